Source: an optimization exercise on an open RTL-to-GDS flow (aim: small area, a short achievable clock period and few clock cycles per item). Production flows keep margins and buffers that such runs may drop.
In this exercise RTL edits were held to simulation tests only and were not proved equivalent to the original.
Runs are listed by start time; runs that overlapped did not see each other's results, and the first one shown may already differ from the original design.
Not every run is shown, and edits may drop behaviour that the tests do not exercise.

==> design/flow/run.sh <==
#!/bin/bash
# synth_recipe.tcl (not shown) runs the flow's synth.tcl, then flattens the netlist and writes it again
# the make line also repeats each setting of config.mk as NAME=value (left out here)
make -C /OpenROAD-flow-scripts/flow DESIGN_CONFIG=/design/flow/config.mk WORK_HOME=/design/flow/orfs CLKGATE_MAP_FILE= SYNTH_SCRIPT=/design/flow/synth_recipe.tcl finish
==> design/flow/config.mk <==
export PLATFORM = sky130hd
export DESIGN_NAME = olx_fpu32
export DESIGN_NICKNAME = olx_fpu32
export VERILOG_FILES = /design/flow/design.v
export SDC_FILE = /design/flow/constraint.sdc
export NUM_CORES = 4
export LEC_CHECK = 0
export CAP_MARGIN = 20
export CORE_MARGIN = 2
export CORE_UTILIZATION = 40
export SLEW_MARGIN = 20
==> design/flow/constraint.sdc <==
create_clock -name core_clock -period 32.0 [get_ports {clk}]
set_input_delay 6.4000 -clock core_clock [delete_from_list [all_inputs] [get_ports {clk}]]
set_output_delay 6.4000 -clock core_clock [all_outputs]
set_load 0.01 [all_outputs]
==> design/flow/design.v <==
module fpu32_fma (
    input  wire [31:0] a,
    input  wire [31:0] b,
    input  wire [31:0] c,
    output reg  [31:0] r
);
    localparam [31:0] QNAN = 32'h7FC0_0000;
    wire        sa = a[31], sb = b[31], sc = c[31];
    wire [7:0]  xa = a[30:23], xb = b[30:23], xc = c[30:23];
    wire [22:0] fa = a[22:0],  fb = b[22:0],  fc = c[22:0];
    wire a_nan  = (xa == 8'hFF) && (fa != 0);
    wire b_nan  = (xb == 8'hFF) && (fb != 0);
    wire c_nan  = (xc == 8'hFF) && (fc != 0);
    wire a_inf  = (xa == 8'hFF) && (fa == 0);
    wire b_inf  = (xb == 8'hFF) && (fb == 0);
    wire c_inf  = (xc == 8'hFF) && (fc == 0);
    wire a_zero = (xa == 8'h00) && (fa == 0);
    wire b_zero = (xb == 8'h00) && (fb == 0);
    wire c_zero = (xc == 8'h00) && (fc == 0);
    wire [23:0] siga_raw = {xa != 0, fa};
    wire [23:0] sigb_raw = {xb != 0, fb};
    wire [23:0] sigc_raw = {xc != 0, fc};
    wire signed [11:0] ea_raw = (xa == 0) ? -12'sd126 : $signed({4'b0, xa}) - 12'sd127;
    wire signed [11:0] eb_raw = (xb == 0) ? -12'sd126 : $signed({4'b0, xb}) - 12'sd127;
    wire signed [11:0] ec_raw = (xc == 0) ? -12'sd126 : $signed({4'b0, xc}) - 12'sd127;
    function [4:0] lzc24;
        input [23:0] v;
        integer i;
        begin
            lzc24 = 5'd24;
            for (i = 0; i <= 23; i = i + 1)
                if (v[i])
                    lzc24 = 5'd23 - i[4:0];
        end
    endfunction
    wire [4:0] lza = lzc24(siga_raw);
    wire [4:0] lzb = lzc24(sigb_raw);
    wire [4:0] lzc = lzc24(sigc_raw);
    wire [23:0] siga = siga_raw << lza;
    wire [23:0] sigb = sigb_raw << lzb;
    wire [23:0] sigc = sigc_raw << lzc;
    wire signed [11:0] ea = ea_raw - $signed({7'b0, lza});
    wire signed [11:0] eb = eb_raw - $signed({7'b0, lzb});
    wire signed [11:0] ec = ec_raw - $signed({7'b0, lzc});
    wire        sp   = sa ^ sb;
    wire [47:0] mp   = siga * sigb;
    wire signed [11:0] ep = ea + eb;
    wire [47:0] mc   = {1'b0, sigc, 23'b0};
    wire signed [11:0] d_pc = ep - ec;
    wire        p_big = c_zero || (d_pc >= 0);
    wire [47:0] m_big   = p_big ? mp : mc;
    wire [47:0] m_small = p_big ? (c_zero ? 48'd0 : mc) : mp;
    wire signed [11:0] e_big = p_big ? ep : ec;
    wire        s_big   = p_big ? sp : sc;
    wire [11:0] d_abs   = p_big ? d_pc : -d_pc;
    wire [6:0]  d_sh    = (d_abs > 12'd51) ? 7'd51 : d_abs[6:0];
    wire [101:0] small_wide = {m_small, 3'b000, 51'b0} >> d_sh;
    wire         small_st   = |small_wide[50:0];
    wire [51:0]  w_big      = {m_big, 4'b0000};
    wire [51:0]  w_small    = {small_wide[101:51], small_st};
    wire        eff_sub = sp ^ sc;
    wire [52:0] sum     = {1'b0, w_big} + {1'b0, w_small};
    wire [52:0] diff    = {1'b0, w_big} - {1'b0, w_small};
    wire        neg     = eff_sub && diff[52];
    wire [52:0] mag     = eff_sub ? (neg ? -diff : diff) : sum;
    wire        s_res   = s_big ^ neg;
    function [5:0] lead53;
        input [52:0] v;
        integer i;
        begin
            lead53 = 6'd0;
            for (i = 0; i <= 52; i = i + 1)
                if (v[i])
                    lead53 = i[5:0];
        end
    endfunction
    wire [5:0]  lead     = lead53(mag);
    wire signed [11:0] sh_norm = 12'sd52 - $signed({6'b0, lead});   
    wire signed [11:0] sh_sub  = e_big + 12'sd128;                 
    wire        is_normal = (sh_sub >= sh_norm);
    wire signed [11:0] biased  = e_big + 12'sd77 + $signed({6'b0, lead});
    reg  [52:0] nrm;
    reg         nrm_st;
    reg  [11:0] rsh;
    always @* begin
        nrm_st = 1'b0;
        rsh    = 12'd0;
        if (is_normal)
            nrm = mag << sh_norm[5:0];
        else if (sh_sub >= 0)
            nrm = mag << sh_sub[5:0];
        else begin
            rsh    = (-sh_sub > 12'sd54) ? 12'd54 : -sh_sub;
            nrm    = mag >> rsh[5:0];
            nrm_st = |(mag & ((53'd1 << rsh[5:0]) - 53'd1));
        end
    end
    wire [23:0] kept   = nrm[52:29];
    wire        rbit   = nrm[28];
    wire        stbit  = (|nrm[27:0]) | nrm_st;
    wire        up     = rbit & (stbit | kept[0]);
    wire [24:0] mant   = {1'b0, kept} + {24'd0, up};
    wire [11:0] ebase  = is_normal ? biased - 12'sd1 : 12'sd0;
    wire [34:0] pk = {ebase, 23'b0} + {10'd0, mant};
    wire        ovf    = (pk[34:23] >= 12'd255);
    wire [31:0] rounded = ovf ? {s_res, 8'hFF, 23'd0} : {s_res, pk[30:0]};
    wire p_nan  = a_nan || b_nan || (a_inf && b_zero) || (b_inf && a_zero);
    wire p_inf  = a_inf || b_inf;
    wire p_zero = a_zero || b_zero;
    always @* begin
        if (p_nan || c_nan)
            r = QNAN;
        else if (p_inf)
            r = (c_inf && (sc != sp)) ? QNAN : {sp, 8'hFF, 23'd0};
        else if (c_inf)
            r = {sc, 8'hFF, 23'd0};
        else if (p_zero)
            r = c_zero ? {sp & sc, 31'd0} : c;
        else if (mag == 53'd0)
            r = 32'd0;
        else
            r = rounded;
    end
endmodule
module olx_fpu32 (
    input  wire        clk,
    input  wire        rst,
    input  wire        in_valid,
    output wire        in_ready,
    input  wire [3:0]  in_op,
    input  wire [31:0] in_a,
    input  wire [31:0] in_b,
    input  wire [31:0] in_c,
    output reg         out_valid,
    output reg  [31:0] out_result
);
    localparam [3:0] OP_FADD = 4'h0, OP_FSUB = 4'h1, OP_FMUL = 4'h2,
                     OP_FMIN = 4'h5, OP_FMAX = 4'h6, OP_FMADD = 4'h7,
                     OP_FEQ = 4'h8, OP_FLT = 4'h9, OP_FLE = 4'hA,
                     OP_FNEG = 4'hB, OP_FABS = 4'hC;
    localparam [31:0] ONE = 32'h3F80_0000, NEG_ZERO = 32'h8000_0000,
                      QNAN = 32'h7FC0_0000;
    assign in_ready = 1'b1;
    reg        v_q;
    reg [3:0]  op_q;
    reg [31:0] a_q, b_q, c_q;
    always @(posedge clk) begin
        if (rst)
            v_q <= 1'b0;
        else
            v_q <= in_valid;
        if (in_valid) begin
            op_q <= in_op;
            a_q  <= in_a;
            b_q  <= in_b;
            c_q  <= in_c;
        end
    end
    reg [31:0] fa, fb, fc;
    always @* begin
        case (op_q)
            OP_FADD: begin fa = a_q; fb = ONE; fc = b_q; end
            OP_FSUB: begin fa = a_q; fb = ONE; fc = {~b_q[31], b_q[30:0]}; end
            OP_FMUL: begin fa = a_q; fb = b_q; fc = NEG_ZERO; end
            default: begin fa = a_q; fb = b_q; fc = c_q; end
        endcase
    end
    wire [31:0] fma_r;
    fpu32_fma u_fma (.a(fa), .b(fb), .c(fc), .r(fma_r));
    wire a_nan  = (a_q[30:23] == 8'hFF) && (a_q[22:0] != 0);
    wire b_nan  = (b_q[30:23] == 8'hFF) && (b_q[22:0] != 0);
    wire both_zero = (a_q[30:0] == 0) && (b_q[30:0] == 0);
    reg a_lt_b;
    always @* begin
        if (a_q[31] != b_q[31])
            a_lt_b = a_q[31];
        else if (a_q[31])
            a_lt_b = a_q[30:0] > b_q[30:0];
        else
            a_lt_b = a_q[30:0] < b_q[30:0];
    end
    wire a_eq_b = (a_q == b_q);
    wire feq = !a_nan && !b_nan && (a_eq_b || both_zero);
    wire flt = !a_nan && !b_nan && a_lt_b && !both_zero;
    wire fle = feq || flt;
    reg [31:0] minmax;
    always @* begin
        if (a_nan && b_nan)
            minmax = QNAN;
        else if (a_nan)
            minmax = b_q;
        else if (b_nan)
            minmax = a_q;
        else if (op_q == OP_FMIN)
            minmax = (a_lt_b || a_eq_b) ? a_q : b_q;
        else
            minmax = (!a_lt_b) ? a_q : b_q;
    end
    reg [31:0] result;
    always @* begin
        case (op_q)
            OP_FMIN, OP_FMAX: result = minmax;
            OP_FEQ:           result = {31'd0, feq};
            OP_FLT:           result = {31'd0, flt};
            OP_FLE:           result = {31'd0, fle};
            OP_FNEG:          result = {~a_q[31], a_q[30:0]};
            OP_FABS:          result = {1'b0, a_q[30:0]};
            default:          result = fma_r;
        endcase
    end
    always @(posedge clk) begin
        if (rst)
            out_valid <= 1'b0;
        else
            out_valid <= v_q;
        if (v_q)
            out_result <= result;
    end
endmodule
==> summary.md, run 1 <==
| Metric | Value |
|---|---|
| # hold bufs at CTS | `0` |
| Vias per inst | `6.797` |
| Post-synthesis sequential area ratio | `0.06250` |
| DRT Pass-1 Iters | `13` |
| Worst r2r dst | `out_result[9]` |
| CP arrival | `about 31000 ps` |
| Hold Crit Class | `reg2reg` |
| CTS root buf | `clkbuf_16` |
| Fin Hold WS | `460.0 ps` |
| Crit-path max cell delay | `900 ps` |
| Maximum capacitance violations | `0` |
| Cts repair resizes | `0` |
| Compound-Gate Fraction of Synth Area | `0.2853` |
| Post-Synthesis Cells | `9019` |
| Outcome | `timing/DRC/antenna clean` |
| Most frequent cell after synthesis | `nor2_1` |
| Largest family of logic cells by synthesized area | `compound AO/OA/AOI/OAI gates` |
| Synth top area share | `0.1553` |
| Initial DRC count | `around 10000` |
| Clock tree buffer depth | `2` |
| Via count | `approximately 74000` |
| Final Instance Area | `0.06841 sq mm` |
| Largest net degree at the start of global routing | `79` |
| Post-route ant nets | `0` |
| Crit-path slowest cell | `a2111oi_0` |
| Top Ports | `roughly 140` |
| Dpl hpwl | `between 200 and 300 mm` |
| Synthesized flop and latch total | `roughly 130` |
| Slew headroom | `0.1863` |
| Reg2reg setup slack | `between 1000 and 1500 ps` |
| Final setup vio count | `0` |
| Minimum clock period | `30970 ps` |
| DR DRC count | `0` |
| Top FF cell, synth | `edfxtp_1` |
| Vias in the first global route | `69738` |
| Post-Synthesis Cell Area | `0.06406 sq mm` |
| Final core occ | `0.4309` |
| Share of post-route cells with drive strength above 1 | `0.07307` |
| CTS buffer count | `17` |
| Die ar. | `around 0.16 sq mm` |
| DRT Wirelength | `341.4 mm` |
| Worst-Skew Late Latency | `440 ps` |
| Worst min-delay path startpoint | `v_q` |
| Crit Path Class | `reg2reg` |
| Adder-cell share of the synthesized area | `0.2280` |
| R2r startpoint | `op_q[1]` |
| Mux contribution to synthesized area | `0.05914` |
| TritonCTS clock tree | `done` |
| CP endpoint kind | `flop` |
| Net Count, Synth | `9991` |
| Post-synthesis simple-gate area fraction | `0.2440` |
| Row cnt | `146` |
| Most used cell, CP | `inv_1` |
| Measured slew at the worst slew-check pin | `around 1200 ps` |
| Setup crit start kind | `flop` |
| CTS clk-pin slew, worst paths | `about 70 ps` |
| Syn. warnings | `2` |
| Die width | `404.2 um` |
| Area of the core | `0.1587 sq mm` |
| Final Hold Fails | `0` |
| Fin crit share | `0.9680` |
| Grt ovf | `0` |
| Synth top cells by count | `nor2_1 (1067), nand2_1 (966), inv_1 (793)` |
| Hold EP | `out_valid` |
| Chip height | `about 400 um` |
| First-pass GRT wire length | `about 490 mm` |
| Initial antenna violation count | `8` |
| Fmax | `0.03228 GHz` |
| RSZ-0062 raised after global routing | `false` |
| EDFF count, synth | `132` |
| Post-synth cell types | `130` |
| RePlAce Congestion | `1.066` |
| Final setup skew | `around 10 ps` |
| Hold Path Depth | `1` |
| WP data required | `32180 ps` |
| Gr usage total | `0.4023` |
| Ys async rst share | `0` |
| H-tree depth | `4` |
| NumNets Final | `9786` |
| Placed Area | `0.06775 sq mm` |
| Reg2reg path depth | `87` |
| # clock sinks | `134` |
| Max Transition Viols Final | `0` |
| Synth area leader | `fa_1` |
| Wire per inst | `between 30 and 40 um` |
| Worst-path fanout max | `71` |
| Final TNS setup | `0 ps` |
| Synthesized area per cell | `between 7 and 8 sq um` |
| Layout Area Growth over Synthesis | `6.787%` |
| PortBufs | `approximately 140` |
| Initial Util | `0.4035` |
| Xor/xnor cell area share of the yosys netlist | `0.03238` |
| Largest cells by area after synthesis | `fa_1 (16%), ha_1 (7.3%), nor2_1 (6.3%), edfxtp_1 (6.2%), nand2_1 (5.7%)` |
==> cell usage in the layout (no fill, tap or decap), drive strengths merged, types with 209 or more instances in the layout <==
| cell type | count |
|---|---|
| buf | 263 |
| nor3 | 287 |
| mux2i | 209 |
| ha | 372 |
| nand2 | 967 |
| o21ai | 553 |
| a21oi | 617 |
| nor2 | 1072 |
| fa | 497 |
| inv | 809 |
| nand3 | 252 |
==> logic make-up (layout without fill, tap and decap cells) <==
| family | after synthesis | in the layout |
|---|---|---|
| AO/OA/AOI/OAI | 2675 | 2675 |
| XOR/XNOR | 233 | 233 |
| adder cells (fa/ha/maj) | 869 | 869 |
| buffers and inverters | 1432 | 1240 |
| flip-flops | 134 | 134 |
| multiplexers | 322 | 322 |
| other | 1 | 3 |
| AND/OR/NAND/NOR | 3353 | 3353 |
==> through the flow <==
step	instances	worst slack (ps)
global route	10900	1.599
finish	10901	1025
global placement	10865	2747
floorplan	9019	5866
CTS	10898	2194
detailed placement	10866	2347
==> worst max path at each step <==
stage                           to  startpoint  cells past startpoint
global route         out_result[6]     op_q[1]                     98
global placement     out_result[3]     op_q[1]                     87
detailed placement   out_result[9]     op_q[1]                     98
finish               out_result[9]     op_q[1]                     87
floorplan           out_result[13]     op_q[1]                    116
CTS                  out_result[9]     op_q[1]                     98
==> worst max-delay path: cells and delay by family (launching register included) <==
family	cells	cell delay, ps
AND/OR/NAND/NOR	29	9100
multiplexers	1	600
flip-flops	1	560
AO/OA/AOI/OAI	27	10450
adder cells (fa/ha/maj)	12	5120
buffers and inverters	16	4020
XOR/XNOR	2	720
==> state kept, by name, indices dropped and copies added, names as in the netlist <==
name and cells:
out_result 32, c_q 32, a_q 32, b_q 32, op_q 4, v_q 1
out_valid 1
==> repair_timing <==
action                                  4_1_cts  5_1_grt
hold endpoints to repair                      0        0
setup buffers                                 0        0
endpoints found under the setup margin        0        9
==> routing by layer <==
| metal | vias up | GRT usage | routed length, um |
|---|---|---|---|
| met1 | 35938 | 0.5175 | 132200 |
| met5 | - | 0 | 41 |
| li1 | 32054 | - | - |
| met3 | 1123 | 0.07738 | 34620 |
| met2 | 4974 | 0.6261 | 149400 |
| met4 | 6 | 0.2362 | 25160 |
==> area by class of cell <==
cell class,instances,area [sq um]
fill,16483,90340
multi-input combinational,7453,54810
sequential,134,4004
timing repair buffer,397,3319
inverter,811,3049
tap,2072,2592
clock buffer,19,432.9
clock inverter,13,195.2
antenna,2,5.005
Testbench counts, summed over its fixed seeds: cycles 80,004, items 80,000.
Power of run 1 is not shown: default switching activity piles up to over one toggle a cycle in this logic, so the estimate is an artifact.
==> run 2: too many edits to list; what changed since run 1 <==
design/flow/design.v: 219 -> 2913 lines; modules unchanged: 0
  fpu32_csa: new, 1842 lines, shown in part
  fpu32_cadd: new, 607 lines, not shown
  fpu32_lzc: new, 263 lines
  olx_fpu32: edited, 95 -> 201 lines
  removed: fpu32_fma
==> module fpu32_csa as of run 2, first 56 of 1842 lines <==
module fpu32_csa (
    input  wire [23:0] ma,
    input  wire [23:0] mb,
    input  wire [76:0] crow,
    output wire [76:0] s,
    output wire [76:0] k
);
    wire pp0_0 = ma[0] & mb[0];
    wire pp0_1 = ma[1] & mb[0];
    wire pp0_2 = ma[2] & mb[0];
    wire pp0_3 = ma[3] & mb[0];
    wire pp0_4 = ma[4] & mb[0];
    wire pp0_5 = ma[5] & mb[0];
    wire pp0_6 = ma[6] & mb[0];
    wire pp0_7 = ma[7] & mb[0];
    wire pp0_8 = ma[8] & mb[0];
    wire pp0_9 = ma[9] & mb[0];
    wire pp0_10 = ma[10] & mb[0];
    wire pp0_11 = ma[11] & mb[0];
    wire pp0_12 = ma[12] & mb[0];
    wire pp0_13 = ma[13] & mb[0];
    wire pp0_14 = ma[14] & mb[0];
    wire pp0_15 = ma[15] & mb[0];
    wire pp0_16 = ma[16] & mb[0];
    wire pp0_17 = ma[17] & mb[0];
    wire pp0_18 = ma[18] & mb[0];
    wire pp0_19 = ma[19] & mb[0];
    wire pp0_20 = ma[20] & mb[0];
    wire pp0_21 = ma[21] & mb[0];
    wire pp0_22 = ma[22] & mb[0];
    wire pp0_23 = ma[23] & mb[0];
    wire pp1_0 = ma[0] & mb[1];
    wire pp1_1 = ma[1] & mb[1];
    wire pp1_2 = ma[2] & mb[1];
    wire pp1_3 = ma[3] & mb[1];
    wire pp1_4 = ma[4] & mb[1];
    wire pp1_5 = ma[5] & mb[1];
    wire pp1_6 = ma[6] & mb[1];
    wire pp1_7 = ma[7] & mb[1];
    wire pp1_8 = ma[8] & mb[1];
    wire pp1_9 = ma[9] & mb[1];
    wire pp1_10 = ma[10] & mb[1];
    wire pp1_11 = ma[11] & mb[1];
    wire pp1_12 = ma[12] & mb[1];
    wire pp1_13 = ma[13] & mb[1];
    wire pp1_14 = ma[14] & mb[1];
    wire pp1_15 = ma[15] & mb[1];
    wire pp1_16 = ma[16] & mb[1];
    wire pp1_17 = ma[17] & mb[1];
    wire pp1_18 = ma[18] & mb[1];
    wire pp1_19 = ma[19] & mb[1];
    wire pp1_20 = ma[20] & mb[1];
    wire pp1_21 = ma[21] & mb[1];
    wire pp1_22 = ma[22] & mb[1];
    wire pp1_23 = ma[23] & mb[1];
    wire pp2_0 = ma[0] & mb[2];
==> module fpu32_lzc as of run 2 <==
module fpu32_lzc (
    input  wire [76:0] x,
    output wire [6:0] z,
    output wire        nz
);
    wire [127:0] xp = {x, 1'b1, 50'b0};
    wire v0_0 = xp[1] | xp[0];
    wire [0:0] z0_0 = ~xp[1];
    wire v0_1 = xp[3] | xp[2];
    wire [0:0] z0_1 = ~xp[3];
    wire v0_2 = xp[5] | xp[4];
    wire [0:0] z0_2 = ~xp[5];
    wire v0_3 = xp[7] | xp[6];
    wire [0:0] z0_3 = ~xp[7];
    wire v0_4 = xp[9] | xp[8];
    wire [0:0] z0_4 = ~xp[9];
    wire v0_5 = xp[11] | xp[10];
    wire [0:0] z0_5 = ~xp[11];
    wire v0_6 = xp[13] | xp[12];
    wire [0:0] z0_6 = ~xp[13];
    wire v0_7 = xp[15] | xp[14];
    wire [0:0] z0_7 = ~xp[15];
    wire v0_8 = xp[17] | xp[16];
    wire [0:0] z0_8 = ~xp[17];
    wire v0_9 = xp[19] | xp[18];
    wire [0:0] z0_9 = ~xp[19];
    wire v0_10 = xp[21] | xp[20];
    wire [0:0] z0_10 = ~xp[21];
    wire v0_11 = xp[23] | xp[22];
    wire [0:0] z0_11 = ~xp[23];
    wire v0_12 = xp[25] | xp[24];
    wire [0:0] z0_12 = ~xp[25];
    wire v0_13 = xp[27] | xp[26];
    wire [0:0] z0_13 = ~xp[27];
    wire v0_14 = xp[29] | xp[28];
    wire [0:0] z0_14 = ~xp[29];
    wire v0_15 = xp[31] | xp[30];
    wire [0:0] z0_15 = ~xp[31];
    wire v0_16 = xp[33] | xp[32];
    wire [0:0] z0_16 = ~xp[33];
    wire v0_17 = xp[35] | xp[34];
    wire [0:0] z0_17 = ~xp[35];
    wire v0_18 = xp[37] | xp[36];
    wire [0:0] z0_18 = ~xp[37];
    wire v0_19 = xp[39] | xp[38];
    wire [0:0] z0_19 = ~xp[39];
    wire v0_20 = xp[41] | xp[40];
    wire [0:0] z0_20 = ~xp[41];
    wire v0_21 = xp[43] | xp[42];
    wire [0:0] z0_21 = ~xp[43];
    wire v0_22 = xp[45] | xp[44];
    wire [0:0] z0_22 = ~xp[45];
    wire v0_23 = xp[47] | xp[46];
    wire [0:0] z0_23 = ~xp[47];
    wire v0_24 = xp[49] | xp[48];
    wire [0:0] z0_24 = ~xp[49];
    wire v0_25 = xp[51] | xp[50];
    wire [0:0] z0_25 = ~xp[51];
    wire v0_26 = xp[53] | xp[52];
    wire [0:0] z0_26 = ~xp[53];
    wire v0_27 = xp[55] | xp[54];
    wire [0:0] z0_27 = ~xp[55];
    wire v0_28 = xp[57] | xp[56];
    wire [0:0] z0_28 = ~xp[57];
    wire v0_29 = xp[59] | xp[58];
    wire [0:0] z0_29 = ~xp[59];
    wire v0_30 = xp[61] | xp[60];
    wire [0:0] z0_30 = ~xp[61];
    wire v0_31 = xp[63] | xp[62];
    wire [0:0] z0_31 = ~xp[63];
    wire v0_32 = xp[65] | xp[64];
    wire [0:0] z0_32 = ~xp[65];
    wire v0_33 = xp[67] | xp[66];
    wire [0:0] z0_33 = ~xp[67];
    wire v0_34 = xp[69] | xp[68];
    wire [0:0] z0_34 = ~xp[69];
    wire v0_35 = xp[71] | xp[70];
    wire [0:0] z0_35 = ~xp[71];
    wire v0_36 = xp[73] | xp[72];
    wire [0:0] z0_36 = ~xp[73];
    wire v0_37 = xp[75] | xp[74];
    wire [0:0] z0_37 = ~xp[75];
    wire v0_38 = xp[77] | xp[76];
    wire [0:0] z0_38 = ~xp[77];
    wire v0_39 = xp[79] | xp[78];
    wire [0:0] z0_39 = ~xp[79];
    wire v0_40 = xp[81] | xp[80];
    wire [0:0] z0_40 = ~xp[81];
    wire v0_41 = xp[83] | xp[82];
    wire [0:0] z0_41 = ~xp[83];
    wire v0_42 = xp[85] | xp[84];
    wire [0:0] z0_42 = ~xp[85];
    wire v0_43 = xp[87] | xp[86];
    wire [0:0] z0_43 = ~xp[87];
    wire v0_44 = xp[89] | xp[88];
    wire [0:0] z0_44 = ~xp[89];
    wire v0_45 = xp[91] | xp[90];
    wire [0:0] z0_45 = ~xp[91];
    wire v0_46 = xp[93] | xp[92];
    wire [0:0] z0_46 = ~xp[93];
    wire v0_47 = xp[95] | xp[94];
    wire [0:0] z0_47 = ~xp[95];
    wire v0_48 = xp[97] | xp[96];
    wire [0:0] z0_48 = ~xp[97];
    wire v0_49 = xp[99] | xp[98];
    wire [0:0] z0_49 = ~xp[99];
    wire v0_50 = xp[101] | xp[100];
    wire [0:0] z0_50 = ~xp[101];
    wire v0_51 = xp[103] | xp[102];
    wire [0:0] z0_51 = ~xp[103];
    wire v0_52 = xp[105] | xp[104];
    wire [0:0] z0_52 = ~xp[105];
    wire v0_53 = xp[107] | xp[106];
    wire [0:0] z0_53 = ~xp[107];
    wire v0_54 = xp[109] | xp[108];
    wire [0:0] z0_54 = ~xp[109];
    wire v0_55 = xp[111] | xp[110];
    wire [0:0] z0_55 = ~xp[111];
    wire v0_56 = xp[113] | xp[112];
    wire [0:0] z0_56 = ~xp[113];
    wire v0_57 = xp[115] | xp[114];
    wire [0:0] z0_57 = ~xp[115];
    wire v0_58 = xp[117] | xp[116];
    wire [0:0] z0_58 = ~xp[117];
    wire v0_59 = xp[119] | xp[118];
    wire [0:0] z0_59 = ~xp[119];
    wire v0_60 = xp[121] | xp[120];
    wire [0:0] z0_60 = ~xp[121];
    wire v0_61 = xp[123] | xp[122];
    wire [0:0] z0_61 = ~xp[123];
    wire v0_62 = xp[125] | xp[124];
    wire [0:0] z0_62 = ~xp[125];
    wire v0_63 = xp[127] | xp[126];
    wire [0:0] z0_63 = ~xp[127];
    wire v1_0 = v0_1 | v0_0;
    wire [1:0] z1_0 = v0_1 ? {1'b0, z0_1} : {1'b1, z0_0};
    wire v1_1 = v0_3 | v0_2;
    wire [1:0] z1_1 = v0_3 ? {1'b0, z0_3} : {1'b1, z0_2};
    wire v1_2 = v0_5 | v0_4;
    wire [1:0] z1_2 = v0_5 ? {1'b0, z0_5} : {1'b1, z0_4};
    wire v1_3 = v0_7 | v0_6;
    wire [1:0] z1_3 = v0_7 ? {1'b0, z0_7} : {1'b1, z0_6};
    wire v1_4 = v0_9 | v0_8;
    wire [1:0] z1_4 = v0_9 ? {1'b0, z0_9} : {1'b1, z0_8};
    wire v1_5 = v0_11 | v0_10;
    wire [1:0] z1_5 = v0_11 ? {1'b0, z0_11} : {1'b1, z0_10};
    wire v1_6 = v0_13 | v0_12;
    wire [1:0] z1_6 = v0_13 ? {1'b0, z0_13} : {1'b1, z0_12};
    wire v1_7 = v0_15 | v0_14;
    wire [1:0] z1_7 = v0_15 ? {1'b0, z0_15} : {1'b1, z0_14};
    wire v1_8 = v0_17 | v0_16;
    wire [1:0] z1_8 = v0_17 ? {1'b0, z0_17} : {1'b1, z0_16};
    wire v1_9 = v0_19 | v0_18;
    wire [1:0] z1_9 = v0_19 ? {1'b0, z0_19} : {1'b1, z0_18};
    wire v1_10 = v0_21 | v0_20;
    wire [1:0] z1_10 = v0_21 ? {1'b0, z0_21} : {1'b1, z0_20};
    wire v1_11 = v0_23 | v0_22;
    wire [1:0] z1_11 = v0_23 ? {1'b0, z0_23} : {1'b1, z0_22};
    wire v1_12 = v0_25 | v0_24;
    wire [1:0] z1_12 = v0_25 ? {1'b0, z0_25} : {1'b1, z0_24};
    wire v1_13 = v0_27 | v0_26;
    wire [1:0] z1_13 = v0_27 ? {1'b0, z0_27} : {1'b1, z0_26};
    wire v1_14 = v0_29 | v0_28;
    wire [1:0] z1_14 = v0_29 ? {1'b0, z0_29} : {1'b1, z0_28};
    wire v1_15 = v0_31 | v0_30;
    wire [1:0] z1_15 = v0_31 ? {1'b0, z0_31} : {1'b1, z0_30};
    wire v1_16 = v0_33 | v0_32;
    wire [1:0] z1_16 = v0_33 ? {1'b0, z0_33} : {1'b1, z0_32};
    wire v1_17 = v0_35 | v0_34;
    wire [1:0] z1_17 = v0_35 ? {1'b0, z0_35} : {1'b1, z0_34};
    wire v1_18 = v0_37 | v0_36;
    wire [1:0] z1_18 = v0_37 ? {1'b0, z0_37} : {1'b1, z0_36};
    wire v1_19 = v0_39 | v0_38;
    wire [1:0] z1_19 = v0_39 ? {1'b0, z0_39} : {1'b1, z0_38};
    wire v1_20 = v0_41 | v0_40;
    wire [1:0] z1_20 = v0_41 ? {1'b0, z0_41} : {1'b1, z0_40};
    wire v1_21 = v0_43 | v0_42;
    wire [1:0] z1_21 = v0_43 ? {1'b0, z0_43} : {1'b1, z0_42};
    wire v1_22 = v0_45 | v0_44;
    wire [1:0] z1_22 = v0_45 ? {1'b0, z0_45} : {1'b1, z0_44};
    wire v1_23 = v0_47 | v0_46;
    wire [1:0] z1_23 = v0_47 ? {1'b0, z0_47} : {1'b1, z0_46};
    wire v1_24 = v0_49 | v0_48;
    wire [1:0] z1_24 = v0_49 ? {1'b0, z0_49} : {1'b1, z0_48};
    wire v1_25 = v0_51 | v0_50;
    wire [1:0] z1_25 = v0_51 ? {1'b0, z0_51} : {1'b1, z0_50};
    wire v1_26 = v0_53 | v0_52;
    wire [1:0] z1_26 = v0_53 ? {1'b0, z0_53} : {1'b1, z0_52};
    wire v1_27 = v0_55 | v0_54;
    wire [1:0] z1_27 = v0_55 ? {1'b0, z0_55} : {1'b1, z0_54};
    wire v1_28 = v0_57 | v0_56;
    wire [1:0] z1_28 = v0_57 ? {1'b0, z0_57} : {1'b1, z0_56};
    wire v1_29 = v0_59 | v0_58;
    wire [1:0] z1_29 = v0_59 ? {1'b0, z0_59} : {1'b1, z0_58};
    wire v1_30 = v0_61 | v0_60;
    wire [1:0] z1_30 = v0_61 ? {1'b0, z0_61} : {1'b1, z0_60};
    wire v1_31 = v0_63 | v0_62;
    wire [1:0] z1_31 = v0_63 ? {1'b0, z0_63} : {1'b1, z0_62};
    wire v2_0 = v1_1 | v1_0;
    wire [2:0] z2_0 = v1_1 ? {1'b0, z1_1} : {1'b1, z1_0};
    wire v2_1 = v1_3 | v1_2;
    wire [2:0] z2_1 = v1_3 ? {1'b0, z1_3} : {1'b1, z1_2};
    wire v2_2 = v1_5 | v1_4;
    wire [2:0] z2_2 = v1_5 ? {1'b0, z1_5} : {1'b1, z1_4};
    wire v2_3 = v1_7 | v1_6;
    wire [2:0] z2_3 = v1_7 ? {1'b0, z1_7} : {1'b1, z1_6};
    wire v2_4 = v1_9 | v1_8;
    wire [2:0] z2_4 = v1_9 ? {1'b0, z1_9} : {1'b1, z1_8};
    wire v2_5 = v1_11 | v1_10;
    wire [2:0] z2_5 = v1_11 ? {1'b0, z1_11} : {1'b1, z1_10};
    wire v2_6 = v1_13 | v1_12;
    wire [2:0] z2_6 = v1_13 ? {1'b0, z1_13} : {1'b1, z1_12};
    wire v2_7 = v1_15 | v1_14;
    wire [2:0] z2_7 = v1_15 ? {1'b0, z1_15} : {1'b1, z1_14};
    wire v2_8 = v1_17 | v1_16;
    wire [2:0] z2_8 = v1_17 ? {1'b0, z1_17} : {1'b1, z1_16};
    wire v2_9 = v1_19 | v1_18;
    wire [2:0] z2_9 = v1_19 ? {1'b0, z1_19} : {1'b1, z1_18};
    wire v2_10 = v1_21 | v1_20;
    wire [2:0] z2_10 = v1_21 ? {1'b0, z1_21} : {1'b1, z1_20};
    wire v2_11 = v1_23 | v1_22;
    wire [2:0] z2_11 = v1_23 ? {1'b0, z1_23} : {1'b1, z1_22};
    wire v2_12 = v1_25 | v1_24;
    wire [2:0] z2_12 = v1_25 ? {1'b0, z1_25} : {1'b1, z1_24};
    wire v2_13 = v1_27 | v1_26;
    wire [2:0] z2_13 = v1_27 ? {1'b0, z1_27} : {1'b1, z1_26};
    wire v2_14 = v1_29 | v1_28;
    wire [2:0] z2_14 = v1_29 ? {1'b0, z1_29} : {1'b1, z1_28};
    wire v2_15 = v1_31 | v1_30;
    wire [2:0] z2_15 = v1_31 ? {1'b0, z1_31} : {1'b1, z1_30};
    wire v3_0 = v2_1 | v2_0;
    wire [3:0] z3_0 = v2_1 ? {1'b0, z2_1} : {1'b1, z2_0};
    wire v3_1 = v2_3 | v2_2;
    wire [3:0] z3_1 = v2_3 ? {1'b0, z2_3} : {1'b1, z2_2};
    wire v3_2 = v2_5 | v2_4;
    wire [3:0] z3_2 = v2_5 ? {1'b0, z2_5} : {1'b1, z2_4};
    wire v3_3 = v2_7 | v2_6;
    wire [3:0] z3_3 = v2_7 ? {1'b0, z2_7} : {1'b1, z2_6};
    wire v3_4 = v2_9 | v2_8;
    wire [3:0] z3_4 = v2_9 ? {1'b0, z2_9} : {1'b1, z2_8};
    wire v3_5 = v2_11 | v2_10;
    wire [3:0] z3_5 = v2_11 ? {1'b0, z2_11} : {1'b1, z2_10};
    wire v3_6 = v2_13 | v2_12;
    wire [3:0] z3_6 = v2_13 ? {1'b0, z2_13} : {1'b1, z2_12};
    wire v3_7 = v2_15 | v2_14;
    wire [3:0] z3_7 = v2_15 ? {1'b0, z2_15} : {1'b1, z2_14};
    wire v4_0 = v3_1 | v3_0;
    wire [4:0] z4_0 = v3_1 ? {1'b0, z3_1} : {1'b1, z3_0};
    wire v4_1 = v3_3 | v3_2;
    wire [4:0] z4_1 = v3_3 ? {1'b0, z3_3} : {1'b1, z3_2};
    wire v4_2 = v3_5 | v3_4;
    wire [4:0] z4_2 = v3_5 ? {1'b0, z3_5} : {1'b1, z3_4};
    wire v4_3 = v3_7 | v3_6;
    wire [4:0] z4_3 = v3_7 ? {1'b0, z3_7} : {1'b1, z3_6};
    wire v5_0 = v4_1 | v4_0;
    wire [5:0] z5_0 = v4_1 ? {1'b0, z4_1} : {1'b1, z4_0};
    wire v5_1 = v4_3 | v4_2;
    wire [5:0] z5_1 = v4_3 ? {1'b0, z4_3} : {1'b1, z4_2};
    wire v6_0 = v5_1 | v5_0;
    wire [6:0] z6_0 = v5_1 ? {1'b0, z5_1} : {1'b1, z5_0};
    assign z = z6_0;
    assign nz = |x;
endmodule
==> module olx_fpu32 as of run 2 <==
module olx_fpu32 (
    input  wire        clk,
    input  wire        rst,
    input  wire        in_valid,
    output wire        in_ready,
    input  wire [3:0]  in_op,
    input  wire [31:0] in_a,
    input  wire [31:0] in_b,
    input  wire [31:0] in_c,
    output reg         out_valid,
    output reg  [31:0] out_result
);
    localparam [3:0] OP_FADD = 4'h0, OP_FSUB = 4'h1, OP_FMUL = 4'h2,
                     OP_FMIN = 4'h5, OP_FMAX = 4'h6, OP_FMADD = 4'h7,
                     OP_FEQ = 4'h8, OP_FLT = 4'h9, OP_FLE = 4'hA,
                     OP_FNEG = 4'hB, OP_FABS = 4'hC;
    localparam [31:0] QNAN = 32'h7FC0_0000;
    assign in_ready = 1'b1;
    reg        v0;
    reg [3:0]  op0;
    reg [31:0] a0, b0, c0;
    always @(posedge clk) begin
        v0  <= in_valid & ~rst;
        op0 <= in_op;
        a0  <= in_a;
        b0  <= in_b;
        c0  <= in_c;
    end
    wire op_add = (op0 == OP_FADD);
    wire op_sub = (op0 == OP_FSUB);
    wire op_mul = (op0 == OP_FMUL);
    wire op_fma = op_add | op_sub | op_mul | (op0 == OP_FMADD) |
                  (op0 == 4'h3) | (op0 == 4'h4) | (op0 >= 4'hD);
    wire [31:0] fa = a0;
    wire [31:0] fb = (op_add | op_sub) ? 32'h3F80_0000 : b0;
    wire [31:0] fc = op_add ? b0 :
                     op_sub ? {~b0[31], b0[30:0]} :
                     op_mul ? 32'h8000_0000 : c0;
    wire        sa = fa[31], sb = fb[31], sc = fc[31];
    wire [7:0]  xa = fa[30:23], xb = fb[30:23], xc = fc[30:23];
    wire        xa_z = (xa == 8'h00), xb_z = (xb == 8'h00), xc_z = (xc == 8'h00);
    wire        xa_m = (xa == 8'hFF), xb_m = (xb == 8'hFF), xc_m = (xc == 8'hFF);
    wire        fa_z = (fa[22:0] == 23'd0), fb_z = (fb[22:0] == 23'd0), fc_z = (fc[22:0] == 23'd0);
    wire a_nan = xa_m & ~fa_z, b_nan = xb_m & ~fb_z, c_nan = xc_m & ~fc_z;
    wire a_inf = xa_m & fa_z,  b_inf = xb_m & fb_z,  c_inf = xc_m & fc_z;
    wire a_zero = xa_z & fa_z, b_zero = xb_z & fb_z, c_zero = xc_z & fc_z;
    wire sp = sa ^ sb;
    wire eff_sub = sp ^ sc;
    wire [23:0] ma = {~xa_z, fa[22:0]};
    wire [23:0] mb = {~xb_z, fb[22:0]};
    wire [23:0] mc = {~xc_z, fc[22:0]};
    wire [7:0]  ea = {xa[7:1], xa[0] | xa_z};
    wire [7:0]  eb = {xb[7:1], xb[0] | xb_z};
    wire [7:0]  ec = {xc[7:1], xc[0] | xc_z};
    wire [8:0]  eab = {1'b0, ea} + {1'b0, eb};                    
    wire        p_tiny = (eab <= 9'd101);                          
    wire signed [10:0] sh_raw = $signed({2'b0, eab}) - $signed({3'b0, ec}) - 11'sd100;
    wire        sh_neg = sh_raw[10];
    wire [6:0]  sh = sh_neg ? 7'd0 : (sh_raw[9:7] != 3'b0) ? 7'd127 : sh_raw[6:0];
    wire [8:0]  es = sh_neg ? {1'b0, ec} - 9'd1 : eab - 9'd101;
    wire [100:0] cw = {mc, 77'b0} >> sh;
    reg  [23:0] cmask;
    integer j;
    always @* begin
        for (j = 0; j < 24; j = j + 1)
            cmask[j] = (sh >= 53 + j);
    end
    wire        c_st = |(mc & cmask);
    wire [76:0] c_al = {cw[100:25], c_st};
    wire [76:0] crow = c_al ^ {77{eff_sub}};
    wire [76:0] t_s, t_k;
    fpu32_csa u_csa (.ma(ma), .mb(mb), .crow(crow), .s(t_s), .k(t_k));
    wire p_nan  = a_nan | b_nan | (a_inf & b_zero) | (b_inf & a_zero);
    wire p_inf  = a_inf | b_inf;
    wire p_zero = a_zero | b_zero;
    reg  [31:0] fspec;
    reg         fspec_sel;
    always @* begin
        fspec_sel = 1'b1;
        if (p_nan | c_nan)
            fspec = QNAN;
        else if (p_inf)
            fspec = (c_inf & (sc != sp)) ? QNAN : {sp, 8'hFF, 23'd0};
        else if (c_inf)
            fspec = {sc, 8'hFF, 23'd0};
        else if (p_zero)
            fspec = c_zero ? {sp & sc, 31'd0} : fc;
        else if (p_tiny)
            fspec = c_zero ? {sp, 31'd0} : fc;
        else begin
            fspec = 32'd0;
            fspec_sel = 1'b0;
        end
    end
    wire an = (a0[30:23] == 8'hFF) & (a0[22:0] != 23'd0);
    wire bn = (b0[30:23] == 8'hFF) & (b0[22:0] != 23'd0);
    wire both_zero = (a0[30:0] == 31'd0) & (b0[30:0] == 31'd0);
    wire mag_lt = a0[30:0] < b0[30:0];
    wire mag_eq = a0[30:0] == b0[30:0];
    wire a_eq_b = mag_eq & (a0[31] == b0[31]);
    wire a_lt_b = (a0[31] != b0[31]) ? a0[31] :
                  a0[31] ? ~(mag_lt | mag_eq) : mag_lt;
    wire feq = ~an & ~bn & (a_eq_b | both_zero);
    wire flt = ~an & ~bn & a_lt_b & ~both_zero;
    wire fle = feq | flt;
    reg [31:0] oth;
    always @* begin
        case (op0)
            OP_FMIN, OP_FMAX: begin
                if (an & bn)
                    oth = QNAN;
                else if (an)
                    oth = b0;
                else if (bn)
                    oth = a0;
                else if (op0 == OP_FMIN)
                    oth = (a_lt_b | a_eq_b) ? a0 : b0;
                else
                    oth = ~a_lt_b ? a0 : b0;
            end
            OP_FEQ:  oth = {31'd0, feq};
            OP_FLT:  oth = {31'd0, flt};
            OP_FLE:  oth = {31'd0, fle};
            OP_FNEG: oth = {~a0[31], a0[30:0]};
            default: oth = {1'b0, a0[30:0]};
        endcase
    end
    wire        spec_sel1 = ~op_fma | fspec_sel;
    wire [31:0] spec_val1 = op_fma ? fspec : oth;
    reg        v1;
    reg [76:0] s1, k1;
    reg        sp1, sub1;
    reg [8:0]  es1;
    reg        ssel1;
    reg [31:0] sval1;
    always @(posedge clk) begin
        v1    <= v0 & ~rst;
        s1    <= t_s;
        k1    <= t_k;
        sp1   <= sp;
        sub1  <= eff_sub;
        es1   <= es;
        ssel1 <= spec_sel1;
        sval1 <= spec_val1;
    end
    wire [77:0] sum0, sum1;
    fpu32_cadd u_add (.a(s1), .b(k1), .sum0(sum0), .sum1(sum1));
    wire        pos = sum1[77];
    wire [76:0] xm = ~sub1 ? sum0[76:0] : pos ? sum1[76:0] : ~sum0[76:0];
    wire        sres = sp1 ^ (sub1 & ~pos);
    wire [6:0]  lz;
    wire        nz;
    fpu32_lzc u_lzc (.x(xm), .z(lz), .nz(nz));
    reg        v2;
    reg [76:0] x2;
    reg [6:0]  lz2;
    reg [8:0]  es2;
    reg        sres2;
    reg        ssel2;
    reg [31:0] sval2;
    always @(posedge clk) begin
        v2    <= v1 & ~rst;
        x2    <= xm;
        lz2   <= lz;
        es2   <= es1;
        sres2 <= sres;
        ssel2 <= ssel1 | ~nz;
        sval2 <= ssel1 ? sval1 : 32'd0;     
    end
    wire [9:0]  eb3 = {1'b0, es2} - {3'b0, lz2};    
    wire        normal = ~eb3[9];
    wire [6:0]  nsh = normal ? lz2 : es2[6:0];
    wire [76:0] y6 = nsh[6] ? {x2[12:0], 64'b0} : x2;
    wire [76:0] y5 = nsh[5] ? {y6[44:0], 32'b0} : y6;
    wire [76:0] y4 = nsh[4] ? {y5[60:0], 16'b0} : y5;
    wire [76:0] y3 = nsh[3] ? {y4[68:0], 8'b0}  : y4;
    wire [76:0] y2 = nsh[2] ? {y3[72:0], 4'b0}  : y3;
    wire [76:0] y1 = nsh[1] ? {y2[74:0], 2'b0}  : y2;
    wire [76:0] y0 = nsh[0] ? {y1[75:0], 1'b0}  : y1;
    reg  [51:0] smask;
    integer i;
    always @* begin
        for (i = 0; i < 52; i = i + 1)
            smask[i] = ({1'b0, nsh} + i[7:0] <= 8'd51);
    end
    wire        st3  = |(x2[51:0] & smask);
    wire [23:0] kept = y0[76:53];
    wire        rbit = y0[52];
    wire        up   = rbit & (st3 | kept[0]);
    wire [24:0] mant = {1'b0, kept} + {24'd0, up};
    wire [9:0]  ebase = normal ? eb3 : 10'd0;
    wire [9:0]  efld = ebase + {8'd0, mant[24:23]};
    wire        ovf = (efld >= 10'd255);
    wire [31:0] rounded = ovf ? {sres2, 8'hFF, 23'd0} :
                                {sres2, efld[7:0], mant[22:0]};
    wire [31:0] result = ssel2 ? sval2 : rounded;
    always @(posedge clk) begin
        out_valid  <= v2 & ~rst;
        out_result <= result;
    end
endmodule
==> run 2 against run 1 <==
  * Worst setup slack improved by 21000 ps
  * Core utilization increased by 0.89 points
  * Hold slack got worse by 130 ps
  * Final area decreased by 23%
  * Via count decreased by 39%
  * Clock-buffer cell count increased by 47
  * Register-to-register slack improved by 21000 ps
  * Global-route usage decreased by 9.4 points
  * Routed wire length decreased by 44%
  * Sequential share of layout area increased by 11 points
  * Die area decreased by 24%
  * Area after synthesis decreased by 25%
  * Largest cell class unchanged
==> summary.md, run 2 <==
| Metric | Value |
|---|---|
| Reg2reg setup slack | `22050 ps` |
| Largest registers | `s1 (77), x2 (77), k1 (47)` |
| Initial antenna violation count | `6` |
| Largest cells by area after synthesis | `fa_1 (23%), dfxtp_1 (18%), inv_1 (6.0%), and3_1 (5.9%), ha_1 (4.2%)` |
| Via count | `between 40000 and 50000` |
| # clock sinks | `431` |
| FF/Latch Area | `0.008646 sq mm` |
| Largest net degree at the start of global routing | `~230` |
| Post-synth cell types | `112` |
| First-pass GRT wire length | `roughly 290 mm` |
| Area of the core | `0.1200 sq mm` |
| Maximum capacitance violations | `0` |
| Worst r2r dst | `out_result[14]` |
| # fillers | `between 10000 and 15000` |
| Wire per inst | `26.12 um` |
| Synth top cells by count | `inv_1 (767), fa_1 (556), and3_1 (456)` |
| NumNets Final | `6540` |
| Commonest non-fill, non-tap cell in the layout | `inv_1` |
| Top Ports | `137` |
| Syn. warnings | `1` |
| Hold Crit Class | `reg2reg` |
| Row cnt | `127` |
| Synthesized area per cell | `8.313 sq um` |
| Fin crit share | `0.3109` |
| Fin Hold WS | `325.3 ps` |
| Grt ovf | `0` |
| EDFF count, synth | `0` |
| Post-synthesis sequential area ratio | `0.1785` |
| Synth area leader | `fa_1` |
| DR DRC count | `0` |
| Share of post-route cells with drive strength above 1 | `0.06099` |
| Max Transition Viols Final | `0` |
| Initial DRC count | `5034` |
| CP arrival | `about 10000 ps` |
| Net Count, Synth | `6637` |
| Routed wl met3 | `17.31 mm` |
| Reg2reg path depth | `35` |
| Ys async rst share | `0` |
| Postcts setup bufs | `0` |
| Most frequent cells in the layout | `inv_1 (766), fa_1 (556), and3_1 (456)` |
| CTS clk-pin slew, worst paths | `60 ps` |
| Final Hold Fails | `0` |
| Vias in the first global route | `44155` |
| Layout Area Growth over Synthesis | `9.132%` |
| Minimum clock period | `roughly 10000 ps` |
| Post-Synthesis Cells | `5816` |
| Outcome | `timing/DRC/antenna clean` |
| RSZ-0062 raised after global routing | `false` |
| CTS root buf | `clkbuf_16` |
| RePlAce Congestion | `1.009` |
| Fmax | `~0.10 GHz` |
| Synthesized flop and latch total | `~430` |
| PortBufs | `135` |
| Worst-Skew Late Latency | `670 ps` |
| Hold Path Depth | `0` |
| Post-route ant nets | `0` |
| Final setup skew | `66.51 ps` |
| Vias per inst | `6.108` |
| Die ar. | `0.1237 sq mm` |
| Worst min-delay path startpoint | `es1[7]` |
| Synth top area share | `0.2302` |
| CP endpoint kind | `flop` |
| Crit-path max cell delay | `890 ps` |
| Measured slew at the worst slew-check pin | `1250 ps` |
| Crit-path slowest cell | `o31ai_4` |
| Top layer in use | `met5` |
| Die width | `351.7 um` |
| Slew headroom | `0.1558` |
| Dpl hpwl | `142.6 mm` |
| Clock tree buffer depth | `3` |
| Final setup vio count | `0` |
| Worst-path fanout max | `between 50 and 60` |
| Chip height | `roughly 350 um` |
| WP data required | `32490 ps` |
| Final TNS setup | `0 ps` |
| Multi-input gate area | `0.03527 sq mm` |
| H-tree depth | `2` |
| Setup crit start kind | `flop` |
| R2r startpoint | `lz2[3]` |
| DRT Pass-1 Iters | `6` |
| Crit Path Class | `reg2reg` |
| Initial Util | `0.4030` |
| Metal-1 WL | `a little under 80 mm` |
| # hold bufs at CTS | `0` |
| Most frequent cell after synthesis | `inv_1` |
| DRT Wirelength | `192.4 mm` |
| Cts repair resizes | `0` |
| Gr usage total | `0.3086` |
| WL met2 | `84.81 mm` |
| TritonCTS clock tree | `done` |
| Post-Synthesis Cell Area | `0.04835 sq mm` |
| CTS buffer count | `50` |
| Top FF cell, synth | `dfxtp_1` |
| Hold EP | `es2[7]` |
-- run 2: cell count changes after synthesis, moves of 132 or more --
cell      before  now
nor2_1      1067  326
nand2_1      966  357
dfxtp_1        2  431
and3_1        90  456
a21oi_1      614  290
o21ai_0      500  232
ha_1         372  162
clkbuf_1     441  305
edfxtp_1     132    0
-- run 2: area by class of cell --
cell class	count	share of cell area
clock inverter	22	0.005810
tap	1612	0.03822
antenna	1	0.00004742
sequential	431	0.1639
clock buffer	66	0.02618
timing repair buffer	250	0.04245
multi-input combinational	4212	0.6684
inverter	774	0.05506
-- run 2: worst max-delay path by stage --
| stage | start | to | slack [ps] | cells past startpoint |
|---|---|---|---|---|
| floorplan | op0[1] | s1[26] | 24490 | 30 |
| global placement | lz2[5] | out_result[21] | 22290 | 34 |
| detailed placement | lz2[5] | out_result[14] | 22160 | 34 |
| CTS | lz2[5] | out_result[14] | 22130 | 34 |
| global route | lz2[3] | out_result[14] | 21010 | 35 |
| finish | lz2[3] | out_result[14] | 22050 | 35 |
-- run 2: worst max-delay path, delay by kind of cell (launching register included) --
family | cells | cell delay [ps]
AOI/OAI and AO/OA | 10 | 3160
buffers and inverters | 6 | 2230
and+or+nand+nor | 15 | 2910
adders and majority gates | 3 | 840
DFF | 1 | 440
muxes | 1 | 160
-- run 2: metrics by stage --
| step | instance area (sq um) | utilization | setup slack [ps] | std cells |
|---|---|---|---|---|
| finish | 52770 | 0.4398 | 22050 | 7368 |
| global route | 52760 | 0.4398 | 21010 | 7367 |
| CTS | 52760 | 0.4398 | 22130 | 7367 |
| detailed placement | 51070 | 0.4257 | 22160 | 7279 |
| global placement | 51070 | 0.4257 | 22290 | 7279 |
| floorplan | 48350 | - | 24490 | 5816 |
-- run 2: cells by family (layout without fill, tap and decap cells) --
kind of cell / count (synthesis) / count (layout) / share of synthesized area
other: 1 / 2 / 0.00007756
multiplexers: 151 / 151 / 0.03245
AO/OA/AOI/OAI: 1273 / 1273 / 0.1800
buffers and inverters: 1173 / 1112 / 0.09528
AND/OR/NAND/NOR: 1857 / 1857 / 0.2032
XOR/XNOR: 211 / 211 / 0.03822
adder cells (fa/ha/maj): 719 / 719 / 0.2723
flip-flops: 431 / 431 / 0.1785
-- run 2: metal layers --
metal  GRT usage  vias up
met5           0        -
met1      0.4185    22069
met4      0.1543        2
li1            -    19867
met2      0.4763     2503
met3     0.04979      561
Testbench counts for the RTL of run 2, summed over its fixed seeds: cycles 80,012, items 80,000.
Power of run 2 is not shown: the default activity estimate is doubtful for this run.
--- run 3: outline of the changes from run 2 ---
design/flow/design.v: 2913 -> 2943 lines; modules unchanged: 1
  fpu32_csa: edited, 1842 -> 1844 lines, shown in part
  fpu32_cadd: edited, 607 -> 615 lines, not shown
  fpu32_fa: new, 4 lines
  fpu32_ha: new, 4 lines
  olx_fpu32: edited, 201 -> 213 lines
==> module fpu32_csa as of run 3, first 56 of 1844 lines <==
module fpu32_csa (
    input  wire [23:0] ma,
    input  wire [23:0] mb,
    input  wire [77:0] crow,
    output wire [77:0] s,
    output wire [77:0] k
);
    wire pp0_0 = ma[0] & mb[0];
    wire pp0_1 = ma[1] & mb[0];
    wire pp0_2 = ma[2] & mb[0];
    wire pp0_3 = ma[3] & mb[0];
    wire pp0_4 = ma[4] & mb[0];
    wire pp0_5 = ma[5] & mb[0];
    wire pp0_6 = ma[6] & mb[0];
    wire pp0_7 = ma[7] & mb[0];
    wire pp0_8 = ma[8] & mb[0];
    wire pp0_9 = ma[9] & mb[0];
    wire pp0_10 = ma[10] & mb[0];
    wire pp0_11 = ma[11] & mb[0];
    wire pp0_12 = ma[12] & mb[0];
    wire pp0_13 = ma[13] & mb[0];
    wire pp0_14 = ma[14] & mb[0];
    wire pp0_15 = ma[15] & mb[0];
    wire pp0_16 = ma[16] & mb[0];
    wire pp0_17 = ma[17] & mb[0];
    wire pp0_18 = ma[18] & mb[0];
    wire pp0_19 = ma[19] & mb[0];
    wire pp0_20 = ma[20] & mb[0];
    wire pp0_21 = ma[21] & mb[0];
    wire pp0_22 = ma[22] & mb[0];
    wire pp0_23 = ma[23] & mb[0];
    wire pp1_0 = ma[0] & mb[1];
    wire pp1_1 = ma[1] & mb[1];
    wire pp1_2 = ma[2] & mb[1];
    wire pp1_3 = ma[3] & mb[1];
    wire pp1_4 = ma[4] & mb[1];
    wire pp1_5 = ma[5] & mb[1];
    wire pp1_6 = ma[6] & mb[1];
    wire pp1_7 = ma[7] & mb[1];
    wire pp1_8 = ma[8] & mb[1];
    wire pp1_9 = ma[9] & mb[1];
    wire pp1_10 = ma[10] & mb[1];
    wire pp1_11 = ma[11] & mb[1];
    wire pp1_12 = ma[12] & mb[1];
    wire pp1_13 = ma[13] & mb[1];
    wire pp1_14 = ma[14] & mb[1];
    wire pp1_15 = ma[15] & mb[1];
    wire pp1_16 = ma[16] & mb[1];
    wire pp1_17 = ma[17] & mb[1];
    wire pp1_18 = ma[18] & mb[1];
    wire pp1_19 = ma[19] & mb[1];
    wire pp1_20 = ma[20] & mb[1];
    wire pp1_21 = ma[21] & mb[1];
    wire pp1_22 = ma[22] & mb[1];
    wire pp1_23 = ma[23] & mb[1];
    wire pp2_0 = ma[0] & mb[2];
==> module fpu32_fa as of run 3 <==
module fpu32_fa (input wire a, input wire b, input wire c, output wire s, output wire co);
    assign s = a ^ b ^ c;
    assign co = (a & b) | (a & c) | (b & c);
endmodule
==> module fpu32_ha as of run 3 <==
module fpu32_ha (input wire a, input wire b, output wire s, output wire co);
    assign s = a ^ b;
    assign co = a & b;
endmodule
==> module olx_fpu32, changes in run 3 <==
@@ -25,15 +25,12 @@
         a0  <= in_a;
-        b0  <= in_b;
-        c0  <= in_c;
-    end
-    wire op_add = (op0 == OP_FADD);
-    wire op_sub = (op0 == OP_FSUB);
-    wire op_mul = (op0 == OP_FMUL);
-    wire op_fma = op_add | op_sub | op_mul | (op0 == OP_FMADD) |
+        b0  <= (in_op == OP_FADD || in_op == OP_FSUB) ? 32'h3F80_0000 : in_b;
+        c0  <= (in_op == OP_FADD) ? in_b :
+               (in_op == OP_FSUB) ? {~in_b[31], in_b[30:0]} :
+               (in_op == OP_FMUL) ? 32'h8000_0000 : in_c;
+    end
+    wire op_fma = (op0 <= OP_FMUL) | (op0 == OP_FMADD) |
                   (op0 == 4'h3) | (op0 == 4'h4) | (op0 >= 4'hD);
     wire [31:0] fa = a0;
-    wire [31:0] fb = (op_add | op_sub) ? 32'h3F80_0000 : b0;
-    wire [31:0] fc = op_add ? b0 :
-                     op_sub ? {~b0[31], b0[30:0]} :
-                     op_mul ? 32'h8000_0000 : c0;
+    wire [31:0] fb = b0;
+    wire [31:0] fc = c0;
     wire        sa = fa[31], sb = fb[31], sc = fc[31];
@@ -69,4 +66,4 @@
     wire [76:0] c_al = {cw[100:25], c_st};
-    wire [76:0] crow = c_al ^ {77{eff_sub}};
-    wire [76:0] t_s, t_k;
+    wire [77:0] crow = {1'b0, c_al ^ {77{eff_sub}}};
+    wire [77:0] t_s, t_k;
     fpu32_csa u_csa (.ma(ma), .mb(mb), .crow(crow), .s(t_s), .k(t_k));
@@ -130,3 +127,3 @@
     reg        v1;
-    reg [76:0] s1, k1;
+    reg [77:0] s1, k1;
     reg        sp1, sub1;
@@ -145,3 +142,3 @@
     end
-    wire [77:0] sum0, sum1;
+    wire [78:0] sum0, sum1;
     fpu32_cadd u_add (.a(s1), .b(k1), .sum0(sum0), .sum1(sum1));
@@ -186,14 +183,29 @@
     wire        st3  = |(x2[51:0] & smask);
-    wire [23:0] kept = y0[76:53];
-    wire        rbit = y0[52];
-    wire        up   = rbit & (st3 | kept[0]);
+    reg        v3;
+    reg [24:0] y3r;           
+    reg        st3r;
+    reg [8:0]  eb3r;
+    reg        sres3;
+    reg        ssel3;
+    reg [31:0] sval3;
+    always @(posedge clk) begin
+        v3    <= v2 & ~rst;
+        y3r   <= y0[76:52];
+        st3r  <= st3;
+        eb3r  <= normal ? eb3[8:0] : 9'd0;
+        sres3 <= sres2;
+        ssel3 <= ssel2;
+        sval3 <= sval2;
+    end
+    wire [23:0] kept = y3r[24:1];
+    wire        rbit = y3r[0];
+    wire        up   = rbit & (st3r | kept[0]);
     wire [24:0] mant = {1'b0, kept} + {24'd0, up};
-    wire [9:0]  ebase = normal ? eb3 : 10'd0;
-    wire [9:0]  efld = ebase + {8'd0, mant[24:23]};
+    wire [9:0]  efld = {1'b0, eb3r} + {8'd0, mant[24:23]};
     wire        ovf = (efld >= 10'd255);
-    wire [31:0] rounded = ovf ? {sres2, 8'hFF, 23'd0} :
-                                {sres2, efld[7:0], mant[22:0]};
-    wire [31:0] result = ssel2 ? sval2 : rounded;
-    always @(posedge clk) begin
-        out_valid  <= v2 & ~rst;
+    wire [31:0] rounded = ovf ? {sres3, 8'hFF, 23'd0} :
+                                {sres3, efld[7:0], mant[22:0]};
+    wire [31:0] result = ssel3 ? sval3 : rounded;
+    always @(posedge clk) begin
+        out_valid  <= v3 & ~rst;
         out_result <= result;
==> run 3 against run 2 <==
  * Still clean
  * Area after synthesis barely moved
  * Sequential share of layout area rose by 2.4 points
  * Clock skew fell by 37 ps
  * Critical path depth fell by 6
  * Register-to-register slack improved by 930 ps
  * Fmax rose by 10%
  * Routed wire length rose by 2.0%
  * Clock-buffer cell count rose by 6
  * Cell count rose by 1.5%
  * Non-clock buffer count rose by 2
  * Synthesized cell count rose by 0.19%
  * Flip-flop and latch count rose by 70
  * Critical endpoint is now s1[21]
  * Highest routed layer unchanged
==> summary.md, run 3 <==
| Metric | Value |
|---|---|
| DRT Pass-1 Iters | `7` |
| Final setup skew | `29.51 ps` |
| Share of post-route cells with drive strength above 1 | `0.05850` |
| Cts repair resizes | `0` |
| CP arrival | `~9600 ps` |
| Most frequent cell after synthesis | `inv_1` |
| Ys async rst share | `0` |
| # hold bufs at CTS | `0` |
| Gr usage total | `0.3138` |
| DR DRC count | `0` |
| Commonest non-fill, non-tap cell in the layout | `inv_1` |
| Largest net degree at the start of global routing | `71` |
| Final setup vio count | `0` |
| Via count | `about 44000` |
| Slew headroom | `0.1698` |
| Die width | `351.8 um` |
| Multi-input gate area | `0.03420 sq mm` |
| Largest registers | `s1 (77), x2 (77), k1 (47)` |
| Synthesized flop and latch total | `501` |
| Finished Layout Cells | `7477` |
| Net Count, Synth | `between 6000 and 7000` |
| DRT Wirelength | `about 200 mm` |
| Synth top cells by count | `inv_1 (779), nor2_1 (681), fa_1 (556)` |
| Dpl hpwl | `~150 mm` |
| Area of the core | `0.1200 sq mm` |
| H-tree depth | `2` |
| Postcts setup bufs | `0` |
| Final Hold Fails | `0` |
| Top Ports | `137` |
| TritonCTS clock tree | `done` |
| Crit-path slowest cell | `a21oi_1` |
| RSZ-0062 raised after global routing | `false` |
| Minimum clock period | `about 9000 ps` |
| Hold Crit Class | `reg2reg` |
| Fin crit share | `0.2819` |
| CP endpoint kind | `flop` |
| Largest cells by area after synthesis | `fa_1 (23%), dfxtp_1 (21%), inv_1 (6.0%), nor2_1 (5.3%), ha_1 (4.8%)` |
| PortBufs | `135` |
| Most frequent cells in the layout | `inv_1 (777), nor2_1 (678), fa_1 (556)` |
| Crit-path max cell delay | `950 ps` |
| # clock sinks | `501` |
| Post-Synthesis Cell Area | `0.04838 sq mm` |
| Post-synth cell types | `113` |
| Measured slew at the worst slew-check pin | `1245 ps` |
| Worst-path fanout max | `20` |
| Die ar. | `around 0.12 sq mm` |
| CTS buffer count | `56` |
| Setup crit start kind | `flop` |
| Fmax | `between 0.1 and 0.15 GHz` |
| EDFF count, synth | `0` |
| Synth top area share | `0.2301` |
| Worst-Skew Late Latency | `~680 ps` |
| Row cnt | `127` |
| Layout Area Growth over Synthesis | `10.62%` |
| # fillers | `11918` |
| CTS clk-pin slew, worst paths | `~60 ps` |
| Final TNS setup | `0 ps` |
| Vias per inst | `5.867` |
| Chip height | `351.8 um` |
| Top FF cell, synth | `dfxtp_1` |
| RePlAce Congestion | `a little over 1` |
| Post-route ant nets | `0` |
| First-pass GRT wire length | `roughly 290 mm` |
| Post-synthesis sequential area ratio | `0.2073` |
| Synth area leader | `fa_1` |
| Post-Synthesis Cells | `5827` |
| Maximum capacitance violations | `0` |
| Wire per inst | `26.24 um` |
| Initial Util | `0.4033` |
| Initial antenna violation count | `12` |
| FF/Latch Area | `roughly 0.01 sq mm` |
| Clock tree buffer depth | `3` |
| NumNets Final | `6660` |
| Synthesized area per cell | `8.303 sq um` |
| WP data required | `32540 ps` |
| Placed insts | `7370` |
| Syn. warnings | `1` |
| Grt ovf | `0` |
| Crit Path Class | `reg2reg` |
| Outcome | `timing/DRC/antenna clean` |
| Vias in the first global route | `43121` |
| Max Transition Viols Final | `0` |
| CTS root buf | `clkbuf_16` |
| Initial DRC count | `5052` |
-- run 3: cell count changes in the layout (fill, tap and decap cells not counted), sizes merged, moves of 44 or more --
cell	before	now
nor2	327	684
xnor2	106	171
nand2	358	447
and2	79	124
and3	456	54
dfxtp	431	501
nand3	173	127
nor3	159	115
xor2	105	46
-- run 3: layout make-up --
type / count / area share
sequential: 501 / 0.1874
antenna: 2 / 0.00009351
multi-input combinational: 4201 / 0.6390
timing repair buffer: 252 / 0.04166
inverter: 804 / 0.05662
clock buffer: 72 / 0.02843
tap: 1612 / 0.03769
clock inverter: 33 / 0.009094
-- run 3: metrics by stage --
stage | util | hold slack (ps) | cell area, sq um | worst slack (ps)
6_report | 0.4461 | 324.1 | 53520 | 22980
3_5_place_dp | 0.4293 | 312.1 | 51500 | 23220
5_1_grt | 0.4461 | 326.5 | 53510 | 22360
3_3_place_gp | 0.4293 | 312.0 | 51500 | 23350
2_1_floorplan | - | 309.6 | 48380 | 23980
4_1_cts | 0.4460 | 324.9 | 53510 | 23190
-- run 3: path summary, 6_finish.rpt --
kind | start | endpoint | slack, ps | cells after the start
min | sval2[21] | sval3[21] | 320 | 0
min reg2reg | sval2[21] | sval3[21] | 320 | 0
max | b0[28] | s1[21] | 22980 | 29
max reg2reg | b0[28] | s1[21] | 22980 | 29
-- run 3: logic make-up after synthesis --
group	after synthesis	synth area share
adder cells (fa/ha/maj)	742	0.2781
AO/OA/AOI/OAI	1191	0.1643
buffers and inverters	1125	0.08955
multiplexers	195	0.04166
XOR/XNOR	217	0.03944
other	1	0.00007751
flip-flops	501	0.2073
AND/OR/NAND/NOR	1855	0.1796
-- run 3: routing by layer --
metal / routed length [um] / GRT usage / vias up
met5: 40 / 0 / -
met4: 14470 / 0.1950 / 6
met3: 18570 / 0.06319 / 633
met2: 84250 / 0.4792 / 2551
met1: 78870 / 0.4073 / 21222
li1: - / - / 19453
-- run 3: critical path, delay by kind of cell, from the launching register on --
kind / cells / cell delay [ps]
XOR/XNOR: 2 / 470
flip-flops: 1 / 360
adder cells (fa/ha/maj): 4 / 1450
buffers and inverters: 3 / 490
AND/OR/NAND/NOR: 11 / 2530
multiplexers: 1 / 350
AO/OA/AOI/OAI: 8 / 3190
Testbench counts for the RTL of run 3, summed over its fixed seeds: cycles 80,016, items 80,000.
Power of run 3 is not shown: the default activity estimate is doubtful for this run.
==> run 4: changes to the inputs <==
--- a/design/flow/config.mk
+++ b/design/flow/config.mk
@@ -7,2 +7,3 @@
 export LEC_CHECK = 0
+export ABC_AREA = 1
 export CAP_MARGIN = 20
==> run 4 against run 3 <==
  * Synthesized cell count increased by 34%
  * Register-to-register slack improved by 400 ps
  * Critical endpoint is now c0[11]
  * Core utilization down 0.54 points
  * Clock-buffer cell count rose by 1
  * Die area grew 7.8%
  * Cell count increased by 27%
  * Fmax grew 2.9%
  * Global-route usage grew 0.10 points
==> summary.md, run 4 <==
| Metric | Value |
|---|---|
| Outcome | `timing/DRC/antenna clean` |
| Dpl hpwl | `159.9 mm` |
| Placed Area | `0.05495 sq mm` |
| Multi-input gate area | `0.03429 sq mm` |
| Most frequent cells in the layout | `nand2_1 (2259), inv_1 (1676), nand3_1 (707)` |
| Vias in the first global route | `48270` |
| Synthesized area per cell | `6.699 sq um` |
| # clock sinks | `approximately 500` |
| Initial antenna violation count | `10` |
| Area of the core | `0.1295 sq mm` |
| Adder-cell share of the synthesized area | `0.2576` |
| Compound-Gate Fraction of Synth Area | `0.07413` |
| CP endpoint kind | `flop` |
| Hold Path Depth | `0` |
| Post-synth cell types | `76` |
| Row cnt | `132` |
| Mux contribution to synthesized area | `0.0009589` |
| DRT Wirelength | `210.5 mm` |
| # fillers | `~14000` |
| Finished Layout Cells | `roughly 9500` |
| Reg2reg setup slack | `23380 ps` |
| Cts repair resizes | `0` |
| FF/Latch Area | `0.01004 sq mm` |
| Ys async rst share | `0` |
| CP arrival | `9320 ps` |
| Initial Util | `0.4031` |
| Die ar. | `approximately 0.13 sq mm` |
| Minimum clock period | `8766 ps` |
| Grt ovf | `0` |
| H-tree depth | `2` |
| Share of post-route cells with drive strength above 1 | `0.04746` |
| Post-synthesis simple-gate area fraction | `0.2979` |
| Post-Synthesis Cells | `7791` |
| Final setup skew | `61.21 ps` |
| EDFF count, synth | `0` |
| Initial DRC count | `4403` |
| Final setup vio count | `0` |
| Via count | `49512` |
| R2r startpoint | `b0[24]` |
| Worst min-delay path startpoint | `sval2[30]` |
| Synthesized flop and latch total | `501` |
| Crit Path Class | `in2reg` |
| RSZ-0062 raised after global routing | `false` |
| Layout Area Growth over Synthesis | `9.338%` |
| Most used cell, CP | `inv_1` |
| Post-Synthesis Cell Area | `0.05219 sq mm` |
| Reg2reg path depth | `35` |
| Fin crit share | `0.2739` |
| Top FF cell, synth | `dfxtp_1` |
| CP Buf/Inv Count | `4` |
| Postcts setup bufs | `0` |
| Largest registers | `s1 (77), x2 (77), k1 (47)` |
| Top Ports | `137` |
| # hold bufs at CTS | `0` |
| Wire per inst | `22.11 um` |
| WP data required | `32550 ps` |
| Slew headroom | `0.2042` |
| Xor/xnor cell area share of the yosys netlist | `0.02551` |
| CTS root buf | `clkbuf_16` |
| CTS clk-pin slew, worst paths | `roughly 60 ps` |
| Syn. warnings | `1` |
| Net Count, Synth | `~8600` |
| Measured slew at the worst slew-check pin | `1189 ps` |
| Post-route ant nets | `0` |
| NumNets Final | `8571` |
| CTS buffer count | `59` |
| Crit-path slowest cell | `nor2_2` |
| Worst-path fanout max | `37` |
| Post-synthesis sequential area ratio | `0.1922` |
| DRT Pass-1 Iters | `9` |
| Largest family of logic cells by synthesized area | `simple AND/OR/NAND/NOR gates` |
| Vias per inst | `roughly 5.2` |
| Final Hold Fails | `0` |
| DR DRC count | `0` |
| Max Transition Viols Final | `0` |
| Fmax | `approximately 0.11 GHz` |
| Gr usage total | `0.3148` |
| Maximum capacitance violations | `0` |
| Worst r2r dst | `s1[8]` |
| TritonCTS clock tree | `done` |
| First-pass GRT wire length | `311.6 mm` |
| Synth area leader | `fa_1` |
| Largest net degree at the start of global routing | `73` |
| Synth top cells by count | `nand2_1 (2259), inv_1 (1679), nand3_1 (707)` |
| Placed insts | `9408` |
| Synth top area share | `0.2133` |
| Clock tree buffer depth | `3` |
| PortBufs | `approximately 140` |
| Critical path cell sequence | `clkdlybuf4s50_1 > nor2_1 > inv_1 > nor2_2 > inv_1 > buf_4 > nand3_1 > o21ai_0` |
| Most frequent cell after synthesis | `nand2_1` |
| Delay-heaviest family, CP | `buffers and inverters` |
| Hold Crit Class | `reg2reg` |
| RePlAce Congestion | `roughly 1.0` |
| Die width | `365.2 um` |
| Setup crit start kind | `input pin` |
| Chip height | `365.2 um` |
| Commonest non-fill, non-tap cell in the layout | `nand2_1` |
| Worst-Skew Late Latency | `700 ps` |
| Crit-path max cell delay | `roughly 750 ps` |
| Largest cells by area after synthesis | `fa_1 (21%), dfxtp_1 (19%), nand2_1 (16%), inv_1 (12%), nand3_1 (6.8%)` |
| Final Instance Area | `around 0.057 sq mm` |
| Hold EP | `sval3[30]` |
| CP Depth | `8` |
| Final TNS setup | `0 ps` |
[run 4: cell families after synthesis]
family | Yosys count
and+or+nand+nor | 3662
buffers and inverters | 2057
adders and majority gates | 741
AOI/OAI and AO/OA | 675
DFF | 501
xor gates and xnor gates | 149
muxes | 5
other | 1
[run 4: through the flow]
stage	util	setup slack, ps	hold WS, ps
after CTS	0.4407	23260	324.6
after detailed placement	0.4244	22550	312.1
after floorplan	-	24340	309.6
final	0.4407	23230	322.4
after global routing	0.4407	22670	324.3
after global placement	0.4242	22530	310.7
[run 4: routing by layer]
layer / wire, um / vias up / part of all wire / track usage
met5: 33 / - / 0.00016 / 0
met4: 11070 / 6 / 0.053 / 0.1474
met3: 15930 / 458 / 0.076 / 0.04669
met2: 97240 / 2091 / 0.46 / 0.5222
met1: 86190 / 23633 / 0.41 / 0.4029
li1: - / 23324 / - / -
[run 4: cell type report]
type | count | area share
inverter | 1706 | 0.1122
clock inverter | 36 | 0.009034
antenna | 3 | 0.0001316
tap | 1742 | 0.03820
multi-input combinational | 5233 | 0.6008
clock buffer | 73 | 0.02785
timing repair buffer | 226 | 0.03585
sequential | 501 | 0.1759
[run 4: worst register-to-register path, delay by kind of cell (launching register included)]
| kind | cells | cell delay (ps) |
|---|---|---|
| flops | 1 | 350 |
| fa+ha+maj | 4 | 1460 |
| buf+inv | 10 | 3060 |
| xor+xnor | 2 | 830 |
| simple gates | 18 | 2620 |
| compound gates | 1 | 150 |
[run 4: how the worst max path moves through the flow]
| stage | start | end | slack, ps |
|---|---|---|---|
| 2_1_floorplan | in_op[3] | c0[28] | 24340 |
| 3_3_place_gp | in_op[3] | c0[11] | 22530 |
| 3_5_place_dp | in_op[3] | c0[8] | 22550 |
| 4_1_cts | in_op[3] | c0[8] | 23260 |
| 5_1_grt | b0[24] | s1[8] | 22670 |
| 6_report | in_op[3] | c0[11] | 23230 |
Power of run 4 is not shown: the default activity estimate is doubtful for this run.
==> run 5: changes to the inputs <==
--- a/design/flow/design.v
+++ b/design/flow/design.v
@@ -2459,2 +2459,322 @@
 endmodule
+module fpu32_cmpadd (
+    input  wire [30:0] a,
+    input  wire [30:0] b,
+    output wire [31:0] sum0,
+    output wire [31:0] sum1
+);
+    wire [30:0] g0 = a & b;
+    wire [30:0] p0 = a ^ b;
+    wire gg1 = g0[1] | (p0[1] & g0[0]);
+    wire pp1 = p0[1] & p0[0];
+    wire gg2 = g0[3] | (p0[3] & g0[2]);
+    wire pp2 = p0[3] & p0[2];
+    wire gg3 = g0[5] | (p0[5] & g0[4]);
+    wire pp3 = p0[5] & p0[4];
+    wire gg4 = g0[7] | (p0[7] & g0[6]);
+    wire pp4 = p0[7] & p0[6];
+    wire gg5 = g0[9] | (p0[9] & g0[8]);
+    wire pp5 = p0[9] & p0[8];
+    wire gg6 = g0[11] | (p0[11] & g0[10]);
+    wire pp6 = p0[11] & p0[10];
+    wire gg7 = g0[13] | (p0[13] & g0[12]);
+    wire pp7 = p0[13] & p0[12];
+    wire gg8 = g0[15] | (p0[15] & g0[14]);
+    wire pp8 = p0[15] & p0[14];
+    wire gg9 = g0[17] | (p0[17] & g0[16]);
+    wire pp9 = p0[17] & p0[16];
+    wire gg10 = g0[19] | (p0[19] & g0[18]);
+    wire pp10 = p0[19] & p0[18];
+    wire gg11 = g0[21] | (p0[21] & g0[20]);
+    wire pp11 = p0[21] & p0[20];
+    wire gg12 = g0[23] | (p0[23] & g0[22]);
+    wire pp12 = p0[23] & p0[22];
+    wire gg13 = g0[25] | (p0[25] & g0[24]);
+    wire pp13 = p0[25] & p0[24];
+    wire gg14 = g0[27] | (p0[27] & g0[26]);
+    wire pp14 = p0[27] & p0[26];
+    wire gg15 = g0[29] | (p0[29] & g0[28]);
+    wire pp15 = p0[29] & p0[28];
+    wire gg16 = gg2 | (pp2 & gg1);
+    wire pp16 = pp2 & pp1;
+    wire gg17 = gg4 | (pp4 & gg3);
+    wire pp17 = pp4 & pp3;
+    wire gg18 = gg6 | (pp6 & gg5);
+    wire pp18 = pp6 & pp5;
+    wire gg19 = gg8 | (pp8 & gg7);
+    wire pp19 = pp8 & pp7;
+    wire gg20 = gg10 | (pp10 & gg9);
+    wire pp20 = pp10 & pp9;
+    wire gg21 = gg12 | (pp12 & gg11);
+    wire pp21 = pp12 & pp11;
+    wire gg22 = gg14 | (pp14 & gg13);
+    wire pp22 = pp14 & pp13;
+    wire gg23 = gg17 | (pp17 & gg16);
+    wire pp23 = pp17 & pp16;
+    wire gg24 = gg19 | (pp19 & gg18);
+    wire pp24 = pp19 & pp18;
+    wire gg25 = gg21 | (pp21 & gg20);
+    wire pp25 = pp21 & pp20;
+    wire gg26 = gg24 | (pp24 & gg23);
+    wire pp26 = pp24 & pp23;
+    wire gg27 = g0[2] | (p0[2] & gg1);
+    wire pp27 = p0[2] & pp1;
+    wire gg28 = g0[4] | (p0[4] & gg16);
+    wire pp28 = p0[4] & pp16;
+    wire gg29 = gg3 | (pp3 & gg16);
+    wire pp29 = pp3 & pp16;
+    wire gg30 = g0[6] | (p0[6] & gg29);
+    wire pp30 = p0[6] & pp29;
+    wire gg31 = g0[8] | (p0[8] & gg23);
+    wire pp31 = p0[8] & pp23;
+    wire gg32 = gg5 | (pp5 & gg23);
+    wire pp32 = pp5 & pp23;
+    wire gg33 = g0[10] | (p0[10] & gg32);
+    wire pp33 = p0[10] & pp32;
+    wire gg34 = gg18 | (pp18 & gg23);
+    wire pp34 = pp18 & pp23;
+    wire gg35 = g0[12] | (p0[12] & gg34);
+    wire pp35 = p0[12] & pp34;
+    wire gg36 = gg7 | (pp7 & gg34);
+    wire pp36 = pp7 & pp34;
+    wire gg37 = g0[14] | (p0[14] & gg36);
+    wire pp37 = p0[14] & pp36;
+    wire gg38 = g0[16] | (p0[16] & gg26);
+    wire pp38 = p0[16] & pp26;
+    wire gg39 = gg9 | (pp9 & gg26);
+    wire pp39 = pp9 & pp26;
+    wire gg40 = g0[18] | (p0[18] & gg39);
+    wire pp40 = p0[18] & pp39;
+    wire gg41 = gg20 | (pp20 & gg26);
+    wire pp41 = pp20 & pp26;
+    wire gg42 = g0[20] | (p0[20] & gg41);
+    wire pp42 = p0[20] & pp41;
+    wire gg43 = gg11 | (pp11 & gg41);
+    wire pp43 = pp11 & pp41;
+    wire gg44 = g0[22] | (p0[22] & gg43);
+    wire pp44 = p0[22] & pp43;
+    wire gg45 = gg25 | (pp25 & gg26);
+    wire pp45 = pp25 & pp26;
+    wire gg46 = g0[24] | (p0[24] & gg45);
+    wire pp46 = p0[24] & pp45;
+    wire gg47 = gg13 | (pp13 & gg45);
+    wire pp47 = pp13 & pp45;
+    wire gg48 = g0[26] | (p0[26] & gg47);
+    wire pp48 = p0[26] & pp47;
+    wire gg49 = gg22 | (pp22 & gg45);
+    wire pp49 = pp22 & pp45;
+    wire gg50 = g0[28] | (p0[28] & gg49);
+    wire pp50 = p0[28] & pp49;
+    wire gg51 = gg15 | (pp15 & gg49);
+    wire pp51 = pp15 & pp49;
+    wire gg52 = g0[30] | (p0[30] & gg51);
+    wire pp52 = p0[30] & pp51;
+    wire cg0 = 1'b0;
+    wire cp0 = 1'b1;
+    wire cg1 = g0[0];
+    wire cp1 = p0[0];
+    wire cg2 = gg1;
+    wire cp2 = pp1;
+    wire cg3 = gg27;
+    wire cp3 = pp27;
+    wire cg4 = gg16;
+    wire cp4 = pp16;
+    wire cg5 = gg28;
+    wire cp5 = pp28;
+    wire cg6 = gg29;
+    wire cp6 = pp29;
+    wire cg7 = gg30;
+    wire cp7 = pp30;
+    wire cg8 = gg23;
+    wire cp8 = pp23;
+    wire cg9 = gg31;
+    wire cp9 = pp31;
+    wire cg10 = gg32;
+    wire cp10 = pp32;
+    wire cg11 = gg33;
+    wire cp11 = pp33;
+    wire cg12 = gg34;
+    wire cp12 = pp34;
+    wire cg13 = gg35;
+    wire cp13 = pp35;
+    wire cg14 = gg36;
+    wire cp14 = pp36;
+    wire cg15 = gg37;
+    wire cp15 = pp37;
+    wire cg16 = gg26;
+    wire cp16 = pp26;
+    wire cg17 = gg38;
+    wire cp17 = pp38;
+    wire cg18 = gg39;
+    wire cp18 = pp39;
+    wire cg19 = gg40;
+    wire cp19 = pp40;
+    wire cg20 = gg41;
+    wire cp20 = pp41;
+    wire cg21 = gg42;
+    wire cp21 = pp42;
+    wire cg22 = gg43;
+    wire cp22 = pp43;
+    wire cg23 = gg44;
+    wire cp23 = pp44;
+    wire cg24 = gg45;
+    wire cp24 = pp45;
+    wire cg25 = gg46;
+    wire cp25 = pp46;
+    wire cg26 = gg47;
+    wire cp26 = pp47;
+    wire cg27 = gg48;
+    wire cp27 = pp48;
+    wire cg28 = gg49;
+    wire cp28 = pp49;
+    wire cg29 = gg50;
+    wire cp29 = pp50;
+    wire cg30 = gg51;
+    wire cp30 = pp51;
+    wire cg31 = gg52;
+    wire cp31 = pp52;
+    assign sum0[0] = p0[0] ^ cg0;
+    assign sum1[0] = p0[0] ^ (cg0 | cp0);
+    assign sum0[1] = p0[1] ^ cg1;
+    assign sum1[1] = p0[1] ^ (cg1 | cp1);
+    assign sum0[2] = p0[2] ^ cg2;
+    assign sum1[2] = p0[2] ^ (cg2 | cp2);
+    assign sum0[3] = p0[3] ^ cg3;
+    assign sum1[3] = p0[3] ^ (cg3 | cp3);
+    assign sum0[4] = p0[4] ^ cg4;
+    assign sum1[4] = p0[4] ^ (cg4 | cp4);
+    assign sum0[5] = p0[5] ^ cg5;
+    assign sum1[5] = p0[5] ^ (cg5 | cp5);
+    assign sum0[6] = p0[6] ^ cg6;
+    assign sum1[6] = p0[6] ^ (cg6 | cp6);
+    assign sum0[7] = p0[7] ^ cg7;
+    assign sum1[7] = p0[7] ^ (cg7 | cp7);
+    assign sum0[8] = p0[8] ^ cg8;
+    assign sum1[8] = p0[8] ^ (cg8 | cp8);
+    assign sum0[9] = p0[9] ^ cg9;
+    assign sum1[9] = p0[9] ^ (cg9 | cp9);
+    assign sum0[10] = p0[10] ^ cg10;
+    assign sum1[10] = p0[10] ^ (cg10 | cp10);
+    assign sum0[11] = p0[11] ^ cg11;
+    assign sum1[11] = p0[11] ^ (cg11 | cp11);
+    assign sum0[12] = p0[12] ^ cg12;
+    assign sum1[12] = p0[12] ^ (cg12 | cp12);
+    assign sum0[13] = p0[13] ^ cg13;
+    assign sum1[13] = p0[13] ^ (cg13 | cp13);
+    assign sum0[14] = p0[14] ^ cg14;
+    assign sum1[14] = p0[14] ^ (cg14 | cp14);
+    assign sum0[15] = p0[15] ^ cg15;
+    assign sum1[15] = p0[15] ^ (cg15 | cp15);
+    assign sum0[16] = p0[16] ^ cg16;
+    assign sum1[16] = p0[16] ^ (cg16 | cp16);
+    assign sum0[17] = p0[17] ^ cg17;
+    assign sum1[17] = p0[17] ^ (cg17 | cp17);
+    assign sum0[18] = p0[18] ^ cg18;
+    assign sum1[18] = p0[18] ^ (cg18 | cp18);
+    assign sum0[19] = p0[19] ^ cg19;
+    assign sum1[19] = p0[19] ^ (cg19 | cp19);
+    assign sum0[20] = p0[20] ^ cg20;
+    assign sum1[20] = p0[20] ^ (cg20 | cp20);
+    assign sum0[21] = p0[21] ^ cg21;
+    assign sum1[21] = p0[21] ^ (cg21 | cp21);
+    assign sum0[22] = p0[22] ^ cg22;
+    assign sum1[22] = p0[22] ^ (cg22 | cp22);
+    assign sum0[23] = p0[23] ^ cg23;
+    assign sum1[23] = p0[23] ^ (cg23 | cp23);
+    assign sum0[24] = p0[24] ^ cg24;
+    assign sum1[24] = p0[24] ^ (cg24 | cp24);
+    assign sum0[25] = p0[25] ^ cg25;
+    assign sum1[25] = p0[25] ^ (cg25 | cp25);
+    assign sum0[26] = p0[26] ^ cg26;
+    assign sum1[26] = p0[26] ^ (cg26 | cp26);
+    assign sum0[27] = p0[27] ^ cg27;
+    assign sum1[27] = p0[27] ^ (cg27 | cp27);
+    assign sum0[28] = p0[28] ^ cg28;
+    assign sum1[28] = p0[28] ^ (cg28 | cp28);
+    assign sum0[29] = p0[29] ^ cg29;
+    assign sum1[29] = p0[29] ^ (cg29 | cp29);
+    assign sum0[30] = p0[30] ^ cg30;
+    assign sum1[30] = p0[30] ^ (cg30 | cp30);
+    assign sum0[31] = cg31;
+    assign sum1[31] = cg31 | cp31;
+endmodule
+module fpu32_inc24 (input wire [23:0] x, output wire [24:0] y);
+    wire a1 = x[1] & x[0];
+    wire a2 = x[3] & x[2];
+    wire a3 = x[5] & x[4];
+    wire a4 = x[7] & x[6];
+    wire a5 = x[9] & x[8];
+    wire a6 = x[11] & x[10];
+    wire a7 = x[13] & x[12];
+    wire a8 = x[15] & x[14];
+    wire a9 = x[17] & x[16];
+    wire a10 = x[19] & x[18];
+    wire a11 = x[21] & x[20];
+    wire a12 = x[23] & x[22];
+    wire a13 = x[2] & a1;
+    wire a14 = a2 & a1;
+    wire a15 = x[6] & a3;
+    wire a16 = a4 & a3;
+    wire a17 = x[10] & a5;
+    wire a18 = a6 & a5;
+    wire a19 = x[14] & a7;
+    wire a20 = a8 & a7;
+    wire a21 = x[18] & a9;
+    wire a22 = a10 & a9;
+    wire a23 = x[22] & a11;
+    wire a24 = a12 & a11;
+    wire a25 = x[4] & a14;
+    wire a26 = a3 & a14;
+    wire a27 = a15 & a14;
+    wire a28 = a16 & a14;
+    wire a29 = x[12] & a18;
+    wire a30 = a7 & a18;
+    wire a31 = a19 & a18;
+    wire a32 = a20 & a18;
+    wire a33 = x[20] & a22;
+    wire a34 = a11 & a22;
+    wire a35 = a23 & a22;
+    wire a36 = a24 & a22;
+    wire a37 = x[8] & a28;
+    wire a38 = a5 & a28;
+    wire a39 = a17 & a28;
+    wire a40 = a18 & a28;
+    wire a41 = a29 & a28;
+    wire a42 = a30 & a28;
+    wire a43 = a31 & a28;
+    wire a44 = a32 & a28;
+    wire a45 = x[16] & a44;
+    wire a46 = a9 & a44;
+    wire a47 = a21 & a44;
+    wire a48 = a22 & a44;
+    wire a49 = a33 & a44;
+    wire a50 = a34 & a44;
+    wire a51 = a35 & a44;
+    wire a52 = a36 & a44;
+    assign y[0] = ~x[0];
+    assign y[1] = x[1] ^ x[0];
+    assign y[2] = x[2] ^ a1;
+    assign y[3] = x[3] ^ a13;
+    assign y[4] = x[4] ^ a14;
+    assign y[5] = x[5] ^ a25;
+    assign y[6] = x[6] ^ a26;
+    assign y[7] = x[7] ^ a27;
+    assign y[8] = x[8] ^ a28;
+    assign y[9] = x[9] ^ a37;
+    assign y[10] = x[10] ^ a38;
+    assign y[11] = x[11] ^ a39;
+    assign y[12] = x[12] ^ a40;
+    assign y[13] = x[13] ^ a41;
+    assign y[14] = x[14] ^ a42;
+    assign y[15] = x[15] ^ a43;
+    assign y[16] = x[16] ^ a44;
+    assign y[17] = x[17] ^ a45;
+    assign y[18] = x[18] ^ a46;
+    assign y[19] = x[19] ^ a47;
+    assign y[20] = x[20] ^ a48;
+    assign y[21] = x[21] ^ a49;
+    assign y[22] = x[22] ^ a50;
+    assign y[23] = x[23] ^ a51;
+    assign y[24] = a52;
+endmodule
 module fpu32_lzc (
@@ -2783,3 +3103,4 @@
     wire        p_tiny = (eab <= 9'd101);                          
-    wire signed [10:0] sh_raw = $signed({2'b0, eab}) - $signed({3'b0, ec}) - 11'sd100;
+    wire [10:0] sh_raw = {3'b0, xa} + {3'b0, xb} + {3'b111, ~xc} +
+                         {10'b0, xa_z} + {10'b0, xb_z} + {10'b0, ~xc_z} - 11'd100;
     wire        sh_neg = sh_raw[10];
@@ -2824,4 +3145,6 @@
     wire both_zero = (a0[30:0] == 31'd0) & (b0[30:0] == 31'd0);
-    wire mag_lt = a0[30:0] < b0[30:0];
-    wire mag_eq = a0[30:0] == b0[30:0];
+    wire [31:0] cmp0, cmp1;
+    fpu32_cmpadd u_cmp (.a(a0[30:0]), .b(~b0[30:0]), .sum0(cmp0), .sum1(cmp1));
+    wire mag_lt = ~cmp1[31];
+    wire mag_eq = cmp1[31] & ~cmp0[31];
     wire a_eq_b = mag_eq & (a0[31] == b0[31]);
@@ -2886,6 +3209,5 @@
     reg        ssel2;
-    reg [31:0] sval2;
     always @(posedge clk) begin
         v2    <= v1 & ~rst;
-        x2    <= xm;
+        x2    <= ssel1 ? {45'd0, sval1} : xm;
         lz2   <= lz;
@@ -2894,3 +3216,2 @@
         ssel2 <= ssel1 | ~nz;
-        sval2 <= ssel1 ? sval1 : 32'd0;     
     end
@@ -2898,3 +3219,3 @@
     wire        normal = ~eb3[9];
-    wire [6:0]  nsh = normal ? lz2 : es2[6:0];
+    wire [6:0]  nsh = ssel2 ? 7'd52 : normal ? lz2 : es2[6:0];
     wire [76:0] y6 = nsh[6] ? {x2[12:0], 64'b0} : x2;
@@ -2910,3 +3231,3 @@
         for (i = 0; i < 52; i = i + 1)
-            smask[i] = ({1'b0, nsh} + i[7:0] <= 8'd51);
+            smask[i] = (nsh <= 51 - i);
     end
@@ -2919,3 +3240,2 @@
     reg        ssel3;
-    reg [31:0] sval3;
     always @(posedge clk) begin
@@ -2924,6 +3244,5 @@
         st3r  <= st3;
-        eb3r  <= normal ? eb3[8:0] : 9'd0;
+        eb3r  <= ssel2 ? {2'b0, x2[31:25]} : normal ? eb3[8:0] : 9'd0;
         sres3 <= sres2;
         ssel3 <= ssel2;
-        sval3 <= sval2;
     end
@@ -2932,3 +3251,5 @@
     wire        up   = rbit & (st3r | kept[0]);
-    wire [24:0] mant = {1'b0, kept} + {24'd0, up};
+    wire [24:0] kinc;
+    fpu32_inc24 u_inc (.x(kept), .y(kinc));
+    wire [24:0] mant = up ? kinc : {1'b0, kept};
     wire [9:0]  efld = {1'b0, eb3r} + {8'd0, mant[24:23]};
@@ -2937,3 +3258,3 @@
                                 {sres3, efld[7:0], mant[22:0]};
-    wire [31:0] result = ssel3 ? sval3 : rounded;
+    wire [31:0] result = ssel3 ? {eb3r[6:0], y3r} : rounded;
     always @(posedge clk) begin
--- a/design/flow/config.mk
+++ b/design/flow/config.mk
@@ -7,6 +7,6 @@
 export LEC_CHECK = 0
-export ABC_AREA = 1
 export CAP_MARGIN = 20
 export CORE_MARGIN = 2
-export CORE_UTILIZATION = 40
+export CORE_UTILIZATION = 65
+export PLACE_DENSITY = 0.75
 export SLEW_MARGIN = 20
==> run 5 against run 4 <==
  * Still clean on timing, DRC and antenna
  * First-iteration DRC count up 26%
  * Global-route usage up 14 points
  * Critical path depth up 15
  * Worst setup slack better by 830 ps
  * Cell count down 33%
  * Clock-buffer cell count down 9
  * Non-clock buffer count up 14
  * Register-to-register slack better by 680 ps
  * Die area down 46%
  * Sequential share of layout area about the same
==> summary.md, run 5 <==
| Metric | Value |
|---|---|
| Die ar. | `0.07257 sq mm` |
| Final TNS setup | `0 ps` |
| Net Count, Synth | `a little over 6000` |
| Fin crit share | `0.2481` |
| Largest registers | `s1 (77), x2 (77), k1 (47)` |
| Post-synth cell types | `113` |
| Synth top area share | `0.2445` |
| Post-synthesis sequential area ratio | `0.1911` |
| CTS buffer count | `48` |
| Measured slew at the worst slew-check pin | `~1200 ps` |
| Most frequent cell after synthesis | `inv_1` |
| RSZ-0062 raised after global routing | `false` |
| Top Ports | `between 100 and 150` |
| Most frequent cells in the layout | `inv_1 (775), fa_1 (559), nand2_1 (457)` |
| Worst min-delay path startpoint | `es1[7]` |
| Synthesized area per cell | `8.539 sq um` |
| Worst-path fanout max | `44` |
| Minimum clock period | `about 7900 ps` |
| H-tree depth | `2` |
| # hold bufs at CTS | `0` |
| DRT Pass-1 Iters | `6` |
| Final setup vio count | `0` |
| Vias in the first global route | `40558` |
| DRT Wirelength | `166.6 mm` |
| Gr usage total | `0.4558` |
| Row cnt | `just under 100` |
| Worst-Skew Late Latency | `640 ps` |
| Chip height | `269.4 um` |
| Via count | `41390` |
| CTS root buf | `clkbuf_16` |
| PortBufs | `135` |
| Wire per inst | `26.28 um` |
| Grt ovf | `0` |
| Vias per inst | `6.530` |
| Area of the core | `0.06991 sq mm` |
| CP endpoint kind | `flop` |
| R2r startpoint | `a0[24]` |
| Post-route ant nets | `0` |
| CP arrival | `8440 ps` |
| Postcts setup bufs | `0` |
| Synth top cells by count | `inv_1 (775), fa_1 (559), nand2_1 (457)` |
| RePlAce Congestion | `1.038` |
| Reg2reg path depth | `23` |
| Worst r2r dst | `s1[23]` |
| Initial antenna violation count | `16` |
| Largest net degree at the start of global routing | `92` |
| Reg2reg setup slack | `between 20000 and 25000 ps` |
| NumNets Final | `6206` |
| Clock tree buffer depth | `3` |
| WP data required | `32510 ps` |
| Slew headroom | `0.2235` |
| Synth area leader | `fa_1` |
| Hold Path Depth | `0` |
| Largest cells by area after synthesis | `fa_1 (24%), dfxtp_1 (19%), inv_1 (6.4%), and2_1 (5.9%), ha_1 (5.1%)` |
| Crit Path Class | `reg2reg` |
| DR DRC count | `0` |
| Post-Synthesis Cells | `5361` |
| Share of post-route cells with drive strength above 1 | `0.06026` |
| CTS clk-pin slew, worst paths | `70 ps` |
| # clock sinks | `437` |
| Top FF cell, synth | `dfxtp_1` |
| Maximum capacitance violations | `0` |
| Dpl hpwl | `125.3 mm` |
| Final Hold Fails | `0` |
| Post-Synthesis Cell Area | `0.04578 sq mm` |
| Synthesized flop and latch total | `437` |
| Fmax | `0.1260 GHz` |
| Die width | `269.4 um` |
| Hold Crit Class | `reg2reg` |
| Layout Area Growth over Synthesis | `8.705%` |
| Final setup skew | `roughly 46 ps` |
| Cts repair resizes | `0` |
| Outcome | `timing/DRC/antenna clean` |
| Syn. warnings | `1` |
| First-pass GRT wire length | `251.1 mm` |
| Initial DRC count | `5547` |
| EDFF count, synth | `0` |
| Hold EP | `es2[7]` |
| Setup crit start kind | `flop` |
| TritonCTS clock tree | `done` |
| Initial Util | `0.6548` |
| Max Transition Viols Final | `0` |
| # fillers | `~5500` |
| Commonest non-fill, non-tap cell in the layout | `inv_1` |
| Ys async rst share | `0` |
## run 5: changes by cell type after synthesis, sizes merged, moves of 132 or more
cell and change:
nand2 -1831, inv -923, nand3 -597, and2 +425, nor2 -167, mux2i +132
## run 5: final cells by class
type	count	area (sq um)	area share
clock buffers	64	1383	0.02778
diodes	5	12.51	0.0002514
clock inverters	21	372.9	0.007493
well taps	940	1176	0.02363
multi-input cells	3850	32990	0.6630
flip-flops and latches	437	8751	0.1759
inverters	781	2934	0.05896
repair buffers	240	2140	0.04300
## run 5: cell families (layout without fill, tap and decap cells)
family	after synthesis	in the layout	synth area share
AND/OR/NAND/NOR	1680	1680	0.1886
buffers and inverters	1074	1106	0.09036
AO/OA/AOI/OAI	1047	1047	0.1529
adder cells (fa/ha/maj)	747	747	0.2957
flip-flops	437	437	0.1911
multiplexers	193	193	0.04644
XOR/XNOR	182	182	0.03482
other	1	6	0.00008192
## run 5: routing by layer
layer  part of all wire  vias to the layer above  global-route usage
met3               0.12                      703              0.1070
met5            0.00041                        -                   0
met1               0.36                    20014              0.5873
li1                   -                    17781                   -
met4              0.077                       10              0.2883
met2               0.44                     2882              0.6943
## run 5: metrics by stage
stage | utilization | cell area [sq um] | hold WS [ps] | worst slack (ps) | cells
floorplan | - | 45780 | 309.6 | 24040 | 5361
global placement | 0.6865 | 47990 | 311.1 | 23820 | 6248
detailed placement | 0.6865 | 47990 | 314.7 | 23740 | 6248
CTS | 0.7116 | 49750 | 329.2 | 24120 | 6333
global route | 0.7117 | 49750 | 340.2 | 23780 | 6334
finish | 0.7118 | 49760 | 326.8 | 24060 | 6338
## run 5: critical path, stage by stage, from the launching register on
cell      delay [ps]
dfxtp_1          430
nor4_2           290
buf_4            260
nand2_1          500
fa_1             650
fa_1             390
inv_1             90
fa_1             260
a21o_1           150
a21oi_1          140
o21ai_1          150
nand2_1          150
o21bai_2         430
buf_4            370
o41ai_1          240
nor2_4           110
buf_4            430
mux2i_1          190
nor2_1           460
a21oi_1          410
or3_1            420
a31oi_1          520
xor2_1           260
fa_1             450
## run 5: how the worst max path moves through the flow
| stage | from | cells past startpoint | slack [ps] | endpoint |
|---|---|---|---|---|
| after floorplan | in_op[3] | 4 | 24040 | c0[10] |
| after detailed placement | in_op[3] | 4 | 23740 | c0[9] |
| after global placement | in_op[3] | 3 | 23820 | b0[5] |
| after CTS | out_valid | 1 | 24120 | out_valid |
| after global routing | a0[24] | 23 | 23780 | s1[23] |
| final | a0[24] | 23 | 24060 | s1[23] |
Testbench counts for the RTL of run 5, summed over its fixed seeds: cycles 80,016, items 80,000.
Power of run 5 is not shown: the default activity estimate is doubtful for this run.
--- run 6: outline of the changes from run 5 ---
design/flow/design.v: 3264 -> 3256 lines; modules unchanged: 2
  olx_fpu32: edited, 214 -> 3248 lines, shown in part
  removed: fpu32_csa, fpu32_cadd, fpu32_cmpadd, fpu32_inc24, fpu32_lzc
==> module olx_fpu32, changes in run 6, first 37 of 3059 lines <==
@@ -69,3 +69,1845 @@
     wire [77:0] t_s, t_k;
-    fpu32_csa u_csa (.ma(ma), .mb(mb), .crow(crow), .s(t_s), .k(t_k));
+    wire [23:0] u_csa_ma = ma;
+    wire [23:0] u_csa_mb = mb;
+    wire [77:0] u_csa_crow = crow;
+    wire [77:0] u_csa_s;
+    wire [77:0] u_csa_k;
+    wire u_csa_pp0_0 = u_csa_ma[0] & u_csa_mb[0];
+    wire u_csa_pp0_1 = u_csa_ma[1] & u_csa_mb[0];
+    wire u_csa_pp0_2 = u_csa_ma[2] & u_csa_mb[0];
+    wire u_csa_pp0_3 = u_csa_ma[3] & u_csa_mb[0];
+    wire u_csa_pp0_4 = u_csa_ma[4] & u_csa_mb[0];
+    wire u_csa_pp0_5 = u_csa_ma[5] & u_csa_mb[0];
+    wire u_csa_pp0_6 = u_csa_ma[6] & u_csa_mb[0];
+    wire u_csa_pp0_7 = u_csa_ma[7] & u_csa_mb[0];
+    wire u_csa_pp0_8 = u_csa_ma[8] & u_csa_mb[0];
+    wire u_csa_pp0_9 = u_csa_ma[9] & u_csa_mb[0];
+    wire u_csa_pp0_10 = u_csa_ma[10] & u_csa_mb[0];
+    wire u_csa_pp0_11 = u_csa_ma[11] & u_csa_mb[0];
+    wire u_csa_pp0_12 = u_csa_ma[12] & u_csa_mb[0];
+    wire u_csa_pp0_13 = u_csa_ma[13] & u_csa_mb[0];
+    wire u_csa_pp0_14 = u_csa_ma[14] & u_csa_mb[0];
+    wire u_csa_pp0_15 = u_csa_ma[15] & u_csa_mb[0];
+    wire u_csa_pp0_16 = u_csa_ma[16] & u_csa_mb[0];
+    wire u_csa_pp0_17 = u_csa_ma[17] & u_csa_mb[0];
+    wire u_csa_pp0_18 = u_csa_ma[18] & u_csa_mb[0];
+    wire u_csa_pp0_19 = u_csa_ma[19] & u_csa_mb[0];
+    wire u_csa_pp0_20 = u_csa_ma[20] & u_csa_mb[0];
+    wire u_csa_pp0_21 = u_csa_ma[21] & u_csa_mb[0];
+    wire u_csa_pp0_22 = u_csa_ma[22] & u_csa_mb[0];
+    wire u_csa_pp0_23 = u_csa_ma[23] & u_csa_mb[0];
+    wire u_csa_pp1_0 = u_csa_ma[0] & u_csa_mb[1];
+    wire u_csa_pp1_1 = u_csa_ma[1] & u_csa_mb[1];
+    wire u_csa_pp1_2 = u_csa_ma[2] & u_csa_mb[1];
+    wire u_csa_pp1_3 = u_csa_ma[3] & u_csa_mb[1];
+    wire u_csa_pp1_4 = u_csa_ma[4] & u_csa_mb[1];
--- a/design/flow/config.mk
+++ b/design/flow/config.mk
@@ -12 +12,2 @@
 export SLEW_MARGIN = 20
+export SYNTH_HIERARCHICAL = 1
==> run 6 against run 5 <==
  * Clock skew up 4.5 ps
  * Area after synthesis down 1.6%
  * Critical path depth down 1
  * First-iteration DRC count up 9.4%
  * Final area down 1.8%
  * Global-route usage up 2.8 points
  * Die area down 1.5%
  * Flip-flop and latch count unchanged
  * Largest cell class unchanged
==> summary.md, run 6 <==
| Metric | Value |
|---|---|
| Ys async rst share | `0` |
| Post-route ant nets | `0` |
| Final Hold Fails | `0` |
| Gr usage total | `0.4839` |
| Wire per inst | `29.70 um` |
| Crit Path Class | `reg2reg` |
| Most crowded layer after global routing | `met2` |
| Synthesized area per cell | `just over 9 sq um` |
| Cts repair resizes | `0` |
| Outcome | `timing/DRC/antenna clean` |
| H-tree depth | `2` |
| Row cnt | `96` |
| Fin crit share | `0.2556` |
| Synth top cells by count | `and2_1 (574), fa_1 (559), dfxtp_1 (437)` |
| Hold Crit Class | `reg2reg` |
| DRT Wirelength | `173.9 mm` |
| M2 GR Usage | `0.7193` |
| Final setup vio count | `0` |
| Worst Setup SP | `b0[27]` |
| CTS buffer count | `between 40 and 50` |
| Hold Path Depth | `0` |
| Syn. warnings | `7` |
| Post-Synthesis Cell Area | `0.04506 sq mm` |
| R2r startpoint | `b0[27]` |
| GR Util met1 | `0.5846` |
| Clock tree buffer depth | `3` |
| # fillers | `5148` |
| WP data required | `roughly 33000 ps` |
| Fmax | `0.1223 GHz` |
| Maximum capacitance violations | `0` |
| Commonest non-fill, non-tap cell in the layout | `and2_1` |
| Worst r2r dst | `s1[24]` |
| Die ar. | `0.07145 sq mm` |
| Worst-path fanout max | `15` |
| RePlAce Congestion | `1.135` |
| Synthesized flop and latch total | `437` |
| Largest net degree at the start of global routing | `77` |
| PortBufs | `135` |
| Grt ovf | `0` |
| Synth top area share | `0.2483` |
| Top FF cell, synth | `dfxtp_1` |
| First-pass GRT wire length | `257.3 mm` |
| Initial DRC count | `6070` |
| CP endpoint kind | `flop` |
| Post-Synthesis Cells | `between 4000 and 5000` |
| Vias in the first global route | `41406` |
| DRT Pass-1 Iters | `9` |
| Max Transition Viols Final | `0` |
| Largest registers | `s1 (77), x2 (77), k1 (47)` |
| EDFF count, synth | `0` |
| DR DRC count | `0` |
| Worst min-delay path startpoint | `es1[5]` |
| Reg2reg setup slack | `23820 ps` |
| Chip height | `267.3 um` |
| # hold bufs at CTS | `0` |
| Final TNS setup | `0 ps` |
| Setup crit start kind | `flop` |
| Vias per inst | `7.138` |
| Measured slew at the worst slew-check pin | `1250 ps` |
| Reg2reg path depth | `22` |
| Initial antenna violation count | `20` |
| # clock sinks | `437` |
| Met3 Usage GRT | `0.1695` |
| RSZ-0062 raised after global routing | `false` |
| Hold EP | `es2[5]` |
| Area of the core | `between 0.06 and 0.07 sq mm` |
| CTS root buf | `clkbuf_16` |
| Net Count, Synth | `around 5800` |
| Most frequent cell after synthesis | `and2_1` |
| Worst-Skew Late Latency | `640 ps` |
| Layout Area Growth over Synthesis | `8.485%` |
| Final setup skew | `50.08 ps` |
| Top Ports | `137` |
| Slew headroom | `0.1604` |
| Die width | `267.3 um` |
| Most frequent cells in the layout | `and2_1 (574), fa_1 (559), dfxtp_1 (434)` |
| TritonCTS clock tree | `done` |
| Synth area leader | `fa_1` |
| Dpl hpwl | `128.5 mm` |
| CTS clk-pin slew, worst paths | `60 ps` |
| Via count | `between 40000 and 50000` |
| Post-synthesis sequential area ratio | `0.1941` |
| Post-synth cell types | `124` |
| Initial Util | `0.6571` |
| Largest cells by area after synthesis | `fa_1 (25%), dfxtp_1 (19%), and2_1 (8.0%), ha_1 (5.2%), mux2i_1 (3.5%)` |
| CP arrival | `8680 ps` |
| Share of post-route cells with drive strength above 1 | `0.06649` |
| Postcts setup bufs | `0` |
| NumNets Final | `5728` |
| Minimum clock period | `approximately 8000 ps` |
-- run 6: cell families (layout without fill, tap and decap cells) --
group / count (synthesis) / count (layout) / synth area share
and+or+nand+nor: 1690 / 1690 / 0.2050
DFF: 437 / 437 / 0.1941
xor gates and xnor gates: 168 / 168 / 0.03365
adders and majority gates: 745 / 745 / 0.3000
muxes: 187 / 187 / 0.04365
buffers and inverters: 493 / 500 / 0.04392
other: 1 / 8 / 0.00008321
AOI/OAI and AO/OA: 1190 / 1190 / 0.1796
-- run 6: worst max path at each step --
stage / cells past startpoint / slack (ps) / to
after floorplan: 4 / 23980 / c0[10]
after global placement: 6 / 23600 / c0[27]
after detailed placement: 6 / 23530 / c0[30]
after CTS: 6 / 24100 / c0[30]
after global routing: 22 / 23570 / s1[24]
final: 22 / 23820 / s1[24]
-- run 6: stage by stage --
step	util	hold slack (ps)	setup WS, ps	instances	instance area [sq um]
after floorplan	-	309.6	23980	4911	45060
final	0.7128	330.2	23820	5856	48890
after detailed placement	0.6872	313.2	23530	5760	47130
after global placement	0.6872	312.7	23600	5760	47130
after CTS	0.7124	333.9	24100	5849	48860
after global routing	0.7125	339.4	23570	5849	48870
-- run 6: area by class of cell --
class,count,area [sq um],share of cell area
tap,931,1165,0.02383
multi-input combinational,3981,34440,0.7045
timing repair buffer,240,2140,0.04376
sequential,437,8752,0.1790
inverter,171,643.1,0.01315
clock buffer,61,1321,0.02703
antenna,7,17.52,0.0003583
clock inverter,28,406.6,0.008318
-- run 6: per-module statistics from Yosys (local to each module, per instance) --
module | area (sq um) | cells inside | times used | flops+latches
fpu32_fa | 20.02 | 1 | 529 | 0
olx_fpu32 | 34190 | 4359 | 1 | 437
fpu32_ha | 12.51 | 1 | 23 | 0
-- run 6: critical path, stage by stage (launching register included) --
cell       delay (ps)
dfxtp_1           420
inv_1              70
ha_1              490
inv_1             120
a21oi_1           270
o21bai_1          100
a21oi_1           250
o21ai_0           150
xor2_1            170
ha_1              290
inv_1              40
ha_1              330
or4b_2            640
a21oi_1           700
o21ai_1           170
buf_4             240
o21ai_0           770
a2111oi_0         330
a221oi_1          750
o221ai_1          560
o22ai_1           530
xnor2_1           190
fa_1              470
-- run 6: metal layers --
metal / up-vias / wire length, um
li1: 17272 / -
met1: 20086 / 60270
met2: 3393 / 74070
met3: 1031 / 24540
met4: 18 / 14940
met5: - / 106
Testbench counts for the RTL of run 6, summed over its fixed seeds: cycles 80,016, items 80,000.
Power of run 6 is not shown: the default activity estimate is doubtful for this run.
==> run 7: too many edits to list; what changed since run 6 <==
design/flow/design.v: 3256 -> 3265 lines; modules unchanged: 2
  fpu32_hai: new, 4 lines
  olx_fpu32: edited, 3248 -> 3253 lines, shown in part
==> module fpu32_hai as of run 7 <==
module fpu32_hai (input wire a, input wire b, output wire s, output wire co);
    assign s = ~(a ^ b);
    assign co = a | b;
endmodule
==> module olx_fpu32, changes in run 7, first 39 of 1399 lines <==
@@ -21,2 +21,3 @@
     reg [31:0] a0, b0, c0;
+    reg        za0, zb0, zc0;    
     always @(posedge clk) begin
@@ -29,2 +30,6 @@
                (in_op == OP_FMUL) ? 32'h8000_0000 : in_c;
+        za0 <= (in_a[30:23] == 8'h00);
+        zb0 <= (in_op == OP_FADD || in_op == OP_FSUB) ? 1'b0 : (in_b[30:23] == 8'h00);
+        zc0 <= (in_op == OP_FADD || in_op == OP_FSUB) ? (in_b[30:23] == 8'h00) :
+               (in_op == OP_FMUL) ? 1'b1 : (in_c[30:23] == 8'h00);
     end
@@ -37,3 +42,3 @@
     wire [7:0]  xa = fa[30:23], xb = fb[30:23], xc = fc[30:23];
-    wire        xa_z = (xa == 8'h00), xb_z = (xb == 8'h00), xc_z = (xc == 8'h00);
+    wire        xa_z = za0, xb_z = zb0, xc_z = zc0;
     wire        xa_m = (xa == 8'hFF), xb_m = (xb == 8'hFF), xc_m = (xc == 8'hFF);
@@ -67,3 +72,3 @@
     wire [76:0] c_al = {cw[100:25], c_st};
-    wire [77:0] crow = {1'b0, c_al ^ {77{eff_sub}}};
+    wire [77:0] crow_n = {1'b1, c_al ^ {77{~eff_sub}}};
     wire [77:0] t_s, t_k;
@@ -71,583 +76,583 @@
     wire [23:0] u_csa_mb = mb;
-    wire [77:0] u_csa_crow = crow;
+    wire [77:0] u_csa_crow = crow_n;
     wire [77:0] u_csa_s;
     wire [77:0] u_csa_k;
-    wire u_csa_pp0_0 = u_csa_ma[0] & u_csa_mb[0];
-    wire u_csa_pp0_1 = u_csa_ma[1] & u_csa_mb[0];
-    wire u_csa_pp0_2 = u_csa_ma[2] & u_csa_mb[0];
-    wire u_csa_pp0_3 = u_csa_ma[3] & u_csa_mb[0];
-    wire u_csa_pp0_4 = u_csa_ma[4] & u_csa_mb[0];
-    wire u_csa_pp0_5 = u_csa_ma[5] & u_csa_mb[0];
-    wire u_csa_pp0_6 = u_csa_ma[6] & u_csa_mb[0];
-    wire u_csa_pp0_7 = u_csa_ma[7] & u_csa_mb[0];
-    wire u_csa_pp0_8 = u_csa_ma[8] & u_csa_mb[0];
-    wire u_csa_pp0_9 = u_csa_ma[9] & u_csa_mb[0];
-    wire u_csa_pp0_10 = u_csa_ma[10] & u_csa_mb[0];
-    wire u_csa_pp0_11 = u_csa_ma[11] & u_csa_mb[0];
==> run 7 against run 6 <==
  * Routed wire length is 7.0% lower
  * Global-route usage fell by 2.4 points
  * Synthesized cell count grew 3.5%
  * Fmax rose by 4.0%
  * Flip-flop and latch count grew 3
  * Hold slack got worse by 36 ps
  * Non-clock buffer count shrank 24
  * Final area decreased by 3.8%
  * Register-to-register slack improved by 350 ps
  * Worst setup slack improved by 320 ps
  * Critical path type is now reg2out
==> summary.md, run 7 <==
| Metric | Value |
|---|---|
| CTS buffer count | `49` |
| Gr usage total | `0.4601` |
| M2 GR Usage | `0.6915` |
| Minimum clock period | `7864 ps` |
| CTS clk-pin slew, worst paths | `60 ps` |
| Top FF cell, synth | `dfxtp_1` |
| GR Util met1 | `0.5733` |
| Largest net degree at the start of global routing | `87` |
| Dpl hpwl | `116.9 mm` |
| RePlAce Congestion | `around 1.1` |
| Clock tree buffer depth | `3` |
| Row cnt | `between 90 and 100` |
| Area of the core | `0.06598 sq mm` |
| Die ar. | `0.06899 sq mm` |
| Worst-Skew Late Latency | `630 ps` |
| Cts repair resizes | `0` |
| Critical path cell sequence | `clkdlybuf4s50_1` |
| Max Transition Viols Final | `0` |
| Delay-heaviest family, CP | `buffers and inverters` |
| Worst min-delay path startpoint | `es1[7]` |
| Postcts setup bufs | `0` |
| # hold bufs at CTS | `0` |
| Final setup vio count | `0` |
| Initial DRC count | `6222` |
| H-tree depth | `2` |
| Commonest non-fill, non-tap cell in the layout | `nand2_1` |
| Synthesized area per cell | `~8.6 sq um` |
| Chip height | `262.7 um` |
| Slew headroom | `0.1386` |
| Ys async rst share | `0` |
| DRT Pass-1 Iters | `10` |
| Hold Path Depth | `0` |
| Synth top area share | `0.2573` |
| CTS root buf | `clkbuf_16` |
| CP endpoint kind | `primary output` |
| Initial Util | `0.6591` |
| R2r startpoint | `b0[23]` |
| Most crowded layer after global routing | `met2` |
| Post-synth cell types | `100` |
| Grt ovf | `0` |
| Share of post-route cells with drive strength above 1 | `0.05864` |
| Layout Area Growth over Synthesis | `8.116%` |
| Synth area leader | `fa_1` |
| CP Buf/Inv Count | `1` |
| First-pass GRT wire length | `241.6 mm` |
| Measured slew at the worst slew-check pin | `1292 ps` |
| Most frequent cells in the layout | `nand2_1 (930), fa_1 (559), dfxtp_1 (416)` |
| Outcome | `timing/DRC/antenna clean` |
| Hold EP | `es2[7]` |
| Fmax | `0.1272 GHz` |
| Die width | `262.7 um` |
| # fillers | `5181` |
| Maximum capacitance violations | `0` |
| EDFF count, synth | `0` |
| Setup crit start kind | `flop` |
| Reg2reg path depth | `20` |
| Final setup skew | `approximately 46 ps` |
| CP arrival | `around 1500 ps` |
| Synth top cells by count | `nand2_1 (930), fa_1 (559), dfxtp_1 (440)` |
| Syn. warnings | `7` |
| Post-Synthesis Cell Area | `0.04349 sq mm` |
| Vias in the first global route | `40301` |
| Vias per inst | `around 6.9` |
| WP data required | `25600 ps` |
| Worst Setup SP | `out_result[31]` |
| Synthesized flop and latch total | `440` |
| Fin crit share | `0.2457` |
| Final Hold Fails | `0` |
| Hold Crit Class | `reg2reg` |
| Post-synthesis sequential area ratio | `0.2026` |
| Net Count, Synth | `5932` |
| Via count | `40812` |
| TritonCTS clock tree | `done` |
| Most frequent cell after synthesis | `nand2_1` |
| Crit-path max cell delay | `560 ps` |
| Reg2reg setup slack | `around 24000 ps` |
| RSZ-0062 raised after global routing | `false` |
| PortBufs | `between 100 and 150` |
| Largest cells by area after synthesis | `fa_1 (26%), dfxtp_1 (20%), nand2_1 (8.0%), ha_1 (5.4%), inv_1 (3.2%)` |
| Post-Synthesis Cells | `between 5000 and 6000` |
| Final TNS setup | `0 ps` |
| Met3 Usage GRT | `0.1512` |
| Wire per inst | `27.32 um` |
| Crit-path slowest cell | `clkdlybuf4s50_1` |
| # clock sinks | `440` |
| DR DRC count | `0` |
| Worst-path fanout max | `1` |
| Top Ports | `approximately 140` |
| NumNets Final | `between 5000 and 6000` |
| DRT Wirelength | `161.7 mm` |
| Initial antenna violation count | `18` |
| Post-route ant nets | `0` |
| Crit Path Class | `reg2out` |
| Largest registers | `s1 (77), x2 (77), k1 (47)` |
| Worst r2r dst | `s1[24]` |
## run 7: cell count changes in the layout (fill, tap and decap cells not counted), sizes merged, moves of 28 or more
cell and delta:
nand2 +636, and2 -524, inv +204, xor2 +44, nand3 -43, mux2i -37, a211oi -28
## run 7: layer usage
metal	part of all wire	wire (um)
met3	0.15	23820
met2	0.43	68990
met1	0.35	56950
met5	0.00084	136
met4	0.073	11800
## run 7: per-stage QoR
stage	hold WS [ps]	instances	util	setup WS (ps)	instance area (sq um)
5_1_grt	320.3	5913	0.7124	24090	47000
4_1_cts	302.1	5912	0.7123	24100	47000
2_1_floorplan	309.6	5084	-	23900	43490
3_5_place_dp	312.1	5824	0.6867	23520	45310
6_report	294.7	5918	0.7126	24140	47020
3_3_place_gp	312.3	5824	0.6867	23580	45310
## run 7: cell type report
cell class,count,area (sq um),share of cell area
diodes,6,15.01,0.0003193
clock buffers,59,1304,0.02773
clock inverters,29,389.1,0.008276
inverters,372,1396,0.02970
multi-input cells,3932,32030,0.6813
flip-flops and latches,440,8838,0.1880
well taps,864,1081,0.02299
repair buffers,216,1959,0.04167
## run 7: logic make-up (layout without fill, tap and decap cells)
family,Yosys count,in the layout,share of synthesized area
and+or+nand+nor,1735,1735,0.1806
other,1,7,0.00008623
buffers and inverters,712,676,0.06209
muxes,163,163,0.03896
DFF,440,440,0.2026
adders and majority gates,745,745,0.3109
AOI/OAI and AO/OA,1098,1098,0.1666
xor gates and xnor gates,190,190,0.03827
## run 7: worst max-delay path by stage
stage	to	slack (ps)	depth (start not counted)
global placement	zc0	23580	4
CTS	out_result[31]	24100	1
floorplan	c0[10]	23900	4
detailed placement	zc0	23520	4
global route	out_result[31]	24090	1
finish	out_result[31]	24140	1
## run 7: per-module statistics from Yosys, one instance, submodules excluded
module     cell area, sq um  times used  cells
fpu32_fa              20.02         529      1
fpu32_hai             27.53          23      5
olx_fpu32             32260           1   4440
Testbench counts for the RTL of run 7, summed over its fixed seeds: cycles 80,016, items 80,000.
Power of run 7 is not shown: the default activity estimate is doubtful for this run.
==> run 8: changes to the inputs <==
==> design/flow/flow/run.sh (new file) <==
#!/bin/bash
# Standard layout (standard.sh, all steps), with the port buffers that
# ORFS inserts during placement made of buf_2 cells instead of the default.
set -e
export BUFFER_PORTS_ARGS="-buffer_cell sky130_fd_sc_hd__buf_2"
bash standard.sh > standard_flow.log 2>&1
==> design/flow/standard.sh (new file) <==
#!/bin/bash
# synth_recipe.tcl (not shown) runs the flow's synth.tcl, then flattens the netlist and writes it again
# the make line also repeats each setting of config.mk as NAME=value (left out here)
make -C /OpenROAD-flow-scripts/flow DESIGN_CONFIG=/design/flow/config.mk WORK_HOME=/design/flow/orfs CLKGATE_MAP_FILE= SYNTH_SCRIPT=/design/flow/synth_recipe.tcl "${@:-finish}"
removed: design/flow/run.sh
==> run 8 against run 7 <==
  * Routed wire length barely moved
  * Non-clock buffer count fell by 1
  * Final area fell by 1.4%
  * Core utilization fell by 1.0 points
  * Highest routed layer unchanged
  * Area after synthesis did not move
==> summary.md, run 8 <==
| Metric | Value |
|---|---|
| Outcome | `timing/DRC/antenna clean` |
| Dpl hpwl | `117.2 mm` |
| Hold Crit Class | `reg2reg` |
| RePlAce Congestion | `between 1 and 1.5` |
| Multi-input gate area | `approximately 0.032 sq mm` |
| Crit Path Class | `reg2reg` |
| Synthesized flop and latch total | `440` |
| CP arrival | `around 8300 ps` |
| Top FF cell, synth | `dfxtp_1` |
| Fin Hold WS | `325.6 ps` |
| CTS buffer count | `47` |
| Postcts setup bufs | `0` |
| Share of post-route cells with drive strength above 1 | `0.08388` |
| Synth top cells by count | `nand2_1 (930), fa_1 (559), dfxtp_1 (440)` |
| Gr usage total | `0.4616` |
| Slew headroom | `0.1961` |
| Setup ws final | `approximately 24000 ps` |
| Fmax | `around 0.13 GHz` |
| Via count | `between 40000 and 50000` |
| TritonCTS clock tree | `done` |
| # clock sinks | `440` |
| # fillers | `5261` |
| DR DRC count | `0` |
| Chip height | `262.7 um` |
| Synth top area share | `0.2573` |
| CP endpoint kind | `flop` |
| Largest cells by area after synthesis | `fa_1 (26%), dfxtp_1 (20%), nand2_1 (8.0%), ha_1 (5.4%), inv_1 (3.2%)` |
| Post-Synthesis Cell Area | `0.04349 sq mm` |
| Largest registers | `s1 (77), x2 (77), k1 (47)` |
| Net Count, Synth | `roughly 5900` |
| Final setup skew | `43.05 ps` |
| Post-synth cell types | `100` |
| Pre-CTS setup slack | `23810 ps` |
| Most frequent cells in the layout | `nand2_1 (930), fa_1 (559), dfxtp_1 (418)` |
| Initial antenna violation count | `21` |
| First-pass GRT wire length | `242.5 mm` |
| Most frequent cell after synthesis | `nand2_1` |
| Fin crit share | `0.2438` |
| Final TNS setup | `0 ps` |
| RSZ-0062 raised after global routing | `false` |
| Die ar. | `just under 0.07 sq mm` |
| Final Hold Fails | `0` |
| DRT Pass-1 Iters | `8` |
| # hold bufs at CTS | `0` |
| Worst-path fanout max | `29` |
| Area of the core | `0.06598 sq mm` |
| Worst-Skew Late Latency | `640 ps` |
| WP data required | `approximately 32000 ps` |
| Die width | `262.7 um` |
| Top Ports | `137` |
| Post-route ant nets | `0` |
| Syn. warnings | `7` |
| FF/Latch Area | `0.008836 sq mm` |
| Vias per inst | `6.902` |
| Synth area leader | `fa_1` |
| Wire per inst | `27.29 um` |
| Post-synthesis sequential area ratio | `0.2026` |
| Layout Area Growth over Synthesis | `6.563%` |
| CTS clk-pin slew, worst paths | `60 ps` |
| Measured slew at the worst slew-check pin | `1191 ps` |
| Setup crit start kind | `flop` |
| Final setup vio count | `0` |
| Minimum clock period | `7802 ps` |
| NumNets Final | `5856` |
| Cts repair resizes | `0` |
| Largest net degree at the start of global routing | `97` |
| Vias in the first global route | `40234` |
| Grt ovf | `0` |
| Initial Util | `0.6591` |
| Maximum capacitance violations | `0` |
| Synthesized area per cell | `8.554 sq um` |
| DRT Wirelength | `between 150 and 200 mm` |
| H-tree depth | `2` |
| PortBufs | `135` |
| Initial DRC count | `between 5000 and 6000` |
| CTS root buf | `clkbuf_16` |
| Ys async rst share | `0` |
| Commonest non-fill, non-tap cell in the layout | `nand2_1` |
| Row cnt | `94` |
| EDFF count, synth | `0` |
| Post-Synthesis Cells | `5084` |
| Clock tree buffer depth | `3` |
| Max Transition Viols Final | `0` |
run 8: changes by cell type in the layout (fill, tap and decap cells not counted), sizes merged:
cell	change
buf	+134
clkbuf	+1
clkdlybuf4s50	-135
clkinv	-9
clkinvlp	+5
diode	+10
inv	-1
run 8: kinds of logic (layout without fill, tap and decap cells):
family	count (synthesis)	in the layout	synth area share
AO/OA/AOI/OAI	1098	1098	0.1666
XOR/XNOR	190	190	0.03827
adder cells (fa/ha/maj)	745	745	0.3109
buffers and inverters	712	671	0.06209
flip-flops	440	440	0.2026
multiplexers	163	163	0.03896
other	1	17	0.00008623
AND/OR/NAND/NOR	1735	1735	0.1806
run 8: final cells by class:
class	count	share of cell area
multi-input cells	3932	0.6913
flip-flops and latches	440	0.1907
inverters	372	0.03013
clock buffers	60	0.02840
repair buffers	215	0.02754
well taps	864	0.02333
clock inverters	24	0.007803
diodes	16	0.0008640
run 8: metal layers:
layer / share of wire / up-vias / track usage / wire length (um)
met3: 0.14 / 843 / 0.1526 / 22700
met4: 0.076 / 8 / 0.2926 / 12270
met2: 0.43 / 3313 / 0.6878 / 68860
met1: 0.36 / 19534 / 0.5788 / 57630
li1: - / 17185 / - / -
met5: 0.0011 / - / 0.005544 / 173
run 8: final timing paths:
check / from / endpoint / slack, ps / depth (start not counted)
worst max register to register: b0[23] / s1[22] / 24200 / 20
worst min register to register: es1[5] / es2[5] / 330 / 0
worst max-delay path: b0[23] / s1[22] / 24200 / 20
worst min-delay path: es1[5] / es2[5] / 330 / 0
run 8: metrics by stage:
stage	instance area, sq um	cells	utilization
finish	46340	5923	0.7023
global route	46310	5911	0.7019
CTS	46290	5907	0.7016
detailed placement	44610	5823	0.6761
global placement	44610	5823	0.6761
floorplan	43490	5084	-
run 8: worst max-delay path, cell delays in order, from the launching register on:
cell	delay, ps
dfxtp_1	470
inv_1	100
ha_1	350
fa_1	500
inv_1	50
fa_1	410
fa_1	460
a21o_1	220
a21oi_1	330
o21ai_0	210
and2_1	210
o22ai_1	470
a32oi_1	390
nand2_1	870
o21ai_0	200
o22ai_1	430
mux2_2	300
nand2_1	80
a31oi_1	840
xnor2_1	230
fa_1	530
run 8: per-module statistics from Yosys (local to each module, per instance):
| module | cells | area, sq um | flops+latches |
|---|---|---|---|
| fpu32_hai | 5 | 27.53 | 0 |
| fpu32_fa | 1 | 20.02 | 0 |
| olx_fpu32 | 4440 | 32260 | 440 |
Power of run 8 is not shown: the default activity estimate is doubtful for this run.
==> run 9: changes to the inputs <==
--- a/design/flow/design.v
+++ b/design/flow/design.v
@@ -85,8 +85,7 @@
     wire [77:0] crow_n = {1'b1, c_al ^ {77{~eff_sub}}};
-    wire [77:0] t_s, t_k;
+    wire [77:0] t_r0, t_r1;
     wire [23:0] u_csa_ma = ma;
     wire [23:0] u_csa_mb = mb;
-    wire [77:0] u_csa_crow = crow_n;
-    wire [77:0] u_csa_s;
-    wire [77:0] u_csa_k;
+    wire [77:0] u_csa_r0;
+    wire [77:0] u_csa_r1;
     wire u_csa_pp0_0 = ~(u_csa_ma[0] & u_csa_mb[0]);
@@ -1679,252 +1678,160 @@
     fpu32_fa u_csa_us1011 (.a(u_csa_pp22_23), .b(u_csa_pp23_22), .c(u_csa_c924), .s(u_csa_s1011), .co(u_csa_c1012));
-    wire u_csa_s1013, u_csa_c1014;
-    fpu32_fa u_csa_us1013 (.a(u_csa_pp0_1), .b(u_csa_pp1_0), .c(u_csa_crow[4]), .s(u_csa_s1013), .co(u_csa_c1014));
-    wire u_csa_s1015, u_csa_c1016;
-    fpu32_fa u_csa_us1015 (.a(u_csa_pp2_0), .b(u_csa_s925), .c(u_csa_crow[5]), .s(u_csa_s1015), .co(u_csa_c1016));
-    wire u_csa_s1017, u_csa_c1018;
-    fpu32_fa u_csa_us1017 (.a(u_csa_c926), .b(u_csa_s927), .c(u_csa_crow[6]), .s(u_csa_s1017), .co(u_csa_c1018));
-    wire u_csa_s1019, u_csa_c1020;
-    fpu32_fa u_csa_us1019 (.a(u_csa_c928), .b(u_csa_s929), .c(u_csa_crow[7]), .s(u_csa_s1019), .co(u_csa_c1020));
-    wire u_csa_s1021, u_csa_c1022;
-    fpu32_fa u_csa_us1021 (.a(u_csa_c930), .b(u_csa_s931), .c(u_csa_crow[8]), .s(u_csa_s1021), .co(u_csa_c1022));
-    wire u_csa_s1023, u_csa_c1024;
-    fpu32_fa u_csa_us1023 (.a(u_csa_c932), .b(u_csa_s933), .c(u_csa_crow[9]), .s(u_csa_s1023), .co(u_csa_c1024));
-    wire u_csa_s1025, u_csa_c1026;
-    fpu32_fa u_csa_us1025 (.a(u_csa_c934), .b(u_csa_s935), .c(u_csa_crow[10]), .s(u_csa_s1025), .co(u_csa_c1026));
-    wire u_csa_s1027, u_csa_c1028;
-    fpu32_fa u_csa_us1027 (.a(u_csa_c936), .b(u_csa_s937), .c(u_csa_crow[11]), .s(u_csa_s1027), .co(u_csa_c1028));
-    wire u_csa_s1029, u_csa_c1030;
-    fpu32_fa u_csa_us1029 (.a(u_csa_c938), .b(u_csa_s939), .c(u_csa_crow[12]), .s(u_csa_s1029), .co(u_csa_c1030));
-    wire u_csa_s1031, u_csa_c1032;
-    fpu32_fa u_csa_us1031 (.a(u_csa_c940), .b(u_csa_s941), .c(u_csa_crow[13]), .s(u_csa_s1031), .co(u_csa_c1032));
-    wire u_csa_s1033, u_csa_c1034;
-    fpu32_fa u_csa_us1033 (.a(u_csa_c942), .b(u_csa_s943), .c(u_csa_crow[14]), .s(u_csa_s1033), .co(u_csa_c1034));
-    wire u_csa_s1035, u_csa_c1036;
-    fpu32_fa u_csa_us1035 (.a(u_csa_c944), .b(u_csa_s945), .c(u_csa_crow[15]), .s(u_csa_s1035), .co(u_csa_c1036));
-    wire u_csa_s1037, u_csa_c1038;
-    fpu32_fa u_csa_us1037 (.a(u_csa_c946), .b(u_csa_s947), .c(u_csa_crow[16]), .s(u_csa_s1037), .co(u_csa_c1038));
-    wire u_csa_s1039, u_csa_c1040;
-    fpu32_fa u_csa_us1039 (.a(u_csa_c948), .b(u_csa_s949), .c(u_csa_crow[17]), .s(u_csa_s1039), .co(u_csa_c1040));
-    wire u_csa_s1041, u_csa_c1042;
-    fpu32_fa u_csa_us1041 (.a(u_csa_c950), .b(u_csa_s951), .c(u_csa_crow[18]), .s(u_csa_s1041), .co(u_csa_c1042));
-    wire u_csa_s1043, u_csa_c1044;
-    fpu32_fa u_csa_us1043 (.a(u_csa_c952), .b(u_csa_s953), .c(u_csa_crow[19]), .s(u_csa_s1043), .co(u_csa_c1044));
-    wire u_csa_s1045, u_csa_c1046;
-    fpu32_fa u_csa_us1045 (.a(u_csa_c954), .b(u_csa_s955), .c(u_csa_crow[20]), .s(u_csa_s1045), .co(u_csa_c1046));
-    wire u_csa_s1047, u_csa_c1048;
-    fpu32_fa u_csa_us1047 (.a(u_csa_c956), .b(u_csa_s957), .c(u_csa_crow[21]), .s(u_csa_s1047), .co(u_csa_c1048));
-    wire u_csa_s1049, u_csa_c1050;
-    fpu32_fa u_csa_us1049 (.a(u_csa_c958), .b(u_csa_s959), .c(u_csa_crow[22]), .s(u_csa_s1049), .co(u_csa_c1050));
-    wire u_csa_s1051, u_csa_c1052;
-    fpu32_fa u_csa_us1051 (.a(u_csa_c960), .b(u_csa_s961), .c(u_csa_crow[23]), .s(u_csa_s1051), .co(u_csa_c1052));
-    wire u_csa_s1053, u_csa_c1054;
-    fpu32_fa u_csa_us1053 (.a(u_csa_c962), .b(u_csa_s963), .c(u_csa_crow[24]), .s(u_csa_s1053), .co(u_csa_c1054));
-    wire u_csa_s1055, u_csa_c1056;
-    fpu32_fa u_csa_us1055 (.a(u_csa_c964), .b(u_csa_s965), .c(u_csa_crow[25]), .s(u_csa_s1055), .co(u_csa_c1056));
-    wire u_csa_s1057, u_csa_c1058;
-    fpu32_fa u_csa_us1057 (.a(u_csa_c966), .b(u_csa_s967), .c(u_csa_crow[26]), .s(u_csa_s1057), .co(u_csa_c1058));
-    wire u_csa_s1059, u_csa_c1060;
-    fpu32_fa u_csa_us1059 (.a(u_csa_c968), .b(u_csa_s969), .c(u_csa_crow[27]), .s(u_csa_s1059), .co(u_csa_c1060));
-    wire u_csa_s1061, u_csa_c1062;
-    fpu32_fa u_csa_us1061 (.a(u_csa_c970), .b(u_csa_s971), .c(u_csa_crow[28]), .s(u_csa_s1061), .co(u_csa_c1062));
-    wire u_csa_s1063, u_csa_c1064;
-    fpu32_fa u_csa_us1063 (.a(u_csa_c972), .b(u_csa_s973), .c(u_csa_crow[29]), .s(u_csa_s1063), .co(u_csa_c1064));
-    wire u_csa_s1065, u_csa_c1066;
-    fpu32_fa u_csa_us1065 (.a(u_csa_c974), .b(u_csa_s975), .c(u_csa_crow[30]), .s(u_csa_s1065), .co(u_csa_c1066));
-    wire u_csa_s1067, u_csa_c1068;
-    fpu32_fa u_csa_us1067 (.a(u_csa_c976), .b(u_csa_s977), .c(u_csa_crow[31]), .s(u_csa_s1067), .co(u_csa_c1068));
-    wire u_csa_s1069, u_csa_c1070;
-    fpu32_fa u_csa_us1069 (.a(u_csa_c978), .b(u_csa_s979), .c(u_csa_crow[32]), .s(u_csa_s1069), .co(u_csa_c1070));
-    wire u_csa_s1071, u_csa_c1072;
-    fpu32_fa u_csa_us1071 (.a(u_csa_c980), .b(u_csa_s981), .c(u_csa_crow[33]), .s(u_csa_s1071), .co(u_csa_c1072));
-    wire u_csa_s1073, u_csa_c1074;
-    fpu32_fa u_csa_us1073 (.a(u_csa_c982), .b(u_csa_s983), .c(u_csa_crow[34]), .s(u_csa_s1073), .co(u_csa_c1074));
-    wire u_csa_s1075, u_csa_c1076;
-    fpu32_fa u_csa_us1075 (.a(u_csa_c984), .b(u_csa_s985), .c(u_csa_crow[35]), .s(u_csa_s1075), .co(u_csa_c1076));
-    wire u_csa_s1077, u_csa_c1078;
-    fpu32_fa u_csa_us1077 (.a(u_csa_c986), .b(u_csa_s987), .c(u_csa_crow[36]), .s(u_csa_s1077), .co(u_csa_c1078));
-    wire u_csa_s1079, u_csa_c1080;
-    fpu32_fa u_csa_us1079 (.a(u_csa_c988), .b(u_csa_s989), .c(u_csa_crow[37]), .s(u_csa_s1079), .co(u_csa_c1080));
-    wire u_csa_s1081, u_csa_c1082;
-    fpu32_fa u_csa_us1081 (.a(u_csa_c990), .b(u_csa_s991), .c(u_csa_crow[38]), .s(u_csa_s1081), .co(u_csa_c1082));
-    wire u_csa_s1083, u_csa_c1084;
-    fpu32_fa u_csa_us1083 (.a(u_csa_c992), .b(u_csa_s993), .c(u_csa_crow[39]), .s(u_csa_s1083), .co(u_csa_c1084));
-    wire u_csa_s1085, u_csa_c1086;
-    fpu32_fa u_csa_us1085 (.a(u_csa_c994), .b(u_csa_s995), .c(u_csa_crow[40]), .s(u_csa_s1085), .co(u_csa_c1086));
-    wire u_csa_s1087, u_csa_c1088;
-    fpu32_fa u_csa_us1087 (.a(u_csa_c996), .b(u_csa_s997), .c(u_csa_crow[41]), .s(u_csa_s1087), .co(u_csa_c1088));
-    wire u_csa_s1089, u_csa_c1090;
-    fpu32_fa u_csa_us1089 (.a(u_csa_c998), .b(u_csa_s999), .c(u_csa_crow[42]), .s(u_csa_s1089), .co(u_csa_c1090));
-    wire u_csa_s1091, u_csa_c1092;
-    fpu32_fa u_csa_us1091 (.a(u_csa_c1000), .b(u_csa_s1001), .c(u_csa_crow[43]), .s(u_csa_s1091), .co(u_csa_c1092));
-    wire u_csa_s1093, u_csa_c1094;
-    fpu32_fa u_csa_us1093 (.a(u_csa_c1002), .b(u_csa_s1003), .c(u_csa_crow[44]), .s(u_csa_s1093), .co(u_csa_c1094));
-    wire u_csa_s1095, u_csa_c1096;
-    fpu32_fa u_csa_us1095 (.a(u_csa_c1004), .b(u_csa_s1005), .c(u_csa_crow[45]), .s(u_csa_s1095), .co(u_csa_c1096));
-    wire u_csa_s1097, u_csa_c1098;
-    fpu32_fa u_csa_us1097 (.a(u_csa_c1006), .b(u_csa_s1007), .c(u_csa_crow[46]), .s(u_csa_s1097), .co(u_csa_c1098));
-    wire u_csa_s1099, u_csa_c1100;
-    fpu32_fa u_csa_us1099 (.a(u_csa_c1008), .b(u_csa_s1009), .c(u_csa_crow[47]), .s(u_csa_s1099), .co(u_csa_c1100));
-    wire u_csa_s1101, u_csa_c1102;
-    fpu32_fa u_csa_us1101 (.a(u_csa_c1010), .b(u_csa_s1011), .c(u_csa_crow[48]), .s(u_csa_s1101), .co(u_csa_c1102));
-    wire u_csa_s1103, u_csa_c1104;
-    fpu32_fa u_csa_us1103 (.a(u_csa_pp23_23), .b(u_csa_c1012), .c(u_csa_crow[49]), .s(u_csa_s1103), .co(u_csa_c1104));
-    assign u_csa_s[0] = u_csa_crow[0];
-    assign u_csa_k[0] = 1'b1;
-    assign u_csa_s[1] = u_csa_crow[1];
-    assign u_csa_k[1] = 1'b1;
-    assign u_csa_s[2] = u_csa_crow[2];
-    assign u_csa_k[2] = 1'b1;
-    assign u_csa_s[3] = u_csa_pp0_0;
-    assign u_csa_k[3] = u_csa_crow[3];
-    assign u_csa_s[4] = u_csa_s1013;
-    assign u_csa_k[4] = 1'b1;
-    assign u_csa_s[5] = u_csa_s1015;
-    assign u_csa_k[5] = u_csa_c1014;
-    assign u_csa_s[6] = u_csa_s1017;
-    assign u_csa_k[6] = u_csa_c1016;
-    assign u_csa_s[7] = u_csa_s1019;
-    assign u_csa_k[7] = u_csa_c1018;
-    assign u_csa_s[8] = u_csa_s1021;
-    assign u_csa_k[8] = u_csa_c1020;
-    assign u_csa_s[9] = u_csa_s1023;
-    assign u_csa_k[9] = u_csa_c1022;
-    assign u_csa_s[10] = u_csa_s1025;
-    assign u_csa_k[10] = u_csa_c1024;
-    assign u_csa_s[11] = u_csa_s1027;
-    assign u_csa_k[11] = u_csa_c1026;
-    assign u_csa_s[12] = u_csa_s1029;
-    assign u_csa_k[12] = u_csa_c1028;
-    assign u_csa_s[13] = u_csa_s1031;
-    assign u_csa_k[13] = u_csa_c1030;
-    assign u_csa_s[14] = u_csa_s1033;
-    assign u_csa_k[14] = u_csa_c1032;
-    assign u_csa_s[15] = u_csa_s1035;
-    assign u_csa_k[15] = u_csa_c1034;
-    assign u_csa_s[16] = u_csa_s1037;
-    assign u_csa_k[16] = u_csa_c1036;
-    assign u_csa_s[17] = u_csa_s1039;
-    assign u_csa_k[17] = u_csa_c1038;
-    assign u_csa_s[18] = u_csa_s1041;
-    assign u_csa_k[18] = u_csa_c1040;
-    assign u_csa_s[19] = u_csa_s1043;
-    assign u_csa_k[19] = u_csa_c1042;
-    assign u_csa_s[20] = u_csa_s1045;
-    assign u_csa_k[20] = u_csa_c1044;
-    assign u_csa_s[21] = u_csa_s1047;
-    assign u_csa_k[21] = u_csa_c1046;
-    assign u_csa_s[22] = u_csa_s1049;
-    assign u_csa_k[22] = u_csa_c1048;
-    assign u_csa_s[23] = u_csa_s1051;
-    assign u_csa_k[23] = u_csa_c1050;
-    assign u_csa_s[24] = u_csa_s1053;
-    assign u_csa_k[24] = u_csa_c1052;
-    assign u_csa_s[25] = u_csa_s1055;
-    assign u_csa_k[25] = u_csa_c1054;
-    assign u_csa_s[26] = u_csa_s1057;
-    assign u_csa_k[26] = u_csa_c1056;
-    assign u_csa_s[27] = u_csa_s1059;
-    assign u_csa_k[27] = u_csa_c1058;
-    assign u_csa_s[28] = u_csa_s1061;
-    assign u_csa_k[28] = u_csa_c1060;
-    assign u_csa_s[29] = u_csa_s1063;
-    assign u_csa_k[29] = u_csa_c1062;
-    assign u_csa_s[30] = u_csa_s1065;
-    assign u_csa_k[30] = u_csa_c1064;
-    assign u_csa_s[31] = u_csa_s1067;
-    assign u_csa_k[31] = u_csa_c1066;
-    assign u_csa_s[32] = u_csa_s1069;
-    assign u_csa_k[32] = u_csa_c1068;
-    assign u_csa_s[33] = u_csa_s1071;
-    assign u_csa_k[33] = u_csa_c1070;
-    assign u_csa_s[34] = u_csa_s1073;
-    assign u_csa_k[34] = u_csa_c1072;
-    assign u_csa_s[35] = u_csa_s1075;
-    assign u_csa_k[35] = u_csa_c1074;
-    assign u_csa_s[36] = u_csa_s1077;
-    assign u_csa_k[36] = u_csa_c1076;
-    assign u_csa_s[37] = u_csa_s1079;
-    assign u_csa_k[37] = u_csa_c1078;
-    assign u_csa_s[38] = u_csa_s1081;
-    assign u_csa_k[38] = u_csa_c1080;
-    assign u_csa_s[39] = u_csa_s1083;
-    assign u_csa_k[39] = u_csa_c1082;
-    assign u_csa_s[40] = u_csa_s1085;
-    assign u_csa_k[40] = u_csa_c1084;
-    assign u_csa_s[41] = u_csa_s1087;
-    assign u_csa_k[41] = u_csa_c1086;
-    assign u_csa_s[42] = u_csa_s1089;
-    assign u_csa_k[42] = u_csa_c1088;
-    assign u_csa_s[43] = u_csa_s1091;
-    assign u_csa_k[43] = u_csa_c1090;
-    assign u_csa_s[44] = u_csa_s1093;
-    assign u_csa_k[44] = u_csa_c1092;
-    assign u_csa_s[45] = u_csa_s1095;
-    assign u_csa_k[45] = u_csa_c1094;
-    assign u_csa_s[46] = u_csa_s1097;
-    assign u_csa_k[46] = u_csa_c1096;
-    assign u_csa_s[47] = u_csa_s1099;
-    assign u_csa_k[47] = u_csa_c1098;
-    assign u_csa_s[48] = u_csa_s1101;
-    assign u_csa_k[48] = u_csa_c1100;
-    assign u_csa_s[49] = u_csa_s1103;
-    assign u_csa_k[49] = u_csa_c1102;
-    assign u_csa_s[50] = u_csa_crow[50];
-    assign u_csa_k[50] = u_csa_c1104;
-    assign u_csa_s[51] = u_csa_crow[51];
-    assign u_csa_k[51] = 1'b1;
-    assign u_csa_s[52] = u_csa_crow[52];
-    assign u_csa_k[52] = 1'b1;
-    assign u_csa_s[53] = u_csa_crow[53];
-    assign u_csa_k[53] = 1'b1;
-    assign u_csa_s[54] = u_csa_crow[54];
-    assign u_csa_k[54] = 1'b1;
-    assign u_csa_s[55] = u_csa_crow[55];
-    assign u_csa_k[55] = 1'b1;
-    assign u_csa_s[56] = u_csa_crow[56];
-    assign u_csa_k[56] = 1'b1;
-    assign u_csa_s[57] = u_csa_crow[57];
-    assign u_csa_k[57] = 1'b1;
-    assign u_csa_s[58] = u_csa_crow[58];
-    assign u_csa_k[58] = 1'b1;
-    assign u_csa_s[59] = u_csa_crow[59];
-    assign u_csa_k[59] = 1'b1;
-    assign u_csa_s[60] = u_csa_crow[60];
-    assign u_csa_k[60] = 1'b1;
-    assign u_csa_s[61] = u_csa_crow[61];
-    assign u_csa_k[61] = 1'b1;
-    assign u_csa_s[62] = u_csa_crow[62];
-    assign u_csa_k[62] = 1'b1;
-    assign u_csa_s[63] = u_csa_crow[63];
-    assign u_csa_k[63] = 1'b1;
-    assign u_csa_s[64] = u_csa_crow[64];
-    assign u_csa_k[64] = 1'b1;
-    assign u_csa_s[65] = u_csa_crow[65];
-    assign u_csa_k[65] = 1'b1;
-    assign u_csa_s[66] = u_csa_crow[66];
-    assign u_csa_k[66] = 1'b1;
-    assign u_csa_s[67] = u_csa_crow[67];
-    assign u_csa_k[67] = 1'b1;
-    assign u_csa_s[68] = u_csa_crow[68];
-    assign u_csa_k[68] = 1'b1;
-    assign u_csa_s[69] = u_csa_crow[69];
-    assign u_csa_k[69] = 1'b1;
-    assign u_csa_s[70] = u_csa_crow[70];
-    assign u_csa_k[70] = 1'b1;
-    assign u_csa_s[71] = u_csa_crow[71];
-    assign u_csa_k[71] = 1'b1;
-    assign u_csa_s[72] = u_csa_crow[72];
-    assign u_csa_k[72] = 1'b1;
-    assign u_csa_s[73] = u_csa_crow[73];
-    assign u_csa_k[73] = 1'b1;
-    assign u_csa_s[74] = u_csa_crow[74];
-    assign u_csa_k[74] = 1'b1;
-    assign u_csa_s[75] = u_csa_crow[75];
-    assign u_csa_k[75] = 1'b1;
-    assign u_csa_s[76] = u_csa_crow[76];
-    assign u_csa_k[76] = 1'b1;
-    assign u_csa_s[77] = u_csa_crow[77];
-    assign u_csa_k[77] = 1'b1;
-    assign t_s = u_csa_s;
-    assign t_k = u_csa_k;
+    assign u_csa_r0[0] = 1'b1;
+    assign u_csa_r1[0] = 1'b1;
+    assign u_csa_r0[1] = 1'b1;
+    assign u_csa_r1[1] = 1'b1;
+    assign u_csa_r0[2] = 1'b1;
+    assign u_csa_r1[2] = 1'b1;
+    assign u_csa_r0[3] = u_csa_pp0_0;
+    assign u_csa_r1[3] = 1'b1;
+    assign u_csa_r0[4] = u_csa_pp0_1;
+    assign u_csa_r1[4] = u_csa_pp1_0;
+    assign u_csa_r0[5] = u_csa_pp2_0;
+    assign u_csa_r1[5] = u_csa_s925;
+    assign u_csa_r0[6] = u_csa_c926;
+    assign u_csa_r1[6] = u_csa_s927;
+    assign u_csa_r0[7] = u_csa_c928;
+    assign u_csa_r1[7] = u_csa_s929;
+    assign u_csa_r0[8] = u_csa_c930;
+    assign u_csa_r1[8] = u_csa_s931;
+    assign u_csa_r0[9] = u_csa_c932;
+    assign u_csa_r1[9] = u_csa_s933;
+    assign u_csa_r0[10] = u_csa_c934;
+    assign u_csa_r1[10] = u_csa_s935;
+    assign u_csa_r0[11] = u_csa_c936;
+    assign u_csa_r1[11] = u_csa_s937;
+    assign u_csa_r0[12] = u_csa_c938;
+    assign u_csa_r1[12] = u_csa_s939;
+    assign u_csa_r0[13] = u_csa_c940;
+    assign u_csa_r1[13] = u_csa_s941;
+    assign u_csa_r0[14] = u_csa_c942;
+    assign u_csa_r1[14] = u_csa_s943;
+    assign u_csa_r0[15] = u_csa_c944;
+    assign u_csa_r1[15] = u_csa_s945;
+    assign u_csa_r0[16] = u_csa_c946;
+    assign u_csa_r1[16] = u_csa_s947;
+    assign u_csa_r0[17] = u_csa_c948;
+    assign u_csa_r1[17] = u_csa_s949;
+    assign u_csa_r0[18] = u_csa_c950;
+    assign u_csa_r1[18] = u_csa_s951;
+    assign u_csa_r0[19] = u_csa_c952;
+    assign u_csa_r1[19] = u_csa_s953;
+    assign u_csa_r0[20] = u_csa_c954;
+    assign u_csa_r1[20] = u_csa_s955;
+    assign u_csa_r0[21] = u_csa_c956;
+    assign u_csa_r1[21] = u_csa_s957;
+    assign u_csa_r0[22] = u_csa_c958;
+    assign u_csa_r1[22] = u_csa_s959;
+    assign u_csa_r0[23] = u_csa_c960;
+    assign u_csa_r1[23] = u_csa_s961;
+    assign u_csa_r0[24] = u_csa_c962;
+    assign u_csa_r1[24] = u_csa_s963;
+    assign u_csa_r0[25] = u_csa_c964;
+    assign u_csa_r1[25] = u_csa_s965;
+    assign u_csa_r0[26] = u_csa_c966;
+    assign u_csa_r1[26] = u_csa_s967;
+    assign u_csa_r0[27] = u_csa_c968;
+    assign u_csa_r1[27] = u_csa_s969;
+    assign u_csa_r0[28] = u_csa_c970;
+    assign u_csa_r1[28] = u_csa_s971;
+    assign u_csa_r0[29] = u_csa_c972;
+    assign u_csa_r1[29] = u_csa_s973;
+    assign u_csa_r0[30] = u_csa_c974;
+    assign u_csa_r1[30] = u_csa_s975;
+    assign u_csa_r0[31] = u_csa_c976;
+    assign u_csa_r1[31] = u_csa_s977;
+    assign u_csa_r0[32] = u_csa_c978;
+    assign u_csa_r1[32] = u_csa_s979;
+    assign u_csa_r0[33] = u_csa_c980;
+    assign u_csa_r1[33] = u_csa_s981;
+    assign u_csa_r0[34] = u_csa_c982;
+    assign u_csa_r1[34] = u_csa_s983;
+    assign u_csa_r0[35] = u_csa_c984;
+    assign u_csa_r1[35] = u_csa_s985;
+    assign u_csa_r0[36] = u_csa_c986;
+    assign u_csa_r1[36] = u_csa_s987;
+    assign u_csa_r0[37] = u_csa_c988;
+    assign u_csa_r1[37] = u_csa_s989;
+    assign u_csa_r0[38] = u_csa_c990;
+    assign u_csa_r1[38] = u_csa_s991;
+    assign u_csa_r0[39] = u_csa_c992;
+    assign u_csa_r1[39] = u_csa_s993;
+    assign u_csa_r0[40] = u_csa_c994;
+    assign u_csa_r1[40] = u_csa_s995;
+    assign u_csa_r0[41] = u_csa_c996;
+    assign u_csa_r1[41] = u_csa_s997;
+    assign u_csa_r0[42] = u_csa_c998;
+    assign u_csa_r1[42] = u_csa_s999;
+    assign u_csa_r0[43] = u_csa_c1000;
+    assign u_csa_r1[43] = u_csa_s1001;
+    assign u_csa_r0[44] = u_csa_c1002;
+    assign u_csa_r1[44] = u_csa_s1003;
+    assign u_csa_r0[45] = u_csa_c1004;
+    assign u_csa_r1[45] = u_csa_s1005;
+    assign u_csa_r0[46] = u_csa_c1006;
+    assign u_csa_r1[46] = u_csa_s1007;
+    assign u_csa_r0[47] = u_csa_c1008;
+    assign u_csa_r1[47] = u_csa_s1009;
+    assign u_csa_r0[48] = u_csa_c1010;
+    assign u_csa_r1[48] = u_csa_s1011;
+    assign u_csa_r0[49] = u_csa_pp23_23;
+    assign u_csa_r1[49] = u_csa_c1012;
+    assign u_csa_r0[50] = 1'b1;
+    assign u_csa_r1[50] = 1'b1;
+    assign u_csa_r0[51] = 1'b1;
+    assign u_csa_r1[51] = 1'b1;
+    assign u_csa_r0[52] = 1'b1;
+    assign u_csa_r1[52] = 1'b1;
+    assign u_csa_r0[53] = 1'b1;
+    assign u_csa_r1[53] = 1'b1;
+    assign u_csa_r0[54] = 1'b1;
+    assign u_csa_r1[54] = 1'b1;
+    assign u_csa_r0[55] = 1'b1;
+    assign u_csa_r1[55] = 1'b1;
+    assign u_csa_r0[56] = 1'b1;
+    assign u_csa_r1[56] = 1'b1;
+    assign u_csa_r0[57] = 1'b1;
+    assign u_csa_r1[57] = 1'b1;
+    assign u_csa_r0[58] = 1'b1;
+    assign u_csa_r1[58] = 1'b1;
+    assign u_csa_r0[59] = 1'b1;
+    assign u_csa_r1[59] = 1'b1;
+    assign u_csa_r0[60] = 1'b1;
+    assign u_csa_r1[60] = 1'b1;
+    assign u_csa_r0[61] = 1'b1;
+    assign u_csa_r1[61] = 1'b1;
+    assign u_csa_r0[62] = 1'b1;
+    assign u_csa_r1[62] = 1'b1;
+    assign u_csa_r0[63] = 1'b1;
+    assign u_csa_r1[63] = 1'b1;
+    assign u_csa_r0[64] = 1'b1;
+    assign u_csa_r1[64] = 1'b1;
+    assign u_csa_r0[65] = 1'b1;
+    assign u_csa_r1[65] = 1'b1;
+    assign u_csa_r0[66] = 1'b1;
+    assign u_csa_r1[66] = 1'b1;
+    assign u_csa_r0[67] = 1'b1;
+    assign u_csa_r1[67] = 1'b1;
+    assign u_csa_r0[68] = 1'b1;
+    assign u_csa_r1[68] = 1'b1;
+    assign u_csa_r0[69] = 1'b1;
+    assign u_csa_r1[69] = 1'b1;
+    assign u_csa_r0[70] = 1'b1;
+    assign u_csa_r1[70] = 1'b1;
+    assign u_csa_r0[71] = 1'b1;
+    assign u_csa_r1[71] = 1'b1;
+    assign u_csa_r0[72] = 1'b1;
+    assign u_csa_r1[72] = 1'b1;
+    assign u_csa_r0[73] = 1'b1;
+    assign u_csa_r1[73] = 1'b1;
+    assign u_csa_r0[74] = 1'b1;
+    assign u_csa_r1[74] = 1'b1;
+    assign u_csa_r0[75] = 1'b1;
+    assign u_csa_r1[75] = 1'b1;
+    assign u_csa_r0[76] = 1'b1;
+    assign u_csa_r1[76] = 1'b1;
+    assign u_csa_r0[77] = 1'b1;
+    assign u_csa_r1[77] = 1'b1;
+    assign t_r0 = u_csa_r0;
+    assign t_r1 = u_csa_r1;
     wire p_nan  = a_nan | b_nan | (a_inf & b_zero) | (b_inf & a_zero);
@@ -2228,3 +2135,3 @@
     reg        v1;
-    reg [77:0] s1, k1;
+    reg [77:0] r0_1, r1_1, crow1;    
     reg        sp1, sub1;
@@ -2235,4 +2142,5 @@
         v1    <= v0 & ~rst;
-        s1    <= t_s;
-        k1    <= t_k;
+        r0_1  <= t_r0;
+        r1_1  <= t_r1;
+        crow1 <= crow_n;
         sp1   <= sp;
@@ -2243,5 +2151,261 @@
     end
+    wire [77:0] t_s, t_k;
+    wire [77:0] u_c32_r0 = r0_1;
+    wire [77:0] u_c32_r1 = r1_1;
+    wire [77:0] u_c32_crow = crow1;
+    wire [77:0] u_c32_s;
+    wire [77:0] u_c32_k;
+    wire u_c32_s100001, u_c32_c100002;
+    fpu32_fa u_c32_us100001 (.a(u_c32_r0[4]), .b(u_c32_r1[4]), .c(u_c32_crow[4]), .s(u_c32_s100001), .co(u_c32_c100002));
+    wire u_c32_s100003, u_c32_c100004;
+    fpu32_fa u_c32_us100003 (.a(u_c32_r0[5]), .b(u_c32_r1[5]), .c(u_c32_crow[5]), .s(u_c32_s100003), .co(u_c32_c100004));
+    wire u_c32_s100005, u_c32_c100006;
+    fpu32_fa u_c32_us100005 (.a(u_c32_r0[6]), .b(u_c32_r1[6]), .c(u_c32_crow[6]), .s(u_c32_s100005), .co(u_c32_c100006));
+    wire u_c32_s100007, u_c32_c100008;
+    fpu32_fa u_c32_us100007 (.a(u_c32_r0[7]), .b(u_c32_r1[7]), .c(u_c32_crow[7]), .s(u_c32_s100007), .co(u_c32_c100008));
+    wire u_c32_s100009, u_c32_c100010;
+    fpu32_fa u_c32_us100009 (.a(u_c32_r0[8]), .b(u_c32_r1[8]), .c(u_c32_crow[8]), .s(u_c32_s100009), .co(u_c32_c100010));
+    wire u_c32_s100011, u_c32_c100012;
+    fpu32_fa u_c32_us100011 (.a(u_c32_r0[9]), .b(u_c32_r1[9]), .c(u_c32_crow[9]), .s(u_c32_s100011), .co(u_c32_c100012));
+    wire u_c32_s100013, u_c32_c100014;
+    fpu32_fa u_c32_us100013 (.a(u_c32_r0[10]), .b(u_c32_r1[10]), .c(u_c32_crow[10]), .s(u_c32_s100013), .co(u_c32_c100014));
+    wire u_c32_s100015, u_c32_c100016;
+    fpu32_fa u_c32_us100015 (.a(u_c32_r0[11]), .b(u_c32_r1[11]), .c(u_c32_crow[11]), .s(u_c32_s100015), .co(u_c32_c100016));
+    wire u_c32_s100017, u_c32_c100018;
+    fpu32_fa u_c32_us100017 (.a(u_c32_r0[12]), .b(u_c32_r1[12]), .c(u_c32_crow[12]), .s(u_c32_s100017), .co(u_c32_c100018));
+    wire u_c32_s100019, u_c32_c100020;
+    fpu32_fa u_c32_us100019 (.a(u_c32_r0[13]), .b(u_c32_r1[13]), .c(u_c32_crow[13]), .s(u_c32_s100019), .co(u_c32_c100020));
+    wire u_c32_s100021, u_c32_c100022;
+    fpu32_fa u_c32_us100021 (.a(u_c32_r0[14]), .b(u_c32_r1[14]), .c(u_c32_crow[14]), .s(u_c32_s100021), .co(u_c32_c100022));
+    wire u_c32_s100023, u_c32_c100024;
+    fpu32_fa u_c32_us100023 (.a(u_c32_r0[15]), .b(u_c32_r1[15]), .c(u_c32_crow[15]), .s(u_c32_s100023), .co(u_c32_c100024));
+    wire u_c32_s100025, u_c32_c100026;
+    fpu32_fa u_c32_us100025 (.a(u_c32_r0[16]), .b(u_c32_r1[16]), .c(u_c32_crow[16]), .s(u_c32_s100025), .co(u_c32_c100026));
+    wire u_c32_s100027, u_c32_c100028;
+    fpu32_fa u_c32_us100027 (.a(u_c32_r0[17]), .b(u_c32_r1[17]), .c(u_c32_crow[17]), .s(u_c32_s100027), .co(u_c32_c100028));
+    wire u_c32_s100029, u_c32_c100030;
+    fpu32_fa u_c32_us100029 (.a(u_c32_r0[18]), .b(u_c32_r1[18]), .c(u_c32_crow[18]), .s(u_c32_s100029), .co(u_c32_c100030));
+    wire u_c32_s100031, u_c32_c100032;
+    fpu32_fa u_c32_us100031 (.a(u_c32_r0[19]), .b(u_c32_r1[19]), .c(u_c32_crow[19]), .s(u_c32_s100031), .co(u_c32_c100032));
+    wire u_c32_s100033, u_c32_c100034;
+    fpu32_fa u_c32_us100033 (.a(u_c32_r0[20]), .b(u_c32_r1[20]), .c(u_c32_crow[20]), .s(u_c32_s100033), .co(u_c32_c100034));
+    wire u_c32_s100035, u_c32_c100036;
+    fpu32_fa u_c32_us100035 (.a(u_c32_r0[21]), .b(u_c32_r1[21]), .c(u_c32_crow[21]), .s(u_c32_s100035), .co(u_c32_c100036));
+    wire u_c32_s100037, u_c32_c100038;
+    fpu32_fa u_c32_us100037 (.a(u_c32_r0[22]), .b(u_c32_r1[22]), .c(u_c32_crow[22]), .s(u_c32_s100037), .co(u_c32_c100038));
+    wire u_c32_s100039, u_c32_c100040;
+    fpu32_fa u_c32_us100039 (.a(u_c32_r0[23]), .b(u_c32_r1[23]), .c(u_c32_crow[23]), .s(u_c32_s100039), .co(u_c32_c100040));
+    wire u_c32_s100041, u_c32_c100042;
+    fpu32_fa u_c32_us100041 (.a(u_c32_r0[24]), .b(u_c32_r1[24]), .c(u_c32_crow[24]), .s(u_c32_s100041), .co(u_c32_c100042));
+    wire u_c32_s100043, u_c32_c100044;
+    fpu32_fa u_c32_us100043 (.a(u_c32_r0[25]), .b(u_c32_r1[25]), .c(u_c32_crow[25]), .s(u_c32_s100043), .co(u_c32_c100044));
+    wire u_c32_s100045, u_c32_c100046;
+    fpu32_fa u_c32_us100045 (.a(u_c32_r0[26]), .b(u_c32_r1[26]), .c(u_c32_crow[26]), .s(u_c32_s100045), .co(u_c32_c100046));
+    wire u_c32_s100047, u_c32_c100048;
+    fpu32_fa u_c32_us100047 (.a(u_c32_r0[27]), .b(u_c32_r1[27]), .c(u_c32_crow[27]), .s(u_c32_s100047), .co(u_c32_c100048));
+    wire u_c32_s100049, u_c32_c100050;
+    fpu32_fa u_c32_us100049 (.a(u_c32_r0[28]), .b(u_c32_r1[28]), .c(u_c32_crow[28]), .s(u_c32_s100049), .co(u_c32_c100050));
+    wire u_c32_s100051, u_c32_c100052;
+    fpu32_fa u_c32_us100051 (.a(u_c32_r0[29]), .b(u_c32_r1[29]), .c(u_c32_crow[29]), .s(u_c32_s100051), .co(u_c32_c100052));
+    wire u_c32_s100053, u_c32_c100054;
+    fpu32_fa u_c32_us100053 (.a(u_c32_r0[30]), .b(u_c32_r1[30]), .c(u_c32_crow[30]), .s(u_c32_s100053), .co(u_c32_c100054));
+    wire u_c32_s100055, u_c32_c100056;
+    fpu32_fa u_c32_us100055 (.a(u_c32_r0[31]), .b(u_c32_r1[31]), .c(u_c32_crow[31]), .s(u_c32_s100055), .co(u_c32_c100056));
+    wire u_c32_s100057, u_c32_c100058;
+    fpu32_fa u_c32_us100057 (.a(u_c32_r0[32]), .b(u_c32_r1[32]), .c(u_c32_crow[32]), .s(u_c32_s100057), .co(u_c32_c100058));
+    wire u_c32_s100059, u_c32_c100060;
+    fpu32_fa u_c32_us100059 (.a(u_c32_r0[33]), .b(u_c32_r1[33]), .c(u_c32_crow[33]), .s(u_c32_s100059), .co(u_c32_c100060));
+    wire u_c32_s100061, u_c32_c100062;
+    fpu32_fa u_c32_us100061 (.a(u_c32_r0[34]), .b(u_c32_r1[34]), .c(u_c32_crow[34]), .s(u_c32_s100061), .co(u_c32_c100062));
+    wire u_c32_s100063, u_c32_c100064;
+    fpu32_fa u_c32_us100063 (.a(u_c32_r0[35]), .b(u_c32_r1[35]), .c(u_c32_crow[35]), .s(u_c32_s100063), .co(u_c32_c100064));
+    wire u_c32_s100065, u_c32_c100066;
+    fpu32_fa u_c32_us100065 (.a(u_c32_r0[36]), .b(u_c32_r1[36]), .c(u_c32_crow[36]), .s(u_c32_s100065), .co(u_c32_c100066));
+    wire u_c32_s100067, u_c32_c100068;
+    fpu32_fa u_c32_us100067 (.a(u_c32_r0[37]), .b(u_c32_r1[37]), .c(u_c32_crow[37]), .s(u_c32_s100067), .co(u_c32_c100068));
+    wire u_c32_s100069, u_c32_c100070;
+    fpu32_fa u_c32_us100069 (.a(u_c32_r0[38]), .b(u_c32_r1[38]), .c(u_c32_crow[38]), .s(u_c32_s100069), .co(u_c32_c100070));
+    wire u_c32_s100071, u_c32_c100072;
+    fpu32_fa u_c32_us100071 (.a(u_c32_r0[39]), .b(u_c32_r1[39]), .c(u_c32_crow[39]), .s(u_c32_s100071), .co(u_c32_c100072));
+    wire u_c32_s100073, u_c32_c100074;
+    fpu32_fa u_c32_us100073 (.a(u_c32_r0[40]), .b(u_c32_r1[40]), .c(u_c32_crow[40]), .s(u_c32_s100073), .co(u_c32_c100074));
+    wire u_c32_s100075, u_c32_c100076;
+    fpu32_fa u_c32_us100075 (.a(u_c32_r0[41]), .b(u_c32_r1[41]), .c(u_c32_crow[41]), .s(u_c32_s100075), .co(u_c32_c100076));
+    wire u_c32_s100077, u_c32_c100078;
+    fpu32_fa u_c32_us100077 (.a(u_c32_r0[42]), .b(u_c32_r1[42]), .c(u_c32_crow[42]), .s(u_c32_s100077), .co(u_c32_c100078));
+    wire u_c32_s100079, u_c32_c100080;
+    fpu32_fa u_c32_us100079 (.a(u_c32_r0[43]), .b(u_c32_r1[43]), .c(u_c32_crow[43]), .s(u_c32_s100079), .co(u_c32_c100080));
+    wire u_c32_s100081, u_c32_c100082;
+    fpu32_fa u_c32_us100081 (.a(u_c32_r0[44]), .b(u_c32_r1[44]), .c(u_c32_crow[44]), .s(u_c32_s100081), .co(u_c32_c100082));
+    wire u_c32_s100083, u_c32_c100084;
+    fpu32_fa u_c32_us100083 (.a(u_c32_r0[45]), .b(u_c32_r1[45]), .c(u_c32_crow[45]), .s(u_c32_s100083), .co(u_c32_c100084));
+    wire u_c32_s100085, u_c32_c100086;
+    fpu32_fa u_c32_us100085 (.a(u_c32_r0[46]), .b(u_c32_r1[46]), .c(u_c32_crow[46]), .s(u_c32_s100085), .co(u_c32_c100086));
+    wire u_c32_s100087, u_c32_c100088;
+    fpu32_fa u_c32_us100087 (.a(u_c32_r0[47]), .b(u_c32_r1[47]), .c(u_c32_crow[47]), .s(u_c32_s100087), .co(u_c32_c100088));
+    wire u_c32_s100089, u_c32_c100090;
+    fpu32_fa u_c32_us100089 (.a(u_c32_r0[48]), .b(u_c32_r1[48]), .c(u_c32_crow[48]), .s(u_c32_s100089), .co(u_c32_c100090));
+    wire u_c32_s100091, u_c32_c100092;
+    fpu32_fa u_c32_us100091 (.a(u_c32_r0[49]), .b(u_c32_r1[49]), .c(u_c32_crow[49]), .s(u_c32_s100091), .co(u_c32_c100092));
+    assign u_c32_s[0] = u_c32_crow[0];
+    assign u_c32_k[0] = 1'b1;
+    assign u_c32_s[1] = u_c32_crow[1];
+    assign u_c32_k[1] = 1'b1;
+    assign u_c32_s[2] = u_c32_crow[2];
+    assign u_c32_k[2] = 1'b1;
+    assign u_c32_s[3] = u_c32_r0[3];
+    assign u_c32_k[3] = u_c32_crow[3];
+    assign u_c32_s[4] = u_c32_s100001;
+    assign u_c32_k[4] = 1'b1;
+    assign u_c32_s[5] = u_c32_s100003;
+    assign u_c32_k[5] = u_c32_c100002;
+    assign u_c32_s[6] = u_c32_s100005;
+    assign u_c32_k[6] = u_c32_c100004;
+    assign u_c32_s[7] = u_c32_s100007;
+    assign u_c32_k[7] = u_c32_c100006;
+    assign u_c32_s[8] = u_c32_s100009;
+    assign u_c32_k[8] = u_c32_c100008;
+    assign u_c32_s[9] = u_c32_s100011;
+    assign u_c32_k[9] = u_c32_c100010;
+    assign u_c32_s[10] = u_c32_s100013;
+    assign u_c32_k[10] = u_c32_c100012;
+    assign u_c32_s[11] = u_c32_s100015;
+    assign u_c32_k[11] = u_c32_c100014;
+    assign u_c32_s[12] = u_c32_s100017;
+    assign u_c32_k[12] = u_c32_c100016;
+    assign u_c32_s[13] = u_c32_s100019;
+    assign u_c32_k[13] = u_c32_c100018;
+    assign u_c32_s[14] = u_c32_s100021;
+    assign u_c32_k[14] = u_c32_c100020;
+    assign u_c32_s[15] = u_c32_s100023;
+    assign u_c32_k[15] = u_c32_c100022;
+    assign u_c32_s[16] = u_c32_s100025;
+    assign u_c32_k[16] = u_c32_c100024;
+    assign u_c32_s[17] = u_c32_s100027;
+    assign u_c32_k[17] = u_c32_c100026;
+    assign u_c32_s[18] = u_c32_s100029;
+    assign u_c32_k[18] = u_c32_c100028;
+    assign u_c32_s[19] = u_c32_s100031;
+    assign u_c32_k[19] = u_c32_c100030;
+    assign u_c32_s[20] = u_c32_s100033;
+    assign u_c32_k[20] = u_c32_c100032;
+    assign u_c32_s[21] = u_c32_s100035;
+    assign u_c32_k[21] = u_c32_c100034;
+    assign u_c32_s[22] = u_c32_s100037;
+    assign u_c32_k[22] = u_c32_c100036;
+    assign u_c32_s[23] = u_c32_s100039;
+    assign u_c32_k[23] = u_c32_c100038;
+    assign u_c32_s[24] = u_c32_s100041;
+    assign u_c32_k[24] = u_c32_c100040;
+    assign u_c32_s[25] = u_c32_s100043;
+    assign u_c32_k[25] = u_c32_c100042;
+    assign u_c32_s[26] = u_c32_s100045;
+    assign u_c32_k[26] = u_c32_c100044;
+    assign u_c32_s[27] = u_c32_s100047;
+    assign u_c32_k[27] = u_c32_c100046;
+    assign u_c32_s[28] = u_c32_s100049;
+    assign u_c32_k[28] = u_c32_c100048;
+    assign u_c32_s[29] = u_c32_s100051;
+    assign u_c32_k[29] = u_c32_c100050;
+    assign u_c32_s[30] = u_c32_s100053;
+    assign u_c32_k[30] = u_c32_c100052;
+    assign u_c32_s[31] = u_c32_s100055;
+    assign u_c32_k[31] = u_c32_c100054;
+    assign u_c32_s[32] = u_c32_s100057;
+    assign u_c32_k[32] = u_c32_c100056;
+    assign u_c32_s[33] = u_c32_s100059;
+    assign u_c32_k[33] = u_c32_c100058;
+    assign u_c32_s[34] = u_c32_s100061;
+    assign u_c32_k[34] = u_c32_c100060;
+    assign u_c32_s[35] = u_c32_s100063;
+    assign u_c32_k[35] = u_c32_c100062;
+    assign u_c32_s[36] = u_c32_s100065;
+    assign u_c32_k[36] = u_c32_c100064;
+    assign u_c32_s[37] = u_c32_s100067;
+    assign u_c32_k[37] = u_c32_c100066;
+    assign u_c32_s[38] = u_c32_s100069;
+    assign u_c32_k[38] = u_c32_c100068;
+    assign u_c32_s[39] = u_c32_s100071;
+    assign u_c32_k[39] = u_c32_c100070;
+    assign u_c32_s[40] = u_c32_s100073;
+    assign u_c32_k[40] = u_c32_c100072;
+    assign u_c32_s[41] = u_c32_s100075;
+    assign u_c32_k[41] = u_c32_c100074;
+    assign u_c32_s[42] = u_c32_s100077;
+    assign u_c32_k[42] = u_c32_c100076;
+    assign u_c32_s[43] = u_c32_s100079;
+    assign u_c32_k[43] = u_c32_c100078;
+    assign u_c32_s[44] = u_c32_s100081;
+    assign u_c32_k[44] = u_c32_c100080;
+    assign u_c32_s[45] = u_c32_s100083;
+    assign u_c32_k[45] = u_c32_c100082;
+    assign u_c32_s[46] = u_c32_s100085;
+    assign u_c32_k[46] = u_c32_c100084;
+    assign u_c32_s[47] = u_c32_s100087;
+    assign u_c32_k[47] = u_c32_c100086;
+    assign u_c32_s[48] = u_c32_s100089;
+    assign u_c32_k[48] = u_c32_c100088;
+    assign u_c32_s[49] = u_c32_s100091;
+    assign u_c32_k[49] = u_c32_c100090;
+    assign u_c32_s[50] = u_c32_crow[50];
+    assign u_c32_k[50] = u_c32_c100092;
+    assign u_c32_s[51] = u_c32_crow[51];
+    assign u_c32_k[51] = 1'b1;
+    assign u_c32_s[52] = u_c32_crow[52];
+    assign u_c32_k[52] = 1'b1;
+    assign u_c32_s[53] = u_c32_crow[53];
+    assign u_c32_k[53] = 1'b1;
+    assign u_c32_s[54] = u_c32_crow[54];
+    assign u_c32_k[54] = 1'b1;
+    assign u_c32_s[55] = u_c32_crow[55];
+    assign u_c32_k[55] = 1'b1;
+    assign u_c32_s[56] = u_c32_crow[56];
+    assign u_c32_k[56] = 1'b1;
+    assign u_c32_s[57] = u_c32_crow[57];
+    assign u_c32_k[57] = 1'b1;
+    assign u_c32_s[58] = u_c32_crow[58];
+    assign u_c32_k[58] = 1'b1;
+    assign u_c32_s[59] = u_c32_crow[59];
+    assign u_c32_k[59] = 1'b1;
+    assign u_c32_s[60] = u_c32_crow[60];
+    assign u_c32_k[60] = 1'b1;
+    assign u_c32_s[61] = u_c32_crow[61];
+    assign u_c32_k[61] = 1'b1;
+    assign u_c32_s[62] = u_c32_crow[62];
+    assign u_c32_k[62] = 1'b1;
+    assign u_c32_s[63] = u_c32_crow[63];
+    assign u_c32_k[63] = 1'b1;
+    assign u_c32_s[64] = u_c32_crow[64];
+    assign u_c32_k[64] = 1'b1;
+    assign u_c32_s[65] = u_c32_crow[65];
+    assign u_c32_k[65] = 1'b1;
+    assign u_c32_s[66] = u_c32_crow[66];
+    assign u_c32_k[66] = 1'b1;
+    assign u_c32_s[67] = u_c32_crow[67];
+    assign u_c32_k[67] = 1'b1;
+    assign u_c32_s[68] = u_c32_crow[68];
+    assign u_c32_k[68] = 1'b1;
+    assign u_c32_s[69] = u_c32_crow[69];
+    assign u_c32_k[69] = 1'b1;
+    assign u_c32_s[70] = u_c32_crow[70];
+    assign u_c32_k[70] = 1'b1;
+    assign u_c32_s[71] = u_c32_crow[71];
+    assign u_c32_k[71] = 1'b1;
+    assign u_c32_s[72] = u_c32_crow[72];
+    assign u_c32_k[72] = 1'b1;
+    assign u_c32_s[73] = u_c32_crow[73];
+    assign u_c32_k[73] = 1'b1;
+    assign u_c32_s[74] = u_c32_crow[74];
+    assign u_c32_k[74] = 1'b1;
+    assign u_c32_s[75] = u_c32_crow[75];
+    assign u_c32_k[75] = 1'b1;
+    assign u_c32_s[76] = u_c32_crow[76];
+    assign u_c32_k[76] = 1'b1;
+    assign u_c32_s[77] = u_c32_crow[77];
+    assign u_c32_k[77] = 1'b1;
+    assign t_s = u_c32_s;
+    assign t_k = u_c32_k;
     wire [78:0] sum0, sum1;
-    wire [77:0] u_add_a = ~s1;
-    wire [77:0] u_add_b = ~k1;
+    wire [77:0] u_add_a = ~t_s;
+    wire [77:0] u_add_b = ~t_k;
     wire [78:0] u_add_sum0;
@@ -2861,5 +3025,18 @@
     wire        sres = sp1 ^ (sub1 & ~pos);
-    wire [6:0]  lz;
-    wire        nz;
-    wire [76:0] u_lzc_x = xm;
+    wire        nz = |xm;
+    reg        v2;
+    reg [76:0] x2;
+    reg [8:0]  es2;
+    reg        sres2;
+    reg        ssel2;
+    always @(posedge clk) begin
+        v2    <= v1 & ~rst;
+        x2    <= ssel1 ? {45'd0, sval1} : xm;
+        es2   <= es1;
+        sres2 <= sres;
+        ssel2 <= ssel1 | ~nz;
+    end
+    wire [6:0]  lz2;
+    wire        nz2;
+    wire [76:0] u_lzc_x = x2;
     wire [6:0] u_lzc_z;
@@ -3123,18 +3300,4 @@
     assign u_lzc_nz = |u_lzc_x;
-    assign lz = u_lzc_z;
-    assign nz = u_lzc_nz;
-    reg        v2;
-    reg [76:0] x2;
-    reg [6:0]  lz2;
-    reg [8:0]  es2;
-    reg        sres2;
-    reg        ssel2;
-    always @(posedge clk) begin
-        v2    <= v1 & ~rst;
-        x2    <= ssel1 ? {45'd0, sval1} : xm;
-        lz2   <= lz;
-        es2   <= es1;
-        sres2 <= sres;
-        ssel2 <= ssel1 | ~nz;
-    end
+    assign lz2 = u_lzc_z;
+    assign nz2 = u_lzc_nz;
     wire [9:0]  eb3 = {1'b0, es2} - {3'b0, lz2};    
==> run 9 against run 8 <==
  * Still clean on timing, DRC and antenna
  * Clock-buffer cell count up 3
  * Die area rose by 1.3%
  * First-iteration DRC count rose by 8.0%
  * Via count decreased by 0.61%
  * Hold slack worse by 0.69 ps
  * Critical path type unchanged
  * Synthesized cell count fell by 0.43%
  * Cell count shrank 0.49%
  * Clock skew up 16 ps
  * Core utilization shrank 0.22 points
  * Global-route usage about the same
==> summary.md, run 9 <==
| Metric | Value |
|---|---|
| Row cnt | `95` |
| Post-synth cell types | `96` |
| Ys async rst share | `0` |
| Share of post-route cells with drive strength above 1 | `0.08448` |
| Die width | `264.4 um` |
| DRT Wirelength | `between 150 and 200 mm` |
| DRT Pass-1 Iters | `8` |
| DR DRC count | `0` |
| Die ar. | `around 0.070 sq mm` |
| Largest registers | `crow1 (77), x2 (77), r0_1 (47)` |
| Final TNS setup | `0 ps` |
| Postcts setup bufs | `0` |
| Wire per inst | `between 20 and 30 um` |
| Slew headroom | `0.1868` |
| Initial antenna violation count | `15` |
| # clock sinks | `479` |
| Reg2reg path depth | `19` |
| Critical path cell sequence | `inv_1 > ha_1 > fa_1 > inv_1 > fa_1 > fa_1 > a211oi_1 > o21ai_0 > a211oi_1 > a31oi_1 > o32a_1 > buf_4 > o21ai_2 > mux2_2 > a211oi_1 > o22ai_1 > nor2_1 > o22ai_1 > xnor2_1` |
| R2r startpoint | `b0[23]` |
| Largest cells by area after synthesis | `fa_1 (25%), dfxtp_1 (22%), nand2_1 (7.4%), ha_1 (5.3%), a21oi_1 (3.0%)` |
| Fin crit share | `0.2412` |
| Chip height | `264.4 um` |
| Top FF cell, synth | `dfxtp_1` |
| GR Util met1 | `0.6159` |
| Dpl hpwl | `118.9 mm` |
| Minimum clock period | `around 7700 ps` |
| Commonest non-fill, non-tap cell in the layout | `nand2_1` |
| Top Ports | `137` |
| # hold bufs at CTS | `0` |
| Worst r2r dst | `crow1[10]` |
| Most frequent cell after synthesis | `nand2_1` |
| Hold Crit Class | `reg2reg` |
| First-pass GRT wire length | `244.4 mm` |
| Final Instance Area | `0.04702 sq mm` |
| Reg2reg setup slack | `about 24000 ps` |
| Setup ws final | `24280 ps` |
| Vias per inst | `6.894` |
| Initial DRC count | `6314` |
| Area of the core | `0.06716 sq mm` |
| Post-Synthesis Cell Area | `between 0.04 and 0.05 sq mm` |
| Worst setup endpoint | `crow1[10]` |
| Delay-heaviest family, CP | `compound AO/OA/AOI/OAI gates` |
| Synth top area share | `0.2540` |
| H-tree depth | `2` |
| Fmax | `0.1296 GHz` |
| RePlAce Congestion | `~1.1` |
| Vias in the first global route | `40111` |
| CP Depth | `19` |
| Crit Path Class | `reg2reg` |
| Post-route ant nets | `0` |
| Gr usage total | `0.4614` |
| Pre-CTS setup slack | `24210 ps` |
| RSZ-0062 raised after global routing | `false` |
| CTS root buf | `clkbuf_16` |
| Largest net degree at the start of global routing | `67` |
| Cts repair resizes | `0` |
| Syn. warnings | `7` |
| Post-Synthesis Cells | `5062` |
| Synth top cells by count | `nand2_1 (873), fa_1 (559), dfxtp_1 (479)` |
| CTS buffer count | `51` |
| Met3 Usage GRT | `0.1685` |
| Final Hold Fails | `0` |
| Final setup vio count | `0` |
| NumNets Final | `5826` |
| WP data required | `around 32000 ps` |
| Synthesized flop and latch total | `479` |
| Layout Area Growth over Synthesis | `6.716%` |
| Outcome | `timing/DRC/antenna clean` |
| CP endpoint kind | `flop` |
| Measured slew at the worst slew-check pin | `1214 ps` |
| Crit-path max cell delay | `810 ps` |
| Grt ovf | `0` |
| CP arrival | `8160 ps` |
| Synth area leader | `fa_1` |
| Max Transition Viols Final | `0` |
| TritonCTS clock tree | `done` |
| Initial Util | `0.6561` |
| Worst-path fanout max | `40` |
| Fin Hold WS | `between 300 and 400 ps` |
| Crit-path slowest cell | `a211oi_1` |
| Post-synthesis sequential area ratio | `0.2176` |
| EDFF count, synth | `0` |
| Maximum capacitance violations | `0` |
| Synthesized area per cell | `8.705 sq um` |
| CTS clk-pin slew, worst paths | `60 ps` |
| Most crowded layer after global routing | `met2` |
| CP Buf/Inv Count | `3` |
| Via count | `40633` |
| Most frequent cells in the layout | `nand2_1 (873), fa_1 (559), dfxtp_1 (461)` |
| Setup crit start kind | `flop` |
| Net Count, Synth | `about 6000` |
| Worst Setup SP | `b0[23]` |
| PortBufs | `135` |
| Final setup skew | `between 50 and 60 ps` |
| Worst-Skew Late Latency | `660 ps` |
| Clock tree buffer depth | `3` |
| # fillers | `5242` |
| Placed Area | `0.04512 sq mm` |
| M2 GR Usage | `0.6611` |
run 9: changes by cell type in the layout (fill, tap and decap cells not counted), moves of 20 or more:
cell     previous run  this run
nand2_1           930       873
dfxtp_1           418       461
o22ai_1            76        45
a22oi_1            60        30
a221o_1             7        35
nor2_1            274       302
inv_1             370       344
nor4_1             49        75
o21a_1             38        18
run 9: worst min path at each step:
stage / cells past startpoint / slack, ps / to / start
floorplan: 0 / 310 / es2[0] / es1[0]
global placement: 0 / 310 / es2[7] / es1[7]
detailed placement: 0 / 310 / es2[7] / es1[7]
CTS: 0 / 330 / es2[2] / es1[2]
global route: 0 / 330 / es2[8] / es1[8]
finish: 0 / 320 / sres3 / sres2
run 9: Yosys stat by module, one instance, submodules excluded:
module	copies in the design	cell area (sq um)	flip-flops and latches
fpu32_fa	529	20.02	0
fpu32_hai	23	27.53	0
olx_fpu32	1	32840	479
run 9: per-layer routing:
layer,up-vias,wire length (um),share of wire
met4,12,9921,0.061
li1,17061,-,-
met3,815,24990,0.15
met5,-,72,0.00044
met2,3327,67570,0.41
met1,19418,60700,0.37
run 9: stage by stage:
step / instances / utilization
floorplan: 5062 / -
global placement: 5798 / 0.6718
detailed placement: 5798 / 0.6719
CTS: 5892 / 0.6999
global route: 5892 / 0.7001
finish: 5894 / 0.7002
run 9: area by class of cell:
type | instances | area [sq um] | share of cell area
multi-input combinational | 3890 | 31900 | 0.6784
tap | 873 | 1092 | 0.02323
clock buffer | 63 | 1401 | 0.02980
timing repair buffer | 209 | 1231 | 0.02618
sequential | 479 | 9612 | 0.2044
antenna | 2 | 5.005 | 0.0001064
inverter | 347 | 1303 | 0.02770
clock inverter | 31 | 478.0 | 0.01016
run 9: kinds of logic after synthesis:
kind of cell,share of synthesized area
AOI/OAI and AO/OA,0.1563
and+or+nand+nor,0.1789
buffers and inverters,0.06057
xor gates and xnor gates,0.03936
DFF,0.2176
other,0.00008511
muxes,0.04015
adders and majority gates,0.3070
Testbench counts for the RTL of run 9, summed over its fixed seeds: cycles 80,016, items 80,000.
Power of run 9 is not shown: the default activity estimate is doubtful for this run.
==> run 10: changes to the inputs <==
--- a/design/flow/design.v
+++ b/design/flow/design.v
@@ -84,3 +84,2 @@
     wire [76:0] c_al = {cw[100:25], c_st};
-    wire [77:0] crow_n = {1'b1, c_al ^ {77{~eff_sub}}};
     wire [77:0] t_r0, t_r1;
@@ -2135,3 +2134,4 @@
     reg        v1;
-    reg [77:0] r0_1, r1_1, crow1;    
+    reg [77:0] r0_1, r1_1;           
+    reg [76:0] cal1;                 
     reg        sp1, sub1;
@@ -2144,3 +2144,3 @@
         r1_1  <= t_r1;
-        crow1 <= crow_n;
+        cal1  <= c_al;
         sp1   <= sp;
@@ -2152,5 +2152,6 @@
     wire [77:0] t_s, t_k;
+    wire [77:0] crow_n = {1'b1, cal1 ^ {77{~sub1}}};
     wire [77:0] u_c32_r0 = r0_1;
     wire [77:0] u_c32_r1 = r1_1;
-    wire [77:0] u_c32_crow = crow1;
+    wire [77:0] u_c32_crow = crow_n;
     wire [77:0] u_c32_s;
==> run 10 against run 9 <==
  * Non-clock buffer count is 11 higher
  * Synthesized cell count increased by 0.16%
  * Still clean on timing, DRC and antenna
  * Clock skew is 8.8 ps lower
  * Clock-buffer cell count is 6 higher
  * Fmax down 13%
  * Critical endpoint is now ssel2
  * Global-route usage grew 2.2 points
  * First-iteration DRC count grew 2.7%
  * Register-to-register slack worse by 1100 ps
  * Routed wire length increased by 6.8%
  * Core utilization fell by 0.15 points
  * Hold slack gained 2.1 ps
  * Sequential share of layout area fell by 0.36 points
==> summary.md, run 10 <==
| Metric | Value |
|---|---|
| Outcome | `timing/DRC/antenna clean` |
| WP data required | `approximately 33000 ps` |
| DRT Pass-1 Iters | `9` |
| Cts repair resizes | `0` |
| Post-synthesis simple-gate area fraction | `0.1737` |
| Largest net degree at the start of global routing | `139` |
| FF/Latch Area | `a little under 0.01 sq mm` |
| Pre-CTS setup slack | `about 24000 ps` |
| Worst-path fanout max | `138` |
| Xor/xnor cell area share of the yosys netlist | `0.03470` |
| Final Hold Fails | `0` |
| Measured slew at the worst slew-check pin | `1239 ps` |
| PortBufs | `135` |
| Most frequent cells in the layout | `nand2_1 (808), fa_1 (559), dfxtp_1 (466)` |
| Max Transition Viols Final | `0` |
| Most frequent cell after synthesis | `nand2_1` |
| Via count | `42175` |
| First-pass GRT wire length | `256.1 mm` |
| Synthesized area per cell | `8.854 sq um` |
| Initial DRC count | `~6500` |
| NumNets Final | `5839` |
| Gr usage total | `0.4833` |
| CP Buf/Inv Count | `5` |
| Reg2reg path depth | `26` |
| Ys async rst share | `0` |
| Postcts setup bufs | `0` |
| Synthesized flop and latch total | `479` |
| Setup ws final | `about 23000 ps` |
| H-tree depth | `2` |
| Top FF cell, synth | `dfxtp_1` |
| Top Ports | `137` |
| Die width | `266.8 um` |
| Area of the core | `0.06847 sq mm` |
| Vias in the first global route | `40744` |
| Crit Path Class | `reg2reg` |
| Reg2reg setup slack | `23160 ps` |
| CTS root buf | `clkbuf_16` |
| Row cnt | `96` |
| RSZ-0062 raised after global routing | `false` |
| Layout Area Growth over Synthesis | `6.564%` |
| Syn. warnings | `7` |
| Worst-Skew Late Latency | `660 ps` |
| CTS buffer count | `53` |
| # hold bufs at CTS | `0` |
| Synth top area share | `0.2493` |
| Minimum clock period | `8836 ps` |
| CP arrival | `9410 ps` |
| Grt ovf | `0` |
| EDFF count, synth | `0` |
| DRT Wirelength | `174.4 mm` |
| Clock tree buffer depth | `3` |
| Mux contribution to synthesized area | `0.03771` |
| TritonCTS clock tree | `done` |
| Die ar. | `approximately 0.071 sq mm` |
| Fin crit share | `0.2761` |
| Dpl hpwl | `around 130 mm` |
| Vias per inst | `approximately 7.1` |
| # fillers | `about 5200` |
| Initial antenna violation count | `22` |
| Commonest non-fill, non-tap cell in the layout | `nand2_1` |
| Compound-Gate Fraction of Synth Area | `0.1770` |
| Final setup vio count | `0` |
| # clock sinks | `roughly 480` |
| Final TNS setup | `0 ps` |
| Largest registers | `cal1 (77), x2 (77), r0_1 (47)` |
| Post-synthesis sequential area ratio | `0.2136` |
| Largest cells by area after synthesis | `fa_1 (25%), dfxtp_1 (21%), nand2_1 (6.8%), ha_1 (5.2%), inv_1 (3.0%)` |
| Multi-input gate area | `between 0.03 and 0.04 sq mm` |
| Fin Hold WS | `327.0 ps` |
| Chip height | `266.8 um` |
| Crit-path max cell delay | `between 600 and 700 ps` |
| Post-Synthesis Cell Area | `0.04489 sq mm` |
| Post-synth cell types | `114` |
| Synth top cells by count | `nand2_1 (808), fa_1 (559), dfxtp_1 (479)` |
| Initial Util | `0.6556` |
| RePlAce Congestion | `~1.1` |
| Adder-cell share of the synthesized area | `0.3011` |
| Hold Crit Class | `reg2reg` |
| Synth area leader | `fa_1` |
| Share of post-route cells with drive strength above 1 | `0.09634` |
| Post-Synthesis Cells | `5070` |
| CTS clk-pin slew, worst paths | `70 ps` |
| Slew headroom | `0.1636` |
| Delay-heaviest family, CP | `compound AO/OA/AOI/OAI gates` |
| Wire per inst | `29.43 um` |
| Placed insts | `between 5000 and 6000` |
| Hold Path Depth | `0` |
| Largest family of logic cells by synthesized area | `adder cells` |
| Maximum capacitance violations | `0` |
| Net Count, Synth | `5918` |
| CP Depth | `26` |
| Final setup skew | `about 51 ps` |
| Finished Layout Cells | `5924` |
| Crit-path slowest cell | `dfxtp_4` |
| DR DRC count | `0` |
| Setup crit start kind | `flop` |
| Post-route ant nets | `0` |
| Fmax | `0.1132 GHz` |
| CP endpoint kind | `flop` |
==> run 10: modules after synthesis (local to each module, per instance) <==
module,copies in the design,flops+latches,area (sq um)
fpu32_hai,23,0,27.53
fpu32_fa,529,0,20.02
olx_fpu32,1,479,33660
==> run 10: cell families after synthesis <==
logic type	count (synthesis)
XOR/XNOR	177
AO/OA/AOI/OAI	1121
adder cells (fa/ha/maj)	745
other	1
multiplexers	160
buffers and inverters	712
flip-flops	479
AND/OR/NAND/NOR	1675
==> run 10: worst paths after layout <==
path               start     end
setup / recovery    sub1   ssel2
hold / removal    es1[6]  es2[6]
setup reg to reg    sub1   ssel2
hold reg to reg   es1[6]  es2[6]
==> run 10: stage by stage <==
step / area [sq um] / util
floorplan: 44890 / -
global placement: 45970 / 0.6715
detailed placement: 45970 / 0.6715
CTS: 47810 / 0.6983
global route: 47810 / 0.6984
finish: 47830 / 0.6987
==> run 10: worst reg2reg max path: cells and delay by family, from the launching register on <==
family,cells,cell delay (ps)
AO/OA/AOI/OAI,10,2750
XOR/XNOR,2,770
adder cells (fa/ha/maj),3,1270
buffers and inverters,5,1500
flip-flops,1,670
AND/OR/NAND/NOR,6,1820
==> run 10: cell type report <==
type                       count  share of cell area
timing repair buffer         220             0.02767
multi-input combinational   3879              0.6815
clock inverter                29            0.006853
inverter                     358             0.02809
tap                          882             0.02307
sequential                   479              0.2009
clock buffer                  69             0.03152
antenna                        8           0.0004185
==> run 10: layer usage <==
layer	up-vias	wire length [um]	track usage
li1	17415	-	-
met1	20069	62450	0.6200
met2	3732	73930	0.7164
met3	945	24920	0.1472
met4	14	12970	0.2987
met5	-	99	0
Testbench counts for the RTL of run 10, summed over its fixed seeds: cycles 80,016, items 80,000.
Power of run 10 is not shown: the default activity estimate is doubtful for this run.
==> run 11: changes to the inputs <==
--- a/design/flow/config.mk
+++ b/design/flow/config.mk
@@ -9,4 +9,4 @@
 export CORE_MARGIN = 2
-export CORE_UTILIZATION = 65
-export PLACE_DENSITY = 0.75
+export CORE_UTILIZATION = 70
+export PLACE_DENSITY = 0.8
 export SLEW_MARGIN = 20
==> run 11 against run 10 <==
  * Worst setup slack worse by 910 ps
  * Routed wire length is 0.67% lower
  * Flip-flop and latch count stayed put
  * Cell count is 0.88% lower
  * Clock-buffer cell count is 5 lower
  * Highest routed layer unchanged
  * Non-clock buffer count is 9 lower
  * Critical path depth is 1 lower
  * Largest cell class unchanged
  * First-iteration DRC count is 19% higher
  * Still clean
  * Area after synthesis stayed put
==> summary.md, run 11 <==
| Metric | Value |
|---|---|
| Outcome | `timing/DRC/antenna clean` |
| Crit Path Class | `reg2reg` |
| Synthesized flop and latch total | `479` |
| CP arrival | `10290 ps` |
| Crit-path max cell delay | `970 ps` |
| # hold bufs at CTS | `0` |
| Initial Util | `0.7103` |
| Crit-path slowest cell | `dfxtp_4` |
| R2r startpoint | `sub1` |
| Most frequent cells in the layout | `nand2_1 (808), fa_1 (559), dfxtp_1 (462)` |
| PortBufs | `135` |
| Layout Area Growth over Synthesis | `5.985%` |
| Synthesized area per cell | `8.854 sq um` |
| GR Util met1 | `0.6496` |
| DR DRC count | `0` |
| Setup crit start kind | `flop` |
| Hold Path Depth | `0` |
| Synth top area share | `0.2493` |
| TritonCTS clock tree | `done` |
| Worst-path fanout max | `70` |
| Share of post-route cells with drive strength above 1 | `0.09480` |
| Final core occ | `0.7528` |
| Post-synthesis sequential area ratio | `0.2136` |
| Most crowded layer after global routing | `met2` |
| H-tree depth | `2` |
| Fin crit share | `0.3047` |
| CTS buffer count | `50` |
| Chip height | `257.2 um` |
| RePlAce Congestion | `1.117` |
| Die width | `roughly 260 um` |
| Fin Hold WS | `between 300 and 400 ps` |
| Delay-heaviest family, CP | `simple AND/OR/NAND/NOR gates` |
| CP Buf/Inv Count | `5` |
| Row cnt | `92` |
| Syn. warnings | `7` |
| Final Hold Fails | `0` |
| NumNets Final | `5827` |
| Reg2reg path depth | `25` |
| Vias in the first global route | `43005` |
| Grt ovf | `0` |
| WP data required | `32540 ps` |
| Die ar. | `around 0.066 sq mm` |
| Wire per inst | `between 20 and 30 um` |
| Final TNS setup | `0 ps` |
| CTS clk-pin slew, worst paths | `60 ps` |
| Post-Synthesis Cells | `about 5000` |
| Dpl hpwl | `125.0 mm` |
| Most frequent cell after synthesis | `nand2_1` |
| Largest cells by area after synthesis | `fa_1 (25%), dfxtp_1 (21%), nand2_1 (6.8%), ha_1 (5.2%), inv_1 (3.0%)` |
| Maximum capacitance violations | `0` |
| Top FF cell, synth | `dfxtp_1` |
| Hold EP | `es2[1]` |
| Max Transition Viols Final | `0` |
| Post-route ant nets | `0` |
| Area of the core | `0.06320 sq mm` |
| Clock tree buffer depth | `3` |
| CP endpoint kind | `flop` |
| Largest registers | `cal1 (77), x2 (77), r0_1 (47)` |
| RSZ-0062 raised after global routing | `false` |
| First-pass GRT wire length | `approximately 260 mm` |
| Vias per inst | `7.377` |
| Post-synth cell types | `114` |
| Via count | `43315` |
| Reg2reg setup slack | `roughly 22000 ps` |
| Measured slew at the worst slew-check pin | `1200 ps` |
| Met3 Usage GRT | `0.1820` |
| Minimum clock period | `9750 ps` |
| Worst-Skew Late Latency | `~650 ps` |
| Final setup skew | `around 29 ps` |
| Gr usage total | `0.5150` |
| Synth top cells by count | `nand2_1 (808), fa_1 (559), dfxtp_1 (479)` |
| Commonest non-fill, non-tap cell in the layout | `nand2_1` |
| Cts repair resizes | `0` |
| Final setup vio count | `0` |
| Postcts setup bufs | `0` |
| Post-Synthesis Cell Area | `0.04489 sq mm` |
| Initial antenna violation count | `11` |
| Slew headroom | `0.1959` |
| Worst min-delay path startpoint | `es1[1]` |
| EDFF count, synth | `0` |
| Top Ports | `137` |
| Initial DRC count | `7705` |
| Synth area leader | `fa_1` |
| M2 GR Usage | `0.7484` |
| DRT Wirelength | `173.2 mm` |
| Largest net degree at the start of global routing | `approximately 70` |
| Hold Crit Class | `reg2reg` |
| Ys async rst share | `0` |
| DRT Pass-1 Iters | `11` |
| CTS root buf | `clkbuf_16` |
| # clock sinks | `479` |
| Worst r2r dst | `ssel2` |
| Fmax | `approximately 0.10 GHz` |
| Net Count, Synth | `roughly 5900` |
[run 11: cell count changes in the layout (fill, tap and decap cells not counted), sizes merged]
cell      change
buf          -10
clkinv        +5
clkbuf        -4
inv           -2
bufinv        -1
clkinvlp      -1
diode         -3
[run 11: cell families (layout without fill, tap and decap cells)]
kind of cell               Yosys count  in the layout  synth area share
and+or+nand+nor                   1675           1675            0.1737
AOI/OAI and AO/OA                 1121           1121            0.1770
adders and majority gates          745            745            0.3011
buffers and inverters              712            663           0.06205
DFF                                479            479            0.2136
xor gates and xnor gates           177            177           0.03470
muxes                              160            160           0.03771
other                                1              6        0.00008354
[run 11: cell type report]
class | count | area, sq um
Inverter | 358 | 1344
Multi-Input combinational cell | 3879 | 32600
Fill cell | 4331 | 15620
Sequential cell | 479 | 9613
Tap cell | 846 | 1059
Clock buffer | 64 | 1384
Timing Repair Buffer | 211 | 1246
Clock inverter | 30 | 312.8
Antenna cell | 5 | 12.51
[run 11: worst max path at each step]
stage / startpoint / end / slack [ps] / cells after the start
floorplan: sub1 / ssel2 / 24240 / 35
CTS: sub1 / ssel2 / 22850 / 28
global route: sub1 / ssel2 / 22100 / 25
finish: sub1 / ssel2 / 22250 / 25
global placement: sub1 / ssel2 / 23310 / 27
detailed placement: sub1 / ssel2 / 22870 / 28
[run 11: metal layers]
metal	vias up	wire length, um
li1	17384	-
met1	20278	59540
met2	4342	71180
met3	1305	27700
met4	6	14720
met5	-	38
[run 11: metrics by stage]
stage | setup slack [ps] | instances | cell area [sq um]
2_1_floorplan | 24240 | 5070 | 44890
3_3_place_gp | 23310 | 5772 | 45860
3_5_place_dp | 22870 | 5772 | 45860
4_1_cts | 22850 | 5866 | 47550
5_1_grt | 22100 | 5867 | 47560
6_report | 22250 | 5872 | 47570
[run 11: per-module statistics from Yosys (local to each module, per instance)]
module | cell area [sq um] | copies in the design
fpu32_hai | 27.53 | 23
olx_fpu32 | 33660 | 1
fpu32_fa | 20.02 | 529
[run 11: worst reg2reg max path, delay by kind of cell, from the launching register on]
kind                       cells  cell delay (ps)
AOI/OAI and AO/OA              3             1300
muxes                          1              260
adders and majority gates      3             1550
DFF                            1              970
xor gates and xnor gates       2              340
and+or+nand+nor               11             3450
buffers and inverters          5             1780
Power of run 11 is not shown: the default activity estimate is doubtful for this run.
==> run 12: changes to the inputs <==
--- a/design/flow/design.v
+++ b/design/flow/design.v
@@ -75,3 +75,5 @@
     wire [8:0]  es = sh_neg ? {1'b0, ec} - 9'd1 : eab - 9'd101;
-    wire [100:0] cw = {mc, 77'b0} >> sh;
+    wire        sh_big = ~sh_neg & (sh_raw[9:7] != 3'b0);
+    wire [100:0] cw = {mc, 77'b0} >> sh_raw[6:0];
+    wire [75:0] cwin = sh_neg ? {mc, 52'b0} : sh_big ? 76'd0 : cw[100:25];
     reg  [23:0] cmask;
@@ -83,8 +85,10 @@
     wire        c_st = |(mc & cmask);
-    wire [76:0] c_al = {cw[100:25], c_st};
-    wire [77:0] t_r0, t_r1;
+    wire [76:0] c_al = {cwin, c_st};
+    wire [77:0] crow_n = {1'b1, c_al ^ {77{~eff_sub}}};
+    wire [77:0] t_s, t_k;
     wire [23:0] u_csa_ma = ma;
     wire [23:0] u_csa_mb = mb;
-    wire [77:0] u_csa_r0;
-    wire [77:0] u_csa_r1;
+    wire [77:0] u_csa_crow = crow_n;
+    wire [77:0] u_csa_s;
+    wire [77:0] u_csa_k;
     wire u_csa_pp0_0 = ~(u_csa_ma[0] & u_csa_mb[0]);
@@ -1677,160 +1681,252 @@
     fpu32_fa u_csa_us1011 (.a(u_csa_pp22_23), .b(u_csa_pp23_22), .c(u_csa_c924), .s(u_csa_s1011), .co(u_csa_c1012));
-    assign u_csa_r0[0] = 1'b1;
-    assign u_csa_r1[0] = 1'b1;
-    assign u_csa_r0[1] = 1'b1;
-    assign u_csa_r1[1] = 1'b1;
-    assign u_csa_r0[2] = 1'b1;
-    assign u_csa_r1[2] = 1'b1;
-    assign u_csa_r0[3] = u_csa_pp0_0;
-    assign u_csa_r1[3] = 1'b1;
-    assign u_csa_r0[4] = u_csa_pp0_1;
-    assign u_csa_r1[4] = u_csa_pp1_0;
-    assign u_csa_r0[5] = u_csa_pp2_0;
-    assign u_csa_r1[5] = u_csa_s925;
-    assign u_csa_r0[6] = u_csa_c926;
-    assign u_csa_r1[6] = u_csa_s927;
-    assign u_csa_r0[7] = u_csa_c928;
-    assign u_csa_r1[7] = u_csa_s929;
-    assign u_csa_r0[8] = u_csa_c930;
-    assign u_csa_r1[8] = u_csa_s931;
-    assign u_csa_r0[9] = u_csa_c932;
-    assign u_csa_r1[9] = u_csa_s933;
-    assign u_csa_r0[10] = u_csa_c934;
-    assign u_csa_r1[10] = u_csa_s935;
-    assign u_csa_r0[11] = u_csa_c936;
-    assign u_csa_r1[11] = u_csa_s937;
-    assign u_csa_r0[12] = u_csa_c938;
-    assign u_csa_r1[12] = u_csa_s939;
-    assign u_csa_r0[13] = u_csa_c940;
-    assign u_csa_r1[13] = u_csa_s941;
-    assign u_csa_r0[14] = u_csa_c942;
-    assign u_csa_r1[14] = u_csa_s943;
-    assign u_csa_r0[15] = u_csa_c944;
-    assign u_csa_r1[15] = u_csa_s945;
-    assign u_csa_r0[16] = u_csa_c946;
-    assign u_csa_r1[16] = u_csa_s947;
-    assign u_csa_r0[17] = u_csa_c948;
-    assign u_csa_r1[17] = u_csa_s949;
-    assign u_csa_r0[18] = u_csa_c950;
-    assign u_csa_r1[18] = u_csa_s951;
-    assign u_csa_r0[19] = u_csa_c952;
-    assign u_csa_r1[19] = u_csa_s953;
-    assign u_csa_r0[20] = u_csa_c954;
-    assign u_csa_r1[20] = u_csa_s955;
-    assign u_csa_r0[21] = u_csa_c956;
-    assign u_csa_r1[21] = u_csa_s957;
-    assign u_csa_r0[22] = u_csa_c958;
-    assign u_csa_r1[22] = u_csa_s959;
-    assign u_csa_r0[23] = u_csa_c960;
-    assign u_csa_r1[23] = u_csa_s961;
-    assign u_csa_r0[24] = u_csa_c962;
-    assign u_csa_r1[24] = u_csa_s963;
-    assign u_csa_r0[25] = u_csa_c964;
-    assign u_csa_r1[25] = u_csa_s965;
-    assign u_csa_r0[26] = u_csa_c966;
-    assign u_csa_r1[26] = u_csa_s967;
-    assign u_csa_r0[27] = u_csa_c968;
-    assign u_csa_r1[27] = u_csa_s969;
-    assign u_csa_r0[28] = u_csa_c970;
-    assign u_csa_r1[28] = u_csa_s971;
-    assign u_csa_r0[29] = u_csa_c972;
-    assign u_csa_r1[29] = u_csa_s973;
-    assign u_csa_r0[30] = u_csa_c974;
-    assign u_csa_r1[30] = u_csa_s975;
-    assign u_csa_r0[31] = u_csa_c976;
-    assign u_csa_r1[31] = u_csa_s977;
-    assign u_csa_r0[32] = u_csa_c978;
-    assign u_csa_r1[32] = u_csa_s979;
-    assign u_csa_r0[33] = u_csa_c980;
-    assign u_csa_r1[33] = u_csa_s981;
-    assign u_csa_r0[34] = u_csa_c982;
-    assign u_csa_r1[34] = u_csa_s983;
-    assign u_csa_r0[35] = u_csa_c984;
-    assign u_csa_r1[35] = u_csa_s985;
-    assign u_csa_r0[36] = u_csa_c986;
-    assign u_csa_r1[36] = u_csa_s987;
-    assign u_csa_r0[37] = u_csa_c988;
-    assign u_csa_r1[37] = u_csa_s989;
-    assign u_csa_r0[38] = u_csa_c990;
-    assign u_csa_r1[38] = u_csa_s991;
-    assign u_csa_r0[39] = u_csa_c992;
-    assign u_csa_r1[39] = u_csa_s993;
-    assign u_csa_r0[40] = u_csa_c994;
-    assign u_csa_r1[40] = u_csa_s995;
-    assign u_csa_r0[41] = u_csa_c996;
-    assign u_csa_r1[41] = u_csa_s997;
-    assign u_csa_r0[42] = u_csa_c998;
-    assign u_csa_r1[42] = u_csa_s999;
-    assign u_csa_r0[43] = u_csa_c1000;
-    assign u_csa_r1[43] = u_csa_s1001;
-    assign u_csa_r0[44] = u_csa_c1002;
-    assign u_csa_r1[44] = u_csa_s1003;
-    assign u_csa_r0[45] = u_csa_c1004;
-    assign u_csa_r1[45] = u_csa_s1005;
-    assign u_csa_r0[46] = u_csa_c1006;
-    assign u_csa_r1[46] = u_csa_s1007;
-    assign u_csa_r0[47] = u_csa_c1008;
-    assign u_csa_r1[47] = u_csa_s1009;
-    assign u_csa_r0[48] = u_csa_c1010;
-    assign u_csa_r1[48] = u_csa_s1011;
-    assign u_csa_r0[49] = u_csa_pp23_23;
-    assign u_csa_r1[49] = u_csa_c1012;
-    assign u_csa_r0[50] = 1'b1;
-    assign u_csa_r1[50] = 1'b1;
-    assign u_csa_r0[51] = 1'b1;
-    assign u_csa_r1[51] = 1'b1;
-    assign u_csa_r0[52] = 1'b1;
-    assign u_csa_r1[52] = 1'b1;
-    assign u_csa_r0[53] = 1'b1;
-    assign u_csa_r1[53] = 1'b1;
-    assign u_csa_r0[54] = 1'b1;
-    assign u_csa_r1[54] = 1'b1;
-    assign u_csa_r0[55] = 1'b1;
-    assign u_csa_r1[55] = 1'b1;
-    assign u_csa_r0[56] = 1'b1;
-    assign u_csa_r1[56] = 1'b1;
-    assign u_csa_r0[57] = 1'b1;
-    assign u_csa_r1[57] = 1'b1;
-    assign u_csa_r0[58] = 1'b1;
-    assign u_csa_r1[58] = 1'b1;
-    assign u_csa_r0[59] = 1'b1;
-    assign u_csa_r1[59] = 1'b1;
-    assign u_csa_r0[60] = 1'b1;
-    assign u_csa_r1[60] = 1'b1;
-    assign u_csa_r0[61] = 1'b1;
-    assign u_csa_r1[61] = 1'b1;
-    assign u_csa_r0[62] = 1'b1;
-    assign u_csa_r1[62] = 1'b1;
-    assign u_csa_r0[63] = 1'b1;
-    assign u_csa_r1[63] = 1'b1;
-    assign u_csa_r0[64] = 1'b1;
-    assign u_csa_r1[64] = 1'b1;
-    assign u_csa_r0[65] = 1'b1;
-    assign u_csa_r1[65] = 1'b1;
-    assign u_csa_r0[66] = 1'b1;
-    assign u_csa_r1[66] = 1'b1;
-    assign u_csa_r0[67] = 1'b1;
-    assign u_csa_r1[67] = 1'b1;
-    assign u_csa_r0[68] = 1'b1;
-    assign u_csa_r1[68] = 1'b1;
-    assign u_csa_r0[69] = 1'b1;
-    assign u_csa_r1[69] = 1'b1;
-    assign u_csa_r0[70] = 1'b1;
-    assign u_csa_r1[70] = 1'b1;
-    assign u_csa_r0[71] = 1'b1;
-    assign u_csa_r1[71] = 1'b1;
-    assign u_csa_r0[72] = 1'b1;
-    assign u_csa_r1[72] = 1'b1;
-    assign u_csa_r0[73] = 1'b1;
-    assign u_csa_r1[73] = 1'b1;
-    assign u_csa_r0[74] = 1'b1;
-    assign u_csa_r1[74] = 1'b1;
-    assign u_csa_r0[75] = 1'b1;
-    assign u_csa_r1[75] = 1'b1;
-    assign u_csa_r0[76] = 1'b1;
-    assign u_csa_r1[76] = 1'b1;
-    assign u_csa_r0[77] = 1'b1;
-    assign u_csa_r1[77] = 1'b1;
-    assign t_r0 = u_csa_r0;
-    assign t_r1 = u_csa_r1;
+    wire u_csa_s1013, u_csa_c1014;
+    fpu32_fa u_csa_us1013 (.a(u_csa_pp0_1), .b(u_csa_pp1_0), .c(u_csa_crow[4]), .s(u_csa_s1013), .co(u_csa_c1014));
+    wire u_csa_s1015, u_csa_c1016;
+    fpu32_fa u_csa_us1015 (.a(u_csa_pp2_0), .b(u_csa_s925), .c(u_csa_crow[5]), .s(u_csa_s1015), .co(u_csa_c1016));
+    wire u_csa_s1017, u_csa_c1018;
+    fpu32_fa u_csa_us1017 (.a(u_csa_c926), .b(u_csa_s927), .c(u_csa_crow[6]), .s(u_csa_s1017), .co(u_csa_c1018));
+    wire u_csa_s1019, u_csa_c1020;
+    fpu32_fa u_csa_us1019 (.a(u_csa_c928), .b(u_csa_s929), .c(u_csa_crow[7]), .s(u_csa_s1019), .co(u_csa_c1020));
+    wire u_csa_s1021, u_csa_c1022;
+    fpu32_fa u_csa_us1021 (.a(u_csa_c930), .b(u_csa_s931), .c(u_csa_crow[8]), .s(u_csa_s1021), .co(u_csa_c1022));
+    wire u_csa_s1023, u_csa_c1024;
+    fpu32_fa u_csa_us1023 (.a(u_csa_c932), .b(u_csa_s933), .c(u_csa_crow[9]), .s(u_csa_s1023), .co(u_csa_c1024));
+    wire u_csa_s1025, u_csa_c1026;
+    fpu32_fa u_csa_us1025 (.a(u_csa_c934), .b(u_csa_s935), .c(u_csa_crow[10]), .s(u_csa_s1025), .co(u_csa_c1026));
+    wire u_csa_s1027, u_csa_c1028;
+    fpu32_fa u_csa_us1027 (.a(u_csa_c936), .b(u_csa_s937), .c(u_csa_crow[11]), .s(u_csa_s1027), .co(u_csa_c1028));
+    wire u_csa_s1029, u_csa_c1030;
+    fpu32_fa u_csa_us1029 (.a(u_csa_c938), .b(u_csa_s939), .c(u_csa_crow[12]), .s(u_csa_s1029), .co(u_csa_c1030));
+    wire u_csa_s1031, u_csa_c1032;
+    fpu32_fa u_csa_us1031 (.a(u_csa_c940), .b(u_csa_s941), .c(u_csa_crow[13]), .s(u_csa_s1031), .co(u_csa_c1032));
+    wire u_csa_s1033, u_csa_c1034;
+    fpu32_fa u_csa_us1033 (.a(u_csa_c942), .b(u_csa_s943), .c(u_csa_crow[14]), .s(u_csa_s1033), .co(u_csa_c1034));
+    wire u_csa_s1035, u_csa_c1036;
+    fpu32_fa u_csa_us1035 (.a(u_csa_c944), .b(u_csa_s945), .c(u_csa_crow[15]), .s(u_csa_s1035), .co(u_csa_c1036));
+    wire u_csa_s1037, u_csa_c1038;
+    fpu32_fa u_csa_us1037 (.a(u_csa_c946), .b(u_csa_s947), .c(u_csa_crow[16]), .s(u_csa_s1037), .co(u_csa_c1038));
+    wire u_csa_s1039, u_csa_c1040;
+    fpu32_fa u_csa_us1039 (.a(u_csa_c948), .b(u_csa_s949), .c(u_csa_crow[17]), .s(u_csa_s1039), .co(u_csa_c1040));
+    wire u_csa_s1041, u_csa_c1042;
+    fpu32_fa u_csa_us1041 (.a(u_csa_c950), .b(u_csa_s951), .c(u_csa_crow[18]), .s(u_csa_s1041), .co(u_csa_c1042));
+    wire u_csa_s1043, u_csa_c1044;
+    fpu32_fa u_csa_us1043 (.a(u_csa_c952), .b(u_csa_s953), .c(u_csa_crow[19]), .s(u_csa_s1043), .co(u_csa_c1044));
+    wire u_csa_s1045, u_csa_c1046;
+    fpu32_fa u_csa_us1045 (.a(u_csa_c954), .b(u_csa_s955), .c(u_csa_crow[20]), .s(u_csa_s1045), .co(u_csa_c1046));
+    wire u_csa_s1047, u_csa_c1048;
+    fpu32_fa u_csa_us1047 (.a(u_csa_c956), .b(u_csa_s957), .c(u_csa_crow[21]), .s(u_csa_s1047), .co(u_csa_c1048));
+    wire u_csa_s1049, u_csa_c1050;
+    fpu32_fa u_csa_us1049 (.a(u_csa_c958), .b(u_csa_s959), .c(u_csa_crow[22]), .s(u_csa_s1049), .co(u_csa_c1050));
+    wire u_csa_s1051, u_csa_c1052;
+    fpu32_fa u_csa_us1051 (.a(u_csa_c960), .b(u_csa_s961), .c(u_csa_crow[23]), .s(u_csa_s1051), .co(u_csa_c1052));
+    wire u_csa_s1053, u_csa_c1054;
+    fpu32_fa u_csa_us1053 (.a(u_csa_c962), .b(u_csa_s963), .c(u_csa_crow[24]), .s(u_csa_s1053), .co(u_csa_c1054));
+    wire u_csa_s1055, u_csa_c1056;
+    fpu32_fa u_csa_us1055 (.a(u_csa_c964), .b(u_csa_s965), .c(u_csa_crow[25]), .s(u_csa_s1055), .co(u_csa_c1056));
+    wire u_csa_s1057, u_csa_c1058;
+    fpu32_fa u_csa_us1057 (.a(u_csa_c966), .b(u_csa_s967), .c(u_csa_crow[26]), .s(u_csa_s1057), .co(u_csa_c1058));
+    wire u_csa_s1059, u_csa_c1060;
+    fpu32_fa u_csa_us1059 (.a(u_csa_c968), .b(u_csa_s969), .c(u_csa_crow[27]), .s(u_csa_s1059), .co(u_csa_c1060));
+    wire u_csa_s1061, u_csa_c1062;
+    fpu32_fa u_csa_us1061 (.a(u_csa_c970), .b(u_csa_s971), .c(u_csa_crow[28]), .s(u_csa_s1061), .co(u_csa_c1062));
+    wire u_csa_s1063, u_csa_c1064;
+    fpu32_fa u_csa_us1063 (.a(u_csa_c972), .b(u_csa_s973), .c(u_csa_crow[29]), .s(u_csa_s1063), .co(u_csa_c1064));
+    wire u_csa_s1065, u_csa_c1066;
+    fpu32_fa u_csa_us1065 (.a(u_csa_c974), .b(u_csa_s975), .c(u_csa_crow[30]), .s(u_csa_s1065), .co(u_csa_c1066));
+    wire u_csa_s1067, u_csa_c1068;
+    fpu32_fa u_csa_us1067 (.a(u_csa_c976), .b(u_csa_s977), .c(u_csa_crow[31]), .s(u_csa_s1067), .co(u_csa_c1068));
+    wire u_csa_s1069, u_csa_c1070;
+    fpu32_fa u_csa_us1069 (.a(u_csa_c978), .b(u_csa_s979), .c(u_csa_crow[32]), .s(u_csa_s1069), .co(u_csa_c1070));
+    wire u_csa_s1071, u_csa_c1072;
+    fpu32_fa u_csa_us1071 (.a(u_csa_c980), .b(u_csa_s981), .c(u_csa_crow[33]), .s(u_csa_s1071), .co(u_csa_c1072));
+    wire u_csa_s1073, u_csa_c1074;
+    fpu32_fa u_csa_us1073 (.a(u_csa_c982), .b(u_csa_s983), .c(u_csa_crow[34]), .s(u_csa_s1073), .co(u_csa_c1074));
+    wire u_csa_s1075, u_csa_c1076;
+    fpu32_fa u_csa_us1075 (.a(u_csa_c984), .b(u_csa_s985), .c(u_csa_crow[35]), .s(u_csa_s1075), .co(u_csa_c1076));
+    wire u_csa_s1077, u_csa_c1078;
+    fpu32_fa u_csa_us1077 (.a(u_csa_c986), .b(u_csa_s987), .c(u_csa_crow[36]), .s(u_csa_s1077), .co(u_csa_c1078));
+    wire u_csa_s1079, u_csa_c1080;
+    fpu32_fa u_csa_us1079 (.a(u_csa_c988), .b(u_csa_s989), .c(u_csa_crow[37]), .s(u_csa_s1079), .co(u_csa_c1080));
+    wire u_csa_s1081, u_csa_c1082;
+    fpu32_fa u_csa_us1081 (.a(u_csa_c990), .b(u_csa_s991), .c(u_csa_crow[38]), .s(u_csa_s1081), .co(u_csa_c1082));
+    wire u_csa_s1083, u_csa_c1084;
+    fpu32_fa u_csa_us1083 (.a(u_csa_c992), .b(u_csa_s993), .c(u_csa_crow[39]), .s(u_csa_s1083), .co(u_csa_c1084));
+    wire u_csa_s1085, u_csa_c1086;
+    fpu32_fa u_csa_us1085 (.a(u_csa_c994), .b(u_csa_s995), .c(u_csa_crow[40]), .s(u_csa_s1085), .co(u_csa_c1086));
+    wire u_csa_s1087, u_csa_c1088;
+    fpu32_fa u_csa_us1087 (.a(u_csa_c996), .b(u_csa_s997), .c(u_csa_crow[41]), .s(u_csa_s1087), .co(u_csa_c1088));
+    wire u_csa_s1089, u_csa_c1090;
+    fpu32_fa u_csa_us1089 (.a(u_csa_c998), .b(u_csa_s999), .c(u_csa_crow[42]), .s(u_csa_s1089), .co(u_csa_c1090));
+    wire u_csa_s1091, u_csa_c1092;
+    fpu32_fa u_csa_us1091 (.a(u_csa_c1000), .b(u_csa_s1001), .c(u_csa_crow[43]), .s(u_csa_s1091), .co(u_csa_c1092));
+    wire u_csa_s1093, u_csa_c1094;
+    fpu32_fa u_csa_us1093 (.a(u_csa_c1002), .b(u_csa_s1003), .c(u_csa_crow[44]), .s(u_csa_s1093), .co(u_csa_c1094));
+    wire u_csa_s1095, u_csa_c1096;
+    fpu32_fa u_csa_us1095 (.a(u_csa_c1004), .b(u_csa_s1005), .c(u_csa_crow[45]), .s(u_csa_s1095), .co(u_csa_c1096));
+    wire u_csa_s1097, u_csa_c1098;
+    fpu32_fa u_csa_us1097 (.a(u_csa_c1006), .b(u_csa_s1007), .c(u_csa_crow[46]), .s(u_csa_s1097), .co(u_csa_c1098));
+    wire u_csa_s1099, u_csa_c1100;
+    fpu32_fa u_csa_us1099 (.a(u_csa_c1008), .b(u_csa_s1009), .c(u_csa_crow[47]), .s(u_csa_s1099), .co(u_csa_c1100));
+    wire u_csa_s1101, u_csa_c1102;
+    fpu32_fa u_csa_us1101 (.a(u_csa_c1010), .b(u_csa_s1011), .c(u_csa_crow[48]), .s(u_csa_s1101), .co(u_csa_c1102));
+    wire u_csa_s1103, u_csa_c1104;
+    fpu32_fa u_csa_us1103 (.a(u_csa_pp23_23), .b(u_csa_c1012), .c(u_csa_crow[49]), .s(u_csa_s1103), .co(u_csa_c1104));
+    assign u_csa_s[0] = u_csa_crow[0];
+    assign u_csa_k[0] = 1'b1;
+    assign u_csa_s[1] = u_csa_crow[1];
+    assign u_csa_k[1] = 1'b1;
+    assign u_csa_s[2] = u_csa_crow[2];
+    assign u_csa_k[2] = 1'b1;
+    assign u_csa_s[3] = u_csa_pp0_0;
+    assign u_csa_k[3] = u_csa_crow[3];
+    assign u_csa_s[4] = u_csa_s1013;
+    assign u_csa_k[4] = 1'b1;
+    assign u_csa_s[5] = u_csa_s1015;
+    assign u_csa_k[5] = u_csa_c1014;
+    assign u_csa_s[6] = u_csa_s1017;
+    assign u_csa_k[6] = u_csa_c1016;
+    assign u_csa_s[7] = u_csa_s1019;
+    assign u_csa_k[7] = u_csa_c1018;
+    assign u_csa_s[8] = u_csa_s1021;
+    assign u_csa_k[8] = u_csa_c1020;
+    assign u_csa_s[9] = u_csa_s1023;
+    assign u_csa_k[9] = u_csa_c1022;
+    assign u_csa_s[10] = u_csa_s1025;
+    assign u_csa_k[10] = u_csa_c1024;
+    assign u_csa_s[11] = u_csa_s1027;
+    assign u_csa_k[11] = u_csa_c1026;
+    assign u_csa_s[12] = u_csa_s1029;
+    assign u_csa_k[12] = u_csa_c1028;
+    assign u_csa_s[13] = u_csa_s1031;
+    assign u_csa_k[13] = u_csa_c1030;
+    assign u_csa_s[14] = u_csa_s1033;
+    assign u_csa_k[14] = u_csa_c1032;
+    assign u_csa_s[15] = u_csa_s1035;
+    assign u_csa_k[15] = u_csa_c1034;
+    assign u_csa_s[16] = u_csa_s1037;
+    assign u_csa_k[16] = u_csa_c1036;
+    assign u_csa_s[17] = u_csa_s1039;
+    assign u_csa_k[17] = u_csa_c1038;
+    assign u_csa_s[18] = u_csa_s1041;
+    assign u_csa_k[18] = u_csa_c1040;
+    assign u_csa_s[19] = u_csa_s1043;
+    assign u_csa_k[19] = u_csa_c1042;
+    assign u_csa_s[20] = u_csa_s1045;
+    assign u_csa_k[20] = u_csa_c1044;
+    assign u_csa_s[21] = u_csa_s1047;
+    assign u_csa_k[21] = u_csa_c1046;
+    assign u_csa_s[22] = u_csa_s1049;
+    assign u_csa_k[22] = u_csa_c1048;
+    assign u_csa_s[23] = u_csa_s1051;
+    assign u_csa_k[23] = u_csa_c1050;
+    assign u_csa_s[24] = u_csa_s1053;
+    assign u_csa_k[24] = u_csa_c1052;
+    assign u_csa_s[25] = u_csa_s1055;
+    assign u_csa_k[25] = u_csa_c1054;
+    assign u_csa_s[26] = u_csa_s1057;
+    assign u_csa_k[26] = u_csa_c1056;
+    assign u_csa_s[27] = u_csa_s1059;
+    assign u_csa_k[27] = u_csa_c1058;
+    assign u_csa_s[28] = u_csa_s1061;
+    assign u_csa_k[28] = u_csa_c1060;
+    assign u_csa_s[29] = u_csa_s1063;
+    assign u_csa_k[29] = u_csa_c1062;
+    assign u_csa_s[30] = u_csa_s1065;
+    assign u_csa_k[30] = u_csa_c1064;
+    assign u_csa_s[31] = u_csa_s1067;
+    assign u_csa_k[31] = u_csa_c1066;
+    assign u_csa_s[32] = u_csa_s1069;
+    assign u_csa_k[32] = u_csa_c1068;
+    assign u_csa_s[33] = u_csa_s1071;
+    assign u_csa_k[33] = u_csa_c1070;
+    assign u_csa_s[34] = u_csa_s1073;
+    assign u_csa_k[34] = u_csa_c1072;
+    assign u_csa_s[35] = u_csa_s1075;
+    assign u_csa_k[35] = u_csa_c1074;
+    assign u_csa_s[36] = u_csa_s1077;
+    assign u_csa_k[36] = u_csa_c1076;
+    assign u_csa_s[37] = u_csa_s1079;
+    assign u_csa_k[37] = u_csa_c1078;
+    assign u_csa_s[38] = u_csa_s1081;
+    assign u_csa_k[38] = u_csa_c1080;
+    assign u_csa_s[39] = u_csa_s1083;
+    assign u_csa_k[39] = u_csa_c1082;
+    assign u_csa_s[40] = u_csa_s1085;
+    assign u_csa_k[40] = u_csa_c1084;
+    assign u_csa_s[41] = u_csa_s1087;
+    assign u_csa_k[41] = u_csa_c1086;
+    assign u_csa_s[42] = u_csa_s1089;
+    assign u_csa_k[42] = u_csa_c1088;
+    assign u_csa_s[43] = u_csa_s1091;
+    assign u_csa_k[43] = u_csa_c1090;
+    assign u_csa_s[44] = u_csa_s1093;
+    assign u_csa_k[44] = u_csa_c1092;
+    assign u_csa_s[45] = u_csa_s1095;
+    assign u_csa_k[45] = u_csa_c1094;
+    assign u_csa_s[46] = u_csa_s1097;
+    assign u_csa_k[46] = u_csa_c1096;
+    assign u_csa_s[47] = u_csa_s1099;
+    assign u_csa_k[47] = u_csa_c1098;
+    assign u_csa_s[48] = u_csa_s1101;
+    assign u_csa_k[48] = u_csa_c1100;
+    assign u_csa_s[49] = u_csa_s1103;
+    assign u_csa_k[49] = u_csa_c1102;
+    assign u_csa_s[50] = u_csa_crow[50];
+    assign u_csa_k[50] = u_csa_c1104;
+    assign u_csa_s[51] = u_csa_crow[51];
+    assign u_csa_k[51] = 1'b1;
+    assign u_csa_s[52] = u_csa_crow[52];
+    assign u_csa_k[52] = 1'b1;
+    assign u_csa_s[53] = u_csa_crow[53];
+    assign u_csa_k[53] = 1'b1;
+    assign u_csa_s[54] = u_csa_crow[54];
+    assign u_csa_k[54] = 1'b1;
+    assign u_csa_s[55] = u_csa_crow[55];
+    assign u_csa_k[55] = 1'b1;
+    assign u_csa_s[56] = u_csa_crow[56];
+    assign u_csa_k[56] = 1'b1;
+    assign u_csa_s[57] = u_csa_crow[57];
+    assign u_csa_k[57] = 1'b1;
+    assign u_csa_s[58] = u_csa_crow[58];
+    assign u_csa_k[58] = 1'b1;
+    assign u_csa_s[59] = u_csa_crow[59];
+    assign u_csa_k[59] = 1'b1;
+    assign u_csa_s[60] = u_csa_crow[60];
+    assign u_csa_k[60] = 1'b1;
+    assign u_csa_s[61] = u_csa_crow[61];
+    assign u_csa_k[61] = 1'b1;
+    assign u_csa_s[62] = u_csa_crow[62];
+    assign u_csa_k[62] = 1'b1;
+    assign u_csa_s[63] = u_csa_crow[63];
+    assign u_csa_k[63] = 1'b1;
+    assign u_csa_s[64] = u_csa_crow[64];
+    assign u_csa_k[64] = 1'b1;
+    assign u_csa_s[65] = u_csa_crow[65];
+    assign u_csa_k[65] = 1'b1;
+    assign u_csa_s[66] = u_csa_crow[66];
+    assign u_csa_k[66] = 1'b1;
+    assign u_csa_s[67] = u_csa_crow[67];
+    assign u_csa_k[67] = 1'b1;
+    assign u_csa_s[68] = u_csa_crow[68];
+    assign u_csa_k[68] = 1'b1;
+    assign u_csa_s[69] = u_csa_crow[69];
+    assign u_csa_k[69] = 1'b1;
+    assign u_csa_s[70] = u_csa_crow[70];
+    assign u_csa_k[70] = 1'b1;
+    assign u_csa_s[71] = u_csa_crow[71];
+    assign u_csa_k[71] = 1'b1;
+    assign u_csa_s[72] = u_csa_crow[72];
+    assign u_csa_k[72] = 1'b1;
+    assign u_csa_s[73] = u_csa_crow[73];
+    assign u_csa_k[73] = 1'b1;
+    assign u_csa_s[74] = u_csa_crow[74];
+    assign u_csa_k[74] = 1'b1;
+    assign u_csa_s[75] = u_csa_crow[75];
+    assign u_csa_k[75] = 1'b1;
+    assign u_csa_s[76] = u_csa_crow[76];
+    assign u_csa_k[76] = 1'b1;
+    assign u_csa_s[77] = u_csa_crow[77];
+    assign u_csa_k[77] = 1'b1;
+    assign t_s = u_csa_s;
+    assign t_k = u_csa_k;
     wire p_nan  = a_nan | b_nan | (a_inf & b_zero) | (b_inf & a_zero);
@@ -2134,4 +2230,3 @@
     reg        v1;
-    reg [77:0] r0_1, r1_1;           
-    reg [76:0] cal1;                 
+    reg [77:0] s1, k1;
     reg        sp1, sub1;
@@ -2142,5 +2237,4 @@
         v1    <= v0 & ~rst;
-        r0_1  <= t_r0;
-        r1_1  <= t_r1;
-        cal1  <= c_al;
+        s1    <= t_s;
+        k1    <= t_k;
         sp1   <= sp;
@@ -2151,262 +2245,5 @@
     end
-    wire [77:0] t_s, t_k;
-    wire [77:0] crow_n = {1'b1, cal1 ^ {77{~sub1}}};
-    wire [77:0] u_c32_r0 = r0_1;
-    wire [77:0] u_c32_r1 = r1_1;
-    wire [77:0] u_c32_crow = crow_n;
-    wire [77:0] u_c32_s;
-    wire [77:0] u_c32_k;
-    wire u_c32_s100001, u_c32_c100002;
-    fpu32_fa u_c32_us100001 (.a(u_c32_r0[4]), .b(u_c32_r1[4]), .c(u_c32_crow[4]), .s(u_c32_s100001), .co(u_c32_c100002));
-    wire u_c32_s100003, u_c32_c100004;
-    fpu32_fa u_c32_us100003 (.a(u_c32_r0[5]), .b(u_c32_r1[5]), .c(u_c32_crow[5]), .s(u_c32_s100003), .co(u_c32_c100004));
-    wire u_c32_s100005, u_c32_c100006;
-    fpu32_fa u_c32_us100005 (.a(u_c32_r0[6]), .b(u_c32_r1[6]), .c(u_c32_crow[6]), .s(u_c32_s100005), .co(u_c32_c100006));
-    wire u_c32_s100007, u_c32_c100008;
-    fpu32_fa u_c32_us100007 (.a(u_c32_r0[7]), .b(u_c32_r1[7]), .c(u_c32_crow[7]), .s(u_c32_s100007), .co(u_c32_c100008));
-    wire u_c32_s100009, u_c32_c100010;
-    fpu32_fa u_c32_us100009 (.a(u_c32_r0[8]), .b(u_c32_r1[8]), .c(u_c32_crow[8]), .s(u_c32_s100009), .co(u_c32_c100010));
-    wire u_c32_s100011, u_c32_c100012;
-    fpu32_fa u_c32_us100011 (.a(u_c32_r0[9]), .b(u_c32_r1[9]), .c(u_c32_crow[9]), .s(u_c32_s100011), .co(u_c32_c100012));
-    wire u_c32_s100013, u_c32_c100014;
-    fpu32_fa u_c32_us100013 (.a(u_c32_r0[10]), .b(u_c32_r1[10]), .c(u_c32_crow[10]), .s(u_c32_s100013), .co(u_c32_c100014));
-    wire u_c32_s100015, u_c32_c100016;
-    fpu32_fa u_c32_us100015 (.a(u_c32_r0[11]), .b(u_c32_r1[11]), .c(u_c32_crow[11]), .s(u_c32_s100015), .co(u_c32_c100016));
-    wire u_c32_s100017, u_c32_c100018;
-    fpu32_fa u_c32_us100017 (.a(u_c32_r0[12]), .b(u_c32_r1[12]), .c(u_c32_crow[12]), .s(u_c32_s100017), .co(u_c32_c100018));
-    wire u_c32_s100019, u_c32_c100020;
-    fpu32_fa u_c32_us100019 (.a(u_c32_r0[13]), .b(u_c32_r1[13]), .c(u_c32_crow[13]), .s(u_c32_s100019), .co(u_c32_c100020));
-    wire u_c32_s100021, u_c32_c100022;
-    fpu32_fa u_c32_us100021 (.a(u_c32_r0[14]), .b(u_c32_r1[14]), .c(u_c32_crow[14]), .s(u_c32_s100021), .co(u_c32_c100022));
-    wire u_c32_s100023, u_c32_c100024;
-    fpu32_fa u_c32_us100023 (.a(u_c32_r0[15]), .b(u_c32_r1[15]), .c(u_c32_crow[15]), .s(u_c32_s100023), .co(u_c32_c100024));
-    wire u_c32_s100025, u_c32_c100026;
-    fpu32_fa u_c32_us100025 (.a(u_c32_r0[16]), .b(u_c32_r1[16]), .c(u_c32_crow[16]), .s(u_c32_s100025), .co(u_c32_c100026));
-    wire u_c32_s100027, u_c32_c100028;
-    fpu32_fa u_c32_us100027 (.a(u_c32_r0[17]), .b(u_c32_r1[17]), .c(u_c32_crow[17]), .s(u_c32_s100027), .co(u_c32_c100028));
-    wire u_c32_s100029, u_c32_c100030;
-    fpu32_fa u_c32_us100029 (.a(u_c32_r0[18]), .b(u_c32_r1[18]), .c(u_c32_crow[18]), .s(u_c32_s100029), .co(u_c32_c100030));
-    wire u_c32_s100031, u_c32_c100032;
-    fpu32_fa u_c32_us100031 (.a(u_c32_r0[19]), .b(u_c32_r1[19]), .c(u_c32_crow[19]), .s(u_c32_s100031), .co(u_c32_c100032));
-    wire u_c32_s100033, u_c32_c100034;
-    fpu32_fa u_c32_us100033 (.a(u_c32_r0[20]), .b(u_c32_r1[20]), .c(u_c32_crow[20]), .s(u_c32_s100033), .co(u_c32_c100034));
-    wire u_c32_s100035, u_c32_c100036;
-    fpu32_fa u_c32_us100035 (.a(u_c32_r0[21]), .b(u_c32_r1[21]), .c(u_c32_crow[21]), .s(u_c32_s100035), .co(u_c32_c100036));
-    wire u_c32_s100037, u_c32_c100038;
-    fpu32_fa u_c32_us100037 (.a(u_c32_r0[22]), .b(u_c32_r1[22]), .c(u_c32_crow[22]), .s(u_c32_s100037), .co(u_c32_c100038));
-    wire u_c32_s100039, u_c32_c100040;
-    fpu32_fa u_c32_us100039 (.a(u_c32_r0[23]), .b(u_c32_r1[23]), .c(u_c32_crow[23]), .s(u_c32_s100039), .co(u_c32_c100040));
-    wire u_c32_s100041, u_c32_c100042;
-    fpu32_fa u_c32_us100041 (.a(u_c32_r0[24]), .b(u_c32_r1[24]), .c(u_c32_crow[24]), .s(u_c32_s100041), .co(u_c32_c100042));
-    wire u_c32_s100043, u_c32_c100044;
-    fpu32_fa u_c32_us100043 (.a(u_c32_r0[25]), .b(u_c32_r1[25]), .c(u_c32_crow[25]), .s(u_c32_s100043), .co(u_c32_c100044));
-    wire u_c32_s100045, u_c32_c100046;
-    fpu32_fa u_c32_us100045 (.a(u_c32_r0[26]), .b(u_c32_r1[26]), .c(u_c32_crow[26]), .s(u_c32_s100045), .co(u_c32_c100046));
-    wire u_c32_s100047, u_c32_c100048;
-    fpu32_fa u_c32_us100047 (.a(u_c32_r0[27]), .b(u_c32_r1[27]), .c(u_c32_crow[27]), .s(u_c32_s100047), .co(u_c32_c100048));
-    wire u_c32_s100049, u_c32_c100050;
-    fpu32_fa u_c32_us100049 (.a(u_c32_r0[28]), .b(u_c32_r1[28]), .c(u_c32_crow[28]), .s(u_c32_s100049), .co(u_c32_c100050));
-    wire u_c32_s100051, u_c32_c100052;
-    fpu32_fa u_c32_us100051 (.a(u_c32_r0[29]), .b(u_c32_r1[29]), .c(u_c32_crow[29]), .s(u_c32_s100051), .co(u_c32_c100052));
-    wire u_c32_s100053, u_c32_c100054;
-    fpu32_fa u_c32_us100053 (.a(u_c32_r0[30]), .b(u_c32_r1[30]), .c(u_c32_crow[30]), .s(u_c32_s100053), .co(u_c32_c100054));
-    wire u_c32_s100055, u_c32_c100056;
-    fpu32_fa u_c32_us100055 (.a(u_c32_r0[31]), .b(u_c32_r1[31]), .c(u_c32_crow[31]), .s(u_c32_s100055), .co(u_c32_c100056));
-    wire u_c32_s100057, u_c32_c100058;
-    fpu32_fa u_c32_us100057 (.a(u_c32_r0[32]), .b(u_c32_r1[32]), .c(u_c32_crow[32]), .s(u_c32_s100057), .co(u_c32_c100058));
-    wire u_c32_s100059, u_c32_c100060;
-    fpu32_fa u_c32_us100059 (.a(u_c32_r0[33]), .b(u_c32_r1[33]), .c(u_c32_crow[33]), .s(u_c32_s100059), .co(u_c32_c100060));
-    wire u_c32_s100061, u_c32_c100062;
-    fpu32_fa u_c32_us100061 (.a(u_c32_r0[34]), .b(u_c32_r1[34]), .c(u_c32_crow[34]), .s(u_c32_s100061), .co(u_c32_c100062));
-    wire u_c32_s100063, u_c32_c100064;
-    fpu32_fa u_c32_us100063 (.a(u_c32_r0[35]), .b(u_c32_r1[35]), .c(u_c32_crow[35]), .s(u_c32_s100063), .co(u_c32_c100064));
-    wire u_c32_s100065, u_c32_c100066;
-    fpu32_fa u_c32_us100065 (.a(u_c32_r0[36]), .b(u_c32_r1[36]), .c(u_c32_crow[36]), .s(u_c32_s100065), .co(u_c32_c100066));
-    wire u_c32_s100067, u_c32_c100068;
-    fpu32_fa u_c32_us100067 (.a(u_c32_r0[37]), .b(u_c32_r1[37]), .c(u_c32_crow[37]), .s(u_c32_s100067), .co(u_c32_c100068));
-    wire u_c32_s100069, u_c32_c100070;
-    fpu32_fa u_c32_us100069 (.a(u_c32_r0[38]), .b(u_c32_r1[38]), .c(u_c32_crow[38]), .s(u_c32_s100069), .co(u_c32_c100070));
-    wire u_c32_s100071, u_c32_c100072;
-    fpu32_fa u_c32_us100071 (.a(u_c32_r0[39]), .b(u_c32_r1[39]), .c(u_c32_crow[39]), .s(u_c32_s100071), .co(u_c32_c100072));
-    wire u_c32_s100073, u_c32_c100074;
-    fpu32_fa u_c32_us100073 (.a(u_c32_r0[40]), .b(u_c32_r1[40]), .c(u_c32_crow[40]), .s(u_c32_s100073), .co(u_c32_c100074));
-    wire u_c32_s100075, u_c32_c100076;
-    fpu32_fa u_c32_us100075 (.a(u_c32_r0[41]), .b(u_c32_r1[41]), .c(u_c32_crow[41]), .s(u_c32_s100075), .co(u_c32_c100076));
-    wire u_c32_s100077, u_c32_c100078;
-    fpu32_fa u_c32_us100077 (.a(u_c32_r0[42]), .b(u_c32_r1[42]), .c(u_c32_crow[42]), .s(u_c32_s100077), .co(u_c32_c100078));
-    wire u_c32_s100079, u_c32_c100080;
-    fpu32_fa u_c32_us100079 (.a(u_c32_r0[43]), .b(u_c32_r1[43]), .c(u_c32_crow[43]), .s(u_c32_s100079), .co(u_c32_c100080));
-    wire u_c32_s100081, u_c32_c100082;
-    fpu32_fa u_c32_us100081 (.a(u_c32_r0[44]), .b(u_c32_r1[44]), .c(u_c32_crow[44]), .s(u_c32_s100081), .co(u_c32_c100082));
-    wire u_c32_s100083, u_c32_c100084;
-    fpu32_fa u_c32_us100083 (.a(u_c32_r0[45]), .b(u_c32_r1[45]), .c(u_c32_crow[45]), .s(u_c32_s100083), .co(u_c32_c100084));
-    wire u_c32_s100085, u_c32_c100086;
-    fpu32_fa u_c32_us100085 (.a(u_c32_r0[46]), .b(u_c32_r1[46]), .c(u_c32_crow[46]), .s(u_c32_s100085), .co(u_c32_c100086));
-    wire u_c32_s100087, u_c32_c100088;
-    fpu32_fa u_c32_us100087 (.a(u_c32_r0[47]), .b(u_c32_r1[47]), .c(u_c32_crow[47]), .s(u_c32_s100087), .co(u_c32_c100088));
-    wire u_c32_s100089, u_c32_c100090;
-    fpu32_fa u_c32_us100089 (.a(u_c32_r0[48]), .b(u_c32_r1[48]), .c(u_c32_crow[48]), .s(u_c32_s100089), .co(u_c32_c100090));
-    wire u_c32_s100091, u_c32_c100092;
-    fpu32_fa u_c32_us100091 (.a(u_c32_r0[49]), .b(u_c32_r1[49]), .c(u_c32_crow[49]), .s(u_c32_s100091), .co(u_c32_c100092));
-    assign u_c32_s[0] = u_c32_crow[0];
-    assign u_c32_k[0] = 1'b1;
-    assign u_c32_s[1] = u_c32_crow[1];
-    assign u_c32_k[1] = 1'b1;
-    assign u_c32_s[2] = u_c32_crow[2];
-    assign u_c32_k[2] = 1'b1;
-    assign u_c32_s[3] = u_c32_r0[3];
-    assign u_c32_k[3] = u_c32_crow[3];
-    assign u_c32_s[4] = u_c32_s100001;
-    assign u_c32_k[4] = 1'b1;
-    assign u_c32_s[5] = u_c32_s100003;
-    assign u_c32_k[5] = u_c32_c100002;
-    assign u_c32_s[6] = u_c32_s100005;
-    assign u_c32_k[6] = u_c32_c100004;
-    assign u_c32_s[7] = u_c32_s100007;
-    assign u_c32_k[7] = u_c32_c100006;
-    assign u_c32_s[8] = u_c32_s100009;
-    assign u_c32_k[8] = u_c32_c100008;
-    assign u_c32_s[9] = u_c32_s100011;
-    assign u_c32_k[9] = u_c32_c100010;
-    assign u_c32_s[10] = u_c32_s100013;
-    assign u_c32_k[10] = u_c32_c100012;
-    assign u_c32_s[11] = u_c32_s100015;
-    assign u_c32_k[11] = u_c32_c100014;
-    assign u_c32_s[12] = u_c32_s100017;
-    assign u_c32_k[12] = u_c32_c100016;
-    assign u_c32_s[13] = u_c32_s100019;
-    assign u_c32_k[13] = u_c32_c100018;
-    assign u_c32_s[14] = u_c32_s100021;
-    assign u_c32_k[14] = u_c32_c100020;
-    assign u_c32_s[15] = u_c32_s100023;
-    assign u_c32_k[15] = u_c32_c100022;
-    assign u_c32_s[16] = u_c32_s100025;
-    assign u_c32_k[16] = u_c32_c100024;
-    assign u_c32_s[17] = u_c32_s100027;
-    assign u_c32_k[17] = u_c32_c100026;
-    assign u_c32_s[18] = u_c32_s100029;
-    assign u_c32_k[18] = u_c32_c100028;
-    assign u_c32_s[19] = u_c32_s100031;
-    assign u_c32_k[19] = u_c32_c100030;
-    assign u_c32_s[20] = u_c32_s100033;
-    assign u_c32_k[20] = u_c32_c100032;
-    assign u_c32_s[21] = u_c32_s100035;
-    assign u_c32_k[21] = u_c32_c100034;
-    assign u_c32_s[22] = u_c32_s100037;
-    assign u_c32_k[22] = u_c32_c100036;
-    assign u_c32_s[23] = u_c32_s100039;
-    assign u_c32_k[23] = u_c32_c100038;
-    assign u_c32_s[24] = u_c32_s100041;
-    assign u_c32_k[24] = u_c32_c100040;
-    assign u_c32_s[25] = u_c32_s100043;
-    assign u_c32_k[25] = u_c32_c100042;
-    assign u_c32_s[26] = u_c32_s100045;
-    assign u_c32_k[26] = u_c32_c100044;
-    assign u_c32_s[27] = u_c32_s100047;
-    assign u_c32_k[27] = u_c32_c100046;
-    assign u_c32_s[28] = u_c32_s100049;
-    assign u_c32_k[28] = u_c32_c100048;
-    assign u_c32_s[29] = u_c32_s100051;
-    assign u_c32_k[29] = u_c32_c100050;
-    assign u_c32_s[30] = u_c32_s100053;
-    assign u_c32_k[30] = u_c32_c100052;
-    assign u_c32_s[31] = u_c32_s100055;
-    assign u_c32_k[31] = u_c32_c100054;
-    assign u_c32_s[32] = u_c32_s100057;
-    assign u_c32_k[32] = u_c32_c100056;
-    assign u_c32_s[33] = u_c32_s100059;
-    assign u_c32_k[33] = u_c32_c100058;
-    assign u_c32_s[34] = u_c32_s100061;
-    assign u_c32_k[34] = u_c32_c100060;
-    assign u_c32_s[35] = u_c32_s100063;
-    assign u_c32_k[35] = u_c32_c100062;
-    assign u_c32_s[36] = u_c32_s100065;
-    assign u_c32_k[36] = u_c32_c100064;
-    assign u_c32_s[37] = u_c32_s100067;
-    assign u_c32_k[37] = u_c32_c100066;
-    assign u_c32_s[38] = u_c32_s100069;
-    assign u_c32_k[38] = u_c32_c100068;
-    assign u_c32_s[39] = u_c32_s100071;
-    assign u_c32_k[39] = u_c32_c100070;
-    assign u_c32_s[40] = u_c32_s100073;
-    assign u_c32_k[40] = u_c32_c100072;
-    assign u_c32_s[41] = u_c32_s100075;
-    assign u_c32_k[41] = u_c32_c100074;
-    assign u_c32_s[42] = u_c32_s100077;
-    assign u_c32_k[42] = u_c32_c100076;
-    assign u_c32_s[43] = u_c32_s100079;
-    assign u_c32_k[43] = u_c32_c100078;
-    assign u_c32_s[44] = u_c32_s100081;
-    assign u_c32_k[44] = u_c32_c100080;
-    assign u_c32_s[45] = u_c32_s100083;
-    assign u_c32_k[45] = u_c32_c100082;
-    assign u_c32_s[46] = u_c32_s100085;
-    assign u_c32_k[46] = u_c32_c100084;
-    assign u_c32_s[47] = u_c32_s100087;
-    assign u_c32_k[47] = u_c32_c100086;
-    assign u_c32_s[48] = u_c32_s100089;
-    assign u_c32_k[48] = u_c32_c100088;
-    assign u_c32_s[49] = u_c32_s100091;
-    assign u_c32_k[49] = u_c32_c100090;
-    assign u_c32_s[50] = u_c32_crow[50];
-    assign u_c32_k[50] = u_c32_c100092;
-    assign u_c32_s[51] = u_c32_crow[51];
-    assign u_c32_k[51] = 1'b1;
-    assign u_c32_s[52] = u_c32_crow[52];
-    assign u_c32_k[52] = 1'b1;
-    assign u_c32_s[53] = u_c32_crow[53];
-    assign u_c32_k[53] = 1'b1;
-    assign u_c32_s[54] = u_c32_crow[54];
-    assign u_c32_k[54] = 1'b1;
-    assign u_c32_s[55] = u_c32_crow[55];
-    assign u_c32_k[55] = 1'b1;
-    assign u_c32_s[56] = u_c32_crow[56];
-    assign u_c32_k[56] = 1'b1;
-    assign u_c32_s[57] = u_c32_crow[57];
-    assign u_c32_k[57] = 1'b1;
-    assign u_c32_s[58] = u_c32_crow[58];
-    assign u_c32_k[58] = 1'b1;
-    assign u_c32_s[59] = u_c32_crow[59];
-    assign u_c32_k[59] = 1'b1;
-    assign u_c32_s[60] = u_c32_crow[60];
-    assign u_c32_k[60] = 1'b1;
-    assign u_c32_s[61] = u_c32_crow[61];
-    assign u_c32_k[61] = 1'b1;
-    assign u_c32_s[62] = u_c32_crow[62];
-    assign u_c32_k[62] = 1'b1;
-    assign u_c32_s[63] = u_c32_crow[63];
-    assign u_c32_k[63] = 1'b1;
-    assign u_c32_s[64] = u_c32_crow[64];
-    assign u_c32_k[64] = 1'b1;
-    assign u_c32_s[65] = u_c32_crow[65];
-    assign u_c32_k[65] = 1'b1;
-    assign u_c32_s[66] = u_c32_crow[66];
-    assign u_c32_k[66] = 1'b1;
-    assign u_c32_s[67] = u_c32_crow[67];
-    assign u_c32_k[67] = 1'b1;
-    assign u_c32_s[68] = u_c32_crow[68];
-    assign u_c32_k[68] = 1'b1;
-    assign u_c32_s[69] = u_c32_crow[69];
-    assign u_c32_k[69] = 1'b1;
-    assign u_c32_s[70] = u_c32_crow[70];
-    assign u_c32_k[70] = 1'b1;
-    assign u_c32_s[71] = u_c32_crow[71];
-    assign u_c32_k[71] = 1'b1;
-    assign u_c32_s[72] = u_c32_crow[72];
-    assign u_c32_k[72] = 1'b1;
-    assign u_c32_s[73] = u_c32_crow[73];
-    assign u_c32_k[73] = 1'b1;
-    assign u_c32_s[74] = u_c32_crow[74];
-    assign u_c32_k[74] = 1'b1;
-    assign u_c32_s[75] = u_c32_crow[75];
-    assign u_c32_k[75] = 1'b1;
-    assign u_c32_s[76] = u_c32_crow[76];
-    assign u_c32_k[76] = 1'b1;
-    assign u_c32_s[77] = u_c32_crow[77];
-    assign u_c32_k[77] = 1'b1;
-    assign t_s = u_c32_s;
-    assign t_k = u_c32_k;
     wire [78:0] sum0, sum1;
-    wire [77:0] u_add_a = ~t_s;
-    wire [77:0] u_add_b = ~t_k;
+    wire [77:0] u_add_a = ~s1;
+    wire [77:0] u_add_b = ~k1;
     wire [78:0] u_add_sum0;
@@ -3026,18 +2863,5 @@
     wire        sres = sp1 ^ (sub1 & ~pos);
-    wire        nz = |xm;
-    reg        v2;
-    reg [76:0] x2;
-    reg [8:0]  es2;
-    reg        sres2;
-    reg        ssel2;
-    always @(posedge clk) begin
-        v2    <= v1 & ~rst;
-        x2    <= ssel1 ? {45'd0, sval1} : xm;
-        es2   <= es1;
-        sres2 <= sres;
-        ssel2 <= ssel1 | ~nz;
-    end
-    wire [6:0]  lz2;
-    wire        nz2;
-    wire [76:0] u_lzc_x = x2;
+    wire [6:0]  lz;
+    wire        nz;
+    wire [76:0] u_lzc_x = xm;
     wire [6:0] u_lzc_z;
@@ -3301,4 +3125,18 @@
     assign u_lzc_nz = |u_lzc_x;
-    assign lz2 = u_lzc_z;
-    assign nz2 = u_lzc_nz;
+    assign lz = u_lzc_z;
+    assign nz = u_lzc_nz;
+    reg        v2;
+    reg [76:0] x2;
+    reg [6:0]  lz2;
+    reg [8:0]  es2;
+    reg        sres2;
+    reg        ssel2;
+    always @(posedge clk) begin
+        v2    <= v1 & ~rst;
+        x2    <= ssel1 ? {45'd0, sval1} : xm;
+        lz2   <= lz;
+        es2   <= es1;
+        sres2 <= sres;
+        ssel2 <= ssel1 | ~nz;
+    end
     wire [9:0]  eb3 = {1'b0, es2} - {3'b0, lz2};    
--- a/design/flow/config.mk
+++ b/design/flow/config.mk
@@ -9,4 +9,4 @@
 export CORE_MARGIN = 2
-export CORE_UTILIZATION = 70
-export PLACE_DENSITY = 0.8
+export CORE_UTILIZATION = 65
+export PLACE_DENSITY = 0.75
 export SLEW_MARGIN = 20
==> run 12 against run 11 <==
  * Flip-flop and latch count shrank 39
  * Cell count shrank 3.2%
  * Clock skew grew 3.9 ps
  * Clock-buffer cell count shrank 1
  * Synthesized cell count shrank 4.2%
  * Critical path depth shrank 24
  * First-iteration DRC count shrank 28%
  * Register-to-register slack gained 2500 ps
  * Still clean on timing, DRC and antenna
  * Core utilization shrank 5.1 points
  * Final area shrank 5.0%
==> summary.md, run 12 <==
| Metric | Value |
|---|---|
| Multi-input gate area | `0.03099 sq mm` |
| Final Instance Area | `between 0.04 and 0.05 sq mm` |
| Hold Path Depth | `0` |
| Final core occ | `0.7014` |
| Measured slew at the worst slew-check pin | `1124 ps` |
| Largest family of logic cells by synthesized area | `adder cells` |
| Most frequent cells in the layout | `nand2_1 (852), fa_1 (558), dfxtp_1 (416)` |
| Postcts setup bufs | `0` |
| Finished Layout Cells | `5682` |
| NumNets Final | `~5600` |
| CP arrival | `1060 ps` |
| Dpl hpwl | `approximately 110 mm` |
| Final setup vio count | `0` |
| CP Buf/Inv Count | `1` |
| Post-Synthesis Cells | `4855` |
| Cts repair resizes | `0` |
| Crit Path Class | `reg2out` |
| Via count | `38165` |
| Synthesized area per cell | `approximately 8.7 sq um` |
| DRT Pass-1 Iters | `7` |
| H-tree depth | `2` |
| Die ar. | `0.06722 sq mm` |
| Outcome | `timing/DRC/antenna clean` |
| First-pass GRT wire length | `between 200 and 250 mm` |
| Fin crit share | `0.2332` |
| Initial DRC count | `around 5600` |
| Grt ovf | `0` |
| Post-synth cell types | `98` |
| Compound-Gate Fraction of Synth Area | `0.1507` |
| Top Ports | `137` |
| Fmax | `0.1340 GHz` |
| Chip height | `between 200 and 300 um` |
| Syn. warnings | `7` |
| Xor/xnor cell area share of the yosys netlist | `0.04094` |
| PortBufs | `135` |
| Final Hold Fails | `0` |
| Most frequent cell after synthesis | `nand2_1` |
| # fillers | `approximately 5100` |
| Reg2reg path depth | `24` |
| Setup crit start kind | `flop` |
| Worst r2r dst | `lz2[3]` |
| Hold Crit Class | `reg2reg` |
| Post-route ant nets | `0` |
| Wire per inst | `26.53 um` |
| Maximum capacitance violations | `0` |
| Most crowded layer after global routing | `met2` |
| Worst-path fanout max | `1` |
| Slew headroom | `0.2440` |
| Largest cells by area after synthesis | `fa_1 (26%), dfxtp_1 (21%), nand2_1 (7.6%), ha_1 (5.6%), inv_1 (3.3%)` |
| Met3 Usage GRT | `0.1463` |
| DRT Wirelength | `150.7 mm` |
| Placed insts | `around 5600` |
| DR DRC count | `0` |
| Share of post-route cells with drive strength above 1 | `0.08663` |
| CTS clk-pin slew, worst paths | `60 ps` |
| Critical path cell sequence | `buf_2` |
| Crit-path max cell delay | `between 300 and 400 ps` |
| RSZ-0062 raised after global routing | `false` |
| Reg2reg setup slack | `about 25000 ps` |
| Post-synthesis simple-gate area fraction | `0.1736` |
| Initial Util | `0.6570` |
| Layout Area Growth over Synthesis | `6.753%` |
| R2r startpoint | `s1[8]` |
| CTS buffer count | `46` |
| Crit-path slowest cell | `dfxtp_1` |
| Post-synthesis sequential area ratio | `0.2080` |
| Die width | `259.3 um` |
| WP data required | `25600 ps` |
| Minimum clock period | `between 7000 and 8000 ps` |
| Net Count, Synth | `5705` |
| Hold EP | `es2[0]` |
| Largest registers | `s1 (77), x2 (77), k1 (47)` |
| Row cnt | `93` |
| CTS root buf | `clkbuf_16` |
| Area of the core | `0.06446 sq mm` |
| Final setup skew | `32.70 ps` |
| Clock tree buffer depth | `3` |
| Largest net degree at the start of global routing | `just over 90` |
| Post-Synthesis Cell Area | `0.04235 sq mm` |
| Commonest non-fill, non-tap cell in the layout | `nand2_1` |
| Vias in the first global route | `37544` |
| # clock sinks | `440` |
| Synthesized flop and latch total | `440` |
| Mux contribution to synthesized area | `0.04366` |
| TritonCTS clock tree | `done` |
| CP endpoint kind | `primary output` |
| Top FF cell, synth | `dfxtp_1` |
| EDFF count, synth | `0` |
| RePlAce Congestion | `1.064` |
| FF/Latch Area | `0.008838 sq mm` |
| Synth area leader | `fa_1` |
| Placed Area | `0.04355 sq mm` |
| Adder-cell share of the synthesized area | `0.3200` |
| M2 GR Usage | `0.6532` |
| Delay-heaviest family, CP | `flip-flops` |
| Max Transition Viols Final | `0` |
| Synth top area share | `0.2642` |
| Ys async rst share | `0` |
| Gr usage total | `0.4478` |
| Initial antenna violation count | `5` |
| Worst-Skew Late Latency | `620 ps` |
| Worst min-delay path startpoint | `es1[0]` |
| Final TNS setup | `0 ps` |
| Vias per inst | `6.717` |
| Synth top cells by count | `nand2_1 (852), fa_1 (559), dfxtp_1 (440)` |
| # hold bufs at CTS | `0` |
| GR Util met1 | `0.5980` |
[run 12: kinds of logic after synthesis]
logic type,Yosys count
simple gates,1631
compound gates,968
buf+inv,702
xor+xnor,198
flops,440
mux,167
fa+ha+maj,748
other cells,1
[run 12: worst max path at each step]
stage                     endpoint  slack, ps  cells after the start            from
floorplan                   c0[10]      24540                      4        in_op[3]
global placement               zc0      24220                      3        in_op[0]
detailed placement             zc0      24190                      3        in_op[0]
CTS                  out_result[7]      24510                      1   out_result[7]
global route                lz2[2]      24450                     24           s1[8]
finish              out_result[30]      24540                      1  out_result[30]
[run 12: stage by stage]
| step | setup WS, ps | hold WS [ps] |
|---|---|---|
| 3_3_place_gp | 24220 | 312.3 |
| 6_report | 24540 | 328.7 |
| 3_5_place_dp | 24190 | 312.1 |
| 2_1_floorplan | 24540 | 309.6 |
| 4_1_cts | 24510 | 328.3 |
| 5_1_grt | 24450 | 334.4 |
[run 12: modules after synthesis (local to each module, per instance)]
module,flip-flops and latches,cells,copies in the design,area (sq um)
olx_fpu32,440,4211,1,31130
fpu32_fa,0,1,529,20.02
fpu32_hai,0,5,23,27.53
[run 12: final cells by class]
type	instances	area share
repair buffers	211	0.02756
clock buffers	63	0.02955
flip-flops and latches	440	0.1955
multi-input cells	3713	0.6853
well taps	855	0.02366
inverters	377	0.03130
clock inverters	21	0.007029
diodes	2	0.0001107
[run 12: layer usage]
layer,part of all wire,up-vias
met5,0,-
met3,0.14,672
li1,-,16241
met2,0.42,2900
met4,0.065,0
met1,0.38,18352
Testbench counts for the RTL of run 12, summed over its fixed seeds: cycles 80,016, items 80,000.
Power of run 12 is not shown: the default activity estimate is doubtful for this run.

[static timing again, ports no longer ideal]
In the flow no input, the clock included, has a driving cell. The finished layouts below were timed again as built, in two steps. Step 1: set_driving_cell puts a clkbuf_16 on clk and a buf_2 on each other input, an assumption about the parent block. Step 2, shift: input delay + t, output delay - t, t = (earliest + latest rising clock arrival at the registers) / 2. This alone moves slack from input paths to output paths. Slacks: ideal ports / drivers / drivers and shift; pairs: ideal ports / drivers.
run | t, ns | setup WS [ns] | pins driven straight from the clock port
run 1 | 0.487 | 1.025 / 1.025 / 1.025 | 1
run 2 | 0.717 | 22.052 / 22.052 / 22.052 | 1
run 3 | 0.740 | 22.980 / 22.980 / 22.980 | 1
run 4 | 0.744 | 23.234 / 23.278 / 22.533 | 1
run 5 | 0.692 | 24.061 / 24.061 / 23.859 | 1
run 6 | 0.685 | 23.821 / 23.821 / 23.418 | 1
run 7 | 0.673 | 24.136 / 24.066 / 23.737 | 1
run 8 | 0.682 | 24.198 / 24.198 / 24.092 | 1
run 9 | 0.704 | 24.283 / 24.283 / 24.283 | 1
run 10 | 0.705 | 23.164 / 23.164 / 23.164 | 1
run 11 | 0.708 | 22.250 / 22.250 / 22.250 | 1
run 12 | 0.672 | 24.538 / 24.470 / 24.424 | 1
After both steps every run listed still meets setup and hold. For run 4, which loses most, drivers alone change the setup slack by +0.044 ns; drivers and shift together by -0.701 ns.
